Source: an optimization exercise on an open RTL-to-GDS flow (aim: small area, a short achievable clock period and few clock cycles per item). Production flows keep margins and buffers that such runs may drop.
RTL that was checked went through simulation tests only; none was proved equivalent to the original.
Runs are listed by start time; runs that overlapped did not see each other's results, and the first one shown may already differ from the original design.
Not every run is shown, and edits may drop behaviour that the tests do not exercise.
Only the layout flow was run in runs 2, 3, 9, 10, 15 and 16; the RTL was not checked for function there.

==> flow/run.sh <==
#!/bin/bash
# synth_recipe.tcl (not shown) runs the flow's synth.tcl, then flattens the netlist and writes it again
# the make line also repeats each setting of config.mk as NAME=value (left out here)
make -C /OpenROAD-flow-scripts/flow DESIGN_CONFIG=/design/flow/config.mk WORK_HOME=/design/flow/orfs CLKGATE_MAP_FILE= SYNTH_SCRIPT=/design/flow/synth_recipe.tcl finish
==> flow/config.mk <==
export PLATFORM = sky130hd
export DESIGN_NAME = fx_sha256
export DESIGN_NICKNAME = fx_sha256
export VERILOG_FILES = /design/flow/design.v
export SDC_FILE = /design/flow/constraint.sdc
export NUM_CORES = 4
export LEC_CHECK = 0
export CAP_MARGIN = 20
export CORE_MARGIN = 2
export CORE_UTILIZATION = 40
export SLEW_MARGIN = 20
==> flow/constraint.sdc <==
create_clock -name core_clock -period 10.0 [get_ports {clk}]
set_input_delay 2.0000 -clock core_clock [delete_from_list [all_inputs] [get_ports {clk}]]
set_output_delay 2.0000 -clock core_clock [all_outputs]
set_load 0.01 [all_outputs]
==> flow/design.v <==
module fx_sha256 (
    input  wire         clk,
    input  wire         rst,      
    input  wire         start,    
    input  wire         init,     
    input  wire [511:0] block,    
    output wire         ready,    
    output reg          done,     
    output wire [255:0] digest    
);
  localparam [1:0] S_IDLE = 2'd0, S_ROUND = 2'd1, S_FINAL = 2'd2;
  reg [1:0]  state;
  reg [5:0]  round;
  reg [31:0] h_reg [0:7];    
  reg [31:0] w     [0:15];   
  reg [31:0] a, b, c, d, e, f, g, h;
  reg [31:0] k_t;
  always @(*) begin
    case (round)
      6'd0:  k_t = 32'h428a2f98; 6'd1:  k_t = 32'h71374491;
      6'd2:  k_t = 32'hb5c0fbcf; 6'd3:  k_t = 32'he9b5dba5;
      6'd4:  k_t = 32'h3956c25b; 6'd5:  k_t = 32'h59f111f1;
      6'd6:  k_t = 32'h923f82a4; 6'd7:  k_t = 32'hab1c5ed5;
      6'd8:  k_t = 32'hd807aa98; 6'd9:  k_t = 32'h12835b01;
      6'd10: k_t = 32'h243185be; 6'd11: k_t = 32'h550c7dc3;
      6'd12: k_t = 32'h72be5d74; 6'd13: k_t = 32'h80deb1fe;
      6'd14: k_t = 32'h9bdc06a7; 6'd15: k_t = 32'hc19bf174;
      6'd16: k_t = 32'he49b69c1; 6'd17: k_t = 32'hefbe4786;
      6'd18: k_t = 32'h0fc19dc6; 6'd19: k_t = 32'h240ca1cc;
      6'd20: k_t = 32'h2de92c6f; 6'd21: k_t = 32'h4a7484aa;
      6'd22: k_t = 32'h5cb0a9dc; 6'd23: k_t = 32'h76f988da;
      6'd24: k_t = 32'h983e5152; 6'd25: k_t = 32'ha831c66d;
      6'd26: k_t = 32'hb00327c8; 6'd27: k_t = 32'hbf597fc7;
      6'd28: k_t = 32'hc6e00bf3; 6'd29: k_t = 32'hd5a79147;
      6'd30: k_t = 32'h06ca6351; 6'd31: k_t = 32'h14292967;
      6'd32: k_t = 32'h27b70a85; 6'd33: k_t = 32'h2e1b2138;
      6'd34: k_t = 32'h4d2c6dfc; 6'd35: k_t = 32'h53380d13;
      6'd36: k_t = 32'h650a7354; 6'd37: k_t = 32'h766a0abb;
      6'd38: k_t = 32'h81c2c92e; 6'd39: k_t = 32'h92722c85;
      6'd40: k_t = 32'ha2bfe8a1; 6'd41: k_t = 32'ha81a664b;
      6'd42: k_t = 32'hc24b8b70; 6'd43: k_t = 32'hc76c51a3;
      6'd44: k_t = 32'hd192e819; 6'd45: k_t = 32'hd6990624;
      6'd46: k_t = 32'hf40e3585; 6'd47: k_t = 32'h106aa070;
      6'd48: k_t = 32'h19a4c116; 6'd49: k_t = 32'h1e376c08;
      6'd50: k_t = 32'h2748774c; 6'd51: k_t = 32'h34b0bcb5;
      6'd52: k_t = 32'h391c0cb3; 6'd53: k_t = 32'h4ed8aa4a;
      6'd54: k_t = 32'h5b9cca4f; 6'd55: k_t = 32'h682e6ff3;
      6'd56: k_t = 32'h748f82ee; 6'd57: k_t = 32'h78a5636f;
      6'd58: k_t = 32'h84c87814; 6'd59: k_t = 32'h8cc70208;
      6'd60: k_t = 32'h90befffa; 6'd61: k_t = 32'ha4506ceb;
      6'd62: k_t = 32'hbef9a3f7; default: k_t = 32'hc67178f2;
    endcase
  end
  localparam [255:0] IV = {32'h6a09e667, 32'hbb67ae85, 32'h3c6ef372, 32'ha54ff53a,
                           32'h510e527f, 32'h9b05688c, 32'h1f83d9ab, 32'h5be0cd19};
  wire [31:0] s1  = {e[5:0], e[31:6]} ^ {e[10:0], e[31:11]} ^ {e[24:0], e[31:25]};
  wire [31:0] ch  = (e & f) ^ (~e & g);
  wire [31:0] s0  = {a[1:0], a[31:2]} ^ {a[12:0], a[31:13]} ^ {a[21:0], a[31:22]};
  wire [31:0] maj = (a & b) ^ (a & c) ^ (b & c);
  wire [31:0] t1  = h + s1 + ch + k_t + w[0];
  wire [31:0] t2  = s0 + maj;
  wire [31:0] ss0   = {w[1][6:0], w[1][31:7]} ^ {w[1][17:0], w[1][31:18]} ^ (w[1] >> 3);
  wire [31:0] ss1   = {w[14][16:0], w[14][31:17]} ^ {w[14][18:0], w[14][31:19]} ^ (w[14] >> 10);
  wire [31:0] w_new = ss1 + w[9] + ss0 + w[0];
  assign ready  = (state == S_IDLE);
  assign digest = {h_reg[0], h_reg[1], h_reg[2], h_reg[3],
                   h_reg[4], h_reg[5], h_reg[6], h_reg[7]};
  integer i;
  always @(posedge clk) begin
    if (rst) begin
      state <= S_IDLE;
      round <= 6'd0;
      done  <= 1'b0;
    end else begin
      done <= 1'b0;
      case (state)
        S_IDLE: begin
          if (start) begin
            for (i = 0; i < 16; i = i + 1)
              w[i] <= block[511 - 32*i -: 32];
            if (init) begin
              for (i = 0; i < 8; i = i + 1)
                h_reg[i] <= IV[255 - 32*i -: 32];
              {a, b, c, d, e, f, g, h} <= IV;
            end else begin
              {a, b, c, d, e, f, g, h} <= digest;
            end
            round <= 6'd0;
            state <= S_ROUND;
          end
        end
        S_ROUND: begin
          h <= g;
          g <= f;
          f <= e;
          e <= d + t1;
          d <= c;
          c <= b;
          b <= a;
          a <= t1 + t2;
          for (i = 0; i < 15; i = i + 1)
            w[i] <= w[i + 1];
          w[15] <= w_new;
          round <= round + 6'd1;
          if (round == 6'd63)
            state <= S_FINAL;
        end
        S_FINAL: begin
          h_reg[0] <= h_reg[0] + a;
          h_reg[1] <= h_reg[1] + b;
          h_reg[2] <= h_reg[2] + c;
          h_reg[3] <= h_reg[3] + d;
          h_reg[4] <= h_reg[4] + e;
          h_reg[5] <= h_reg[5] + f;
          h_reg[6] <= h_reg[6] + g;
          h_reg[7] <= h_reg[7] + h;
          done  <= 1'b1;
          state <= S_IDLE;
        end
        default: state <= S_IDLE;
      endcase
    end
  end
endmodule
==> results of run 1 <==
## layout make-up
type                       instances  share of cell area [%]
multi-input combinational       6043                    44.2
sequential                      1065                    36.3
timing repair buffer             830                    9.55
clock buffer                     157                    3.93
tap                             2370                    3.41
inverter                         369                    1.59
clock inverter                    83                    1.05
antenna                           11                  0.0316
## cells in the final DEF (no fill, tap or decap), drive strengths merged, types with 139 or more instances in the layout
| cell | instances |
|---|---|
| nand2 | 1865 |
| edfxtp | 1024 |
| clkdlybuf4s50 | 772 |
| a21oi | 594 |
| nor2 | 521 |
| o21ai | 519 |
| ha | 389 |
| xnor2 | 379 |
| inv | 376 |
| fa | 195 |
| xor2 | 175 |
| a21o | 164 |
| clkbuf | 158 |
| nand2b | 156 |
| nor3 | 139 |
## how the worst min path moves through the flow
stage / start / slack (ns) / cells after the start / end
finish: w[12][21] / 0.48 / 2 / w[11][21]
global route: w[15][7] / 0.51 / 2 / w[14][7]
CTS: w[12][21] / 0.49 / 2 / w[11][21]
detailed placement: round[5] / 0.49 / 2 / state[1]
global placement: round[5] / 0.48 / 2 / state[1]
floorplan: round[5] / 0.46 / 2 / state[1]
## metrics by stage
step | setup slack (ns) | hold WS (ns) | utilization [%]
after global placement | 1.57 | 0.483 | 45.7
after floorplan | -4.06 | 0.459 | -
after CTS | 1.49 | 0.486 | 48.1
final | 1.42 | 0.483 | 48.1
after detailed placement | 1.56 | 0.485 | 45.7
after global routing | 1.02 | 0.509 | 48.1
## critical path: cells and delay by family, from the launching register on
| family | cells | cell delay (ns) |
|---|---|---|
| AND/OR/NAND/NOR | 4 | 0.68 |
| flip-flops | 1 | 0.57 |
| buffers and inverters | 2 | 0.14 |
| XOR/XNOR | 4 | 1.22 |
| adder cells (fa/ha/maj) | 7 | 2.98 |
| AO/OA/AOI/OAI | 14 | 2.68 |
## cell usage after synthesis (44+ instances only)
| cell | number | area share, % |
|---|---|---|
| nand3_1 | 89 | 0.61 |
| fa_1 | 195 | 5.4 |
| nor2b_1 | 44 | 0.38 |
| a211oi_1 | 56 | 0.58 |
| a21o_1 | 163 | 1.7 |
| xor2_1 | 175 | 2.1 |
| o21bai_1 | 50 | 0.52 |
| nor3_1 | 139 | 0.95 |
| nand2_1 | 1865 | 9.6 |
| clkbuf_1 | 354 | 1.8 |
| o21ai_0 | 489 | 3.4 |
| o211ai_1 | 57 | 0.59 |
| inv_1 | 367 | 1.9 |
| nor2_1 | 521 | 2.7 |
| nand2b_1 | 156 | 1.3 |
| o21a_1 | 53 | 0.55 |
| a21oi_1 | 593 | 4.1 |
| xnor2_1 | 379 | 4.6 |
| edfxtp_1 | 1024 | 42 |
| ha_1 | 389 | 6.7 |
## cell families after synthesis
family / Yosys count / share of synthesized area, %
and+or+nand+nor: 3023 / 17.5
AOI/OAI and AO/OA: 1789 / 15.1
DFF: 1065 / 43.3
buffers and inverters: 780 / 4.05
adders and majority gates: 607 / 12.4
xor gates and xnor gates: 554 / 6.66
muxes: 70 / 1.05
## metal layers
metal,vias to the layer above,GRT usage (%),part of all wire [%]
li1,28600,-,-
met1,30300,39.8,40
met2,2607,51.1,47
met3,514,5.27,7.1
met4,32,15.3,5.3
met5,-,0,0.071
==> impl_metrics.toml, run 1 <==
[outcome]
outcome = "no timing/DRC/antenna violations"

[floorplan]
die-area_um2 = 186000
floorplan.io_pins = 774
row_count = 156
die_y_um = 431
die_width_um = 431
coreArea_um2 = 181000
start_util_pct = 40.3

[worst_setup_path]
critPathLaunchType = "flop"
reg2reg_depth = 31
r2r_end = "a[29]"
cpMostUsedCell = "fa_1"
max_stage_delay_ns = 0.57
rrSetupSlack_ns = 1.42
crit_type = "reg2reg"
path_max_fanout = 6
crit_path_start = "e[26]"
critPathRequiredTime_ns = 10.52
endpoint_kind = "flop"
cp.arrival_ns = 9.11
crit_slowest_cell = "edfxtp_1"
r2r-start = "e[26]"
worstSetupEndpoint = "a[29]"

[synthesis]
synth-async-reset-ratio_pct = 0
synthDistinctLibCells = 99
synth_seq_area_share_pct = 43.3
syn_avg_cell_area_um2 = 9.24
postSynthCellCount = 7888
synth_area_um2 = 72900
synth-seq-cells = 1065
synth_nets = 8988
ys_warn_count = 3
ys.flop_type = "edfxtp_1"
synth-edff-count = 1024

[clocking]
numClockSinks = 1065
clk_pin_slew_ns = 0.06
clk_path_buf_depth = 3
clk_latency_ns = 0.83
cts_setup_buffers = 0
cts_buffers = 133
cts_hold_buf = 0
cts_tree = "built"
ctsResizeCount = 0
h-tree-depth = 4
clockRootBuffer = "clkbuf_16"

[timing]
tns_ns = 0
worstMarginPinSlew_ns = 1.14
setup_viol = 0
rsz0062_at_grt = "no"
skew_ns = 0.0363
slew_headroom_pct = 24.2
fmax_ghz = 0.116
min_period_ns = 8.58
finalHoldViolCount = 0
fin_crit_sh_pct = 85.8
drv_slew = 0

[routing]
wl_per_cell_um = 27.1
drt_iter0_drc = 6708
wirelength_mm = 297
antenna_left = 0
num_vias = 62000
viasPerCell = 5.68
dr.pass1.iters = 7
drc = 0

[hold_path]
hold_path.class = "reg2reg"

[global_route]
grt_max_degree = 177
track_usage_pct = 31.2
grt_overflow_total = 0
grt_pass1_vias = 59700
grt_pass1_wl_mm = 421
antenna_found_initial = 27

[placed_design]
portBuffers = 773
dpl.hpwl_mm = 228
placed_area_um2 = 82700
gp_congestion = 0.965
dpl.cell_count = 10700

[layout]
multi_input_area_um2 = 38400
nFillCells = 17100
nets = 9542
drive_above_1_share_pct = 4.11
largest_reg_flops = 512
layout.cells.non_filler = 10900
area_delta_synth_final_pct = 19.4
seq_area_um2 = 31600
fin_area_um2 = 87000

[run]
drv_cap = 0
Testbench counts, summed over its fixed seeds: cycles 84,488, blocks 1,280.
Power of run 1 is not shown: default switching activity piles up to over one toggle a cycle in this logic, so the estimate is an artifact.
==> run 2: changes to the inputs <==
==> flow/design.v (replaced) <==
module fx_sha256 (
    input  wire         clk,
    input  wire         rst,      
    input  wire         start,    
    input  wire         init,     
    input  wire [511:0] block,    
    output wire         ready,    
    output reg          done,     
    output wire [255:0] digest    
);
  localparam [255:0] IV = {32'h6a09e667, 32'hbb67ae85, 32'h3c6ef372, 32'ha54ff53a,
                           32'h510e527f, 32'h9b05688c, 32'h1f83d9ab, 32'h5be0cd19};
  reg         busy;      
  reg         fin;       
  reg         initf;     
  reg  [5:0]  round;
  reg  [31:0] hr [0:7];  
  reg  [31:0] w  [0:15]; 
  reg  [31:0] a, b, c, d, e, f, g, h;
  reg [31:0] k_t;
  always @(*) begin
    case (round)
      6'd0:  k_t = 32'h428a2f98; 6'd1:  k_t = 32'h71374491;
      6'd2:  k_t = 32'hb5c0fbcf; 6'd3:  k_t = 32'he9b5dba5;
      6'd4:  k_t = 32'h3956c25b; 6'd5:  k_t = 32'h59f111f1;
      6'd6:  k_t = 32'h923f82a4; 6'd7:  k_t = 32'hab1c5ed5;
      6'd8:  k_t = 32'hd807aa98; 6'd9:  k_t = 32'h12835b01;
      6'd10: k_t = 32'h243185be; 6'd11: k_t = 32'h550c7dc3;
      6'd12: k_t = 32'h72be5d74; 6'd13: k_t = 32'h80deb1fe;
      6'd14: k_t = 32'h9bdc06a7; 6'd15: k_t = 32'hc19bf174;
      6'd16: k_t = 32'he49b69c1; 6'd17: k_t = 32'hefbe4786;
      6'd18: k_t = 32'h0fc19dc6; 6'd19: k_t = 32'h240ca1cc;
      6'd20: k_t = 32'h2de92c6f; 6'd21: k_t = 32'h4a7484aa;
      6'd22: k_t = 32'h5cb0a9dc; 6'd23: k_t = 32'h76f988da;
      6'd24: k_t = 32'h983e5152; 6'd25: k_t = 32'ha831c66d;
      6'd26: k_t = 32'hb00327c8; 6'd27: k_t = 32'hbf597fc7;
      6'd28: k_t = 32'hc6e00bf3; 6'd29: k_t = 32'hd5a79147;
      6'd30: k_t = 32'h06ca6351; 6'd31: k_t = 32'h14292967;
      6'd32: k_t = 32'h27b70a85; 6'd33: k_t = 32'h2e1b2138;
      6'd34: k_t = 32'h4d2c6dfc; 6'd35: k_t = 32'h53380d13;
      6'd36: k_t = 32'h650a7354; 6'd37: k_t = 32'h766a0abb;
      6'd38: k_t = 32'h81c2c92e; 6'd39: k_t = 32'h92722c85;
      6'd40: k_t = 32'ha2bfe8a1; 6'd41: k_t = 32'ha81a664b;
      6'd42: k_t = 32'hc24b8b70; 6'd43: k_t = 32'hc76c51a3;
      6'd44: k_t = 32'hd192e819; 6'd45: k_t = 32'hd6990624;
      6'd46: k_t = 32'hf40e3585; 6'd47: k_t = 32'h106aa070;
      6'd48: k_t = 32'h19a4c116; 6'd49: k_t = 32'h1e376c08;
      6'd50: k_t = 32'h2748774c; 6'd51: k_t = 32'h34b0bcb5;
      6'd52: k_t = 32'h391c0cb3; 6'd53: k_t = 32'h4ed8aa4a;
      6'd54: k_t = 32'h5b9cca4f; 6'd55: k_t = 32'h682e6ff3;
      6'd56: k_t = 32'h748f82ee; 6'd57: k_t = 32'h78a5636f;
      6'd58: k_t = 32'h84c87814; 6'd59: k_t = 32'h8cc70208;
      6'd60: k_t = 32'h90befffa; 6'd61: k_t = 32'ha4506ceb;
      6'd62: k_t = 32'hbef9a3f7; default: k_t = 32'hc67178f2;
    endcase
  end
  wire [31:0] s1  = {e[5:0], e[31:6]} ^ {e[10:0], e[31:11]} ^ {e[24:0], e[31:25]};
  wire [31:0] ch  = g ^ (e & (f ^ g));
  wire [31:0] s0  = {a[1:0], a[31:2]} ^ {a[12:0], a[31:13]} ^ {a[21:0], a[31:22]};
  wire [31:0] maj = (a & b) | (c & (a | b));
  function [63:0] csa(input [31:0] x, input [31:0] y, input [31:0] z);
    csa = {x ^ y ^ z, ((x & y) | (z & (x | y))) << 1};
  endfunction
  wire [63:0] e1 = csa(d, h, w[0]);
  wire [63:0] e2 = csa(e1[63:32], e1[31:0], k_t);
  wire [63:0] e3 = csa(s1, ch, e2[63:32]);
  wire [63:0] e4 = csa(e3[63:32], e3[31:0], e2[31:0]);
  wire [31:0] e_n = e4[63:32] + e4[31:0];
  wire [63:0] a1 = csa(h, w[0], k_t);
  wire [63:0] a2 = csa(s1, ch, s0);
  wire [63:0] a3 = csa(maj, a1[63:32], a1[31:0]);
  wire [63:0] a4 = csa(a2[63:32], a2[31:0], a3[63:32]);
  wire [63:0] a5 = csa(a4[63:32], a4[31:0], a3[31:0]);
  wire [31:0] a_n = a5[63:32] + a5[31:0];
  wire [31:0] ss0   = {w[1][6:0], w[1][31:7]} ^ {w[1][17:0], w[1][31:18]} ^ (w[1] >> 3);
  wire [31:0] ss1   = {w[14][16:0], w[14][31:17]} ^ {w[14][18:0], w[14][31:19]} ^ (w[14] >> 10);
  wire [31:0] w_new = ss1 + w[9] + ss0 + w[0];
  wire [255:0] hbase = initf ? IV : {hr[0], hr[1], hr[2], hr[3], hr[4], hr[5], hr[6], hr[7]};
  wire [255:0] st    = {a, b, c, d, e, f, g, h};
  wire [255:0] hsum;
  genvar gi;
  generate
    for (gi = 0; gi < 8; gi = gi + 1) begin : g_ff
      assign hsum[255 - 32*gi -: 32] = hbase[255 - 32*gi -: 32] + st[255 - 32*gi -: 32];
    end
  endgenerate
  wire accept = start & ~busy;
  assign ready  = ~busy;
  assign digest = {hr[0], hr[1], hr[2], hr[3], hr[4], hr[5], hr[6], hr[7]};
  integer i;
  always @(posedge clk) begin
    for (i = 0; i < 15; i = i + 1)
      w[i] <= accept ? block[511 - 32*i -: 32] : w[i + 1];
    w[15] <= accept ? block[31:0] : w_new;
    if (busy) begin
      {a, b, c, d, e, f, g, h} <= {a_n, a, b, c, e_n, e, f, g};
    end else if (accept) begin
      {a, b, c, d, e, f, g, h} <= init ? IV : hsum;
    end else begin
      {a, b, c, d, e, f, g, h} <= 256'd0;
    end
    if (!busy) begin
      for (i = 0; i < 8; i = i + 1)
        hr[i] <= hsum[255 - 32*i -: 32];
    end
    if (rst) begin
      busy  <= 1'b0;
      fin   <= 1'b0;
      done  <= 1'b0;
      initf <= 1'b0;
      round <= 6'd0;
    end else begin
      done <= fin;
      fin  <= 1'b0;
      if (busy) begin
        round <= round + 6'd1;
        if (round == 6'd63) begin
          busy <= 1'b0;
          fin  <= 1'b1;
        end
      end else begin
        initf <= accept & init;
        round <= 6'd0;
        if (accept) busy <= 1'b1;
      end
    end
  end
endmodule
--- a/flow/config.mk
+++ b/flow/config.mk
@@ -5,6 +5,7 @@
 export SDC_FILE = /design/flow/constraint.sdc
 export NUM_CORES = 4
 export LEC_CHECK = 0
+export ABC_AREA = 1
 export CAP_MARGIN = 20
 export CORE_MARGIN = 2
 export CORE_UTILIZATION = 40
==> impl_metrics.toml, run 2 <==
[floorplan]
start_util_pct = 40.2
coreArea_um2 = 181000
die_width_um = 430
floorplan.io_pins = 774
row_count = 156
die-area_um2 = 185000
die_y_um = 430

[clocking]
cts_tree = "built"
clockRootBuffer = "clkbuf_16"
cts_setup_buffers = 0
h-tree-depth = 4
clk_pin_slew_ns = 0.06
numClockSinks = 1066
clk_path_buf_depth = 3
clk_latency_ns = 0.83
ctsResizeCount = 0
cts_buffers = 133
cts_hold_buf = 0

[worst_setup_path]
max_stage_delay_ns = 0.63
rrSetupSlack_ns = 4.69
endpoint_kind = "flop"
path_max_fanout = 7
path_cells = "xnor2_1 -> xor2_1 -> ha_1 -> xnor2_1 -> fa_1 -> inv_1 -> fa_1 -> inv_1 -> ha_1 -> fa_1 -> inv_1 -> o21ai_1 -> nand2_1 -> nand2_1 -> inv_1 -> o21ai_1 -> nand2_1 -> nand2_1 -> nand2_1 -> nand3_1 -> nand2_1"
crit_slowest_cell = "dfxtp_1"
crit_type = "reg2reg"
r2r-start = "e[13]"
crit_path_start = "e[13]"
cpMostUsedCell = "nand2_1"
cp.arrival_ns = 5.99
critPathRequiredTime_ns = 10.67
critPathLaunchType = "flop"

[global_route]
grt_overflow_total = 0
antenna_found_initial = 30
grt_max_degree = 253
grt_pass1_vias = 68600
grt_pass1_wl_mm = 484
track_usage_pct = 36.2

[hold_path]
hold_start = "w[3][16]"
hold_path.class = "reg2reg"

[routing]
route.met3.wl_mm = 27.6
num_vias = 70400
viasPerCell = 5.31
antenna_left = 0
met1Wirelength_mm = 138
dr.pass1.iters = 9
drc = 0
drt_iter0_drc = 7062
met2_length_mm = 156
dr.max_layer_used = "met5"
wl_per_cell_um = 26.0
wirelength_mm = 344

[layout]
layout_commonest_cell = "nand2_1"
nets = 12000
layout_common_cells = "nand2_1, inv_1, dfxtp_1"
largest_reg_flops = 512
drive_above_1_share_pct = 4.16
regMostFlops = "w"
top_regs = "w: 512 flops, hr: 256 flops"
area_delta_synth_final_pct = 20.3

[synthesis]
synth_area_leaders = "dfxtp_1, nand2_1, edfxtp_1"
ys.flop_type = "dfxtp_1"
yosys.cell_count.top_type = "nand2_1"
synth_seq_area_share_pct = 32.9
ys_warn_count = 3
synth-async-reset-ratio_pct = 0
synth_nets = 11300
synth-seq-cells = 1066
ys_top_cells_by_count = "nand2_1, inv_1, dfxtp_1"
synthDistinctLibCells = 51
syn_avg_cell_area_um2 = 7.20
yosysTopAreaCellShare_pct = 22.3
postSynthCellCount = 10100
yosys.area.top_type = "dfxtp_1"
synth_area_um2 = 72700
synth-edff-count = 256

[timing]
finalHoldViolCount = 0
setup_viol = 0
tns_ns = 0
whs_ns = 0.417
min_period_ns = 5.31
fin_crit_sh_pct = 53.1
slew_headroom_pct = 12.0
drv_slew = 0
skew_ns = 0.0559
rsz0062_at_grt = "no"
fmax_ghz = 0.188
worstMarginPinSlew_ns = 1.32

[placed_design]
portBuffers = 773
gp_congestion = 1.05
dpl.hpwl_mm = 284

[outcome]
outcome = "no timing/DRC/antenna violations"

[run]
drv_cap = 0
==> run 2: through the flow <==
stage	util, %	instance area (um^2)	instances	worst slack (ns)
floorplan	-	72700	10100	0.00758
global placement	45.7	82700	13000	4.37
detailed placement	45.7	82700	13000	4.34
CTS	48.4	87400	13200	4.77
global route	48.4	87400	13200	4.52
finish	48.4	87500	13300	4.69
==> run 2: cell type report <==
type,count,area [um^2]
diodes,10,25.0
clock buffers,190,3960
clock inverters,54,812
fillers,18400,93300
inverters,1608,6060
multi-input cells,7137,41600
flip-flops and latches,1066,23900
well taps,2370,2970
repair buffers,818,8110
==> run 2: worst paths after layout <==
check              to  cells past startpoint
max             a[20]                     21
min reg2reg  w[2][16]                      2
max reg2reg     a[20]                     21
min          w[2][16]                      2
==> run 2: routing by layer <==
| layer | global-route usage (%) | vias to the layer above |
|---|---|---|
| li1 | - | 33100 |
| met1 | 45.1 | 33600 |
| met2 | 58.2 | 3104 |
| met3 | 7.49 | 616 |
| met4 | 20.6 | 18 |
| met5 | 0 | - |
==> run 2: cells by family (layout without fill, tap and decap cells) <==
| logic type | after synthesis | count (layout) | synth area share (%) |
|---|---|---|---|
| DFF | 1066 | 1066 | 32.9 |
| and+or+nand+nor | 4789 | 4789 | 27.6 |
| other | 0 | 10 | 0 |
| adders and majority gates | 693 | 693 | 15.2 |
| buffers and inverters | 1892 | 2670 | 9.93 |
| muxes | 3 | 3 | 0.0430 |
| AOI/OAI and AO/OA | 1233 | 1233 | 9.26 |
| xor gates and xnor gates | 419 | 419 | 5.05 |
==> run 2: worst max-delay path: cells and delay by family (launching register included) <==
kind                     cells  cell delay (ns)
adder cells (fa/ha/maj)      5             1.67
AND/OR/NAND/NOR              7             0.73
AO/OA/AOI/OAI                2             0.82
buffers and inverters        4             0.26
flip-flops                   1             0.63
XOR/XNOR                     3             1.06
Power of run 2 is left out for the same reason.
==> run 3: changes to the inputs <==
--- a/flow/config.mk
+++ b/flow/config.mk
@@ -9,4 +9,5 @@
 export CAP_MARGIN = 20
 export CORE_MARGIN = 2
 export CORE_UTILIZATION = 40
+export SETUP_SLACK_MARGIN = 5
 export SLEW_MARGIN = 20
==> impl_metrics.toml, run 3 <==
[clocking]
clk_latency_ns = 0.84
clockRootBuffer = "clkbuf_16"
clk_pin_slew_ns = 0.07
cts_buffers = 131
cts_tree = "built"
clk_path_buf_depth = 3
numClockSinks = 1066
h-tree-depth = 4

[synthesis]
synth_area_leaders = "dfxtp_1, nand2_1, edfxtp_1"
ys.flop_type = "dfxtp_1"
synth-seq-cells = 1066
synth-edff-count = 256
ys_top_cells_by_count = "nand2_1, inv_1, dfxtp_1"
ys_warn_count = 3
postSynthCellCount = 10100
syn_avg_cell_area_um2 = 7.20
synth_nets = 11300
synth_seq_area_share_pct = 32.9
synth-async-reset-ratio_pct = 0
yosys.area.top_type = "dfxtp_1"
synthDistinctLibCells = 51
yosys.cell_count.top_type = "nand2_1"
yosysTopAreaCellShare_pct = 22.3
synth_area_um2 = 72700

[routing]
wl_per_cell_um = 26.4
antenna_left = 0
dr.pass1.iters = 6
viasPerCell = 5.33
num_vias = 70600
wirelength_mm = 349
drc = 0
drt_iter0_drc = 7135

[outcome]
outcome = "no timing/DRC/antenna violations"

[global_route]
grt_pass1_vias = 68800
grt_overflow_total = 0
grt_max_degree = 205
antenna_found_initial = 29
track_usage_pct = 36.7
grt_pass1_wl_mm = 488

[worst_setup_path]
critPathLaunchType = "flop"
cp.arrival_ns = 5.68
cp_num_buf_inv = 2
crit_family = "adder cells"
cpMostUsedCell = "fa_1"
endpoint_kind = "flop"
r2r-start = "e[23]"
crit_slowest_cell = "dfxtp_1"
path_max_fanout = 6
path_cells = "xnor2_1 -> xor2_1 -> inv_1 -> fa_1 -> fa_1 -> fa_1 -> inv_1 -> ha_1 -> a21oi_1 -> nor2_1 -> nor2_1 -> nand2_1 -> nand3b_1 -> o21ai_0 -> nand2_1"
max_stage_delay_ns = 0.67
crit_type = "reg2reg"
critPathRequiredTime_ns = 10.71
crit_path_start = "e[23]"

[timing]
finalHoldViolCount = 0
skew_ns = 0.0406
rsz0062_at_grt = "yes"
min_period_ns = 4.97
setup_viol = 0
tns_ns = 0
slew_headroom_pct = 22.5
drv_slew = 0
worstMarginPinSlew_ns = 1.15
fmax_ghz = 0.201
fin_crit_sh_pct = 49.7

[run]
drv_cap = 0

[layout]
largest_reg_flops = 512
nets = 12000
drive_above_1_share_pct = 4.43
layout_commonest_cell = "nand2_1"
regMostFlops = "w"
layout_common_cells = "nand2_1, inv_1, dfxtp_1"
area_delta_synth_final_pct = 20.2
top_regs = "w: 512 flops, hr: 256 flops"

[floorplan]
die-area_um2 = 185000
coreArea_um2 = 181000
die_y_um = 430
row_count = 156
floorplan.io_pins = 774
start_util_pct = 40.2
die_width_um = 430

[hold_path]
hold_path.class = "reg2reg"
hold_start = "w[5][27]"

[placed_design]
dpl.hpwl_mm = 289
portBuffers = 773
gp_congestion = 1.06
run 3: cell types whose count changed in the layout (fill, tap and decap cells not counted), sizes merged:
| cell | delta |
|---|---|
| diode | +8 |
| clkbuf | -7 |
| clkinvlp | +3 |
| inv | -1 |
| buf | -6 |
run 3: worst register-to-register path: stages (launching register included):
cell and delay [ns]:
dfxtp_1 0.67, xnor2_1 0.20, xor2_1 0.45, inv_1 0.11
fa_1 0.47, fa_1 0.40, fa_1 0.52, inv_1 0.05
ha_1 0.45, a21oi_1 0.42, nor2_1 0.09, nor2_1 0.18
nand2_1 0.12, nand3b_1 0.21, o21ai_0 0.41, nand2_1 0.08
run 3: worst paths after layout:
check,endpoint,slack (ns),cells past startpoint
min reg2reg,w[4][27],0.42,2
min,w[4][27],0.42,2
max,a[21],5.03,15
max reg2reg,a[21],5.03,15
run 3: logic make-up (layout without fill, tap and decap cells):
group                    after synthesis  after routing  share of synthesized area (%)
AO/OA/AOI/OAI                       1233           1233                           9.26
other                                  0             18                              0
multiplexers                           3              3                         0.0430
flip-flops                          1066           1066                           32.9
buffers and inverters               1892           2659                           9.93
AND/OR/NAND/NOR                     4789           4789                           27.6
XOR/XNOR                             419            419                           5.05
adder cells (fa/ha/maj)              693            693                           15.2
run 3: layer usage:
layer | track usage [%] | share of wire, % | up-vias
li1 | - | - | 33100
met1 | 46.6 | 41 | 33700
met2 | 58.5 | 45 | 3199
met3 | 6.75 | 7.7 | 657
met4 | 21.4 | 6.7 | 20
met5 | 0 | 0.038 | -
run 3: layout make-up:
type,count,area [um^2]
clock inverters,56,782
multi-input cells,7137,41600
clock buffers,183,3830
diodes,18,45.0
fillers,18400,93400
repair buffers,812,8080
well taps,2370,2970
inverters,1608,6060
flip-flops and latches,1066,23900
run 3: per-stage QoR:
stage          hold slack, ns  cell area (um^2)  cells  worst slack [ns]  utilization, %
6_report                0.416             87400  13300              5.03            48.3
5_1_grt                 0.441             87300  13200              4.81            48.3
3_3_place_gp            0.406             82600  13000              4.34            45.7
2_1_floorplan           0.388             72700  10100              5.36               -
3_5_place_dp            0.408             82600  13000              4.23            45.7
4_1_cts                 0.402             87200  13200              4.92            48.3
run 3: what timing repair did:
action | CTS | global route
endpoints found under the setup margin | 10 | 50
resized for setup | 5 | 44
endpoints found under the hold margin | 0 | 0
setup buffers | 0 | 1
hold buffers | 0 | 0
Power of run 3 is left out for the same reason.
==> run 4: changes to the inputs <==
--- a/flow/design.v
+++ b/flow/design.v
@@ -14,8 +14,10 @@
   reg         fin;       
   reg         initf;     
   reg  [5:0]  round;
-  reg  [31:0] hr [0:7];  
-  reg  [31:0] w  [0:15]; 
+  reg  [1:0]  ph;        
+  reg  [31:0] q [0:3];   
+  reg  [31:0] p [0:3];   
+  reg  [31:0] w [0:15];  
   reg  [31:0] a, b, c, d, e, f, g, h;
   reg [31:0] k_t;
   always @(*) begin
@@ -75,33 +77,34 @@
   wire [31:0] ss0   = {w[1][6:0], w[1][31:7]} ^ {w[1][17:0], w[1][31:18]} ^ (w[1] >> 3);
   wire [31:0] ss1   = {w[14][16:0], w[14][31:17]} ^ {w[14][18:0], w[14][31:19]} ^ (w[14] >> 10);
   wire [31:0] w_new = ss1 + w[9] + ss0 + w[0];
-  wire [255:0] hbase = initf ? IV : {hr[0], hr[1], hr[2], hr[3], hr[4], hr[5], hr[6], hr[7]};
-  wire [255:0] st    = {a, b, c, d, e, f, g, h};
-  wire [255:0] hsum;
-  genvar gi;
-  generate
-    for (gi = 0; gi < 8; gi = gi + 1) begin : g_ff
-      assign hsum[255 - 32*gi -: 32] = hbase[255 - 32*gi -: 32] + st[255 - 32*gi -: 32];
-    end
-  endgenerate
-  wire accept = start & ~busy;
-  assign ready  = ~busy;
-  assign digest = {hr[0], hr[1], hr[2], hr[3], hr[4], hr[5], hr[6], hr[7]};
+  wire        turn  = ~busy | (round >= 6'd61);
+  wire        addst = busy | fin;
+  reg  [31:0] iv_a, iv_e;
+  always @(*) begin
+    case (ph)
+      2'd0: begin iv_a = IV[159:128]; iv_e = IV[31:0];   end
+      2'd1: begin iv_a = IV[191:160]; iv_e = IV[63:32];  end
+      2'd2: begin iv_a = IV[223:192]; iv_e = IV[95:64];  end
+      default: begin iv_a = IV[255:224]; iv_e = IV[127:96]; end
+    endcase
+  end
+  wire [31:0] fa_a = (initf ? iv_a : q[3]) + (addst ? a : 32'd0);
+  wire [31:0] fa_e = (initf ? iv_e : p[3]) + (addst ? e : 32'd0);
+  wire accept = start & ~busy & (ph == 2'd3);
+  assign ready  = ~busy & (ph == 2'd3);
+  assign digest = {q[0], q[1], q[2], q[3], p[0], p[1], p[2], p[3]};
   integer i;
   always @(posedge clk) begin
     for (i = 0; i < 15; i = i + 1)
       w[i] <= accept ? block[511 - 32*i -: 32] : w[i + 1];
     w[15] <= accept ? block[31:0] : w_new;
-    if (busy) begin
+    if (busy)
       {a, b, c, d, e, f, g, h} <= {a_n, a, b, c, e_n, e, f, g};
-    end else if (accept) begin
-      {a, b, c, d, e, f, g, h} <= init ? IV : hsum;
-    end else begin
-      {a, b, c, d, e, f, g, h} <= 256'd0;
-    end
-    if (!busy) begin
-      for (i = 0; i < 8; i = i + 1)
-        hr[i] <= hsum[255 - 32*i -: 32];
+    else
+      {a, b, c, d, e, f, g, h} <= init ? IV : {fa_a, q[0], q[1], q[2], fa_e, p[0], p[1], p[2]};
+    if (turn) begin
+      q[0] <= fa_a; q[1] <= q[0]; q[2] <= q[1]; q[3] <= q[2];
+      p[0] <= fa_e; p[1] <= p[0]; p[2] <= p[1]; p[3] <= p[2];
     end
     if (rst) begin
       busy  <= 1'b0;
@@ -109,9 +112,11 @@
       done  <= 1'b0;
       initf <= 1'b0;
       round <= 6'd0;
+      ph    <= 2'd3;
     end else begin
       done <= fin;
       fin  <= 1'b0;
+      if (turn) ph <= ph + 2'd1;
       if (busy) begin
         round <= round + 6'd1;
         if (round == 6'd63) begin
@@ -119,7 +124,7 @@
           fin  <= 1'b1;
         end
       end else begin
-        initf <= accept & init;
+        if (fin | accept) initf <= accept & init;
         round <= 6'd0;
         if (accept) busy <= 1'b1;
       end
==> impl_metrics.toml, run 4 <==
[outcome]
outcome = "no timing/DRC/antenna violations"

[timing]
worstMarginPinSlew_ns = 1.23
skew_ns = 0.0822
min_period_ns = 5.07
rsz0062_at_grt = "yes"
fmax_ghz = 0.197
tns_ns = 0
finalHoldViolCount = 0
fin_crit_sh_pct = 50.7
whs_ns = 0.363
drv_slew = 0
setup_viol = 0
slew_headroom_pct = 17.6

[placed_design]
gp_congestion = 1.07
dpl.hpwl_mm = 225
portBuffers = 773
placed_area_um2 = 68500

[worst_setup_path]
critPathLaunchType = "flop"
r2r-start = "initf"
critPathRequiredTime_ns = 10.64
r2r_end = "a[19]"
reg2reg_depth = 14
rrSetupSlack_ns = 4.93
path_max_fanout = 48
crit_type = "reg2reg"
cp.arrival_ns = 5.71
endpoint_kind = "flop"

[routing]
wl_per_cell_um = 26.6
viasPerCell = 5.12
antenna_left = 0
drc = 0
wirelength_mm = 272
drt_iter0_drc = 4171
dr.pass1.iters = 8
num_vias = 52400

[layout]
regMostFlops = "w"
area_delta_synth_final_pct = 23.0
layout_commonest_cell = "nand2_1"
top_regs = "w: 512 flops, p: 128 flops, q: 128 flops"
drive_above_1_share_pct = 4.06
fin_area_um2 = 72600
nets = 9230
largest_reg_flops = 512
layout_common_cells = "nand2_1, inv_1, dfxtp_1"

[synthesis]
ys_top_cells_by_count = "nand2_1, inv_1, dfxtp_1"
ys_warn_count = 4
yosys.area.top_type = "dfxtp_1"
synth_seq_area_share_pct = 40.5
synthDistinctLibCells = 52
synth_area_leaders = "dfxtp_1, nand2_1, edfxtp_1"
yosys.cell_count.top_type = "nand2_1"
synth_area_um2 = 59100
synth_nets = 8539
ys.flop_type = "dfxtp_1"
synth-seq-cells = 1068
postSynthCellCount = 7517
yosysTopAreaCellShare_pct = 27.5
syn_avg_cell_area_um2 = 7.86
synth-async-reset-ratio_pct = 0
synth-edff-count = 256

[floorplan]
row_count = 140
die-area_um2 = 151000
coreArea_um2 = 146000
floorplan.io_pins = 774
die_y_um = 388
start_util_pct = 40.4
die_width_um = 388

[clocking]
clk_path_buf_depth = 3
clk_pin_slew_ns = 0.06
clockRootBuffer = "clkbuf_16"
clk_latency_ns = 0.81
h-tree-depth = 3
numClockSinks = 1068
cts_hold_buf = 0
cts_tree = "built"
cts_buffers = 116

[global_route]
grt_pass1_wl_mm = 377
grt_overflow_total = 0
antenna_found_initial = 38
grt_max_degree = 197
track_usage_pct = 35.2
grt_pass1_vias = 51900

[hold_path]
worstHoldPathCells = 2
hold_start = "w[15][11]"
hold_path.class = "reg2reg"
min_to = "w[14][11]"

[run]
drv_cap = 0
[run 4: how the worst max path moves through the flow]
| stage | from | to | slack (ns) | cells after the start |
|---|---|---|---|---|
| finish | initf | a[19] | 4.93 | 14 |
| global placement | rst | k_t[25] | 4.59 | 13 |
| floorplan | round[0] | p[0][0] | 4.93 | 6 |
| global route | a[12] | a[19] | 4.86 | 20 |
| CTS | a[12] | a[19] | 5.01 | 20 |
| detailed placement | rst | k_t[7] | 4.62 | 14 |
[run 4: cell families after synthesis]
| kind of cell | synth area share, % |
|---|---|
| DFF | 40.5 |
| xor gates and xnor gates | 4.82 |
| adders and majority gates | 14.8 |
| buffers and inverters | 8.92 |
| AOI/OAI and AO/OA | 8.20 |
| and+or+nand+nor | 22.8 |
[run 4: cell type report]
cell class | instances | area (um^2)
tap | 1917 | 2400
multi-input combinational | 5084 | 29900
fill | 14600 | 73500
sequential | 1068 | 24000
inverter | 1126 | 4260
clock inverter | 47 | 510
timing repair buffer | 812 | 8070
clock buffer | 171 | 3430
antenna | 16 | 40.0
[run 4: layer usage]
metal / vias to the layer above / GRT usage, % / part of all wire [%]
met3: 534 / 7.05 / 7.0
met4: 36 / 18.8 / 6.0
li1: 24700 / - / -
met5: - / 0 / 0.083
met2: 1967 / 61.0 / 49
met1: 25200 / 40.8 / 38
[run 4: worst max-delay path, cell delays in order, from the launching register on]
cell,delay [ns]
dfxtp_2,0.33
buf_4,0.53
nand2_1,0.78
inv_1,0.90
nor2_1,0.13
ha_1,0.40
nand2_1,0.19
nor2_1,0.20
inv_1,0.08
nor3_1,0.30
nand4_1,0.17
nand4_1,0.13
nand2_1,0.25
o21ai_0,0.27
inv_1,0.05
[run 4: what timing repair did]
item / CTS / global route
gates resized for setup: 2 / 24
setup buffers: 0 / 4
setup endpoints to repair: 2 / 34
pin swaps: 0 / 0
[run 4: stage by stage]
stage	util (%)	instances	setup slack, ns
final	49.7	10200	4.93
after global routing	49.7	10200	4.86
after CTS	49.6	10200	5.01
after global placement	46.9	10000	4.59
after floorplan	-	7517	4.93
after detailed placement	46.9	10000	4.62
Testbench counts for the RTL of run 4, summed over its fixed seeds: cycles 83,216, blocks 1,280.
Power of run 4 is left out for the same reason.
==> run 5: changes to the inputs <==
--- a/flow/config.mk
+++ b/flow/config.mk
@@ -5,7 +5,6 @@
 export SDC_FILE = /design/flow/constraint.sdc
 export NUM_CORES = 4
 export LEC_CHECK = 0
-export ABC_AREA = 1
 export CAP_MARGIN = 20
 export CORE_MARGIN = 2
 export CORE_UTILIZATION = 40
==> impl_metrics.toml, run 5 <==
[synthesis]
synth_area_leaders = "dfxtp_1, edfxtp_1, fa_1"
synth-seq-cells = 1068
synth_nets = 7241
synth_comb_area_leader = "adder cells"
muxShareOfSynthArea_pct = 0.642
yosys.cell_count.top_type = "nand2_1"
ys.flop_type = "dfxtp_1"
ys_warn_count = 4
synthSimpleGateAreaFrac_pct = 15.4
synthAdderAreaFrac_pct = 15.5
synth-edff-count = 256
syn_avg_cell_area_um2 = 9.08
postSynthCellCount = 6219
ys_top_cells_by_count = "nand2_1, dfxtp_1, inv_1"
synthDistinctLibCells = 90
synth-async-reset-ratio_pct = 0
synth_seq_area_share_pct = 42.4
synth_compound_area_share_pct = 13.1
synth_xor_area_share_pct = 6.50
yosys.area.top_type = "dfxtp_1"
synth_area_um2 = 56500
yosysTopAreaCellShare_pct = 28.8

[floorplan]
coreArea_um2 = 140000
die-area_um2 = 144000
floorplan.io_pins = 774
die_width_um = 380
die_y_um = 380
start_util_pct = 40.4
row_count = 137

[hold_path]
hold_path.class = "reg2reg"

[clocking]
numClockSinks = 1068
cts_buffers = 115
clockRootBuffer = "clkbuf_16"
h-tree-depth = 3
clk_path_buf_depth = 3
clk_pin_slew_ns = 0.07
cts_tree = "built"
clk_latency_ns = 0.77

[layout]
seq_area_um2 = 24000
nets = 7867
drive_above_1_share_pct = 6.73
largest_reg_flops = 512
area_delta_synth_final_pct = 24.9
multi_input_area_um2 = 29600
layout_commonest_cell = "nand2_1"
regMostFlops = "w"
fin_area_um2 = 70500
top_regs = "w: 512 flops, p: 128 flops, q: 128 flops"
nFillCells = 13400
layout_common_cells = "nand2_1, clkdlybuf4s50_1, dfxtp_1"

[worst_setup_path]
critPathRequiredTime_ns = 10.59
path_cells = "fa_1 -> inv_2 -> fa_1 -> inv_2 -> fa_1 -> inv_1 -> fa_1 -> inv_2 -> ha_4 -> fa_2 -> a211oi_2 -> o211ai_1 -> buf_4 -> a31o_2 -> a21oi_2 -> o21bai_1 -> a21oi_2 -> o21ai_0 -> xnor2_1 -> a21oi_1"
path_max_fanout = 3
cpMostUsedCell = "fa_1"
crit_type = "reg2reg"
cp.arrival_ns = 5.54
crit_slowest_cell = "fa_1"
endpoint_kind = "flop"
max_stage_delay_ns = 0.53
critPathLaunchType = "flop"

[outcome]
outcome = "no timing/DRC/antenna violations"

[routing]
viasPerCell = 5.25
drc = 0
dr.pass1.iters = 6
wirelength_mm = 234
wl_per_cell_um = 26.5
drt_iter0_drc = 3569
num_vias = 46300
antenna_left = 0

[timing]
min_period_ns = 4.95
rsz0062_at_grt = "yes"
fin_crit_sh_pct = 49.5
fmax_ghz = 0.202
setup_viol = 0
slew_headroom_pct = 26.4
tns_ns = 0
setup_ws_ns = 5.05
finalHoldViolCount = 0
skew_ns = 0.0424
drv_slew = 0
worstMarginPinSlew_ns = 1.07

[placed_design]
placed_area_um2 = 65900
portBuffers = 773
gp_congestion = 0.964
dpl_worst_slack_ns = 4.18
dpl.hpwl_mm = 187

[run]
drv_cap = 0

[global_route]
antenna_found_initial = 28
grt_max_degree = 223
grt_pass1_vias = 47000
grt_overflow_total = 0
grt_pass1_wl_mm = 330
track_usage_pct = 31.6
-- run 5: changes by cell type in the layout (fill, tap and decap cells not counted), moves of 109 or more --
cell and delta:
a21oi_1 -109, inv_1 -488, nand2_1 -772, nand3_1 -240, nor2_1 -302, o21ai_0 -192
-- run 5: logic make-up after synthesis --
kind of cell	Yosys count
multiplexers	36
flip-flops	1068
AO/OA/AOI/OAI	1083
AND/OR/NAND/NOR	2140
XOR/XNOR	418
adder cells (fa/ha/maj)	513
buffers and inverters	961
-- run 5: worst max-delay path, delay by kind of cell, from the launching register on --
kind | cells | cell delay (ns)
buffers and inverters | 5 | 0.36
AO/OA/AOI/OAI | 8 | 1.34
flip-flops | 1 | 0.39
XOR/XNOR | 1 | 0.14
adder cells (fa/ha/maj) | 6 | 2.54
-- run 5: routing by layer --
metal	share of wire [%]	global-route usage, %	vias to the layer above
li1	-	-	21500
met1	36	34.8	22700
met2	51	56.8	1646
met3	5.9	5.67	455
met4	6.9	18.4	26
met5	0.074	0	-
-- run 5: worst paths after layout --
| path | slack (ns) | cells past startpoint | end | start |
|---|---|---|---|---|
| setup reg to reg | 5.05 | 20 | a[16] | w[0][2] |
| hold reg to reg | 0.41 | 2 | w[1][0] | w[2][0] |
| setup / recovery | 5.05 | 20 | a[16] | w[0][2] |
| hold / removal | 0.41 | 2 | w[1][0] | w[2][0] |
-- run 5: what timing repair did --
action / in CTS / in global routing
setup buffers: 1 / 14
hold buffers: 0 / 0
gates resized for setup: 56 / 127
pin swaps: 2 / 25
endpoints found under the setup margin: 33 / 41
-- run 5: area by class of cell --
class / instances / area share (%)
multi-input combinational: 4190 / 41.9
inverter: 627 / 3.35
clock inverter: 45 / 0.709
timing repair buffer: 843 / 11.8
tap: 1876 / 3.33
antenna: 8 / 0.0284
clock buffer: 168 / 4.78
sequential: 1068 / 34.1
-- run 5: metrics by stage --
step | utilization (%) | hold slack, ns | instances
3_5_place_dp | 47.1 | 0.403 | 8589
5_1_grt | 50.4 | 0.430 | 8823
3_3_place_gp | 47.1 | 0.403 | 8589
4_1_cts | 50.0 | 0.418 | 8803
6_report | 50.4 | 0.408 | 8825
2_1_floorplan | - | 0.399 | 6219
Power of run 5 is left out for the same reason.
==> run 6: changes to the inputs <==
==> flow/flow/run.sh (new file) <==
#!/bin/bash
# Own layout flow: the standard flow (standard synthesis, floorplan, power grid,
# placement, CTS, routing) with two changes: port buffers are the smallest
# buffer instead of a delay cell, and timing repair aims for a larger setup
# margin. The clock period and constraints are the design's.
set -euo pipefail
MARGIN=${MARGIN:-6}
bash standard.sh "SETUP_SLACK_MARGIN=$MARGIN" \
  "BUFFER_PORTS_ARGS=-inputs -outputs -buffer_cell sky130_fd_sc_hd__buf_1" \
  finish > standard_make.log 2>&1
==> flow/standard.sh (new file) <==
#!/bin/bash
# synth_recipe.tcl (not shown) runs the flow's synth.tcl, then flattens the netlist and writes it again
# the make line also repeats each setting of config.mk as NAME=value (left out here)
make -C /OpenROAD-flow-scripts/flow DESIGN_CONFIG=/design/flow/config.mk WORK_HOME=/design/flow/orfs CLKGATE_MAP_FILE= SYNTH_SCRIPT=/design/flow/synth_recipe.tcl "${@:-finish}"
--- a/flow/config.mk
+++ b/flow/config.mk
@@ -8,5 +8,4 @@
 export CAP_MARGIN = 20
 export CORE_MARGIN = 2
 export CORE_UTILIZATION = 40
-export SETUP_SLACK_MARGIN = 5
 export SLEW_MARGIN = 20
removed: flow/run.sh
==> impl_metrics.toml, run 6 <==
[outcome]
outcome = "no timing/DRC/antenna violations"

[layout]
largest_reg_flops = 512
layout_commonest_cell = "nand2_1"
area_delta_synth_final_pct = 22.4
regMostFlops = "w"
nets = 7971
multi_input_area_um2 = 31500
seq_area_um2 = 24300
drive_above_1_share_pct = 13.1
layout_common_cells = "nand2_1, buf_1, dfxtp_1"
top_regs = "w: 512 flops, p: 128 flops, q: 128 flops"
nFillCells = 13400

[clocking]
clk_path_buf_depth = 3
h-tree-depth = 3
clockRootBuffer = "clkbuf_16"
cts_tree = "built"
cts_hold_buf = 0
clk_latency_ns = 0.78
numClockSinks = 1068
cts_buffers = 117
clk_pin_slew_ns = 0.06

[synthesis]
ys.flop_type = "dfxtp_1"
synth-edff-count = 256
synth_seq_area_share_pct = 42.4
postSynthCellCount = 6219
synth-seq-cells = 1068
yosys.cell_count.top_type = "nand2_1"
syn_avg_cell_area_um2 = 9.08
synth_area_leaders = "dfxtp_1, edfxtp_1, fa_1"
synth-async-reset-ratio_pct = 0
synthDistinctLibCells = 90
yosysTopAreaCellShare_pct = 28.8
ys_top_cells_by_count = "nand2_1, dfxtp_1, inv_1"
synth_area_um2 = 56500
yosys.area.top_type = "dfxtp_1"
synth_nets = 7241
ys_warn_count = 4

[timing]
setup_viol = 0
finalHoldViolCount = 0
slew_headroom_pct = 24.2
drv_slew = 0
skew_ns = 0.0715
worstMarginPinSlew_ns = 1.14
min_period_ns = 4.85
fin_crit_sh_pct = 48.5
fmax_ghz = 0.206
rsz0062_at_grt = "yes"
tns_ns = 0

[global_route]
grt_pass1_wl_mm = 327
grt_max_degree = 220
track_usage_pct = 31.2
grt_overflow_total = 0
antenna_found_initial = 22
grt_pass1_vias = 47300

[floorplan]
row_count = 137
floorplan.io_pins = 774
coreArea_um2 = 140000
start_util_pct = 40.4
die_y_um = 380
die_width_um = 380
die-area_um2 = 144000

[routing]
viasPerCell = 5.32
wirelength_mm = 234
num_vias = 47500
drc = 0
wl_per_cell_um = 26.2
dr.pass1.iters = 8
drt_iter0_drc = 3724
antenna_left = 0

[worst_setup_path]
worstSetupEndpoint = "a[28]"
critPathRequiredTime_ns = 10.67
path_max_fanout = 3
critPathLaunchType = "flop"
r2r_end = "a[28]"
crit_type = "reg2reg"
reg2reg_depth = 19
crit_path_start = "w[0][2]"
cp.arrival_ns = 5.52
r2r-start = "w[0][2]"
endpoint_kind = "flop"
rrSetupSlack_ns = 5.15

[placed_design]
dpl.hpwl_mm = 182
gp_congestion = 0.973
portBuffers = 773

[run]
drv_cap = 0

[hold_path]
hold_path.class = "reg2reg"
## run 6: what timing repair did
item                       in CTS  in global routing
setup endpoints to repair     176                116
resized for setup             417                238
gates cloned                    0                  4
setup buffers                  51                 66
pin swaps                      99                157
## run 6: worst min-delay path by stage
stage	from	to	slack, ns	cells past startpoint
4_1_cts	w[15][25]	w[14][25]	0.41	2
3_3_place_gp	w[10][8]	w[9][8]	0.40	2
5_1_grt	w[10][14]	w[9][14]	0.43	2
6_report	w[3][25]	w[2][25]	0.41	2
2_1_floorplan	w[11][0]	w[10][0]	0.40	2
3_5_place_dp	w[4][8]	w[3][8]	0.40	2
## run 6: layout make-up
cell class | count | area share (%)
Multi-Input combinational cell | 4194 | 45.5
Sequential cell | 1068 | 35.1
Timing Repair Buffer | 941 | 6.44
Clock buffer | 171 | 5.12
Inverter | 627 | 3.47
Tap cell | 1876 | 3.40
Clock inverter | 51 | 0.887
Antenna cell | 13 | 0.0471
## run 6: cells by family after synthesis
group                    Yosys count  synth area share, %
AND/OR/NAND/NOR                 2140                 15.4
AO/OA/AOI/OAI                   1083                 13.1
XOR/XNOR                         418                 6.50
flip-flops                      1068                 42.4
buffers and inverters            961                 6.43
multiplexers                      36                0.642
adder cells (fa/ha/maj)          513                 15.5
## run 6: layer usage
layer  share of wire, %  GRT usage, %  vias to the layer above  wire [um]
met4                7.3          19.5                       12      17200
li1                   -             -                    21800          -
met1                 36          34.3                    23400      84900
met3                5.9          5.66                      535      13900
met5              0.034             0                        -         80
met2                 50          55.5                     1839     118000
## run 6: through the flow
| stage | hold WS (ns) | cell area, um^2 | utilization [%] | worst slack [ns] | instances |
|---|---|---|---|---|---|
| 2_1_floorplan | 0.399 | 56800 | - | 5.51 | 6219 |
| 3_3_place_gp | 0.403 | 61300 | 43.8 | 4.52 | 8585 |
| 3_5_place_dp | 0.403 | 61300 | 43.8 | 4.53 | 8585 |
| 4_1_cts | 0.408 | 67600 | 48.3 | 5.14 | 8858 |
| 5_1_grt | 0.432 | 69100 | 49.4 | 5.01 | 8937 |
| 6_report | 0.408 | 69100 | 49.4 | 5.15 | 8941 |
## run 6: worst max-delay path, cell delays in order, from the launching register on
cell and delay (ns):
dfxtp_4 0.39, fa_1 0.49, inv_1 0.05, fa_1 0.51, inv_2 0.04, fa_1 0.53
inv_1 0.05, fa_1 0.49, inv_2 0.05, ha_4 0.16, fa_2 0.35, a211oi_2 0.23
o211ai_1 0.21, nand4_1 0.27, a31oi_4 0.15, a21oi_4 0.19, a31oi_4 0.11, buf_4 0.17
xor2_1 0.13, a22o_1 0.17
Power of run 6 is left out for the same reason.
==> run 7: changes to the inputs <==
==> flow/run.sh (new file) <==
#!/bin/bash
# synth_recipe.tcl (not shown) runs the flow's synth.tcl, then flattens the netlist and writes it again
# the make line also repeats each setting of config.mk as NAME=value (left out here)
make -C /OpenROAD-flow-scripts/flow DESIGN_CONFIG=/design/flow/config.mk WORK_HOME=/design/flow/orfs CLKGATE_MAP_FILE= SYNTH_SCRIPT=/design/flow/synth_recipe.tcl finish
--- a/flow/config.mk
+++ b/flow/config.mk
@@ -7,5 +7,7 @@
 export LEC_CHECK = 0
 export CAP_MARGIN = 20
 export CORE_MARGIN = 2
-export CORE_UTILIZATION = 40
+export CORE_UTILIZATION = 55
+export CTS_BUF_LIST = sky130_fd_sc_hd__clkbuf_4 sky130_fd_sc_hd__clkbuf_8
+export SETUP_SLACK_MARGIN = 5
 export SLEW_MARGIN = 20
removed: flow/flow/run.sh
removed: flow/standard.sh
==> impl_metrics.toml, run 7 <==
[hold_path]
min_to = "w[14][18]"
hold_start = "w[15][18]"
worstHoldPathCells = 2
hold_path.class = "reg2reg"

[synthesis]
synth_area_leaders = "dfxtp_1, edfxtp_1, fa_1"
synth-edff-count = 256
synth_nets = 7241
synth-seq-cells = 1068
syn_avg_cell_area_um2 = 9.08
yosys.cell_count.top_type = "nand2_1"
ys_top_cells_by_count = "nand2_1, dfxtp_1, inv_1"
postSynthCellCount = 6219
synth_seq_area_share_pct = 42.4
ys.flop_type = "dfxtp_1"
synth-async-reset-ratio_pct = 0
yosys.area.top_type = "dfxtp_1"
synth_area_um2 = 56500
yosysTopAreaCellShare_pct = 28.8
ys_warn_count = 4
synthDistinctLibCells = 90

[layout]
multi_input_area_um2 = 29400
top_regs = "w: 512 flops, p: 128 flops, q: 128 flops"
area_delta_synth_final_pct = 23.1
layout_commonest_cell = "nand2_1"
nets = 7920
layout_common_cells = "nand2_1, dfxtp_1, clkdlybuf4s50_1"
nFillCells = 8160
largest_reg_flops = 512
regMostFlops = "w"
drive_above_1_share_pct = 7.55
seq_area_um2 = 24000

[worst_setup_path]
critPathRequiredTime_ns = 10.80
reg2reg_depth = 17
endpoint_kind = "flop"
r2r_end = "a[30]"
r2r-start = "a[28]"
critPathLaunchType = "flop"
cp.arrival_ns = 5.92
path_max_fanout = 6
crit_type = "reg2reg"
rrSetupSlack_ns = 4.88

[outcome]
outcome = "no timing/DRC/antenna violations"

[global_route]
grt_pass1_wl_mm = 314
track_usage_pct = 40.9
grt_pass1_vias = 47800
antenna_found_initial = 31
grt_max_degree = 265
grt_overflow_total = 0

[placed_design]
gp_congestion = 1.03
portBuffers = 773
dpl_worst_slack_ns = 4.26
dpl.hpwl_mm = 173

[clocking]
clockRootBuffer = "clkbuf_8"
clk_latency_ns = 0.90
numClockSinks = 1068
cts_buffers = 172
h-tree-depth = 4
cts_tree = "built"
clk_path_buf_depth = 3
clk_pin_slew_ns = 0.06

[floorplan]
start_util_pct = 55.4
die-area_um2 = 105000
row_count = 117
die_y_um = 324
die_width_um = 324
floorplan.io_pins = 774
coreArea_um2 = 102000

[timing]
fmax_ghz = 0.195
slew_headroom_pct = 18.1
drv_slew = 0
tns_ns = 0
skew_ns = 0.0680
finalHoldViolCount = 0
whs_ns = 0.402
worstMarginPinSlew_ns = 1.19
rsz0062_at_grt = "yes"
fin_crit_sh_pct = 51.2
setup_viol = 0
min_period_ns = 5.12
setup_ws_ns = 4.88

[routing]
dr.pass1.iters = 6
viasPerCell = 5.71
num_vias = 48100
wl_per_cell_um = 26.3
antenna_left = 0
wirelength_mm = 221
drc = 0
drt_iter0_drc = 4875

[run]
drv_cap = 0
[run 7: how the worst max path moves through the flow]
| stage | startpoint | to | depth (start not counted) | slack, ns |
|---|---|---|---|---|
| after CTS | w[0][11] | a[30] | 18 | 4.89 |
| after global placement | rst | k_t[13] | 13 | 4.26 |
| final | a[28] | a[30] | 17 | 4.88 |
| after floorplan | h[2] | a[16] | 19 | 5.26 |
| after detailed placement | rst | k_t[13] | 13 | 4.26 |
| after global routing | a[7] | a[30] | 18 | 4.83 |
[run 7: routing by layer]
metal  part of all wire [%]  GRT usage [%]
met1                     34           44.5
met2                     48           69.2
met3                    8.5           9.95
met4                    8.8           30.8
met5                  0.040              0
[run 7: layout make-up]
cell class,instances,share of cell area (%)
Timing Repair Buffer,839,11.9
Clock inverter,51,0.752
Clock buffer,260,4.60
Multi-Input combinational cell,4190,42.3
Antenna cell,26,0.0935
Inverter,627,3.40
Tap cell,1368,2.46
Sequential cell,1068,34.5
[run 7: logic make-up (layout without fill, tap and decap cells)]
| group | count (synthesis) | after routing | synth area share (%) |
|---|---|---|---|
| adder cells (fa/ha/maj) | 513 | 513 | 15.5 |
| XOR/XNOR | 418 | 418 | 6.50 |
| multiplexers | 36 | 36 | 0.642 |
| other | 0 | 26 | 0 |
| AO/OA/AOI/OAI | 1083 | 1083 | 13.1 |
| AND/OR/NAND/NOR | 2140 | 2140 | 15.4 |
| flip-flops | 1068 | 1068 | 42.4 |
| buffers and inverters | 961 | 1777 | 6.43 |
[run 7: stage by stage]
| stage | cells | util, % | area (um^2) |
|---|---|---|---|
| after floorplan | 6219 | - | 56500 |
| final | 8429 | 68.3 | 69600 |
| after CTS | 8389 | 67.7 | 69000 |
| after detailed placement | 8075 | 64.0 | 65200 |
| after global placement | 8075 | 64.0 | 65200 |
| after global routing | 8420 | 68.2 | 69500 |
[run 7: worst max-delay path, cell delays in order, from the launching register on]
cell       delay, ns
dfxtp_1         0.62
xor2_1          0.16
xnor2_1         0.65
o22ai_1         0.24
fa_1            0.57
inv_1           0.05
fa_1            0.48
inv_1           0.06
ha_4            0.29
o211ai_1        0.10
o211ai_1        0.36
nand4_1         0.29
a31oi_4         0.32
a21oi_2         0.11
a31oi_2         0.26
a31oi_1         0.13
xor2_1          0.18
a2bb2oi_1       0.16
[run 7: repair_timing]
action / in CTS / in global routing
hold endpoints to repair: 0 / 0
hold buffers: 0 / 0
resized for setup: 35 / 91
setup endpoints to repair: 30 / 47
pin swaps: 5 / 31
setup buffers: 3 / 14
Power of run 7 is left out for the same reason.
==> run 8: changes to the inputs <==
==> flow/flow/run.sh (new file) <==
#!/bin/bash
# Own layout flow: the standard flow (standard synthesis, floorplan, power grid,
# placement, CTS, routing) with two changes: port buffers are the smallest
# buffer instead of a delay cell, and timing repair aims for a larger setup
# margin. The clock period and constraints are the design's.
set -euo pipefail
MARGIN=${MARGIN:-5}
bash standard.sh "SETUP_SLACK_MARGIN=$MARGIN" \
  "BUFFER_PORTS_ARGS=-inputs -outputs -buffer_cell sky130_fd_sc_hd__buf_1" \
  finish > standard_make.log 2>&1
==> flow/standard.sh (new file) <==
#!/bin/bash
# synth_recipe.tcl (not shown) runs the flow's synth.tcl, then flattens the netlist and writes it again
# the make line also repeats each setting of config.mk as NAME=value (left out here)
make -C /OpenROAD-flow-scripts/flow DESIGN_CONFIG=/design/flow/config.mk WORK_HOME=/design/flow/orfs CLKGATE_MAP_FILE= SYNTH_SCRIPT=/design/flow/synth_recipe.tcl "${@:-finish}"
--- a/flow/config.mk
+++ b/flow/config.mk
@@ -7,7 +7,5 @@
 export LEC_CHECK = 0
 export CAP_MARGIN = 20
 export CORE_MARGIN = 2
-export CORE_UTILIZATION = 55
-export CTS_BUF_LIST = sky130_fd_sc_hd__clkbuf_4 sky130_fd_sc_hd__clkbuf_8
-export SETUP_SLACK_MARGIN = 5
+export CORE_UTILIZATION = 40
 export SLEW_MARGIN = 20
removed: flow/run.sh
==> impl_metrics.toml, run 8 <==
[worst_setup_path]
crit_type = "reg2reg"
crit_family = "adder cells"
path_cells = "xor2_1 -> xnor2_2 -> ha_1 -> xnor2_1 -> fa_1 -> inv_1 -> fa_1 -> inv_1 -> ha_1 -> o211ai_1 -> o211ai_1 -> nand4_1 -> a31oi_4 -> a21oi_2 -> a31oi_2 -> a31oi_1 -> xor2_1 -> a2bb2oi_1"
path_max_fanout = 6
max_stage_delay_ns = 0.59
crit_slowest_cell = "dfxtp_1"
cp_num_buf_inv = 2
cp.arrival_ns = 5.65
reg2reg_depth = 18
critPathLaunchType = "flop"
endpoint_kind = "flop"
cp_num_cells = 18
critPathRequiredTime_ns = 10.70

[synthesis]
synth_nets = 7241
ys_warn_count = 4
yosys.cell_count.top_type = "nand2_1"
synth-edff-count = 256
yosys.area.top_type = "dfxtp_1"
syn_avg_cell_area_um2 = 9.08
yosysTopAreaCellShare_pct = 28.8
ys.flop_type = "dfxtp_1"
ys_top_cells_by_count = "nand2_1, dfxtp_1, inv_1"
synth_seq_area_share_pct = 42.4
synth_area_leaders = "dfxtp_1, edfxtp_1, fa_1"
synth-async-reset-ratio_pct = 0
synth_area_um2 = 56500
postSynthCellCount = 6219
synthDistinctLibCells = 90
synth-seq-cells = 1068

[hold_path]
worstHoldPathCells = 2
hold_path.class = "reg2reg"

[timing]
fin_crit_sh_pct = 49.5
fmax_ghz = 0.202
tns_ns = 0
min_period_ns = 4.95
setup_viol = 0
setup_ws_ns = 5.05
skew_ns = 0.0748
worstMarginPinSlew_ns = 1.10
slew_headroom_pct = 26.4
rsz0062_at_grt = "yes"
finalHoldViolCount = 0
drv_slew = 0

[run]
drv_cap = 0

[layout]
finalCoreUtilization_pct = 47.1
drive_above_1_share_pct = 6.31
area_delta_synth_final_pct = 16.7
top_regs = "w: 512 flops, p: 128 flops, q: 128 flops"
nFillCells = 13800
layout_commonest_cell = "nand2_1"
regMostFlops = "w"
nets = 7874
layout_common_cells = "nand2_1, dfxtp_1, buf_1"
largest_reg_flops = 512

[routing]
num_vias = 46400
viasPerCell = 5.25
wl_per_cell_um = 25.8
dr.pass1.iters = 6
drc = 0
wirelength_mm = 228
drt_iter0_drc = 3515
antenna_left = 0

[clocking]
clk_path_buf_depth = 3
clockRootBuffer = "clkbuf_16"
cts_buffers = 118
numClockSinks = 1068
clk_pin_slew_ns = 0.06
cts_hold_buf = 0
clk_latency_ns = 0.80
h-tree-depth = 3
cts_tree = "built"

[floorplan]
coreArea_um2 = 140000
start_util_pct = 40.4
die_y_um = 380
die_width_um = 380
floorplan.io_pins = 774
row_count = 137
die-area_um2 = 144000

[global_route]
grt_pass1_vias = 46200
grt_overflow_total = 0
grt_pass1_wl_mm = 322
grt_max_degree = 209
antenna_found_initial = 23
track_usage_pct = 30.7

[outcome]
outcome = "no timing/DRC/antenna violations"

[placed_design]
dpl.hpwl_mm = 181
dpl_worst_slack_ns = 4.52
portBuffers = 773
gp_congestion = 0.972
==> run 8: logic make-up (layout without fill, tap and decap cells) <==
family	after synthesis	after routing	synth area share, %
muxes	36	36	0.642
other	0	12	0
AOI/OAI and AO/OA	1083	1083	13.1
adders and majority gates	513	513	15.5
buffers and inverters	961	1696	6.43
xor gates and xnor gates	418	418	6.50
DFF	1068	1068	42.4
and+or+nand+nor	2140	2140	15.4
==> run 8: timing repair <==
item                                    4_1_cts  5_1_grt
endpoints found under the setup margin       31       38
gates resized for setup                      55       72
setup buffers                                 1       15
pin swaps                                     5       37
==> run 8: worst paths after layout <==
| path | from | end | slack (ns) |
|---|---|---|---|
| worst max-delay path | e[17] | a[30] | 5.05 |
| worst min-delay path | w[15][26] | w[14][26] | 0.40 |
| worst max register to register | e[17] | a[30] | 5.05 |
| worst min register to register | w[15][26] | w[14][26] | 0.40 |
==> run 8: metrics by stage <==
step	area [um^2]	hold slack [ns]	std cells
global placement	61000	0.402	8592
global route	65900	0.429	8837
finish	65900	0.402	8842
floorplan	56500	0.399	6219
CTS	65500	0.408	8815
detailed placement	61000	0.404	8592
==> run 8: metal layers <==
metal / track usage [%] / routed length (um)
met3: 5.45 / 13700
met5: 0 / 146
met2: 54.5 / 115000
met1: 34.3 / 82500
met4: 18.6 / 16600
==> run 8: worst reg2reg max path, stage by stage, from the launching register on <==
cell	delay, ns
dfxtp_1	0.59
xor2_1	0.18
xnor2_2	0.31
ha_1	0.34
xnor2_1	0.18
fa_1	0.51
inv_1	0.05
fa_1	0.48
inv_1	0.05
ha_1	0.34
o211ai_1	0.13
o211ai_1	0.36
nand4_1	0.27
a31oi_4	0.30
a21oi_2	0.10
a31oi_2	0.24
a31oi_1	0.12
xor2_1	0.17
a2bb2oi_1	0.16
==> run 8: final cells by class <==
cell class                 count  area, um^2  area share, %
timing repair buffer         847        3500           5.31
inverter                     627        2380           3.61
tap                         1876        2350           3.56
clock inverter                65         935           1.42
clock buffer                 157        3340           5.07
multi-input combinational   4190       29400           44.5
antenna                       12        30.0         0.0456
sequential                  1068       24000           36.4
Power of run 8 is left out for the same reason.
==> run 9: changes to the inputs <==
--- a/flow/design.v
+++ b/flow/design.v
@@ -14,9 +14,9 @@
   reg         fin;       
   reg         initf;     
   reg  [5:0]  round;
-  reg  [1:0]  ph;        
-  reg  [31:0] q [0:3];   
-  reg  [31:0] p [0:3];   
+  reg  [2:0]  ph;        
+  reg  [31:0] q [0:4];   
+  reg  [31:0] p [0:4];   
   reg  [31:0] w [0:15];  
   reg  [31:0] a, b, c, d, e, f, g, h;
   reg [31:0] k_t;
@@ -77,21 +77,20 @@
   wire [31:0] ss0   = {w[1][6:0], w[1][31:7]} ^ {w[1][17:0], w[1][31:18]} ^ (w[1] >> 3);
   wire [31:0] ss1   = {w[14][16:0], w[14][31:17]} ^ {w[14][18:0], w[14][31:19]} ^ (w[14] >> 10);
   wire [31:0] w_new = ss1 + w[9] + ss0 + w[0];
-  wire        turn  = ~busy | (round >= 6'd61);
-  wire        addst = busy | fin;
+  wire        addst = fin | (busy & (round >= 6'd61));
   reg  [31:0] iv_a, iv_e;
   always @(*) begin
     case (ph)
-      2'd0: begin iv_a = IV[159:128]; iv_e = IV[31:0];   end
-      2'd1: begin iv_a = IV[191:160]; iv_e = IV[63:32];  end
-      2'd2: begin iv_a = IV[223:192]; iv_e = IV[95:64];  end
+      3'd1: begin iv_a = IV[159:128]; iv_e = IV[31:0];   end
+      3'd2: begin iv_a = IV[191:160]; iv_e = IV[63:32];  end
+      3'd3: begin iv_a = IV[223:192]; iv_e = IV[95:64];  end
       default: begin iv_a = IV[255:224]; iv_e = IV[127:96]; end
     endcase
   end
-  wire [31:0] fa_a = (initf ? iv_a : q[3]) + (addst ? a : 32'd0);
-  wire [31:0] fa_e = (initf ? iv_e : p[3]) + (addst ? e : 32'd0);
-  wire accept = start & ~busy & (ph == 2'd3);
-  assign ready  = ~busy & (ph == 2'd3);
+  wire [31:0] fa_a = (initf ? iv_a : q[4]) + (addst ? a : 32'd0);
+  wire [31:0] fa_e = (initf ? iv_e : p[4]) + (addst ? e : 32'd0);
+  wire accept = start & ~busy & (ph == 3'd4);
+  assign ready  = ~busy & (ph == 3'd4);
   assign digest = {q[0], q[1], q[2], q[3], p[0], p[1], p[2], p[3]};
   integer i;
   always @(posedge clk) begin
@@ -102,21 +101,19 @@
       {a, b, c, d, e, f, g, h} <= {a_n, a, b, c, e_n, e, f, g};
     else
       {a, b, c, d, e, f, g, h} <= init ? IV : {fa_a, q[0], q[1], q[2], fa_e, p[0], p[1], p[2]};
-    if (turn) begin
-      q[0] <= fa_a; q[1] <= q[0]; q[2] <= q[1]; q[3] <= q[2];
-      p[0] <= fa_e; p[1] <= p[0]; p[2] <= p[1]; p[3] <= p[2];
-    end
+    q[0] <= fa_a; q[1] <= q[0]; q[2] <= q[1]; q[3] <= q[2]; q[4] <= q[3];
+    p[0] <= fa_e; p[1] <= p[0]; p[2] <= p[1]; p[3] <= p[2]; p[4] <= p[3];
     if (rst) begin
       busy  <= 1'b0;
       fin   <= 1'b0;
       done  <= 1'b0;
       initf <= 1'b0;
       round <= 6'd0;
-      ph    <= 2'd3;
+      ph    <= 3'd4;
     end else begin
       done <= fin;
       fin  <= 1'b0;
-      if (turn) ph <= ph + 2'd1;
+      ph <= (ph == 3'd4) ? 3'd0 : ph + 3'd1;
       if (busy) begin
         round <= round + 6'd1;
         if (round == 6'd63) begin
==> impl_metrics.toml, run 9 <==
[synthesis]
synth-seq-cells = 1133
yosys.cell_count.top_type = "nand2_1"
synth_nets = 7384
synth_area_um2 = 54900
synth-edff-count = 0
yosys.area.top_type = "dfxtp_1"
ys_warn_count = 4
postSynthCellCount = 6362
synth_seq_area_share_pct = 41.3
yosysTopAreaCellShare_pct = 41.3
ys.flop_type = "dfxtp_1"
ys_top_cells_by_count = "nand2_1, dfxtp_1, inv_1"
synth_area_leaders = "dfxtp_1, nand2_1, fa_1"
synth-async-reset-ratio_pct = 0
syn_avg_cell_area_um2 = 8.62
synthDistinctLibCells = 77

[timing]
skew_ns = 0.0707
slew_headroom_pct = 26.3
fin_crit_sh_pct = 51.4
tns_ns = 0
fmax_ghz = 0.195
rsz0062_at_grt = "yes"
setup_ws_ns = 4.86
setup_viol = 0
min_period_ns = 5.14
whs_ns = 0.346
finalHoldViolCount = 0
worstMarginPinSlew_ns = 1.11
drv_slew = 0

[clocking]
cts_buffers = 121
cts_tree = "built"
clk_path_buf_depth = 3
clk_pin_slew_ns = 0.07
clk_latency_ns = 0.78
h-tree-depth = 3
clockRootBuffer = "clkbuf_16"
numClockSinks = 1133

[routing]
num_vias = 45400
wl_per_cell_um = 24.4
dr.pass1.iters = 8
drt_iter0_drc = 3515
drc = 0
antenna_left = 0
wirelength_mm = 217
viasPerCell = 5.10

[floorplan]
floorplan.io_pins = 774
die_width_um = 374
die_y_um = 374
start_util_pct = 40.4
coreArea_um2 = 136000
row_count = 135
die-area_um2 = 140000

[layout]
drive_above_1_share_pct = 7.88
nFillCells = 13400
top_regs = "w: 512 flops, p: 160 flops, q: 160 flops"
nets = 8031
area_delta_synth_final_pct = 18.5
layout_commonest_cell = "nand2_1"
layout.cells.non_filler = 8903
largest_reg_flops = 512
regMostFlops = "w"
layout_common_cells = "nand2_1, dfxtp_1, buf_1"

[worst_setup_path]
cp.arrival_ns = 5.80
endpoint_kind = "flop"
critPathRequiredTime_ns = 10.66
path_max_fanout = 6
crit_type = "reg2reg"
critPathLaunchType = "flop"

[global_route]
track_usage_pct = 30.2
grt_pass1_vias = 45200
grt_max_degree = 212
antenna_found_initial = 13
grt_pass1_wl_mm = 308
grt_overflow_total = 0

[placed_design]
gp_congestion = 0.968
portBuffers = 773
dpl_worst_slack_ns = 4.05
dpl.cell_count = 8628
dpl.hpwl_mm = 174

[outcome]
outcome = "no timing/DRC/antenna violations"

[run]
drv_cap = 0

[hold_path]
hold_path.class = "reg2reg"
[run 9: worst max-delay path, stage by stage, from the launching register on]
cell and delay [ns]:
dfxtp_1 0.43, a21o_1 0.20, o21ai_1 0.36, fa_1 0.56, fa_1 0.50, fa_1 0.49
inv_1 0.04, ha_1 0.38, and3_4 0.22, nand3_2 0.09, o31ai_1 0.08, a221oi_1 0.29
o31a_1 0.26, o311ai_2 0.09, a21o_1 0.22, a2111o_1 0.38, a31oi_2 0.18, xnor2_1 0.09
a22o_1 0.17
[run 9: what timing repair did]
action | in CTS | in global routing
pin swaps | 39 | 48
setup buffers | 22 | 17
setup endpoints to repair | 52 | 44
hold buffers | 0 | 0
resized for setup | 156 | 126
[run 9: worst paths after layout]
kind	end	from	slack (ns)	depth (start not counted)
max	a[31]	a[15]	4.86	18
min	q[4][9]	q[3][9]	0.35	0
max reg2reg	a[31]	a[15]	4.86	18
min reg2reg	q[4][9]	q[3][9]	0.35	0
[run 9: logic make-up (layout without fill, tap and decap cells)]
logic type	count (synthesis)	in the layout	synth area share [%]
flops	1133	1133	41.3
other cells	0	6	0
xor+xnor	428	428	6.83
buf+inv	929	1683	6.36
mux	35	35	0.643
fa+ha+maj	513	513	16.0
compound gates	1032	1032	12.0
simple gates	2292	2292	16.8
[run 9: routing by layer]
| layer | vias up | part of all wire (%) | GRT usage, % |
|---|---|---|---|
| li1 | 21500 | - | - |
| met1 | 21900 | 38 | 35.0 |
| met2 | 1620 | 49 | 52.7 |
| met3 | 399 | 5.5 | 4.85 |
| met4 | 8 | 6.5 | 17.3 |
| met5 | - | 0.023 | 0 |
[run 9: cell type report]
type	count	area, um^2	area share, %
multi-input combinational	4300	29700	45.6
inverter	594	2230	3.43
clock buffer	148	3270	5.03
timing repair buffer	859	3630	5.59
sequential	1133	22800	35.1
antenna	6	15.0	0.0231
clock inverter	82	1140	1.75
tap	1781	2230	3.43
[run 9: per-stage QoR]
step / utilization [%] / instance area, um^2
3_3_place_gp: 43.6 / 59200
6_report: 47.9 / 65000
5_1_grt: 47.9 / 65000
2_1_floorplan: - / 54900
4_1_cts: 47.4 / 64400
3_5_place_dp: 43.6 / 59200
Power of run 9 is left out for the same reason.
==> run 10: changes to the inputs <==
==> flow/flow/run.sh (replaced) <==
#!/bin/bash
# Own layout flow: the standard flow (ORFS synthesis through the standard flow's synthesis
# script, floorplan, power grid, placement, CTS, routing) with three changes:
#  - synthesis skips Yosys's quick generic ABC pass before adder extraction
#    (SYNTH_ARGS=-noabc); the final ABC mapping still runs;
#  - port buffers are the smallest buffer instead of a delay cell;
#  - timing repair aims for a setup margin of 5.3 ns.
# The clock period and constraints are the design's.
set -euo pipefail
bash standard.sh "SYNTH_ARGS=-noabc" "SETUP_SLACK_MARGIN=5.3" \
  "BUFFER_PORTS_ARGS=-inputs -outputs -buffer_cell sky130_fd_sc_hd__buf_1" \
  finish > standard_make.log 2>&1
==> impl_metrics.toml, run 10 <==
[outcome]
outcome = "no timing/DRC/antenna violations"

[routing]
viasPerCell = 5.31
dr.pass1.iters = 6
drt_iter0_drc = 3491
wl_per_cell_um = 26.3
num_vias = 42900
antenna_left = 0
wirelength_mm = 212
drc = 0

[timing]
drv_slew = 0
worstMarginPinSlew_ns = 1.09
finalHoldViolCount = 0
min_period_ns = 5.02
fmax_ghz = 0.199
rsz0062_at_grt = "yes"
slew_headroom_pct = 27.6
skew_ns = 0.0603
fin_crit_sh_pct = 50.2
tns_ns = 0
setup_viol = 0

[worst_setup_path]
crit_slowest_cell = "dfxtp_1"
r2r_end = "a[28]"
cpMostUsedCell = "fa_1"
reg2reg_depth = 16
rrSetupSlack_ns = 4.98
r2r-start = "a[3]"
critPathLaunchType = "flop"
path_max_fanout = 6
path_cells = "xnor2_1 -> xnor2_2 -> fa_1 -> fa_1 -> fa_1 -> ha_2 -> fa_2 -> a21o_1 -> a31oi_4 -> o221ai_2 -> a211oi_2 -> a31oi_1 -> o41ai_2 -> nor2_1 -> or3_1 -> a32o_1"
cp.arrival_ns = 5.70
max_stage_delay_ns = 0.50
crit_path_start = "a[3]"
crit_family = "adder cells"
crit_type = "reg2reg"
cp_num_buf_inv = 0
critPathRequiredTime_ns = 10.68
endpoint_kind = "flop"

[floorplan]
die_width_um = 366
coreArea_um2 = 130000
die_y_um = 366
row_count = 132
die-area_um2 = 134000
floorplan.io_pins = 774
start_util_pct = 40.4

[synthesis]
synth-edff-count = 0
synth_seq_area_share_pct = 43.3
yosys.area.top_type = "dfxtp_1"
synth_nets = 6574
ys_top_cells_by_count = "nand2_1, dfxtp_1, fa_1"
postSynthCellCount = 5555
ys.flop_type = "dfxtp_1"
synth-seq-cells = 1133
synth_area_leaders = "dfxtp_1, fa_1, nand2_1"
synth_area_um2 = 52400
synthDistinctLibCells = 93
ys_warn_count = 4
yosys.cell_count.top_type = "nand2_1"
synth-async-reset-ratio_pct = 0
syn_avg_cell_area_um2 = 9.43
yosysTopAreaCellShare_pct = 43.3

[hold_path]
min_to = "q[4][10]"
hold_start = "q[3][10]"
worstHoldPathCells = 0
hold_path.class = "reg2reg"

[clocking]
clockRootBuffer = "clkbuf_16"
clk_pin_slew_ns = 0.06
cts_buffers = 119
h-tree-depth = 3
cts_tree = "built"
clk_latency_ns = 0.79
numClockSinks = 1133
clk_path_buf_depth = 3

[layout]
area_delta_synth_final_pct = 19.8
top_regs = "w: 512 flops, p: 160 flops, q: 160 flops"
drive_above_1_share_pct = 9.87
nets = 7251
largest_reg_flops = 512
layout_commonest_cell = "nand2_1"
layout_common_cells = "nand2_1, dfxtp_1, buf_1"
regMostFlops = "w"

[run]
drv_cap = 0

[global_route]
grt_overflow_total = 0
grt_max_degree = 215
grt_pass1_vias = 44000
antenna_found_initial = 19
track_usage_pct = 31.0
grt_pass1_wl_mm = 303

[placed_design]
gp_congestion = 0.972
portBuffers = 773
dpl.hpwl_mm = 167
==> run 10: cell count changes in the layout (fill, tap and decap cells not counted), sizes merged, moves of 25 or more <==
cell	previous run	this run
nand3	64	34
nor2	296	189
ha	190	163
xnor2	293	328
o21ai	328	231
a21o	110	71
nand2	1719	1603
xor2	135	67
o22a	2	113
mux2i	33	7
inv	606	103
mux2	2	33
maj3	7	32
==> run 10: worst max path at each step <==
stage                 end  slack [ns]  depth (start not counted)
CTS                 a[28]        5.01                         16
finish              a[28]        4.98                         16
floorplan           a[28]        5.19                         17
global route        a[29]        4.83                         16
global placement    e[30]        4.43                         19
detailed placement  a[28]        4.41                         16
==> run 10: worst reg2reg max path: stages (launching register included) <==
cell	delay, ns
dfxtp_1	0.50
xnor2_1	0.16
xnor2_2	0.25
fa_1	0.49
fa_1	0.43
fa_1	0.49
ha_2	0.22
fa_2	0.35
a21o_1	0.24
a31oi_4	0.17
o221ai_2	0.18
a211oi_2	0.30
a31oi_1	0.16
o41ai_2	0.28
nor2_1	0.11
or3_1	0.35
a32o_1	0.25
==> run 10: cells by family (layout without fill, tap and decap cells) <==
family	Yosys count	in the layout	synth area share [%]
buf+inv	410	1188	3.06
simple gates	2055	2055	15.9
flops	1133	1133	43.3
other cells	0	9	0
compound gates	987	987	12.8
fa+ha+maj	535	535	17.5
xor+xnor	395	395	6.60
mux	40	40	0.843
==> run 10: metal layers <==
layer	up-vias	part of all wire, %	track usage (%)
met5	-	0.034	0
met4	10	7.3	18.6
met3	485	7.1	6.99
met2	1734	50	54.6
met1	20900	36	33.9
li1	19800	-	-
==> run 10: per-stage QoR <==
step | std cells | setup WS (ns) | area, um^2 | hold slack, ns | util, %
floorplan | 5555 | 5.19 | 52600 | 0.382 | -
global placement | 7803 | 4.43 | 57000 | 0.333 | 43.9
detailed placement | 7804 | 4.41 | 57000 | 0.333 | 43.9
CTS | 8062 | 5.01 | 62300 | 0.349 | 48.0
global route | 8081 | 4.83 | 62700 | 0.358 | 48.3
finish | 8084 | 4.98 | 62800 | 0.347 | 48.3
==> run 10: layout make-up <==
class / count / area (um^2)
fill: 12500 / 67100
multi-input combinational: 4012 / 29400
sequential: 1133 / 22900
timing repair buffer: 870 / 3720
clock buffer: 163 / 3320
tap: 1742 / 2180
clock inverter: 59 / 880
inverter: 96 / 369
antenna: 9 / 22.5
==> run 10: timing repair <==
action / in CTS / in global routing
cloned: 0 / 1
endpoints found under the setup margin: 91 / 50
gates resized for setup: 209 / 67
setup buffers: 36 / 12
endpoints found under the hold margin: 0 / 0
pin swaps: 54 / 44
hold buffers: 0 / 0
Power of run 10 is left out for the same reason.
==> run 11: changes to the inputs <==
==> flow/design.v: back to that of run 4 <==
==> impl_metrics.toml, run 11 <==
[layout]
regMostFlops = "w"
nFillCells = 12800
layout.cells.non_filler = 8025
top_regs = "w: 512 flops, p: 128 flops, q: 128 flops"
layout_commonest_cell = "nand2_1"
drive_above_1_share_pct = 9.81
finalCoreUtilization_pct = 47.6
layout_common_cells = "nand2_1, buf_1, dfxtp_1"
nets = 7168
largest_reg_flops = 512
area_delta_synth_final_pct = 18.3

[synthesis]
synth-edff-count = 256
yosys.area.top_type = "dfxtp_1"
synth_area_leaders = "dfxtp_1, edfxtp_1, fa_1"
synthAdderAreaFrac_pct = 17.2
ys_warn_count = 4
synth_xor_area_share_pct = 6.72
muxShareOfSynthArea_pct = 0.691
synth_area_um2 = 53600
postSynthCellCount = 5478
synthDistinctLibCells = 101
yosysTopAreaCellShare_pct = 30.3
yosys.cell_count.top_type = "nand2_1"
ys_top_cells_by_count = "nand2_1, dfxtp_1, fa_1"
synth-seq-cells = 1068
ys.flop_type = "dfxtp_1"
synth-async-reset-ratio_pct = 0
syn_avg_cell_area_um2 = 9.78
synth_seq_area_share_pct = 44.7
synth_compound_area_share_pct = 12.4
synth_nets = 6499
synthSimpleGateAreaFrac_pct = 15.5
synth_comb_area_leader = "adder cells"

[placed_design]
dpl.hpwl_mm = 171
gp_congestion = 0.987
portBuffers = 773
dpl.cell_count = 7753

[global_route]
grt_overflow_total = 0
track_usage_pct = 31.2
grt_max_degree = 226
grt_pass1_wl_mm = 306
grt_pass1_vias = 43600
antenna_found_initial = 16

[timing]
slew_headroom_pct = 17.0
skew_ns = 0.0899
tns_ns = 0
min_period_ns = 4.77
finalHoldViolCount = 0
whs_ns = 0.389
setup_viol = 0
fin_crit_sh_pct = 47.7
worstMarginPinSlew_ns = 1.24
rsz0062_at_grt = "yes"
drv_slew = 0
fmax_ghz = 0.210

[worst_setup_path]
cp.arrival_ns = 5.40
critPathRequiredTime_ns = 10.63
endpoint_kind = "flop"
critPathLaunchType = "flop"
rrSetupSlack_ns = 5.23
path_max_fanout = 4
crit_type = "reg2reg"

[clocking]
h-tree-depth = 3
cts_hold_buf = 0
cts_buffers = 114
clockRootBuffer = "clkbuf_16"
clk_latency_ns = 0.80
cts_tree = "built"
clk_path_buf_depth = 3
numClockSinks = 1068
clk_pin_slew_ns = 0.07

[floorplan]
start_util_pct = 40.2
coreArea_um2 = 133000
die_y_um = 370
row_count = 134
die_width_um = 370
die-area_um2 = 137000
floorplan.io_pins = 774

[routing]
dr.pass1.iters = 5
wirelength_mm = 218
drc = 0
num_vias = 43400
drt_iter0_drc = 3611
viasPerCell = 5.41
antenna_left = 0
wl_per_cell_um = 27.2

[hold_path]
hold_path.class = "reg2reg"

[run]
drv_cap = 0

[outcome]
outcome = "no timing/DRC/antenna violations"
==> run 11: cell count changes in the layout (fill, tap and decap cells not counted), moves of 10 or more <==
| cell | before | now |
|---|---|---|
| dfxtp_1 | 1043 | 696 |
| edfxtp_1 | 0 | 256 |
| a21oi_1 | 198 | 242 |
| dfxtp_2 | 64 | 95 |
| o21ai_1 | 47 | 23 |
| nand3_1 | 33 | 48 |
| inv_1 | 93 | 79 |
| xnor2_1 | 259 | 273 |
| o21ai_0 | 175 | 186 |
| bufinv_16 | 16 | 6 |
==> run 11: routing by layer <==
metal  wire length [um]  vias up  GRT usage (%)  part of all wire [%]
li1                   -    19700              -                     -
met1              78300    21300           34.9                    36
met2             110000     1885           55.1                    51
met3              15200      468           6.43                   7.0
met4              14400        6           17.7                   6.6
met5                 37        -              0                 0.017
==> run 11: worst max-delay path, cell delays in order, from the launching register on <==
cell and delay [ns]:
dfxtp_2 0.52, fa_1 0.49, fa_1 0.50, fa_1 0.43, fa_1 0.39, ha_1 0.37, a21oi_1 0.23, o2111ai_2 0.19
a41o_4 0.32, a221oi_4 0.31, o21ai_2 0.11, or3_1 0.33, a31oi_2 0.19, xor2_1 0.18, o21ai_1 0.07
==> run 11: worst paths after layout <==
check            start        to  cells past startpoint
max            w[0][4]     e[25]                     14
min          w[10][11]  w[9][11]                      2
max reg2reg    w[0][4]     e[25]                     14
min reg2reg  w[10][11]  w[9][11]                      2
==> run 11: cell type report <==
type | instances | area [um^2] | area share (%)
sequential | 1068 | 24100 | 38.1
inverter | 82 | 323 | 0.509
multi-input combinational | 4010 | 29100 | 45.9
tap | 1768 | 2210 | 3.49
timing repair buffer | 871 | 3690 | 5.82
antenna | 8 | 20.0 | 0.0316
clock buffer | 156 | 3240 | 5.12
clock inverter | 62 | 691 | 1.09
==> run 11: through the flow <==
stage | instance area (um^2) | setup WS, ns
final | 63400 | 5.23
after global placement | 58100 | 4.49
after floorplan | 53700 | 4.40
after global routing | 63400 | 5.08
after CTS | 62800 | 5.25
after detailed placement | 58100 | 4.56
==> run 11: repair_timing <==
item                                    4_1_cts  5_1_grt
gates resized for setup                     178       94
pin swaps                                    20       33
cloned                                        0        0
endpoints found under the setup margin       60       41
setup buffers                                27       19
==> run 11: kinds of logic (layout without fill, tap and decap cells) <==
logic type,Yosys count,count (layout)
AO/OA/AOI/OAI,975,975
XOR/XNOR,410,410
flip-flops,1068,1068
adder cells (fa/ha/maj),537,537
buffers and inverters,400,1171
multiplexers,33,33
AND/OR/NAND/NOR,2055,2055
other,0,8
Testbench counts for the RTL of run 11, summed over its fixed seeds: cycles 83,216, blocks 1,280.
Power of run 11 is left out for the same reason.
==> run 12: changes to the inputs <==
==> flow/design.v (replaced) <==
module fx_sha256 (
    input  wire         clk,
    input  wire         rst,      
    input  wire         start,    
    input  wire         init,     
    input  wire [511:0] block,    
    output wire         ready,    
    output reg          done,     
    output wire [255:0] digest    
);
  localparam [255:0] IV = {32'h6a09e667, 32'hbb67ae85, 32'h3c6ef372, 32'ha54ff53a,
                           32'h510e527f, 32'h9b05688c, 32'h1f83d9ab, 32'h5be0cd19};
  reg         busy;      
  reg         fin;       
  reg         pend;      
  reg         initn;     
  reg         initf;     
  reg  [5:0]  rk;        
  reg  [2:0]  ph;        
  reg  [31:0] q [0:4];   
  reg  [31:0] p [0:4];   
  reg  [31:0] w [0:15];  
  reg  [31:0] a, b, c, d, e, f, g, h;
  reg  [31:0] x;         
  localparam [2047:0] KTAB = {
    32'hc67178f2, 32'hbef9a3f7, 32'ha4506ceb, 32'h90befffa,
    32'h8cc70208, 32'h84c87814, 32'h78a5636f, 32'h748f82ee,
    32'h682e6ff3, 32'h5b9cca4f, 32'h4ed8aa4a, 32'h391c0cb3,
    32'h34b0bcb5, 32'h2748774c, 32'h1e376c08, 32'h19a4c116,
    32'h106aa070, 32'hf40e3585, 32'hd6990624, 32'hd192e819,
    32'hc76c51a3, 32'hc24b8b70, 32'ha81a664b, 32'ha2bfe8a1,
    32'h92722c85, 32'h81c2c92e, 32'h766a0abb, 32'h650a7354,
    32'h53380d13, 32'h4d2c6dfc, 32'h2e1b2138, 32'h27b70a85,
    32'h14292967, 32'h06ca6351, 32'hd5a79147, 32'hc6e00bf3,
    32'hbf597fc7, 32'hb00327c8, 32'ha831c66d, 32'h983e5152,
    32'h76f988da, 32'h5cb0a9dc, 32'h4a7484aa, 32'h2de92c6f,
    32'h240ca1cc, 32'h0fc19dc6, 32'hefbe4786, 32'he49b69c1,
    32'hc19bf174, 32'h9bdc06a7, 32'h80deb1fe, 32'h72be5d74,
    32'h550c7dc3, 32'h243185be, 32'h12835b01, 32'hd807aa98,
    32'hab1c5ed5, 32'h923f82a4, 32'h59f111f1, 32'h3956c25b,
    32'he9b5dba5, 32'hb5c0fbcf, 32'h71374491, 32'h428a2f98};
  wire ld = fin | pend & ~busy;
  wire [31:0] s1  = {e[5:0], e[31:6]} ^ {e[10:0], e[31:11]} ^ {e[24:0], e[31:25]};
  wire [31:0] ch  = g ^ (e & (f ^ g));
  wire [31:0] s0  = {a[1:0], a[31:2]} ^ {a[12:0], a[31:13]} ^ {a[21:0], a[31:22]};
  wire [31:0] maj = (a & b) | (c & (a | b));
  function [63:0] csa(input [31:0] i0, input [31:0] i1, input [31:0] i2);
    csa = {i0 ^ i1 ^ i2, ((i0 & i1) | (i2 & (i0 | i1))) << 1};
  endfunction
  wire [63:0] e1  = csa(d, x, ch);
  wire [63:0] e2  = csa(e1[63:32], e1[31:0], s1);
  wire [31:0] e_n = e2[63:32] + e2[31:0];
  wire [63:0] a1  = csa(x, ch, maj);
  wire [63:0] a2  = csa(s1, s0, a1[63:32]);
  wire [63:0] a3  = csa(a2[63:32], a2[31:0], a1[31:0]);
  wire [31:0] a_n = a3[63:32] + a3[31:0];
  wire [31:0] ss0   = {w[1][6:0], w[1][31:7]} ^ {w[1][17:0], w[1][31:18]} ^ (w[1] >> 3);
  wire [31:0] ss1   = {w[14][16:0], w[14][31:17]} ^ {w[14][18:0], w[14][31:19]} ^ (w[14] >> 10);
  wire [31:0] w_new = ss1 + w[9] + ss0 + w[0];
  wire        addst = fin | (busy & ((rk >= 6'd62) | (rk == 6'd0)));
  reg  [31:0] iv_a, iv_e;
  always @(*) begin
    case (ph)
      3'd1: begin iv_a = IV[159:128]; iv_e = IV[31:0];   end
      3'd2: begin iv_a = IV[191:160]; iv_e = IV[63:32];  end
      3'd3: begin iv_a = IV[223:192]; iv_e = IV[95:64];  end
      default: begin iv_a = IV[255:224]; iv_e = IV[127:96]; end
    endcase
  end
  wire [31:0] fa_a = (initf ? iv_a : q[4]) + (addst ? a : 32'd0);
  wire [31:0] fa_e = (initf ? iv_e : p[4]) + (addst ? e : 32'd0);
  wire [31:0] k_t  = KTAB[32*rk +: 32];
  wire [31:0] x_h  = busy ? g : (initn ? IV[31:0] : p[2]);
  wire [63:0] x1   = csa(x_h, k_t, w[0]);
  wire [31:0] x_n  = x1[63:32] + x1[31:0];
  assign ready  = busy ? (rk == 6'd0) : (~fin & ~pend & (ph == 3'd3));
  wire   accept = start & ready;
  assign digest = {q[0], q[1], q[2], q[3], p[0], p[1], p[2], p[3]};
  integer i;
  always @(posedge clk) begin
    for (i = 0; i < 15; i = i + 1)
      w[i] <= accept ? block[511 - 32*i -: 32] : w[i + 1];
    w[15] <= accept ? block[31:0] : w_new;
    x <= x_n;
    if (busy)
      {a, b, c, d, e, f, g, h} <= {a_n, a, b, c, e_n, e, f, g};
    else
      {a, b, c, d, e, f, g, h} <= initn ? IV : {fa_a, q[0], q[1], q[2], fa_e, p[0], p[1], p[2]};
    q[0] <= fa_a; q[1] <= q[0]; q[2] <= q[1]; q[3] <= q[2]; q[4] <= q[3];
    p[0] <= fa_e; p[1] <= p[0]; p[2] <= p[1]; p[3] <= p[2]; p[4] <= p[3];
    if (accept) initn <= init;
    if (rst) begin
      busy  <= 1'b0;
      fin   <= 1'b0;
      pend  <= 1'b0;
      done  <= 1'b0;
      initf <= 1'b0;
      rk    <= 6'd0;
      ph    <= 3'd3;
    end else begin
      done <= fin;
      fin  <= 1'b0;
      pend <= accept;
      ph   <= (ph == 3'd4) ? 3'd0 : ph + 3'd1;
      rk   <= (busy & (rk != 6'd0)) | (ld & pend) ? rk + 6'd1 : 6'd0;
      if (busy) begin
        if (rk == 6'd0) begin
          busy <= 1'b0;
          fin  <= 1'b1;
        end
      end else if (ld) begin
        initf <= pend & initn;
        if (pend) busy <= 1'b1;
      end
    end
  end
endmodule
==> impl_metrics.toml, run 12 <==
[outcome]
outcome = "no timing/DRC/antenna violations"

[global_route]
grt_max_degree = 225
antenna_found_initial = 32
track_usage_pct = 32.3
grt_overflow_total = 0
grt_pass1_wl_mm = 307
grt_pass1_vias = 43600

[placed_design]
gp_congestion = 0.980
dpl.hpwl_mm = 169
portBuffers = 773

[clocking]
cts_buffers = 117
cts_tree = "built"
clk_pin_slew_ns = 0.07
h-tree-depth = 3
clk_path_buf_depth = 3
clockRootBuffer = "clkbuf_16"
clk_latency_ns = 0.78
cts_hold_buf = 0
numClockSinks = 1103

[synthesis]
ys_warn_count = 4
synthDistinctLibCells = 87
syn_avg_cell_area_um2 = 9.05
synth-edff-count = 1
synth_area_um2 = 51600
synth_area_leaders = "dfxtp_1, nand2_1, fa_1"
synth_nets = 6662
ys_top_cells_by_count = "nand2_1, dfxtp_1, xnor2_1"
yosys.cell_count.top_type = "nand2_1"
yosys.area.top_type = "dfxtp_1"
synth_seq_area_share_pct = 42.8
yosysTopAreaCellShare_pct = 42.8
synth-seq-cells = 1103
synth-async-reset-ratio_pct = 0
postSynthCellCount = 5704
ys.flop_type = "dfxtp_1"

[layout]
nFillCells = 12300
largest_reg_flops = 512
multi_input_area_um2 = 28900
drive_above_1_share_pct = 9.61
layout_common_cells = "nand2_1, dfxtp_1, buf_1"
area_delta_synth_final_pct = 20.4
top_regs = "w: 512 flops, p: 160 flops, q: 160 flops"
regMostFlops = "w"
seq_area_um2 = 22200
layout_commonest_cell = "nand2_1"
nets = 7353

[routing]
num_vias = 44800
wl_per_cell_um = 26.8
drc = 0
antenna_left = 0
viasPerCell = 5.47
drt_iter0_drc = 4547
dr.pass1.iters = 6
wirelength_mm = 219

[floorplan]
row_count = 131
floorplan.io_pins = 774
die_width_um = 363
coreArea_um2 = 128000
die-area_um2 = 132000
die_y_um = 363
start_util_pct = 40.4

[worst_setup_path]
critPathLaunchType = "flop"
cpMostUsedCell = "fa_1"
path_max_fanout = 6
crit_slowest_cell = "fa_1"
path_cells = "mux2_2 -> fa_1 -> fa_1 -> fa_1 -> ha_1 -> a2111o_1 -> a31oi_4 -> o21ai_4 -> nor2b_4 -> a211o_1 -> o21ai_2 -> a21oi_4 -> a2111o_1 -> o2111ai_2"
endpoint_kind = "flop"
crit_family = "compound AO/OA/AOI/OAI gates"
cp.arrival_ns = 5.39
max_stage_delay_ns = 0.52
critPathRequiredTime_ns = 10.67
crit_type = "reg2reg"
cp_num_buf_inv = 0

[timing]
min_period_ns = 4.72
fin_crit_sh_pct = 47.2
drv_slew = 0
finalHoldViolCount = 0
worstMarginPinSlew_ns = 1.21
skew_ns = 0.0589
rsz0062_at_grt = "yes"
fmax_ghz = 0.212
slew_headroom_pct = 19.4
tns_ns = 0
setup_viol = 0

[hold_path]
hold_path.class = "reg2reg"

[run]
drv_cap = 0
run 12: cell types whose count changed in the layout (fill, tap and decap cells not counted), moves of 12 or more:
cell      delta
ha_1        +22
xnor2_2     -49
nand2b_1    +12
dfxtp_1    +349
diode_2     +21
fa_1        -89
nand2_1     +13
a21oi_1     +21
xnor2_1     +62
edfxtp_1   -255
o21ai_0     +49
dfxtp_2     -63
inv_1       +19
a21o_1      +23
run 12: what timing repair did:
action,in CTS,in global routing
resized for setup,200,155
gates cloned,7,1
setup buffers,41,35
setup endpoints to repair,515,45
pin swaps,31,52
run 12: final timing paths:
| path | slack, ns | startpoint | endpoint | depth (start not counted) |
|---|---|---|---|---|
| max | 5.28 | e[7] | a[28] | 14 |
| min | 0.35 | p[3][13] | p[4][13] | 0 |
| max reg2reg | 5.28 | e[7] | a[28] | 14 |
| min reg2reg | 0.35 | p[3][13] | p[4][13] | 0 |
run 12: cells by family after synthesis:
group | count (synthesis) | synth area share [%]
fa+ha+maj | 474 | 15.0
simple gates | 2140 | 17.0
mux | 38 | 0.822
flops | 1103 | 42.8
xor+xnor | 422 | 7.16
compound gates | 1094 | 14.1
buf+inv | 433 | 3.16
run 12: area by class of cell:
class	count	share of cell area [%]
sequential	1103	35.8
antenna	29	0.117
clock buffer	149	5.18
inverter	103	0.658
multi-input combinational	4168	46.5
tap	1662	3.35
clock inverter	68	1.37
timing repair buffer	902	7.06
run 12: metal layers:
metal / up-vias / GRT usage (%) / routed length, um
met3: 423 / 7.18 / 20100
li1: 20400 / - / -
met1: 21800 / 41.8 / 88900
met4: 10 / 14.9 / 11200
met2: 2121 / 51.5 / 98800
met5: - / 0 / 58
run 12: per-stage QoR:
step                area (um^2)  utilization, %  worst slack [ns]  cells  hold slack [ns]
floorplan                 51600               -              5.30   5704            0.382
global placement          55800            43.7              3.63   7854            0.334
detailed placement        55800            43.7              3.55   7854            0.336
CTS                       61100            47.8              5.27   8119            0.348
global route              62100            48.6              5.20   8175            0.354
finish                    62200            48.6              5.28   8184            0.348
Testbench counts for the RTL of run 12, summed over its fixed seeds: cycles 83,224, blocks 1,280.
Power of run 12 is left out for the same reason.
==> run 13: changes to the inputs <==
==> flow/flow/run.sh (replaced) <==
#!/bin/bash
# Own layout flow: the standard flow (ORFS synthesis through the standard flow's synthesis
# script, floorplan, power grid, placement, CTS, routing) with three changes:
#  - synthesis skips Yosys's quick generic ABC pass before adder extraction
#    (SYNTH_ARGS=-noabc); the final ABC mapping still runs;
#  - port buffers are the smallest buffer instead of a delay cell;
#  - timing repair aims for a setup margin of 5.6 ns.
# The clock period and constraints are the design's.
set -euo pipefail
bash standard.sh "SYNTH_ARGS=-noabc" "SETUP_SLACK_MARGIN=5.6" \
  "BUFFER_PORTS_ARGS=-inputs -outputs -buffer_cell sky130_fd_sc_hd__buf_1" \
  finish > standard_make.log 2>&1
==> impl_metrics.toml, run 13 <==
[outcome]
outcome = "no timing/DRC/antenna violations"

[clocking]
clk_path_buf_depth = 3
numClockSinks = 1103
cts_buffers = 114
clk_latency_ns = 0.77
cts_tree = "built"
clockRootBuffer = "clkbuf_16"
clk_pin_slew_ns = 0.07
h-tree-depth = 3

[worst_setup_path]
path_cells = "mux2_4 -> fa_1 -> fa_1 -> fa_1 -> ha_2 -> fa_2 -> a21o_1 -> a21o_1 -> a31oi_4 -> o21ai_4 -> nor2b_4 -> a211o_4 -> o21ai_4 -> a21oi_4 -> a2111o_1 -> o2111ai_2"
cpMostUsedCell = "fa_1"
crit_slowest_cell = "fa_1"
crit_type = "reg2reg"
cp_num_cells = 16
r2r_end = "a[28]"
reg2reg_depth = 16
path_max_fanout = 3
cp_num_buf_inv = 0
critPathRequiredTime_ns = 10.67
cp.arrival_ns = 5.31
endpoint_kind = "flop"
rrSetupSlack_ns = 5.36
r2r-start = "e[2]"
max_stage_delay_ns = 0.51
critPathLaunchType = "flop"
crit_family = "adder cells"

[timing]
whs_ns = 0.347
finalHoldViolCount = 0
skew_ns = 0.0528
worstMarginPinSlew_ns = 1.13
setup_viol = 0
tns_ns = 0
drv_slew = 0
fmax_ghz = 0.215
fin_crit_sh_pct = 46.4
slew_headroom_pct = 24.4
setup_ws_ns = 5.36
rsz0062_at_grt = "yes"
min_period_ns = 4.64

[synthesis]
synth-async-reset-ratio_pct = 0
yosys.area.top_type = "dfxtp_1"
postSynthCellCount = 5704
syn_avg_cell_area_um2 = 9.05
synth_area_leaders = "dfxtp_1, nand2_1, fa_1"
synth-edff-count = 1
synth-seq-cells = 1103
ys_top_cells_by_count = "nand2_1, dfxtp_1, xnor2_1"
yosysTopAreaCellShare_pct = 42.8
synth_nets = 6662
ys.flop_type = "dfxtp_1"
synth_area_um2 = 51600
synth_seq_area_share_pct = 42.8
synthDistinctLibCells = 87
ys_warn_count = 4
yosys.cell_count.top_type = "nand2_1"

[routing]
route.met3.wl_mm = 20.9
met1Wirelength_mm = 89.7
wl_per_cell_um = 27.0
num_vias = 45300
antenna_left = 0
dr.max_layer_used = "met5"
wirelength_mm = 224
met2_length_mm = 102
drt_iter0_drc = 4562
drc = 0
viasPerCell = 5.47
dr.pass1.iters = 6

[global_route]
grt_pass1_vias = 43500
grt_max_degree = 240
track_usage_pct = 32.7
grt_overflow_total = 0
grt_pass1_wl_mm = 310
antenna_found_initial = 26

[floorplan]
die_y_um = 363
die_width_um = 363
floorplan.io_pins = 774
start_util_pct = 40.4
coreArea_um2 = 128000
die-area_um2 = 132000
row_count = 131

[placed_design]
portBuffers = 773
dpl_worst_slack_ns = 3.78
dpl.hpwl_mm = 170
gp_congestion = 0.970

[layout]
regMostFlops = "w"
layout_common_cells = "nand2_1, dfxtp_1, buf_1"
area_delta_synth_final_pct = 25.1
drive_above_1_share_pct = 13.9
layout_commonest_cell = "nand2_1"
top_regs = "w: 512 flops, p: 160 flops, q: 160 flops"
largest_reg_flops = 512
nets = 7459

[hold_path]
worstHoldPathCells = 0
min_to = "q[4][6]"
hold_path.class = "reg2reg"
hold_start = "q[3][6]"

[run]
drv_cap = 0
[run 13: how the worst max path moves through the flow]
stage | start | endpoint | slack [ns]
2_1_floorplan | e[2] | a[28] | 5.52
3_3_place_gp | rk[3] | x[27] | 3.83
3_5_place_dp | rk[0] | a[30] | 3.78
4_1_cts | e[2] | a[28] | 5.29
5_1_grt | e[2] | a[28] | 5.22
6_report | e[2] | a[28] | 5.36
[run 13: layout make-up]
type / count / area, um^2
flip-flops and latches: 1103 / 22300
clock buffers: 158 / 3250
diodes: 15 / 37.5
well taps: 1662 / 2080
fillers: 12200 / 63300
multi-input cells: 4168 / 30000
repair buffers: 1011 / 5650
clock inverters: 56 / 768
inverters: 103 / 429
[run 13: worst register-to-register path: stages, from the launching register on]
cell	delay, ns
dfxtp_4	0.38
mux2_4	0.34
fa_1	0.46
fa_1	0.51
fa_1	0.42
ha_2	0.20
fa_2	0.34
a21o_1	0.18
a21o_1	0.19
a31oi_4	0.20
o21ai_4	0.10
nor2b_4	0.14
a211o_4	0.30
o21ai_4	0.18
a21oi_4	0.09
a2111o_1	0.44
o2111ai_2	0.09
[run 13: repair_timing]
item / in CTS / in global routing
hold buffers: 0 / 0
gates cloned: 16 / 3
endpoints found under the setup margin: 559 / 88
pin swaps: 93 / 119
gates resized for setup: 417 / 269
setup buffers: 107 / 72
[run 13: cell families after synthesis]
kind of cell    count (synthesis)  synth area share, %
simple gates                 2140                 17.0
flops                        1103                 42.8
compound gates               1094                 14.1
fa+ha+maj                     474                 15.0
buf+inv                       433                 3.16
xor+xnor                      422                 7.16
mux                            38                0.822
[run 13: per-layer routing]
| metal | global-route usage [%] | vias to the layer above |
|---|---|---|
| met5 | 0 | - |
| met4 | 14.3 | 20 |
| met3 | 7.76 | 419 |
| met2 | 52.4 | 2134 |
| met1 | 41.9 | 22100 |
| li1 | - | 20600 |
[run 13: through the flow]
stage | util (%) | instance area, um^2 | cells
after floorplan | - | 51700 | 5704
after global placement | 43.7 | 55800 | 7849
after detailed placement | 43.7 | 55800 | 7849
after CTS | 49.1 | 62800 | 8186
after global routing | 50.5 | 64600 | 8272
final | 50.5 | 64600 | 8276
Power of run 13 is left out for the same reason.
==> run 14: changes to the inputs <==
==> flow/flow/run.sh (replaced) <==
#!/bin/bash
# Own layout flow: the standard flow (ORFS synthesis through the standard flow's synthesis
# script, floorplan, power grid, placement, CTS, routing) with three changes:
#  - synthesis skips Yosys's quick generic ABC pass before adder extraction
#    (SYNTH_ARGS=-noabc); the final ABC mapping still runs;
#  - port buffers are the smallest buffer instead of a delay cell;
#  - timing repair aims for a setup margin of 5.3 ns.
# The clock period and constraints are the design's.
set -euo pipefail
bash standard.sh "SYNTH_ARGS=-noabc" "SETUP_SLACK_MARGIN=5.3" \
  "BUFFER_PORTS_ARGS=-inputs -outputs -buffer_cell sky130_fd_sc_hd__buf_1" \
  finish > standard_make.log 2>&1
--- a/flow/config.mk
+++ b/flow/config.mk
@@ -8,4 +8,6 @@
 export CAP_MARGIN = 20
 export CORE_MARGIN = 2
 export CORE_UTILIZATION = 40
+export CTS_CLUSTER_DIAMETER = 100
+export CTS_CLUSTER_SIZE = 24
 export SLEW_MARGIN = 20
==> impl_metrics.toml, run 14 <==
[synthesis]
ys_top_cells_by_count = "nand2_1, dfxtp_1, xnor2_1"
ys.flop_type = "dfxtp_1"
synth_area_um2 = 51600
synthDistinctLibCells = 87
syn_avg_cell_area_um2 = 9.05
synth_nets = 6662
synth-edff-count = 1
synth-async-reset-ratio_pct = 0
postSynthCellCount = 5704
synth-seq-cells = 1103
yosysTopAreaCellShare_pct = 42.8
yosys.cell_count.top_type = "nand2_1"
synth_seq_area_share_pct = 42.8
synth_area_leaders = "dfxtp_1, nand2_1, fa_1"
ys_warn_count = 4
yosys.area.top_type = "dfxtp_1"

[timing]
tns_ns = 0
finalHoldViolCount = 0
fin_crit_sh_pct = 47.3
fmax_ghz = 0.211
worstMarginPinSlew_ns = 1.14
setup_viol = 0
rsz0062_at_grt = "yes"
slew_headroom_pct = 24.2
drv_slew = 0
min_period_ns = 4.73
skew_ns = 0.0411

[clocking]
cts_tree = "built"
h-tree-depth = 2
clk_pin_slew_ns = 0.11
clockRootBuffer = "clkbuf_16"
numClockSinks = 1103
clk_latency_ns = 0.72
cts_hold_buf = 0
cts_buffers = 55
clk_path_buf_depth = 3

[global_route]
grt_max_degree = 225
grt_pass1_vias = 42800
track_usage_pct = 31.8
antenna_found_initial = 35
grt_pass1_wl_mm = 303
grt_overflow_total = 0

[worst_setup_path]
crit_slowest_cell = "fa_1"
reg2reg_depth = 16
cp_num_cells = 16
crit_family = "adder cells"
path_max_fanout = 3
critPathRequiredTime_ns = 10.63
max_stage_delay_ns = 0.54
crit_type = "reg2reg"
cp_num_buf_inv = 0
rrSetupSlack_ns = 5.27
path_cells = "mux2_4 -> fa_1 -> fa_1 -> fa_1 -> ha_4 -> fa_2 -> a21o_1 -> a21o_1 -> a31oi_4 -> o21ai_4 -> nor2b_4 -> a211o_1 -> o21ai_2 -> a21oi_4 -> a2111o_1 -> o2111ai_2"
r2r_end = "a[28]"
r2r-start = "e[2]"
endpoint_kind = "flop"
critPathLaunchType = "flop"
crit_path_start = "e[2]"
worstSetupEndpoint = "a[28]"
cpMostUsedCell = "fa_1"
cp.arrival_ns = 5.36

[routing]
num_vias = 44000
wl_per_cell_um = 26.9
dr.pass1.iters = 6
drt_iter0_drc = 4719
viasPerCell = 5.47
antenna_left = 0
drc = 0
wirelength_mm = 217

[placed_design]
gp_congestion = 0.980
dpl.hpwl_mm = 169
portBuffers = 773

[floorplan]
coreArea_um2 = 128000
floorplan.io_pins = 774
die-area_um2 = 132000
die_width_um = 363
die_y_um = 363
row_count = 131
start_util_pct = 40.4

[outcome]
outcome = "no timing/DRC/antenna violations"

[layout]
regMostFlops = "w"
drive_above_1_share_pct = 8.00
layout_commonest_cell = "nand2_1"
layout_common_cells = "nand2_1, dfxtp_1, buf_1"
area_delta_synth_final_pct = 15.7
largest_reg_flops = 512
top_regs = "w: 512 flops, p: 160 flops, q: 160 flops"
nets = 7303

[hold_path]
hold_path.class = "reg2reg"

[run]
drv_cap = 0
## run 14: cell types whose count changed in the layout (fill, tap and decap cells not counted), moves of 19 or more
| cell | delta |
|---|---|
| buf_4 | -67 |
| clkbuf_16 | -59 |
| dfxtp_1 | +33 |
| ha_1 | +27 |
| clkbuf_8 | -23 |
| o21ai_0 | +22 |
| a21oi_1 | +21 |
| clkbuf_1 | -19 |
## run 14: routing by layer
| metal | routed length, um | global-route usage, % | share of wire (%) |
|---|---|---|---|
| met1 | 89000 | 41.6 | 41 |
| met2 | 98700 | 51.4 | 46 |
| met3 | 19100 | 6.32 | 8.8 |
| met4 | 9750 | 12.9 | 4.5 |
| met5 | 65 | 0 | 0.030 |
## run 14: worst min-delay path by stage
stage / start / to / cells after the start
after floorplan: p[3][0] / p[4][0] / 0
after global placement: q[3][3] / q[4][3] / 0
after detailed placement: p[3][26] / p[4][26] / 0
after CTS: q[3][20] / q[4][20] / 0
after global routing: q[3][20] / q[4][20] / 0
final: q[3][20] / q[4][20] / 0
## run 14: timing repair
item                                   4_1_cts  5_1_grt
gates cloned                                 5        2
setup buffers                               47       42
setup endpoints to repair                  535       55
gates resized for setup                    211      152
pin swaps                                   46       67
endpoints found under the hold margin        0        0
## run 14: cell families after synthesis
group	count (synthesis)	share of synthesized area (%)
compound gates	1094	14.1
xor+xnor	422	7.16
fa+ha+maj	474	15.0
buf+inv	433	3.16
flops	1103	42.8
simple gates	2140	17.0
mux	38	0.822
## run 14: layout make-up
class | count | area [um^2]
Multi-Input combinational cell | 4168 | 28900
Clock inverter | 14 | 178
Clock buffer | 58 | 1410
Tap cell | 1662 | 2080
Sequential cell | 1103 | 22200
Inverter | 103 | 413
Fill cell | 12600 | 68200
Antenna cell | 26 | 65.1
Timing Repair Buffer | 914 | 4430
## run 14: worst register-to-register path, stage by stage (launching register included)
cell	delay, ns
dfxtp_2	0.36
mux2_4	0.34
fa_1	0.51
fa_1	0.54
fa_1	0.45
ha_4	0.19
fa_2	0.33
a21o_1	0.16
a21o_1	0.19
a31oi_4	0.22
o21ai_4	0.11
nor2b_4	0.14
a211o_1	0.31
o21ai_2	0.21
a21oi_4	0.10
a2111o_1	0.40
o2111ai_2	0.07
## run 14: through the flow
| stage | std cells | area (um^2) | hold slack, ns | utilization, % | setup slack (ns) |
|---|---|---|---|---|---|
| finish | 8048 | 59700 | 0.335 | 46.7 | 5.27 |
| CTS | 7978 | 58700 | 0.345 | 45.9 | 5.22 |
| global route | 8042 | 59700 | 0.353 | 46.7 | 5.11 |
| floorplan | 5704 | 51600 | 0.382 | - | 5.30 |
| detailed placement | 7854 | 55800 | 0.336 | 43.7 | 3.55 |
| global placement | 7854 | 55800 | 0.334 | 43.7 | 3.63 |
Power of run 14 is left out for the same reason.
==> run 15: changes to the inputs <==
--- a/flow/design.v
+++ b/flow/design.v
@@ -79,8 +79,8 @@
   integer i;
   always @(posedge clk) begin
     for (i = 0; i < 15; i = i + 1)
-      w[i] <= accept ? block[511 - 32*i -: 32] : w[i + 1];
-    w[15] <= accept ? block[31:0] : w_new;
+      w[i] <= ready ? block[511 - 32*i -: 32] : w[i + 1];
+    w[15] <= ready ? block[31:0] : w_new;
     x <= x_n;
     if (busy)
       {a, b, c, d, e, f, g, h} <= {a_n, a, b, c, e_n, e, f, g};
@@ -88,7 +88,7 @@
       {a, b, c, d, e, f, g, h} <= initn ? IV : {fa_a, q[0], q[1], q[2], fa_e, p[0], p[1], p[2]};
     q[0] <= fa_a; q[1] <= q[0]; q[2] <= q[1]; q[3] <= q[2]; q[4] <= q[3];
     p[0] <= fa_e; p[1] <= p[0]; p[2] <= p[1]; p[3] <= p[2]; p[4] <= p[3];
-    if (accept) initn <= init;
+    if (ready) initn <= init;
     if (rst) begin
       busy  <= 1'b0;
       fin   <= 1'b0;
==> flow/flow/run.sh (replaced) <==
#!/bin/bash
# Own layout flow: the standard flow (ORFS synthesis through the standard flow's synthesis
# script, floorplan, power grid, placement, CTS, routing) with three changes:
#  - synthesis skips Yosys's quick generic ABC pass before adder extraction
#    (SYNTH_ARGS=-noabc); the final ABC mapping still runs;
#  - port buffers are the smallest buffer instead of a delay cell;
#  - timing repair aims for a setup margin of 6.0 ns.
# The clock period and constraints are the design's.
set -euo pipefail
bash standard.sh "SYNTH_ARGS=-noabc" "SETUP_SLACK_MARGIN=6.0" \
  "BUFFER_PORTS_ARGS=-inputs -outputs -buffer_cell sky130_fd_sc_hd__buf_1" \
  finish > standard_make.log 2>&1
--- a/flow/config.mk
+++ b/flow/config.mk
@@ -5,6 +5,7 @@
 export SDC_FILE = /design/flow/constraint.sdc
 export NUM_CORES = 4
 export LEC_CHECK = 0
+export ABC_AREA = 1
 export CAP_MARGIN = 20
 export CORE_MARGIN = 2
 export CORE_UTILIZATION = 40
==> impl_metrics.toml, run 15 <==
[placed_design]
dpl.hpwl_mm = 206
portBuffers = 773
placed_area_um2 = 59700
gp_congestion = 1.03
dpl_worst_slack_ns = 4.48
dpl.cell_count = 9638

[clocking]
clk_latency_ns = 0.74
clockRootBuffer = "clkbuf_16"
cts_hold_buf = 0
h-tree-depth = 2
clk_path_buf_depth = 3
clk_pin_slew_ns = 0.10
cts_tree = "built"
cts_buffers = 57
numClockSinks = 1103

[synthesis]
synth_seq_area_share_pct = 39.9
ys.flop_type = "dfxtp_1"
ys_warn_count = 4
synthAdderAreaFrac_pct = 14.0
ys_top_cells_by_count = "nand2_1, dfxtp_1, inv_1"
yosysTopAreaCellShare_pct = 39.9
synth-async-reset-ratio_pct = 0
postSynthCellCount = 7260
muxShareOfSynthArea_pct = 0
synth-edff-count = 1
syn_avg_cell_area_um2 = 7.62
yosys.area.top_type = "dfxtp_1"
yosys.cell_count.top_type = "nand2_1"
synth_area_um2 = 55300
synth_xor_area_share_pct = 5.02
synthSimpleGateAreaFrac_pct = 26.9
synth-seq-cells = 1103
synth_comb_area_leader = "simple AND/OR/NAND/NOR gates"
synth_nets = 8218
synth_compound_area_share_pct = 7.83
synth_area_leaders = "dfxtp_1, nand2_1, fa_1"
synthDistinctLibCells = 52

[routing]
num_vias = 51600
antenna_left = 0
drt_iter0_drc = 4722
viasPerCell = 5.26
dr.pass1.iters = 9
drc = 0
wl_per_cell_um = 25.7
wirelength_mm = 252

[worst_setup_path]
reg2reg_depth = 15
critPathLaunchType = "flop"
cpMostUsedCell = "nand2_1"
cp.arrival_ns = 4.68
rrSetupSlack_ns = 5.96
max_stage_delay_ns = 0.54
crit_slowest_cell = "fa_1"
r2r_end = "a[28]"
r2r-start = "e[27]"
crit_path_start = "e[27]"
crit_type = "reg2reg"
critPathRequiredTime_ns = 10.64
endpoint_kind = "flop"
path_cells = "nand2_1 -> o21ai_1 -> fa_1 -> fa_1 -> fa_1 -> ha_1 -> nand2_1 -> nor2_2 -> nand2_1 -> nor3_1 -> nand2_1 -> nand2_1 -> nand2_1 -> nand3_1 -> nand2_1"
path_max_fanout = 5

[timing]
fmax_ghz = 0.248
setup_viol = 0
slew_headroom_pct = 21.6
setup_ws_ns = 5.96
min_period_ns = 4.04
worstMarginPinSlew_ns = 1.16
skew_ns = 0.0396
tns_ns = 0
drv_slew = 0
rsz0062_at_grt = "yes"
fin_crit_sh_pct = 40.4
finalHoldViolCount = 0

[layout]
layout_commonest_cell = "nand2_1"
regMostFlops = "w"
nets = 8934
top_regs = "w: 512 flops, p: 160 flops, q: 160 flops"
area_delta_synth_final_pct = 16.1
largest_reg_flops = 512
layout.cells.non_filler = 9801
drive_above_1_share_pct = 7.56
layout_common_cells = "nand2_1, dfxtp_1, buf_1"
fin_area_um2 = 64200

[floorplan]
start_util_pct = 40.3
die-area_um2 = 141000
coreArea_um2 = 137000
row_count = 136
floorplan.io_pins = 774
die_y_um = 376
die_width_um = 376

[global_route]
antenna_found_initial = 34
grt_pass1_wl_mm = 351
grt_pass1_vias = 49300
grt_max_degree = 147
track_usage_pct = 34.5
grt_overflow_total = 0

[hold_path]
worstHoldPathCells = 0
min_to = "q[4][24]"
hold_path.class = "reg2reg"
hold_start = "q[3][24]"

[run]
drv_cap = 0

[outcome]
outcome = "no timing/DRC/antenna violations"
[run 15: per-stage QoR]
| step | hold WS (ns) | utilization, % |
|---|---|---|
| after floorplan | 0.382 | - |
| after global placement | 0.335 | 43.5 |
| after detailed placement | 0.334 | 43.5 |
| after CTS | 0.348 | 45.6 |
| after global routing | 0.352 | 46.8 |
| final | 0.339 | 46.8 |
[run 15: kinds of logic (layout without fill, tap and decap cells)]
| group | count (synthesis) | count (layout) |
|---|---|---|
| and+or+nand+nor | 3741 | 3744 |
| DFF | 1103 | 1103 |
| buffers and inverters | 887 | 1618 |
| AOI/OAI and AO/OA | 739 | 739 |
| adders and majority gates | 473 | 473 |
| xor gates and xnor gates | 317 | 317 |
| other | 0 | 13 |
[run 15: worst max path at each step]
stage | slack, ns | cells after the start | to
floorplan | 6.47 | 16 | a[30]
global placement | 4.61 | 22 | a[30]
detailed placement | 4.48 | 18 | x[21]
CTS | 6.00 | 15 | a[16]
global route | 5.82 | 26 | a[19]
finish | 5.96 | 15 | a[28]
[run 15: cell type report]
type,instances,area (um^2)
sequential,1103,22200
timing repair buffer,868,3980
multi-input combinational,5273,31400
timing repair inverter,3,26.3
tap,1794,2240
inverter,670,2640
clock buffer,62,1480
antenna,13,32.5
fill,14200,73100
clock inverter,15,216
[run 15: worst max-delay path: cells and delay by family, from the launching register on]
| kind | cells | cell delay (ns) |
|---|---|---|
| AND/OR/NAND/NOR | 10 | 1.22 |
| adder cells (fa/ha/maj) | 4 | 1.87 |
| AO/OA/AOI/OAI | 1 | 0.32 |
| flip-flops | 1 | 0.53 |
[run 15: layer usage]
metal | share of wire, % | track usage (%)
met3 | 7.6 | 6.20
met1 | 38 | 41.4
met5 | 0.060 | 0
met2 | 48 | 59.4
met4 | 5.6 | 16.7
[run 15: repair_timing]
item / 4_1_cts / 5_1_grt
gates resized for setup: 267 / 286
setup endpoints to repair: 469 / 295
setup buffers: 30 / 30
pin swaps: 15 / 34
cloned: 5 / 8
Power of run 15 is left out for the same reason.
==> run 16: changes to the inputs <==
==> flow/flow/run.sh (replaced) <==
#!/bin/bash
# Own layout flow: the standard flow (ORFS synthesis through the standard flow's synthesis
# script, floorplan, power grid, placement, CTS, routing) with three changes:
#  - synthesis skips Yosys's quick generic ABC pass before adder extraction
#    (SYNTH_ARGS=-noabc); the final ABC mapping still runs;
#  - port buffers are the smallest buffer instead of a delay cell;
#  - timing repair aims for a setup margin of 5.8 ns.
# The clock period and constraints are the design's.
set -euo pipefail
bash standard.sh "SYNTH_ARGS=-noabc" "SETUP_SLACK_MARGIN=5.8" \
  "BUFFER_PORTS_ARGS=-inputs -outputs -buffer_cell sky130_fd_sc_hd__buf_1" \
  finish > standard_make.log 2>&1
==> impl_metrics.toml, run 16 <==
[worst_setup_path]
critPathLaunchType = "flop"
path_max_fanout = 17
crit_family = "simple AND/OR/NAND/NOR gates"
rrSetupSlack_ns = 5.89
max_stage_delay_ns = 0.36
path_cells = "buf_8 -> nor2_4 -> nand4_4 -> nand2_8 -> buf_1"
endpoint_kind = "output pin"
reg2reg_depth = 14
critPathRequiredTime_ns = 8.00
cp_num_cells = 5
crit_type = "reg2out"
cp_num_buf_inv = 2
crit_slowest_cell = "dfxtp_1"
cp.arrival_ns = 2.14

[synthesis]
synth_seq_area_share_pct = 39.9
synth-seq-cells = 1103
ys_top_cells_by_count = "nand2_1, dfxtp_1, inv_1"
muxShareOfSynthArea_pct = 0
synth-async-reset-ratio_pct = 0
synth_compound_area_share_pct = 7.83
yosys.area.top_type = "dfxtp_1"
synthDistinctLibCells = 52
synth_xor_area_share_pct = 5.02
synthAdderAreaFrac_pct = 14.0
synth_nets = 8218
yosysTopAreaCellShare_pct = 39.9
synth-edff-count = 1
yosys.cell_count.top_type = "nand2_1"
synth_area_leaders = "dfxtp_1, nand2_1, fa_1"
ys_warn_count = 4
synth_comb_area_leader = "simple AND/OR/NAND/NOR gates"
syn_avg_cell_area_um2 = 7.62
synth_area_um2 = 55300
postSynthCellCount = 7260
ys.flop_type = "dfxtp_1"
synthSimpleGateAreaFrac_pct = 26.9

[clocking]
cts_buffers = 57
numClockSinks = 1103
cts_hold_buf = 0
h-tree-depth = 2
clockRootBuffer = "clkbuf_16"
clk_pin_slew_ns = 0.10
clk_path_buf_depth = 3
cts_tree = "built"
clk_latency_ns = 0.74

[routing]
dr.pass1.iters = 7
wirelength_mm = 249
antenna_left = 0
num_vias = 51100
drt_iter0_drc = 4540
drc = 0
wl_per_cell_um = 25.5
viasPerCell = 5.23

[timing]
skew_ns = 0.0357
setup_ws_ns = 5.86
worstMarginPinSlew_ns = 1.20
fin_crit_sh_pct = 41.4
slew_headroom_pct = 19.2
min_period_ns = 4.14
tns_ns = 0
drv_slew = 0
rsz0062_at_grt = "yes"
setup_viol = 0
finalHoldViolCount = 0
fmax_ghz = 0.242

[layout]
area_delta_synth_final_pct = 13.7
largest_reg_flops = 512
regMostFlops = "w"
drive_above_1_share_pct = 4.66
layout_common_cells = "nand2_1, dfxtp_1, buf_1"
nets = 8894
top_regs = "w: 512 flops, p: 160 flops, q: 160 flops"
layout_commonest_cell = "nand2_1"

[run]
drv_cap = 0

[floorplan]
die_width_um = 376
die_y_um = 376
start_util_pct = 40.3
coreArea_um2 = 137000
floorplan.io_pins = 774
row_count = 136
die-area_um2 = 141000

[placed_design]
dpl_worst_slack_ns = 4.48
dpl.hpwl_mm = 206
portBuffers = 773
gp_congestion = 1.03

[hold_path]
hold_path.class = "reg2reg"
worstHoldPathCells = 0

[global_route]
grt_pass1_vias = 49000
grt_max_degree = 147
track_usage_pct = 34.3
antenna_found_initial = 35
grt_pass1_wl_mm = 349
grt_overflow_total = 0

[outcome]
outcome = "no timing/DRC/antenna violations"
## run 16: cell counts after synthesis
No cell type changed its count.
## run 16: final timing paths
path / start / end
min reg2reg: q[3][24] / q[4][24]
max reg2reg: e[23] / a[31]
min: q[3][24] / q[4][24]
max: rk[2] / ready
## run 16: cell type report
cell class                 instances  area (um^2)
timing repair buffer             832         3580
clock buffer                      62         1480
fill                           14300        74500
inverter                         670         2610
clock inverter                    15          216
antenna                           15         37.5
tap                             1794         2240
multi-input combinational       5272        30600
sequential                      1103        22100
## run 16: per-layer routing
metal | wire length, um | GRT usage (%)
met4 | 14000 | 16.3
met5 | 157 | 0
met2 | 120000 | 59.2
met3 | 17500 | 6.03
met1 | 97200 | 41.1
## run 16: cells by family after synthesis
| kind of cell | count (synthesis) |
|---|---|
| buffers and inverters | 887 |
| xor gates and xnor gates | 317 |
| AOI/OAI and AO/OA | 739 |
| DFF | 1103 |
| and+or+nand+nor | 3741 |
| adders and majority gates | 473 |
## run 16: what timing repair did
action,in CTS,in global routing
cloned,2,2
setup buffers,13,16
pin swaps,7,8
gates resized for setup,148,156
endpoints found under the setup margin,355,275
## run 16: metrics by stage
| step | hold WS [ns] | cells | instance area [um^2] | utilization (%) |
|---|---|---|---|---|
| finish | 0.342 | 9763 | 62900 | 45.8 |
| floorplan | 0.382 | 7260 | 55300 | - |
| CTS | 0.348 | 9730 | 62000 | 45.2 |
| global route | 0.352 | 9761 | 62900 | 45.8 |
| global placement | 0.335 | 9638 | 59700 | 43.5 |
| detailed placement | 0.334 | 9638 | 59700 | 43.5 |
## run 16: worst register-to-register path: cells and delay by family, from the launching register on
family | cells | cell delay, ns
adder cells (fa/ha/maj) | 4 | 1.90
flip-flops | 1 | 0.40
AO/OA/AOI/OAI | 1 | 0.54
AND/OR/NAND/NOR | 9 | 1.18
Power of run 16 is left out for the same reason.
==> run 17: changes to the inputs <==
--- a/flow/design.v
+++ b/flow/design.v
@@ -79,8 +79,8 @@
   integer i;
   always @(posedge clk) begin
     for (i = 0; i < 15; i = i + 1)
-      w[i] <= ready ? block[511 - 32*i -: 32] : w[i + 1];
-    w[15] <= ready ? block[31:0] : w_new;
+      w[i] <= accept ? block[511 - 32*i -: 32] : w[i + 1];
+    w[15] <= accept ? block[31:0] : w_new;
     x <= x_n;
     if (busy)
       {a, b, c, d, e, f, g, h} <= {a_n, a, b, c, e_n, e, f, g};
@@ -88,7 +88,7 @@
       {a, b, c, d, e, f, g, h} <= initn ? IV : {fa_a, q[0], q[1], q[2], fa_e, p[0], p[1], p[2]};
     q[0] <= fa_a; q[1] <= q[0]; q[2] <= q[1]; q[3] <= q[2]; q[4] <= q[3];
     p[0] <= fa_e; p[1] <= p[0]; p[2] <= p[1]; p[3] <= p[2]; p[4] <= p[3];
-    if (ready) initn <= init;
+    if (accept) initn <= init;
     if (rst) begin
       busy  <= 1'b0;
       fin   <= 1'b0;
==> flow/flow/run.sh (replaced) <==
#!/bin/bash
# Own layout flow: the standard flow (ORFS synthesis through the standard flow's synthesis
# script, floorplan, power grid, placement, CTS, routing) with three changes:
#  - synthesis skips Yosys's quick generic ABC pass before adder extraction
#    (SYNTH_ARGS=-noabc); the final ABC mapping still runs;
#  - port buffers are the smallest buffer instead of a delay cell;
#  - timing repair aims for a setup margin of 6.0 ns.
# The clock period and constraints are the design's.
set -euo pipefail
bash standard.sh "SYNTH_ARGS=-noabc" "SETUP_SLACK_MARGIN=6.0" \
  "BUFFER_PORTS_ARGS=-inputs -outputs -buffer_cell sky130_fd_sc_hd__buf_1" \
  finish > standard_make.log 2>&1
==> impl_metrics.toml, run 17 <==
[global_route]
grtUsageMet2_pct = 59.6
grt_busiest_layer = "met2"
grt_pass1_vias = 50000
grt_pass1_wl_mm = 355
use_met1_pct = 41.9
grt_max_degree = 221
grt_overflow_total = 0
grt_util_met3_pct = 6.24
antenna_found_initial = 39
track_usage_pct = 34.9

[synthesis]
syn_avg_cell_area_um2 = 7.61
ys_top_cells_by_count = "nand2_1, dfxtp_1, inv_1"
synth_area_leaders = "dfxtp_1, nand2_1, fa_1"
yosys.cell_count.top_type = "nand2_1"
ys_warn_count = 4
synth_comb_area_leader = "simple AND/OR/NAND/NOR gates"
synth_xor_area_share_pct = 4.95
muxShareOfSynthArea_pct = 0
postSynthCellCount = 7260
synth_nets = 8218
synth_area_um2 = 55200
synth_compound_area_share_pct = 7.89
ys.flop_type = "dfxtp_1"
yosysTopAreaCellShare_pct = 39.9
synth-edff-count = 1
synthSimpleGateAreaFrac_pct = 27.0
synthAdderAreaFrac_pct = 14.0
synth-seq-cells = 1103
yosys.area.top_type = "dfxtp_1"
synth-async-reset-ratio_pct = 0
synthDistinctLibCells = 53
synth_seq_area_share_pct = 40.0

[worst_setup_path]
crit_slowest_cell = "dfxtp_1"
max_stage_delay_ns = 0.58
r2r-start = "a[24]"
reg2reg_depth = 16
rrSetupSlack_ns = 5.98
path_cells = "inv_1 -> xor2_2 -> fa_1 -> fa_1 -> ha_4 -> fa_2 -> nand2_2 -> o21ai_4 -> nand3_1 -> nand3_2 -> nand2_1 -> nand2_1 -> nand2_1 -> nand3_1 -> nand2_1 -> inv_1"
r2r_end = "a[30]"
critPathRequiredTime_ns = 10.61
crit_type = "reg2reg"
crit_path_start = "a[24]"
cp.arrival_ns = 4.63
endpoint_kind = "flop"
cp_num_buf_inv = 2
crit_family = "adder cells"
path_max_fanout = 5
cpMostUsedCell = "nand2_1"
critPathLaunchType = "flop"

[clocking]
clk_path_buf_depth = 3
clk_pin_slew_ns = 0.10
clockRootBuffer = "clkbuf_16"
cts_hold_buf = 0
h-tree-depth = 2
numClockSinks = 1103
clk_latency_ns = 0.74
cts_tree = "built"
cts_buffers = 58

[timing]
fin_crit_sh_pct = 40.2
worstMarginPinSlew_ns = 1.25
skew_ns = 0.0555
tns_ns = 0
finalHoldViolCount = 0
slew_headroom_pct = 15.9
setup_viol = 0
min_period_ns = 4.02
drv_slew = 0
rsz0062_at_grt = "yes"
fmax_ghz = 0.249

[placed_design]
dpl.hpwl_mm = 209
gp_congestion = 1.02
placed_area_um2 = 59700
portBuffers = 773

[layout]
nets = 8935
area_delta_synth_final_pct = 16.4
layout_common_cells = "nand2_1, dfxtp_1, buf_1"
regMostFlops = "w"
drive_above_1_share_pct = 7.60
fin_area_um2 = 64300
top_regs = "w: 512 flops, p: 160 flops, q: 160 flops"
layout_commonest_cell = "nand2_1"
largest_reg_flops = 512
nFillCells = 14200

[routing]
viasPerCell = 5.28
wl_per_cell_um = 26.0
num_vias = 51800
drt_iter0_drc = 4689
drc = 0
dr.pass1.iters = 6
wirelength_mm = 255
antenna_left = 0

[floorplan]
die-area_um2 = 141000
floorplan.io_pins = 774
start_util_pct = 40.2
die_y_um = 376
row_count = 136
coreArea_um2 = 137000
die_width_um = 376

[hold_path]
worstHoldPathCells = 0
min_to = "q[4][31]"
hold_path.class = "reg2reg"
hold_start = "q[3][31]"

[outcome]
outcome = "no timing/DRC/antenna violations"

[run]
drv_cap = 0
-- run 17: changes by cell type after synthesis, moves of 12 or more --
cell,before,now
buf_4,6,35
nor2_1,437,470
nand2_1,2827,2839
nand3_1,295,280
clkbuf_1,83,120
buf_2,117,47
-- run 17: worst max path at each step --
stage          cells after the start     to
6_report                          16  a[30]
5_1_grt                           16  a[30]
4_1_cts                           14  a[19]
3_3_place_gp                      21  x[31]
2_1_floorplan                     15  a[16]
3_5_place_dp                      14  a[19]
-- run 17: what timing repair did --
action / in CTS / in global routing
hold endpoints to repair: 0 / 0
resized for setup: 299 / 302
cloned: 3 / 6
setup buffers: 25 / 31
endpoints found under the setup margin: 169 / 122
pin swaps: 12 / 38
-- run 17: stage by stage --
step	instances	setup slack (ns)	hold WS (ns)	utilization [%]
after floorplan	7260	6.48	0.382	-
after global placement	9646	4.86	0.334	43.5
after detailed placement	9646	4.95	0.334	43.5
after CTS	9753	5.97	0.350	45.7
after global routing	9803	5.87	0.360	46.8
final	9804	5.98	0.348	46.8
-- run 17: final cells by class --
cell class / count / area, um^2 / share of cell area, %
Inverter: 650 / 2530 / 3.93
Timing Repair Buffer: 872 / 4080 / 6.34
Clock buffer: 62 / 1490 / 2.31
Sequential cell: 1103 / 22200 / 34.5
Multi-Input combinational cell: 5291 / 31500 / 48.9
Clock inverter: 17 / 267 / 0.414
Tap cell: 1794 / 2240 / 3.49
Antenna cell: 14 / 35.0 / 0.0545
Timing Repair inverter: 1 / 8.76 / 0.0136
-- run 17: logic make-up after synthesis --
kind of cell	Yosys count
AOI/OAI and AO/OA	743
xor gates and xnor gates	312
adders and majority gates	473
buffers and inverters	866
DFF	1103
and+or+nand+nor	3763
-- run 17: layer usage --
metal,part of all wire [%],up-vias
met2,47,2360
li1,-,24200
met5,0.11,-
met4,6.5,40
met3,7.6,614
met1,39,24500
Testbench counts for the RTL of run 17, summed over its fixed seeds: cycles 83,224, blocks 1,280.
Power of run 17 is left out for the same reason.
==> run 18: changes to the inputs <==
--- a/flow/config.mk
+++ b/flow/config.mk
@@ -11,4 +11,5 @@
 export CORE_UTILIZATION = 40
 export CTS_CLUSTER_DIAMETER = 100
 export CTS_CLUSTER_SIZE = 24
+export PLACE_DENSITY = 0.72
 export SLEW_MARGIN = 20
==> impl_metrics.toml, run 18 <==
[clocking]
cts_buffers = 59
cts_tree = "built"
clk_latency_ns = 0.75
h-tree-depth = 2
numClockSinks = 1103
clockRootBuffer = "clkbuf_16"
cts_hold_buf = 0
clk_pin_slew_ns = 0.10
clk_path_buf_depth = 3

[outcome]
outcome = "no timing/DRC/antenna violations"

[timing]
fin_crit_sh_pct = 40.7
drv_slew = 0
rsz0062_at_grt = "yes"
min_period_ns = 4.07
setup_viol = 0
worstMarginPinSlew_ns = 1.01
finalHoldViolCount = 0
skew_ns = 0.0630
whs_ns = 0.333
slew_headroom_pct = 33.0
fmax_ghz = 0.246
tns_ns = 0

[routing]
viasPerCell = 5.32
num_vias = 52100
drt_iter0_drc = 5851
dr.pass1.iters = 9
antenna_left = 0
wirelength_mm = 253
wl_per_cell_um = 25.8
drc = 0

[worst_setup_path]
critPathLaunchType = "flop"
endpoint_kind = "flop"
cp.arrival_ns = 4.69
critPathRequiredTime_ns = 10.62
crit_type = "reg2reg"
path_max_fanout = 5

[global_route]
grt_busiest_layer = "met2"
grt_util_met3_pct = 8.47
grt_overflow_total = 0
grtUsageMet2_pct = 56.9
track_usage_pct = 34.6
antenna_found_initial = 24
use_met1_pct = 41.5
grt_pass1_wl_mm = 352
grt_pass1_vias = 50000
grt_max_degree = 206

[synthesis]
postSynthCellCount = 7260
ys_top_cells_by_count = "nand2_1, dfxtp_1, inv_1"
synth_nets = 8218
synth-async-reset-ratio_pct = 0
yosys.area.top_type = "dfxtp_1"
synth_area_leaders = "dfxtp_1, nand2_1, fa_1"
syn_avg_cell_area_um2 = 7.61
synthDistinctLibCells = 53
yosys.cell_count.top_type = "nand2_1"
synth_area_um2 = 55200
yosysTopAreaCellShare_pct = 39.9
synth-edff-count = 1
synth-seq-cells = 1103
ys_warn_count = 4
synth_seq_area_share_pct = 40.0
ys.flop_type = "dfxtp_1"

[layout]
area_delta_synth_final_pct = 16.0
nFillCells = 13900
regMostFlops = "w"
layout_commonest_cell = "nand2_1"
seq_area_um2 = 22200
multi_input_area_um2 = 31400
drive_above_1_share_pct = 7.11
finalCoreUtilization_pct = 46.7
nets = 8927
layout_common_cells = "nand2_1, dfxtp_1, buf_1"
largest_reg_flops = 512
top_regs = "w: 512 flops, p: 160 flops, q: 160 flops"

[floorplan]
coreArea_um2 = 137000
die_width_um = 376
die-area_um2 = 141000
die_y_um = 376
start_util_pct = 40.2
row_count = 136
floorplan.io_pins = 774

[placed_design]
portBuffers = 773
dpl.hpwl_mm = 208
gp_congestion = 1.08

[run]
drv_cap = 0

[hold_path]
hold_path.class = "reg2reg"
run 18: changes by cell type in the layout (fill, tap and decap cells not counted), moves of 8 or more:
cell / previous run / this run
a21oi_1: 236 / 247
dfxtp_1: 1030 / 1044
nand2_2: 28 / 36
o21ai_0: 179 / 191
dfxtp_2: 64 / 51
maj3_1: 13 / 22
maj3_2: 18 / 9
o21ai_1: 32 / 17
o21ai_4: 7 / 17
run 18: per-layer routing:
metal	vias to the layer above	share of wire (%)
met5	-	0.066
met4	24	6.8
met3	653	9.6
met2	2731	46
met1	24500	38
li1	24200	-
run 18: cell families after synthesis:
family                   after synthesis  share of synthesized area [%]
AO/OA/AOI/OAI                        743                           7.89
XOR/XNOR                             312                           4.95
adder cells (fa/ha/maj)              473                           14.0
buffers and inverters                866                           6.24
flip-flops                          1103                           40.0
AND/OR/NAND/NOR                     3763                           27.0
run 18: worst paths after layout:
| path | endpoint | startpoint | slack, ns | cells past startpoint |
|---|---|---|---|---|
| worst max-delay path | a[30] | a[2] | 5.93 | 15 |
| worst min-delay path | p[4][13] | p[3][13] | 0.33 | 0 |
| worst max register to register | a[30] | a[2] | 5.93 | 15 |
| worst min register to register | p[4][13] | p[3][13] | 0.33 | 0 |
run 18: through the flow:
step | instance area, um^2 | instances | setup WS, ns
global route | 64100 | 9791 | 5.89
CTS | 62600 | 9752 | 5.93
finish | 64100 | 9793 | 5.93
global placement | 59700 | 9644 | 4.30
detailed placement | 59700 | 9645 | 4.28
floorplan | 55200 | 7260 | 6.48
run 18: repair_timing:
item	CTS	global route
cloned	3	5
setup endpoints to repair	475	170
setup buffers	21	28
pin swaps	13	39
resized for setup	261	286
run 18: cell type report:
class,count,share of cell area (%)
Timing Repair Buffer,862,6.12
Inverter,650,3.95
Sequential cell,1103,34.6
Clock buffer,63,2.33
Tap cell,1794,3.50
Antenna cell,8,0.0312
Clock inverter,20,0.447
Multi-Input combinational cell,5293,49.0
run 18: critical path, cell delays in order (launching register included):
cell     delay (ns)
dfxtp_4        0.36
maj3_2         0.34
fa_1           0.58
fa_1           0.45
fa_1           0.60
ha_4           0.16
fa_2           0.20
nand2_2        0.08
o21ai_4        0.35
nand3_1        0.15
nand3_2        0.17
nand2_1        0.09
nand3_1        0.10
nand3_1        0.15
nand2_1        0.12
inv_1          0.04
Power of run 18 is left out for the same reason.
==> run 19: changes to the inputs <==
--- a/flow/design.v
+++ b/flow/design.v
@@ -22,23 +22,6 @@
   reg  [31:0] w [0:15];  
   reg  [31:0] a, b, c, d, e, f, g, h;
   reg  [31:0] x;         
-  localparam [2047:0] KTAB = {
-    32'hc67178f2, 32'hbef9a3f7, 32'ha4506ceb, 32'h90befffa,
-    32'h8cc70208, 32'h84c87814, 32'h78a5636f, 32'h748f82ee,
-    32'h682e6ff3, 32'h5b9cca4f, 32'h4ed8aa4a, 32'h391c0cb3,
-    32'h34b0bcb5, 32'h2748774c, 32'h1e376c08, 32'h19a4c116,
-    32'h106aa070, 32'hf40e3585, 32'hd6990624, 32'hd192e819,
-    32'hc76c51a3, 32'hc24b8b70, 32'ha81a664b, 32'ha2bfe8a1,
-    32'h92722c85, 32'h81c2c92e, 32'h766a0abb, 32'h650a7354,
-    32'h53380d13, 32'h4d2c6dfc, 32'h2e1b2138, 32'h27b70a85,
-    32'h14292967, 32'h06ca6351, 32'hd5a79147, 32'hc6e00bf3,
-    32'hbf597fc7, 32'hb00327c8, 32'ha831c66d, 32'h983e5152,
-    32'h76f988da, 32'h5cb0a9dc, 32'h4a7484aa, 32'h2de92c6f,
-    32'h240ca1cc, 32'h0fc19dc6, 32'hefbe4786, 32'he49b69c1,
-    32'hc19bf174, 32'h9bdc06a7, 32'h80deb1fe, 32'h72be5d74,
-    32'h550c7dc3, 32'h243185be, 32'h12835b01, 32'hd807aa98,
-    32'hab1c5ed5, 32'h923f82a4, 32'h59f111f1, 32'h3956c25b,
-    32'he9b5dba5, 32'hb5c0fbcf, 32'h71374491, 32'h428a2f98};
   wire ld = fin | pend & ~busy;
   wire [31:0] s1  = {e[5:0], e[31:6]} ^ {e[10:0], e[31:11]} ^ {e[24:0], e[31:25]};
   wire [31:0] ch  = g ^ (e & (f ^ g));
@@ -69,7 +52,43 @@
   end
   wire [31:0] fa_a = (initf ? iv_a : q[4]) + (addst ? a : 32'd0);
   wire [31:0] fa_e = (initf ? iv_e : p[4]) + (addst ? e : 32'd0);
-  wire [31:0] k_t  = KTAB[32*rk +: 32];
+  reg  [31:0] k_t;
+  always @(*) begin
+    case (rk)
+      6'd0:  k_t = 32'h428a2f98; 6'd1:  k_t = 32'h71374491;
+      6'd2:  k_t = 32'hb5c0fbcf; 6'd3:  k_t = 32'he9b5dba5;
+      6'd4:  k_t = 32'h3956c25b; 6'd5:  k_t = 32'h59f111f1;
+      6'd6:  k_t = 32'h923f82a4; 6'd7:  k_t = 32'hab1c5ed5;
+      6'd8:  k_t = 32'hd807aa98; 6'd9:  k_t = 32'h12835b01;
+      6'd10: k_t = 32'h243185be; 6'd11: k_t = 32'h550c7dc3;
+      6'd12: k_t = 32'h72be5d74; 6'd13: k_t = 32'h80deb1fe;
+      6'd14: k_t = 32'h9bdc06a7; 6'd15: k_t = 32'hc19bf174;
+      6'd16: k_t = 32'he49b69c1; 6'd17: k_t = 32'hefbe4786;
+      6'd18: k_t = 32'h0fc19dc6; 6'd19: k_t = 32'h240ca1cc;
+      6'd20: k_t = 32'h2de92c6f; 6'd21: k_t = 32'h4a7484aa;
+      6'd22: k_t = 32'h5cb0a9dc; 6'd23: k_t = 32'h76f988da;
+      6'd24: k_t = 32'h983e5152; 6'd25: k_t = 32'ha831c66d;
+      6'd26: k_t = 32'hb00327c8; 6'd27: k_t = 32'hbf597fc7;
+      6'd28: k_t = 32'hc6e00bf3; 6'd29: k_t = 32'hd5a79147;
+      6'd30: k_t = 32'h06ca6351; 6'd31: k_t = 32'h14292967;
+      6'd32: k_t = 32'h27b70a85; 6'd33: k_t = 32'h2e1b2138;
+      6'd34: k_t = 32'h4d2c6dfc; 6'd35: k_t = 32'h53380d13;
+      6'd36: k_t = 32'h650a7354; 6'd37: k_t = 32'h766a0abb;
+      6'd38: k_t = 32'h81c2c92e; 6'd39: k_t = 32'h92722c85;
+      6'd40: k_t = 32'ha2bfe8a1; 6'd41: k_t = 32'ha81a664b;
+      6'd42: k_t = 32'hc24b8b70; 6'd43: k_t = 32'hc76c51a3;
+      6'd44: k_t = 32'hd192e819; 6'd45: k_t = 32'hd6990624;
+      6'd46: k_t = 32'hf40e3585; 6'd47: k_t = 32'h106aa070;
+      6'd48: k_t = 32'h19a4c116; 6'd49: k_t = 32'h1e376c08;
+      6'd50: k_t = 32'h2748774c; 6'd51: k_t = 32'h34b0bcb5;
+      6'd52: k_t = 32'h391c0cb3; 6'd53: k_t = 32'h4ed8aa4a;
+      6'd54: k_t = 32'h5b9cca4f; 6'd55: k_t = 32'h682e6ff3;
+      6'd56: k_t = 32'h748f82ee; 6'd57: k_t = 32'h78a5636f;
+      6'd58: k_t = 32'h84c87814; 6'd59: k_t = 32'h8cc70208;
+      6'd60: k_t = 32'h90befffa; 6'd61: k_t = 32'ha4506ceb;
+      6'd62: k_t = 32'hbef9a3f7; default: k_t = 32'hc67178f2;
+    endcase
+  end
   wire [31:0] x_h  = busy ? g : (initn ? IV[31:0] : p[2]);
   wire [63:0] x1   = csa(x_h, k_t, w[0]);
   wire [31:0] x_n  = x1[63:32] + x1[31:0];
@@ -79,8 +98,8 @@
   integer i;
   always @(posedge clk) begin
     for (i = 0; i < 15; i = i + 1)
-      w[i] <= accept ? block[511 - 32*i -: 32] : w[i + 1];
-    w[15] <= accept ? block[31:0] : w_new;
+      w[i] <= ready ? block[511 - 32*i -: 32] : w[i + 1];
+    w[15] <= ready ? block[31:0] : w_new;
     x <= x_n;
     if (busy)
       {a, b, c, d, e, f, g, h} <= {a_n, a, b, c, e_n, e, f, g};
@@ -88,7 +107,7 @@
       {a, b, c, d, e, f, g, h} <= initn ? IV : {fa_a, q[0], q[1], q[2], fa_e, p[0], p[1], p[2]};
     q[0] <= fa_a; q[1] <= q[0]; q[2] <= q[1]; q[3] <= q[2]; q[4] <= q[3];
     p[0] <= fa_e; p[1] <= p[0]; p[2] <= p[1]; p[3] <= p[2]; p[4] <= p[3];
-    if (accept) initn <= init;
+    if (ready) initn <= init;
     if (rst) begin
       busy  <= 1'b0;
       fin   <= 1'b0;
--- a/flow/config.mk
+++ b/flow/config.mk
@@ -11,5 +11,4 @@
 export CORE_UTILIZATION = 40
 export CTS_CLUSTER_DIAMETER = 100
 export CTS_CLUSTER_SIZE = 24
-export PLACE_DENSITY = 0.72
 export SLEW_MARGIN = 20
==> impl_metrics.toml, run 19 <==
[clocking]
clockRootBuffer = "clkbuf_16"
cts_tree = "built"
cts_hold_buf = 0
h-tree-depth = 2
clk_pin_slew_ns = 0.10
numClockSinks = 1135
cts_buffers = 58
clk_path_buf_depth = 3
clk_latency_ns = 0.73

[floorplan]
floorplan.io_pins = 774
die_y_um = 372
start_util_pct = 40.2
coreArea_um2 = 135000
row_count = 135
die_width_um = 372
die-area_um2 = 139000

[synthesis]
synth_seq_area_share_pct = 41.9
synthDistinctLibCells = 51
yosysTopAreaCellShare_pct = 41.8
yosys.area.top_type = "dfxtp_1"
ys_top_cells_by_count = "nand2_1, dfxtp_1, inv_1"
yosys.cell_count.top_type = "nand2_1"
synth_area_um2 = 54200
synth_area_leaders = "dfxtp_1, nand2_1, fa_1"
synth_nets = 7769
ys_warn_count = 4
postSynthCellCount = 6811
synth-edff-count = 1
synth-seq-cells = 1135
syn_avg_cell_area_um2 = 7.96
synth-async-reset-ratio_pct = 0
ys.flop_type = "dfxtp_1"

[timing]
rsz0062_at_grt = "yes"
finalHoldViolCount = 0
min_period_ns = 3.99
setup_ws_ns = 6.01
slew_headroom_pct = 25.1
fmax_ghz = 0.251
worstMarginPinSlew_ns = 1.12
setup_viol = 0
skew_ns = 0.0460
fin_crit_sh_pct = 39.9
tns_ns = 0
drv_slew = 0

[routing]
viasPerCell = 5.32
wl_per_cell_um = 26.8
num_vias = 49600
drc = 0
dr.pass1.iters = 6
antenna_left = 0
wirelength_mm = 250
drt_iter0_drc = 4865

[global_route]
grt_max_degree = 214
grt_pass1_vias = 48500
grt_overflow_total = 0
track_usage_pct = 35.0
grt_pass1_wl_mm = 347
antenna_found_initial = 35

[worst_setup_path]
critPathLaunchType = "primary input"
r2r-start = "a[4]"
critPathRequiredTime_ns = 10.64
cp.arrival_ns = 4.63
endpoint_kind = "flop"
rrSetupSlack_ns = 6.10
crit_path_start = "rst"
r2r_end = "a[27]"
path_max_fanout = 15
crit_type = "in2reg"
reg2reg_depth = 16

[layout]
area_delta_synth_final_pct = 16.0
nets = 8468
layout_commonest_cell = "nand2_1"
nFillCells = 13800
layout.cells.non_filler = 9325
regMostFlops = "w"
drive_above_1_share_pct = 7.48
layout_common_cells = "nand2_1, dfxtp_1, buf_1"
largest_reg_flops = 512
top_regs = "w: 512 flops, p: 160 flops, q: 160 flops"

[placed_design]
gp_congestion = 1.01
dpl.cell_count = 9169
dpl.hpwl_mm = 202
portBuffers = 773
dpl_worst_slack_ns = 5.01

[hold_path]
hold_start = "p[3][21]"
worstHoldPathCells = 0
hold_path.class = "reg2reg"
min_to = "p[4][21]"

[run]
drv_cap = 0

[outcome]
outcome = "no timing/DRC/antenna violations"
==> run 19: cell count changes in the layout (fill, tap and decap cells not counted), sizes merged, moves of 18 or more <==
cell | previous run | this run
a21oi | 271 | 333
and2 | 26 | 8
nor2 | 473 | 410
nand2 | 2843 | 2518
inv | 648 | 420
dfxtp | 1102 | 1134
nand3 | 280 | 305
o21ai | 251 | 303
==> run 19: logic make-up after synthesis <==
| group | count (synthesis) | synth area share (%) |
|---|---|---|
| simple gates | 3394 | 25.1 |
| xor+xnor | 342 | 5.54 |
| compound gates | 827 | 8.70 |
| flops | 1135 | 41.9 |
| fa+ha+maj | 473 | 14.2 |
| buf+inv | 640 | 4.55 |
==> run 19: critical path, stage by stage <==
cell,delay [ns]
buf_1,0.19
inv_2,0.38
nand4_2,0.55
nand2_2,0.46
nand2_1,0.30
o21ai_0,0.49
nand3_1,0.16
nand2_1,0.10
==> run 19: area by class of cell <==
| class | count | area, um^2 | share of cell area, % |
|---|---|---|---|
| Tap cell | 1781 | 2230 | 3.54 |
| Multi-Input combinational cell | 5038 | 30700 | 48.7 |
| Antenna cell | 14 | 35.0 | 0.0557 |
| Timing Repair Buffer | 858 | 3820 | 6.07 |
| Sequential cell | 1135 | 22800 | 36.3 |
| Inverter | 419 | 1630 | 2.59 |
| Clock inverter | 14 | 169 | 0.268 |
| Clock buffer | 66 | 1540 | 2.45 |
==> run 19: stage by stage <==
step	util, %	cell area (um^2)	hold slack, ns
final	46.6	62900	0.347
after floorplan	-	54200	0.382
after CTS	45.8	61800	0.353
after global routing	46.6	62900	0.358
after global placement	43.5	58800	0.334
after detailed placement	43.5	58800	0.334
==> run 19: what timing repair did <==
item                                    CTS  global route
endpoints found under the setup margin  396           222
endpoints found under the hold margin     0             0
gates cloned                              4             3
resized for setup                       264           254
pin swaps                                11            48
setup buffers                            26            29
==> run 19: per-layer routing <==
layer | share of wire (%) | wire (um) | vias up | GRT usage [%]
li1 | - | - | 23100 | -
met1 | 39 | 96300 | 24000 | 41.6
met2 | 48 | 120000 | 2047 | 60.5
met3 | 7.3 | 18200 | 497 | 6.32
met4 | 6.1 | 15400 | 32 | 17.3
met5 | 0.085 | 213 | - | 0
==> run 19: worst max path at each step <==
stage	depth (start not counted)	end	slack, ns
floorplan	8	ready	6.31
global placement	10	k_t[16]	4.95
detailed placement	10	k_t[16]	5.01
CTS	6	ready	5.86
global route	18	a[27]	5.94
finish	8	k_t[27]	6.01
Testbench counts for the RTL of run 19, summed over its fixed seeds: cycles 83,224, blocks 1,280.
Power of run 19 is left out for the same reason.
==> run 20: changes to the inputs <==
==> flow/design.v (replaced) <==
module fx_sha256 (
    input  wire         clk,
    input  wire         rst,      
    input  wire         start,    
    input  wire         init,     
    input  wire [511:0] block,    
    output wire         ready,    
    output reg          done,     
    output wire [255:0] digest    
);
  localparam [255:0] IV = {32'h6a09e667, 32'hbb67ae85, 32'h3c6ef372, 32'ha54ff53a,
                           32'h510e527f, 32'h9b05688c, 32'h1f83d9ab, 32'h5be0cd19};
  reg         busy;      
  reg         fin;       
  reg         pend;      
  reg         initn;     
  reg         initf;     
  reg  [5:0]  rk;        
  reg  [2:0]  ph;        
  reg  [31:0] q [0:4];   
  reg  [31:0] p [0:4];   
  reg  [31:0] w [0:15];  
  reg  [31:0] a, b, c, d, e, f, g, h;
  reg  [31:0] x;         
  reg  [31:0] kr;        
  reg         rdy;       
  wire ld = fin | pend & ~busy;
  wire       accept = start & rdy;
  wire       fin_n  = busy & (rk == 6'd0);
  wire       busy_n = busy ? (rk != 6'd0) : pend;
  wire       pend_n = accept;
  wire [2:0] ph_n   = (ph == 3'd4) ? 3'd0 : ph + 3'd1;
  wire [5:0] rk_n   = ((busy & (rk != 6'd0)) | (~busy & pend)) ? rk + 6'd1 : 6'd0;
  wire       rdy_n  = busy_n ? (rk_n == 6'd0) : (~fin_n & ~pend_n & (ph_n == 3'd3));
  wire [31:0] s1  = {e[5:0], e[31:6]} ^ {e[10:0], e[31:11]} ^ {e[24:0], e[31:25]};
  wire [31:0] ch  = g ^ (e & (f ^ g));
  wire [31:0] s0  = {a[1:0], a[31:2]} ^ {a[12:0], a[31:13]} ^ {a[21:0], a[31:22]};
  wire [31:0] maj = (a & b) | (c & (a | b));
  function [63:0] csa(input [31:0] i0, input [31:0] i1, input [31:0] i2);
    csa = {i0 ^ i1 ^ i2, ((i0 & i1) | (i2 & (i0 | i1))) << 1};
  endfunction
  wire [63:0] e1  = csa(d, x, ch);
  wire [63:0] e2  = csa(e1[63:32], e1[31:0], s1);
  wire [31:0] e_n = e2[63:32] + e2[31:0];
  wire [63:0] a1  = csa(x, ch, maj);
  wire [63:0] a2  = csa(s1, s0, a1[63:32]);
  wire [63:0] a3  = csa(a2[63:32], a2[31:0], a1[31:0]);
  wire [31:0] a_n = a3[63:32] + a3[31:0];
  wire [31:0] ss0   = {w[1][6:0], w[1][31:7]} ^ {w[1][17:0], w[1][31:18]} ^ (w[1] >> 3);
  wire [31:0] ss1   = {w[14][16:0], w[14][31:17]} ^ {w[14][18:0], w[14][31:19]} ^ (w[14] >> 10);
  wire [31:0] w_new = ss1 + w[9] + ss0 + w[0];
  wire        addst = fin | (busy & ((rk >= 6'd62) | (rk == 6'd0)));
  reg  [31:0] iv_a, iv_e;
  always @(*) begin
    case (ph)
      3'd1: begin iv_a = IV[159:128]; iv_e = IV[31:0];   end
      3'd2: begin iv_a = IV[191:160]; iv_e = IV[63:32];  end
      3'd3: begin iv_a = IV[223:192]; iv_e = IV[95:64];  end
      default: begin iv_a = IV[255:224]; iv_e = IV[127:96]; end
    endcase
  end
  wire [31:0] fa_a = (initf ? iv_a : q[4]) + (addst ? a : 32'd0);
  wire [31:0] fa_e = (initf ? iv_e : p[4]) + (addst ? e : 32'd0);
  reg  [31:0] k_n;
  always @(*) begin
    case (rk_n)
      6'd0:  k_n = 32'h428a2f98; 6'd1:  k_n = 32'h71374491;
      6'd2:  k_n = 32'hb5c0fbcf; 6'd3:  k_n = 32'he9b5dba5;
      6'd4:  k_n = 32'h3956c25b; 6'd5:  k_n = 32'h59f111f1;
      6'd6:  k_n = 32'h923f82a4; 6'd7:  k_n = 32'hab1c5ed5;
      6'd8:  k_n = 32'hd807aa98; 6'd9:  k_n = 32'h12835b01;
      6'd10: k_n = 32'h243185be; 6'd11: k_n = 32'h550c7dc3;
      6'd12: k_n = 32'h72be5d74; 6'd13: k_n = 32'h80deb1fe;
      6'd14: k_n = 32'h9bdc06a7; 6'd15: k_n = 32'hc19bf174;
      6'd16: k_n = 32'he49b69c1; 6'd17: k_n = 32'hefbe4786;
      6'd18: k_n = 32'h0fc19dc6; 6'd19: k_n = 32'h240ca1cc;
      6'd20: k_n = 32'h2de92c6f; 6'd21: k_n = 32'h4a7484aa;
      6'd22: k_n = 32'h5cb0a9dc; 6'd23: k_n = 32'h76f988da;
      6'd24: k_n = 32'h983e5152; 6'd25: k_n = 32'ha831c66d;
      6'd26: k_n = 32'hb00327c8; 6'd27: k_n = 32'hbf597fc7;
      6'd28: k_n = 32'hc6e00bf3; 6'd29: k_n = 32'hd5a79147;
      6'd30: k_n = 32'h06ca6351; 6'd31: k_n = 32'h14292967;
      6'd32: k_n = 32'h27b70a85; 6'd33: k_n = 32'h2e1b2138;
      6'd34: k_n = 32'h4d2c6dfc; 6'd35: k_n = 32'h53380d13;
      6'd36: k_n = 32'h650a7354; 6'd37: k_n = 32'h766a0abb;
      6'd38: k_n = 32'h81c2c92e; 6'd39: k_n = 32'h92722c85;
      6'd40: k_n = 32'ha2bfe8a1; 6'd41: k_n = 32'ha81a664b;
      6'd42: k_n = 32'hc24b8b70; 6'd43: k_n = 32'hc76c51a3;
      6'd44: k_n = 32'hd192e819; 6'd45: k_n = 32'hd6990624;
      6'd46: k_n = 32'hf40e3585; 6'd47: k_n = 32'h106aa070;
      6'd48: k_n = 32'h19a4c116; 6'd49: k_n = 32'h1e376c08;
      6'd50: k_n = 32'h2748774c; 6'd51: k_n = 32'h34b0bcb5;
      6'd52: k_n = 32'h391c0cb3; 6'd53: k_n = 32'h4ed8aa4a;
      6'd54: k_n = 32'h5b9cca4f; 6'd55: k_n = 32'h682e6ff3;
      6'd56: k_n = 32'h748f82ee; 6'd57: k_n = 32'h78a5636f;
      6'd58: k_n = 32'h84c87814; 6'd59: k_n = 32'h8cc70208;
      6'd60: k_n = 32'h90befffa; 6'd61: k_n = 32'ha4506ceb;
      6'd62: k_n = 32'hbef9a3f7; default: k_n = 32'hc67178f2;
    endcase
  end
  wire [31:0] x_h  = busy ? g : (initn ? IV[31:0] : p[2]);
  wire [63:0] x1   = csa(x_h, kr, w[0]);
  wire [31:0] x_n  = x1[63:32] + x1[31:0];
  assign ready  = rdy;
  assign digest = {q[0], q[1], q[2], q[3], p[0], p[1], p[2], p[3]};
  integer i;
  always @(posedge clk) begin
    for (i = 0; i < 15; i = i + 1)
      w[i] <= ready ? block[511 - 32*i -: 32] : w[i + 1];
    w[15] <= ready ? block[31:0] : w_new;
    x  <= x_n;
    kr <= k_n;
    if (busy)
      {a, b, c, d, e, f, g, h} <= {a_n, a, b, c, e_n, e, f, g};
    else
      {a, b, c, d, e, f, g, h} <= initn ? IV : {fa_a, q[0], q[1], q[2], fa_e, p[0], p[1], p[2]};
    q[0] <= fa_a; q[1] <= q[0]; q[2] <= q[1]; q[3] <= q[2]; q[4] <= q[3];
    p[0] <= fa_e; p[1] <= p[0]; p[2] <= p[1]; p[3] <= p[2]; p[4] <= p[3];
    if (ready) initn <= init;
    if (rst) begin
      busy  <= 1'b0;
      fin   <= 1'b0;
      pend  <= 1'b0;
      done  <= 1'b0;
      initf <= 1'b0;
      rk    <= 6'd0;
      ph    <= 3'd3;
      rdy   <= 1'b1;
    end else begin
      done <= fin;
      fin  <= fin_n;
      busy <= busy_n;
      pend <= pend_n;
      ph   <= ph_n;
      rk   <= rk_n;
      rdy  <= rdy_n;
      if (~busy & ld) initf <= pend & initn;
    end
  end
endmodule
==> impl_metrics.toml, run 20 <==
[synthesis]
synth_nets = 8309
syn_avg_cell_area_um2 = 7.65
yosysTopAreaCellShare_pct = 40.4
yosys.cell_count.top_type = "nand2_1"
synth-async-reset-ratio_pct = 0
synthDistinctLibCells = 50
ys.flop_type = "dfxtp_1"
synth_area_um2 = 56200
synth_area_leaders = "dfxtp_1, nand2_1, fa_1"
postSynthCellCount = 7351
synth-edff-count = 1
synth_seq_area_share_pct = 40.5
synth-seq-cells = 1136
yosys.area.top_type = "dfxtp_1"
ys_top_cells_by_count = "nand2_1, dfxtp_1, inv_1"
ys_warn_count = 4

[layout]
layout_commonest_cell = "nand2_1"
top_regs = "w: 512 flops, p: 160 flops, q: 160 flops"
finalCoreUtilization_pct = 45.7
largest_reg_flops = 512
drive_above_1_share_pct = 5.31
regMostFlops = "w"
nets = 8921
area_delta_synth_final_pct = 13.4
seq_area_um2 = 22900
multi_input_area_um2 = 30800
layout.cells.non_filler = 9865
nFillCells = 14400
layout_common_cells = "nand2_1, dfxtp_1, buf_1"

[placed_design]
dpl_worst_slack_ns = 4.92
gp_congestion = 1.02
dpl.hpwl_mm = 211
portBuffers = 773
dpl.cell_count = 9749

[routing]
wirelength_mm = 257
drc = 0
dr.pass1.iters = 8
drt_iter0_drc = 4820
antenna_left = 0
viasPerCell = 5.20
wl_per_cell_um = 26.1
num_vias = 51300

[clocking]
clk_pin_slew_ns = 0.11
numClockSinks = 1136
clk_path_buf_depth = 3
cts_buffers = 58
cts_hold_buf = 0
cts_tree = "built"
clk_latency_ns = 0.75
clockRootBuffer = "clkbuf_16"
h-tree-depth = 2

[floorplan]
die_width_um = 379
start_util_pct = 40.3
die_y_um = 379
coreArea_um2 = 140000
die-area_um2 = 144000
row_count = 137
floorplan.io_pins = 774

[worst_setup_path]
path_max_fanout = 6
critPathLaunchType = "flop"
crit_path_start = "a[26]"
r2r_end = "a[27]"
r2r-start = "a[26]"
critPathRequiredTime_ns = 10.64
worstSetupEndpoint = "a[27]"
cp.arrival_ns = 4.59
rrSetupSlack_ns = 6.05
crit_type = "reg2reg"
reg2reg_depth = 14
endpoint_kind = "flop"

[timing]
tns_ns = 0
rsz0062_at_grt = "yes"
fmax_ghz = 0.253
slew_headroom_pct = 21.4
setup_viol = 0
min_period_ns = 3.95
finalHoldViolCount = 0
fin_crit_sh_pct = 39.5
worstMarginPinSlew_ns = 1.17
drv_slew = 0
setup_ws_ns = 6.05
skew_ns = 0.0397

[global_route]
grt_pass1_vias = 49900
grt_max_degree = 219
antenna_found_initial = 21
grt_overflow_total = 0
track_usage_pct = 34.8
grt_pass1_wl_mm = 356

[run]
drv_cap = 0

[outcome]
outcome = "no timing/DRC/antenna violations"

[hold_path]
hold_path.class = "reg2reg"
-- run 20: timing repair --
action / CTS / global route
pin swaps: 1 / 13
setup buffers: 10 / 17
gates resized for setup: 170 / 194
endpoints found under the setup margin: 167 / 109
gates cloned: 2 / 1
-- run 20: worst min-delay path by stage --
stage | to | slack [ns] | start | depth (start not counted)
2_1_floorplan | p[4][0] | 0.38 | p[3][0] | 0
3_3_place_gp | p[4][26] | 0.33 | p[3][26] | 0
3_5_place_dp | p[4][28] | 0.33 | p[3][28] | 0
4_1_cts | p[4][19] | 0.35 | p[3][19] | 0
5_1_grt | q[4][15] | 0.36 | q[3][15] | 0
6_report | p[4][19] | 0.35 | p[3][19] | 0
-- run 20: metal layers --
layer  part of all wire [%]  GRT usage, %
met1                     38          41.4
met2                     48          59.3
met3                    6.6          4.87
met4                    7.0          21.1
met5                  0.058             0
-- run 20: kinds of logic (layout without fill, tap and decap cells) --
family / Yosys count / count (layout) / share of synthesized area (%)
flops: 1136 / 1136 / 40.5
buf+inv: 903 / 1535 / 6.16
other cells: 0 / 6 / 0
compound gates: 669 / 669 / 7.25
fa+ha+maj: 473 / 473 / 13.7
xor+xnor: 312 / 312 / 4.86
simple gates: 3858 / 3858 / 27.5
-- run 20: metrics by stage --
| step | cell area [um^2] | hold slack, ns |
|---|---|---|
| 2_1_floorplan | 56200 | 0.382 |
| 3_3_place_gp | 60600 | 0.333 |
| 3_5_place_dp | 60600 | 0.335 |
| 4_1_cts | 62900 | 0.346 |
| 5_1_grt | 63800 | 0.359 |
| 6_report | 63800 | 0.349 |
-- run 20: final cells by class --
cell class | instances | share of cell area, %
Inverter | 625 | 3.74
Tap cell | 1876 | 3.68
Antenna cell | 6 | 0.0235
Multi-Input combinational cell | 5312 | 48.4
Clock inverter | 17 | 0.381
Clock buffer | 63 | 2.35
Timing Repair Buffer | 830 | 5.54
Sequential cell | 1136 | 35.9
-- run 20: worst max-delay path, cell delays in order, from the launching register on --
cell and delay (ns):
dfxtp_2 0.41, maj3_1 0.44, fa_1 0.52, fa_1 0.42, fa_1 0.57, ha_4 0.35, nand2_1 0.11, nor2_2 0.20
nand2_1 0.15, nor3_1 0.16, nand2_1 0.13, nand4_1 0.09, nand3_1 0.14, nand2_1 0.11, inv_1 0.04
Testbench counts for the RTL of run 20, summed over its fixed seeds: cycles 83,224, blocks 1,280.
Power of run 20 is left out for the same reason.
==> run 21: changes to the inputs <==
==> flow/design.v: back to that of run 19 <==
==> flow/flow/run.sh (replaced) <==
#!/bin/bash
# Own layout flow: the standard flow (ORFS synthesis through the standard flow's synthesis
# script, floorplan, power grid, placement, CTS, routing) with three changes:
#  - synthesis skips Yosys's quick generic ABC pass before adder extraction
#    (SYNTH_ARGS=-noabc); the final ABC mapping still runs;
#  - port buffers are the smallest buffer instead of a delay cell;
#  - timing repair aims for a setup margin of 6.2 ns.
# The clock period and constraints are the design's.
set -euo pipefail
bash standard.sh "SYNTH_ARGS=-noabc" "SETUP_SLACK_MARGIN=6.2" \
  "BUFFER_PORTS_ARGS=-inputs -outputs -buffer_cell sky130_fd_sc_hd__buf_1" \
  finish > standard_make.log 2>&1
==> impl_metrics.toml, run 21 <==
[layout]
drive_above_1_share_pct = 9.99
area_delta_synth_final_pct = 18.4
layout_common_cells = "nand2_1, dfxtp_1, buf_1"
largest_reg_flops = 512
layout_commonest_cell = "nand2_1"
top_regs = "w: 512 flops, p: 160 flops, q: 160 flops"
regMostFlops = "w"
nets = 8507

[routing]
wl_per_cell_um = 27.0
drc = 0
viasPerCell = 5.33
drt_iter0_drc = 4946
antenna_left = 0
wirelength_mm = 253
num_vias = 49900
dr.pass1.iters = 6

[timing]
tns_ns = 0
fin_crit_sh_pct = 39.2
drv_slew = 0
min_period_ns = 3.92
worstMarginPinSlew_ns = 1.16
setup_ws_ns = 6.08
finalHoldViolCount = 0
rsz0062_at_grt = "yes"
fmax_ghz = 0.255
skew_ns = 0.0509
setup_viol = 0
slew_headroom_pct = 22.8

[global_route]
grt_pass1_wl_mm = 349
track_usage_pct = 35.3
grt_overflow_total = 0
antenna_found_initial = 37
grt_max_degree = 214
grt_pass1_vias = 48800

[worst_setup_path]
critPathRequiredTime_ns = 8.00
r2r_end = "a[28]"
worstSetupEndpoint = "ready"
cp.arrival_ns = 1.92
r2r-start = "a[19]"
reg2reg_depth = 16
crit_path_start = "ph[1]"
path_max_fanout = 4
crit_type = "reg2out"
path_cells = "ha_4 -> inv_2 -> nor2_4 -> nand3_4 -> nand2_8 -> buf_6"
rrSetupSlack_ns = 6.12
critPathLaunchType = "flop"
endpoint_kind = "output pin"
max_stage_delay_ns = 0.39
crit_slowest_cell = "dfxtp_4"

[floorplan]
start_util_pct = 40.2
die_y_um = 372
coreArea_um2 = 135000
die-area_um2 = 139000
die_width_um = 372
row_count = 135
floorplan.io_pins = 774

[synthesis]
ys_warn_count = 4
synth_seq_area_share_pct = 41.9
synth_area_um2 = 54200
synth_area_leaders = "dfxtp_1, nand2_1, fa_1"
syn_avg_cell_area_um2 = 7.96
ys.flop_type = "dfxtp_1"
synth_nets = 7769
yosysTopAreaCellShare_pct = 41.8
ys_top_cells_by_count = "nand2_1, dfxtp_1, inv_1"
synth-async-reset-ratio_pct = 0
synth-edff-count = 1
synth-seq-cells = 1135
yosys.area.top_type = "dfxtp_1"
synthDistinctLibCells = 51
postSynthCellCount = 6811
yosys.cell_count.top_type = "nand2_1"

[clocking]
cts_buffers = 58
clk_pin_slew_ns = 0.10
h-tree-depth = 2
clk_path_buf_depth = 3
cts_tree = "built"
cts_hold_buf = 0
clk_latency_ns = 0.74
clockRootBuffer = "clkbuf_16"
numClockSinks = 1135

[outcome]
outcome = "no timing/DRC/antenna violations"

[placed_design]
dpl.hpwl_mm = 202
portBuffers = 773
gp_congestion = 1.01
dpl_worst_slack_ns = 5.01

[hold_path]
hold_start = "p[3][21]"
hold_path.class = "reg2reg"

[run]
drv_cap = 0
-- run 21: changes by cell type in the layout (fill, tap and decap cells not counted), moves of 23 or more --
cell	before	now
o21ai_0	154	208
a22o_1	67	41
o22a_1	87	60
nor2_1	315	369
a21oi_1	226	283
buf_4	42	90
xnor2_1	219	157
nand3_1	394	282
nand2_1	2928	2460
xor2_2	1	44
inv_1	608	392
nand2_2	15	45
xor2_1	73	99
a21oi_2	16	39
-- run 21: worst min-delay path by stage --
stage / end / slack [ns] / cells after the start
after floorplan: p[4][0] / 0.38 / 0
after global placement: p[4][22] / 0.33 / 0
after detailed placement: q[4][23] / 0.33 / 0
after CTS: q[4][23] / 0.35 / 0
after global routing: q[4][23] / 0.36 / 0
final: p[4][21] / 0.35 / 0
-- run 21: timing repair --
action                     in CTS  in global routing
gates resized for setup       470                275
setup endpoints to repair     593                238
hold endpoints to repair        0                  0
setup buffers                  43                 48
pin swaps                      51                 82
cloned                          6                  4
-- run 21: logic make-up (layout without fill, tap and decap cells) --
kind of cell,Yosys count,in the layout,synth area share [%]
DFF,1135,1135,41.9
and+or+nand+nor,3394,3396,25.1
AOI/OAI and AO/OA,827,827,8.70
other,0,18,0
xor gates and xnor gates,342,342,5.54
buffers and inverters,640,1396,4.55
adders and majority gates,473,473,14.2
-- run 21: layout make-up --
| type | count | area [um^2] |
|---|---|---|
| fillers | 13600 | 70700 |
| multi-input cells | 5038 | 31500 |
| flip-flops and latches | 1135 | 22900 |
| repair buffers | 895 | 4200 |
| well taps | 1781 | 2230 |
| inverters | 419 | 1640 |
| clock buffers | 66 | 1540 |
| clock inverters | 14 | 169 |
| diodes | 18 | 45.0 |
| repair inverters | 2 | 17.5 |
-- run 21: per-stage QoR --
stage	cell area (um^2)	hold WS (ns)	util, %	cells
final	64200	0.348	47.6	9368
after global routing	64200	0.358	47.6	9365
after CTS	62700	0.353	46.5	9298
after detailed placement	58800	0.334	43.5	9169
after global placement	58800	0.334	43.5	9169
after floorplan	54200	0.382	-	6811
-- run 21: worst max-delay path: cells and delay by family, from the launching register on --
family                   cells  cell delay [ns]
AND/OR/NAND/NOR              3             0.50
adder cells (fa/ha/maj)      1             0.13
flip-flops                   1             0.39
buffers and inverters        2             0.17
-- run 21: layer usage --
metal  vias up  wire, um  track usage, %  share of wire, %
li1      23200         -               -                 -
met2      2132    121000            60.7                48
met5         -       180               0             0.071
met4        28     15500            18.0               6.1
met3       499     18800            6.52               7.4
met1     24100     97000            41.9                38
Testbench counts for the RTL of run 21, summed over its fixed seeds: cycles 83,224, blocks 1,280.
Power of run 21 is left out for the same reason.
==> run 22: changes to the inputs <==
==> flow/design.v: back to that of run 20 <==
==> impl_metrics.toml, run 22 <==
[routing]
drc = 0
wl_per_cell_um = 26.1
met2_length_mm = 123
met1Wirelength_mm = 98.8
num_vias = 51900
route.met3.wl_mm = 17.3
antenna_left = 0
dr.pass1.iters = 8
dr.max_layer_used = "met5"
drt_iter0_drc = 4873
wirelength_mm = 259
viasPerCell = 5.23

[floorplan]
row_count = 137
start_util_pct = 40.3
coreArea_um2 = 140000
die_y_um = 379
die-area_um2 = 144000
floorplan.io_pins = 774
die_width_um = 379

[synthesis]
synth-edff-count = 1
synth_seq_area_share_pct = 40.5
ys_top_cells_by_count = "nand2_1, dfxtp_1, inv_1"
muxShareOfSynthArea_pct = 0
synthAdderAreaFrac_pct = 13.7
ys.flop_type = "dfxtp_1"
synthSimpleGateAreaFrac_pct = 27.5
synth_area_leaders = "dfxtp_1, nand2_1, fa_1"
synth-seq-cells = 1136
yosys.area.top_type = "dfxtp_1"
synth_area_um2 = 56200
syn_avg_cell_area_um2 = 7.65
yosysTopAreaCellShare_pct = 40.4
synthDistinctLibCells = 50
synth_compound_area_share_pct = 7.25
synth-async-reset-ratio_pct = 0
synth_nets = 8309
synth_xor_area_share_pct = 4.86
yosys.cell_count.top_type = "nand2_1"
synth_comb_area_leader = "simple AND/OR/NAND/NOR gates"
postSynthCellCount = 7351
ys_warn_count = 4

[timing]
fmax_ghz = 0.264
fin_crit_sh_pct = 37.8
setup_viol = 0
skew_ns = 0.0423
slew_headroom_pct = 33.7
worstMarginPinSlew_ns = 0.995
finalHoldViolCount = 0
min_period_ns = 3.78
tns_ns = 0
drv_slew = 0
rsz0062_at_grt = "yes"

[clocking]
cts_tree = "built"
cts_buffers = 58
numClockSinks = 1136
cts_hold_buf = 0
clk_latency_ns = 0.75
clk_pin_slew_ns = 0.11
h-tree-depth = 2
clk_path_buf_depth = 3
clockRootBuffer = "clkbuf_16"

[layout]
largest_reg_flops = 512
regMostFlops = "w"
layout_commonest_cell = "nand2_1"
drive_above_1_share_pct = 7.86
nFillCells = 14300
multi_input_area_um2 = 31600
seq_area_um2 = 23000
layout_common_cells = "nand2_1, dfxtp_1, buf_1"
area_delta_synth_final_pct = 15.8
top_regs = "w: 512 flops, p: 160 flops, q: 160 flops"
nets = 8969

[worst_setup_path]
cp.arrival_ns = 4.38
rrSetupSlack_ns = 6.22
r2r-start = "e[17]"
crit_type = "reg2reg"
r2r_end = "a[11]"
critPathRequiredTime_ns = 10.59
worstSetupEndpoint = "a[11]"
critPathLaunchType = "flop"
endpoint_kind = "flop"
path_max_fanout = 7
reg2reg_depth = 14
crit_path_start = "e[17]"

[global_route]
track_usage_pct = 34.8
antenna_found_initial = 21
grt_pass1_vias = 50100
grt_max_degree = 219
grt_pass1_wl_mm = 356
grt_overflow_total = 0

[run]
drv_cap = 0

[placed_design]
portBuffers = 773
dpl.hpwl_mm = 211
gp_congestion = 1.02

[hold_path]
hold_path.class = "reg2reg"

[outcome]
outcome = "no timing/DRC/antenna violations"
run 22: cell types whose count changed after synthesis, moves of 10 or more:
cell | previous run | this run
nand2_1 | 2510 | 2940
and2_1 | 8 | 20
nand4_1 | 57 | 67
o21ai_0 | 296 | 203
nand3_1 | 301 | 398
a21oi_1 | 332 | 244
inv_1 | 409 | 613
xnor2_1 | 195 | 236
a22o_1 | 41 | 67
o22a_1 | 60 | 87
clkbuf_1 | 183 | 227
nor2_1 | 403 | 335
xor2_1 | 146 | 76
run 22: kinds of logic after synthesis:
logic type,count (synthesis)
adder cells (fa/ha/maj),473
flip-flops,1136
buffers and inverters,903
AO/OA/AOI/OAI,669
AND/OR/NAND/NOR,3858
XOR/XNOR,312
run 22: worst max-delay path: stages (launching register included):
cell	delay (ns)
dfxtp_4	0.42
xnor2_1	0.55
xor2_4	0.22
fa_1	0.62
fa_1	0.49
ha_4	0.33
nand2_2	0.09
nor2_2	0.12
nand2_1	0.08
nand3_2	0.10
nand2_1	0.06
nand2_1	0.13
a21oi_1	0.09
o21ai_1	0.22
o21ai_0	0.15
run 22: stage by stage:
stage	setup slack, ns	area [um^2]	hold slack, ns	utilization (%)	instances
after floorplan	6.28	56200	0.382	-	7351
after global placement	4.94	60600	0.333	43.5	9749
after detailed placement	4.92	60600	0.335	43.5	9749
after CTS	6.18	63500	0.346	45.5	9849
after global routing	6.13	65100	0.359	46.7	9912
final	6.22	65100	0.346	46.7	9916
run 22: layout make-up:
cell class,instances,area share [%]
multi-input combinational,5312,48.6
sequential,1136,35.3
timing repair buffer,878,6.10
inverter,625,3.68
tap,1876,3.60
clock buffer,63,2.30
clock inverter,17,0.373
antenna,9,0.0346
run 22: layer usage:
layer,vias up,GRT usage [%]
met2,2306,59.3
met1,24600,41.4
met3,563,4.87
met4,22,21.4
li1,24400,-
met5,-,0
run 22: repair_timing:
item                       in CTS  in global routing
pin swaps                       8                 53
cloned                          2                  2
setup buffers                  18                 56
gates resized for setup       314                284
setup endpoints to repair     195                114
run 22: worst min-delay path by stage:
stage	start	slack, ns	cells past startpoint	to
3_5_place_dp	p[3][28]	0.33	0	p[4][28]
6_report	p[3][19]	0.35	0	p[4][19]
5_1_grt	q[3][15]	0.36	0	q[4][15]
4_1_cts	p[3][19]	0.35	0	p[4][19]
2_1_floorplan	p[3][0]	0.38	0	p[4][0]
3_3_place_gp	p[3][26]	0.33	0	p[4][26]
Testbench counts for the RTL of run 22, summed over its fixed seeds: cycles 83,224, blocks 1,280.
Power of run 22 is left out for the same reason.
==> run 23: changes to the inputs <==
==> flow/flow/run.sh (replaced) <==
#!/bin/bash
# Own layout flow: the standard flow (ORFS synthesis through the standard flow's synthesis
# script, floorplan, power grid, placement, CTS, routing) with three changes:
#  - synthesis skips Yosys's quick generic ABC pass before adder extraction
#    (SYNTH_ARGS=-noabc); the final ABC mapping still runs;
#  - port buffers are the smallest buffer instead of a delay cell;
#  - timing repair aims for a setup margin of 6.4 ns.
# The clock period and constraints are the design's.
set -euo pipefail
bash standard.sh "SYNTH_ARGS=-noabc" "SETUP_SLACK_MARGIN=6.4" \
  "BUFFER_PORTS_ARGS=-inputs -outputs -buffer_cell sky130_fd_sc_hd__buf_1" \
  finish > standard_make.log 2>&1
==> impl_metrics.toml, run 23 <==
[outcome]
outcome = "no timing/DRC/antenna violations"

[synthesis]
synth_area_leaders = "dfxtp_1, nand2_1, fa_1"
synthSimpleGateAreaFrac_pct = 27.5
ys.flop_type = "dfxtp_1"
synth-seq-cells = 1136
synthDistinctLibCells = 50
synth_comb_area_leader = "simple AND/OR/NAND/NOR gates"
ys_top_cells_by_count = "nand2_1, dfxtp_1, inv_1"
muxShareOfSynthArea_pct = 0
synth_compound_area_share_pct = 7.25
synth_nets = 8309
synth-async-reset-ratio_pct = 0
syn_avg_cell_area_um2 = 7.65
ys_warn_count = 4
synth_seq_area_share_pct = 40.5
yosys.cell_count.top_type = "nand2_1"
synth-edff-count = 1
synthAdderAreaFrac_pct = 13.7
synth_area_um2 = 56200
postSynthCellCount = 7351
synth_xor_area_share_pct = 4.86
yosysTopAreaCellShare_pct = 40.4
yosys.area.top_type = "dfxtp_1"

[clocking]
cts_tree = "built"
cts_hold_buf = 0
clk_latency_ns = 0.76
h-tree-depth = 2
cts_buffers = 58
clockRootBuffer = "clkbuf_16"
clk_path_buf_depth = 3
numClockSinks = 1136
clk_pin_slew_ns = 0.10

[placed_design]
portBuffers = 773
dpl.hpwl_mm = 220
gp_congestion = 1.03

[global_route]
grt_pass1_wl_mm = 370
antenna_found_initial = 57
grt_pass1_vias = 50600
grt_overflow_total = 0
grt_max_degree = 242
track_usage_pct = 36.2

[layout]
multi_input_area_um2 = 33000
nets = 9027
nFillCells = 14200
regMostFlops = "w"
area_delta_synth_final_pct = 19.3
layout_commonest_cell = "nand2_1"
seq_area_um2 = 23100
layout_common_cells = "nand2_1, dfxtp_1, buf_1"
largest_reg_flops = 512
drive_above_1_share_pct = 11.6
top_regs = "w: 512 flops, p: 160 flops, q: 160 flops"

[run]
drv_cap = 0

[timing]
drv_slew = 0
fmax_ghz = 0.267
fin_crit_sh_pct = 37.4
slew_headroom_pct = 22.8
finalHoldViolCount = 0
worstMarginPinSlew_ns = 1.15
skew_ns = 0.0483
tns_ns = 0
setup_viol = 0
rsz0062_at_grt = "yes"
min_period_ns = 3.74

[worst_setup_path]
path_max_fanout = 4
cp.arrival_ns = 4.40
critPathRequiredTime_ns = 10.65
crit_type = "reg2reg"
crit_slowest_cell = "xnor2_1"
max_stage_delay_ns = 0.55
endpoint_kind = "flop"
path_cells = "buf_12 -> xnor2_1 -> xnor2_1 -> fa_1 -> fa_1 -> ha_4 -> nand2_2 -> inv_2 -> nand2_4 -> nor2_4 -> nand4_1 -> buf_4 -> nand4_1 -> nand3_1 -> nand2_1 -> inv_1"
critPathLaunchType = "flop"

[floorplan]
die_y_um = 379
die-area_um2 = 144000
floorplan.io_pins = 774
row_count = 137
die_width_um = 379
coreArea_um2 = 140000
start_util_pct = 40.3

[routing]
drc = 0
dr.pass1.iters = 6
antenna_left = 0
wirelength_mm = 268
drt_iter0_drc = 4611
num_vias = 52600
viasPerCell = 5.26
wl_per_cell_um = 26.8

[hold_path]
hold_path.class = "reg2reg"
[run 23: cell counts after synthesis]
No cell type changed its count.
[run 23: kinds of logic (layout without fill, tap and decap cells)]
logic type / after synthesis / count (layout)
other: 0 / 32
DFF: 1136 / 1136
and+or+nand+nor: 3858 / 3859
xor gates and xnor gates: 312 / 312
adders and majority gates: 473 / 473
AOI/OAI and AO/OA: 669 / 669
buffers and inverters: 903 / 1640
[run 23: what timing repair did]
action                     in CTS  in global routing
resized for setup             614                363
setup endpoints to repair     211                128
setup buffers                  69                 58
pin swaps                      66                 91
gates cloned                    2                  0
[run 23: layout make-up]
| class | count | area share (%) |
|---|---|---|
| Clock buffer | 61 | 2.19 |
| Tap cell | 1876 | 3.50 |
| Inverter | 625 | 3.57 |
| Sequential cell | 1136 | 34.4 |
| Antenna cell | 32 | 0.119 |
| Multi-Input combinational cell | 5313 | 49.2 |
| Clock inverter | 19 | 0.502 |
| Timing Repair Buffer | 935 | 6.48 |
[run 23: worst paths after layout]
path	startpoint	to	slack [ns]	cells past startpoint
worst max-delay path	e[21]	a[19]	6.26	16
worst min register to register	q[3][24]	q[4][24]	0.35	0
worst min-delay path	q[3][24]	q[4][24]	0.35	0
worst max register to register	e[21]	a[19]	6.26	16
[run 23: routing by layer]
metal	GRT usage [%]	wire, um
met1	43.6	104000
met2	62.5	130000
met3	4.79	17100
met4	19.4	16700
met5	0	211
[run 23: worst max-delay path: cells and delay by family (launching register included)]
kind | cells | cell delay (ns)
adders and majority gates | 3 | 1.34
DFF | 1 | 0.38
xor gates and xnor gates | 2 | 0.68
buffers and inverters | 4 | 0.51
and+or+nand+nor | 7 | 0.75
[run 23: per-stage QoR]
stage	utilization [%]	worst slack, ns	hold slack (ns)	instance area, um^2	cells
floorplan	-	6.40	0.382	56200	7351
global placement	43.5	4.72	0.332	60700	9755
detailed placement	43.5	4.73	0.337	60700	9756
CTS	46.7	6.26	0.354	65100	9907
global route	48.1	6.15	0.363	67100	9995
finish	48.1	6.26	0.350	67100	9997
Power of run 23 is left out for the same reason.

afterwards: timing with drivers on the ports:
The results above use ideal ports. As a check the final layouts listed here were re-extracted and re-timed, cells and wires unchanged.
Step 1 sets driving cells, clkbuf_16 on the clock port and buf_2 on the other inputs (assumed; they add their load-dependent delay and slew).
Step 2, shift: input delay + t, output delay - t, t = (earliest + latest rising clock arrival at the registers) / 2. This alone moves slack from input paths to output paths.
Slacks: no drivers / after step 1 / after step 2; pairs: no drivers / after step 1.
run	t, ns	setup slack, ns	clock arrival spread, ns
run 1	0.901	1.415 / 1.415 / 1.415	0.037 / 0.037
run 2	0.883	4.688 / 4.688 / 4.245	0.059 / 0.059
run 3	0.899	5.031 / 5.010 / 4.348	0.041 / 0.041
run 4	0.859	4.926 / 4.926 / 4.570	0.089 / 0.089
run 5	0.831	5.049 / 5.049 / 4.431	0.043 / 0.043
run 6	0.833	5.153 / 5.153 / 5.153	0.072 / 0.071
run 7	0.955	4.881 / 4.881 / 4.346	0.072 / 0.072
run 8	0.851	5.049 / 5.049 / 4.407	0.085 / 0.085
run 9	0.824	4.861 / 4.861 / 4.433	0.072 / 0.073
run 10	0.841	4.979 / 4.979 / 4.916	0.065 / 0.065
run 11	0.837	5.232 / 5.232 / 5.232	0.091 / 0.092
run 12	0.816	5.283 / 5.273 / 4.736	0.060 / 0.059
run 13	0.803	5.357 / 5.357 / 4.942	0.056 / 0.056
run 14	0.760	5.271 / 5.271 / 4.756	0.045 / 0.045
run 15	0.807	5.964 / 5.964 / 5.964	0.039 / 0.040
run 16	0.808	5.864 / 5.776 / 5.887	0.038 / 0.038
run 17	0.801	5.981 / 5.981 / 5.358	0.058 / 0.058
run 18	0.795	5.930 / 5.896 / 5.413	0.076 / 0.076
run 19	0.796	6.008 / 5.969 / 5.272	0.046 / 0.046
run 20	0.814	6.051 / 6.051 / 6.051	0.043 / 0.043
run 21	0.795	6.082 / 5.996 / 5.419	0.051 / 0.051
run 22	0.817	6.216 / 6.216 / 6.216	0.044 / 0.044
run 23	0.823	6.256 / 6.256 / 6.256	0.051 / 0.051
After both steps setup and hold are still met in every run listed. The setup slack of run 19, which loses most, moves by -0.039 ns with the drivers and by -0.736 ns with both steps.
